Context: an optimization exercise on an open-source flow, tuned for small area and a short achievable clock period. The choices shown serve that exercise and are no tape-out recipe. At most, simulation tests tie the RTL to the original design; equivalence was not proved. Order is by start time. A run may have started before the one above it ended, and the first run may already hold edits. Not every run is shown, and edits may drop behaviour that the tests do not exercise. Function not checked in runs 2 to 6 and 14 to 16: the RTL went through the layout flow alone.

===== design/flow/run.sh =====
#!/bin/bash
# synth_recipe.tcl (not shown) runs the flow's synth.tcl, then flattens the netlist and writes it again
# the make line also repeats each setting of config.mk as NAME=value (left out here)
make -C /OpenROAD-flow-scripts/flow DESIGN_CONFIG=/design/flow/config.mk WORK_HOME=/design/flow/orfs CLKGATE_MAP_FILE= SYNTH_SCRIPT=/design/flow/synth_recipe.tcl finish

===== design/flow/config.mk =====
export PLATFORM = sky130hd
export DESIGN_NAME = crc_unit
export DESIGN_NICKNAME = crc_unit
export VERILOG_FILES = /design/flow/design.v
export SDC_FILE = /design/flow/constraint.sdc
export NUM_CORES = 4
export LEC_CHECK = 0
export CAP_MARGIN = 20
export CORE_MARGIN = 2
export CORE_UTILIZATION = 40
export SLEW_MARGIN = 20

===== design/flow/constraint.sdc =====
create_clock -name core_clock -period 80.0 [get_ports {clk}]
set_input_delay 16.0000 -clock core_clock [delete_from_list [all_inputs] [get_ports {clk}]]
set_output_delay 16.0000 -clock core_clock [all_outputs]
set_load 0.01 [all_outputs]

===== design/flow/design.v =====
module crc_byte_step (
    input  wire [31:0] crc_in,
    input  wire [7:0]  data,
    input  wire [1:0]  width,    
    input  wire [31:0] poly,     
    input  wire        refin,
    output reg  [31:0] crc_out
);
    reg [7:0]  d;
    reg [31:0] mask;
    reg        top;
    reg        fb;
    integer    i;
    always @(*) begin
        for (i = 0; i < 8; i = i + 1)
            d[i] = refin ? data[7 - i] : data[i];
        case (width)
            2'd0:    mask = 32'h0000_00FF;
            2'd1:    mask = 32'h0000_FFFF;
            default: mask = 32'hFFFF_FFFF;
        endcase
        crc_out = crc_in;
        for (i = 7; i >= 0; i = i - 1) begin
            case (width)
                2'd0:    top = crc_out[7];
                2'd1:    top = crc_out[15];
                default: top = crc_out[31];
            endcase
            fb      = top ^ d[i];
            crc_out = ((crc_out << 1) ^ (fb ? poly : 32'd0)) & mask;
        end
    end
endmodule
module crc_unit (
    input  wire        clk,
    input  wire        rst,           
    input  wire [2:0]  op,            
    input  wire [1:0]  size,          
    input  wire [63:0] wdata,         
    input  wire [1:0]  cfg_width,     
    input  wire [31:0] cfg_poly,
    input  wire [31:0] cfg_init,
    input  wire [1:0]  cfg_reflect,   
    input  wire [31:0] cfg_xorout,
    output wire [31:0] running,
    output wire [31:0] result,
    output wire [1:0]  cmp_status,    
    output wire [63:0] bytes_fed
);
    localparam OP_RESET   = 3'd1;
    localparam OP_COMPARE = 3'd2;
    localparam OP_WRITE   = 3'd3;
    localparam OP_FEED    = 3'd4;
    reg [1:0]  width_q;
    reg [31:0] poly_q;
    reg [31:0] xorout_q;
    reg        refin_q;
    reg        refout_q;
    reg [31:0] crc_q;
    reg [1:0]  status_q;
    reg [63:0] count_q;
    wire [31:0] mask_q   = (width_q == 2'd0)   ? 32'h0000_00FF :
                           (width_q == 2'd1)   ? 32'h0000_FFFF : 32'hFFFF_FFFF;
    wire [31:0] cfg_mask = (cfg_width == 2'd0) ? 32'h0000_00FF :
                           (cfg_width == 2'd1) ? 32'h0000_FFFF : 32'hFFFF_FFFF;
    wire [31:0] stage [0:8];
    assign stage[0] = crc_q;
    genvar g;
    generate
        for (g = 0; g < 8; g = g + 1) begin : bytes
            crc_byte_step u_step (
                .crc_in  (stage[g]),
                .data    (wdata[8*g +: 8]),
                .width   (width_q),
                .poly    (poly_q),
                .refin   (refin_q),
                .crc_out (stage[g + 1])
            );
        end
    endgenerate
    reg [31:0] fed_crc;
    reg [3:0]  fed_bytes;
    always @(*) begin
        case (size)
            2'd0:    begin fed_crc = stage[1]; fed_bytes = 4'd1; end
            2'd1:    begin fed_crc = stage[2]; fed_bytes = 4'd2; end
            2'd2:    begin fed_crc = stage[4]; fed_bytes = 4'd4; end
            default: begin fed_crc = stage[8]; fed_bytes = 4'd8; end
        endcase
    end
    reg [31:0] reflected;
    integer i;
    always @(*) begin
        reflected = 32'd0;
        case (width_q)
            2'd0:    for (i = 0; i < 8;  i = i + 1) reflected[i] = crc_q[7 - i];
            2'd1:    for (i = 0; i < 16; i = i + 1) reflected[i] = crc_q[15 - i];
            default: for (i = 0; i < 32; i = i + 1) reflected[i] = crc_q[31 - i];
        endcase
    end
    wire [31:0] result_w = ((refout_q ? reflected : crc_q) ^ xorout_q) & mask_q;
    always @(posedge clk) begin
        if (rst) begin
            width_q  <= 2'd2;
            poly_q   <= 32'h1EDC_6F41;
            xorout_q <= 32'hFFFF_FFFF;
            refin_q  <= 1'b1;
            refout_q <= 1'b1;
            crc_q    <= 32'hFFFF_FFFF;
            status_q <= 2'd0;
            count_q  <= 64'd0;
        end else begin
            case (op)
                OP_RESET: begin
                    width_q  <= cfg_width;
                    poly_q   <= cfg_poly & cfg_mask;
                    xorout_q <= cfg_xorout & cfg_mask;
                    refin_q  <= cfg_reflect[0];
                    refout_q <= cfg_reflect[1];
                    crc_q    <= cfg_init & cfg_mask;
                    status_q <= 2'd0;
                    count_q  <= 64'd0;
                end
                OP_COMPARE: begin
                    status_q <= (result_w == (wdata[31:0] & mask_q)) ? 2'd1 : 2'd2;
                end
                OP_WRITE: begin
                    crc_q <= wdata[31:0] & mask_q;
                end
                OP_FEED: begin
                    crc_q   <= fed_crc;
                    count_q <= count_q + {60'd0, fed_bytes};
                end
                default: ;
            endcase
        end
    end
    assign running    = crc_q;
    assign result     = result_w;
    assign cmp_status = status_q;
    assign bytes_fed  = count_q;
endmodule

==> results of run 1 <==
-- flip-flops by register name (all words and copies together), names as in the netlist --
signal    count
poly_q       32
refout_q      1
crc_q        32
xorout_q     32
refin_q       1
width_q       2
count_q      64
status_q      2
-- layer usage --
metal	vias up	wire, um	track usage [%]
li1	28400	-	-
met3	1134	43700	13.4
met2	4870	119000	55.2
met5	-	115	0
met4	18	26700	27.9
met1	30400	111000	48.1
-- per-stage QoR --
stage          hold slack, ns  area (um2)  std cells  util [%]  setup WS [ns]
6_report                0.489       61100      10000      42.5           3.59
4_1_cts                 0.489       60900      10000      42.4           3.87
5_1_grt                 0.509       61000      10000      42.4         0.0884
3_5_place_dp            0.473       60300       9976      41.9           3.52
2_1_floorplan           0.456       58100       8241         -          15.09
3_3_place_gp            0.468       60300       9975      41.9           5.11
-- timing repair --
action / 4_1_cts / 5_1_grt
hold buffers: 0 / 0
gates resized for setup: 0 / 6
setup endpoints to repair: 0 / 32
-- layout make-up --
| cell class | instances | area [um2] |
|---|---|---|
| fill | 14800 | 82700 |
| tap | 1903 | 2380 |
| clock buffer | 17 | 425 |
| antenna | 25 | 62.6 |
| inverter | 74 | 283 |
| clock inverter | 15 | 211 |
| multi-input combinational | 7310 | 49600 |
| timing repair buffer | 525 | 4710 |
| sequential | 166 | 3390 |
-- how the worst min path moves through the flow --
stage | from | to | slack (ns) | cells after the start
3_5_place_dp | xorout_q[16]$_SDFFE_PP1P_ | xorout_q[16]$_SDFFE_PP1P_ | 0.47 | 1
5_1_grt | xorout_q[7]$_SDFFE_PP1P_ | xorout_q[7]$_SDFFE_PP1P_ | 0.51 | 2
4_1_cts | xorout_q[5]$_SDFFE_PP1P_ | xorout_q[5]$_SDFFE_PP1P_ | 0.49 | 2
3_3_place_gp | xorout_q[16]$_SDFFE_PP1P_ | xorout_q[16]$_SDFFE_PP1P_ | 0.47 | 1
6_report | xorout_q[28]$_SDFFE_PP1P_ | xorout_q[28]$_SDFFE_PP1P_ | 0.49 | 1
2_1_floorplan | xorout_q[19]$_SDFFE_PP1P_ | xorout_q[19]$_SDFFE_PP1P_ | 0.46 | 1
-- logic make-up (layout without fill, tap and decap cells) --
group	after synthesis	in the layout	share of synthesized area [%]
XOR/XNOR	1863	1864	29.0
multiplexers	312	312	5.95
buffers and inverters	766	631	9.27
other	0	25	0
AO/OA/AOI/OAI	1613	1613	21.9
AND/OR/NAND/NOR	3516	3516	28.0
flip-flops	166	166	5.72
adder cells (fa/ha/maj)	5	5	0.121
-- cells in the final DEF (no fill, tap or decap), drive strengths merged, types with 25 or more instances in the layout --
master | netlist | layout
a2111oi | 34 | 34
a211o | 72 | 72
a211oi | 99 | 99
a21o | 39 | 39
a21oi | 373 | 373
a221o | 30 | 30
a221oi | 40 | 40
a22oi | 28 | 28
a311oi | 35 | 35
a31oi | 94 | 94
and2 | 62 | 62
and3 | 120 | 120
and4 | 31 | 31
buf | 268 | 228
clkdlybuf4s50 | 4 | 297
dfxtp | 166 | 166
diode | 0 | 25
inv | 71 | 78
mux2 | 112 | 112
mux2i | 198 | 198
nand2 | 1736 | 1736
nand2b | 36 | 36
nand3 | 218 | 218
nand4 | 130 | 130
nor2 | 754 | 754
nor3 | 137 | 137
nor4 | 79 | 79
o2111ai | 26 | 26
o211a | 34 | 34
o211ai | 89 | 89
o21a | 34 | 34
o21ai | 197 | 197
o22ai | 39 | 39
o31ai | 63 | 63
or2 | 61 | 61
or3 | 56 | 56
or4 | 38 | 38
xnor2 | 1630 | 1631
xor2 | 210 | 210
-- worst max-delay path, delay by kind of cell --
kind	cells	cell delay (ns)
xor gates and xnor gates	9	2.65
AOI/OAI and AO/OA	87	28.07
buffers and inverters	13	4.75
muxes	20	7.09
and+or+nand+nor	58	18.07
==> metrics.md, run 1 <==
| Metric | Value |
|---|---|
| Run status | timing/DRC/antenna clean |
| Setup_tns | 0 ns |
| #FFs+latches synth | 166 |
| Via density per instance | 6.46 |
| Worst EP required | 80.42 ns |
| Die W | 385 um |
| Register area share after synthesis | 5.72% |
| Largest area contributor in the netlist | xnor2_1 |
| First-pass DRT Iterations | 10 |
| Tmin final | 76.41 ns |
| Core Area | 144,000 um2 |
| Worst R2R Path Depth | 187 |
| Crit-path max cell delay | 0.78 ns |
| Post-synth EDFFs | 0 |
| Post-synth cell types | 184 |
| Yosys warning total | 2 |
| Yosys top cell area share | 24.2% |
| Clock buffer depth | 2 |
| Final period util | 95.5% |
| Max-slew violations | 0 |
| Worst Max-Slew Pin Slew | 1.35 ns |
| Post-Synthesis Cells | 8,241 |
| First-pass GRT wire length | 425,000 um |
| Critical R2R Launch | refin_q$_SDFFE_PP1P_ |
| CP Capture Type | flop |
| Async S/R FF share, synth | 0% |
| Most common cell in the netlist | nand2_1 |
| Layout cell share with drive strength beyond 1 | 12.3% |
| Mapped Nets | 8,417 |
| Worst EP arrival | 76.83 ns |
| CP Class | input pin to flop |
| Slew headroom | 9.36% |
| Initial Util | 40.4% |
| PortBufs | 300 |
| Synth Cell Area | 58,100 um2 |
| Initial antenna violation count | 30 |
| Ports | 301 |
| Total GRT Usage | 38.7% |
| Total setup buffers inserted after CTS | 0 |
| Placer Congestion | 1.05 |
| Hold Crit Class | flop to flop |
| Iter 0 DRT Violations | 9,762 |
| TritonCTS clock tree | done |
| Top_reg_cell synth | dfxtp_1 |
| Num CTS Buffers | 17 |
| Crit-path max FO | 52 |
| CP endpoint | crc_q[25]$_SDFFE_PP1P_ |
| Drt wl/cell | 29.9 um |
| Area growth from synthesis to layout | 5.14% |
| Die height | 385 um |
| Critical Path Start Type | input pin |
| Vias in the first global route | 59,100 |
| Final hold vios | 0 |
| Clock Skews | 0.0307 ns |
| FP Rows | 139 |
| Fmax achieved | 0.0131 GHz |
| Largest cells by area after synthesis | xnor2_1 24%, nand2_1 11%, dfxtp_1 5.7% |
| Grt total ovfl | 0 |
| # H-tree levels | 4 |
| R2r endpoint | crc_q[25]$_SDFFE_PP1P_ |
| RSZ-0062 raised after global routing | no |
| Synth top cells by count | 1,708 x nand2_1, 1,606 x xnor2_1, 727 x nor2_1 |
| Worst path slowest cell | a2111oi_0 |
| Reg2Reg Setup Slack | 18.39 ns |
| Most frequent CP cell | buf_4 |
| Root buf cell | clkbuf_16 |
| Worst-path clk slew | 0.08 ns |
| Final antenna-violating net count | 0 |
| Worst Setup SP | wdata[7] |
| Hpwl dp | 214,000 um |
| Post-Synthesis Mean Instance Area | 7.05 um2 |
| Vias | 64,800 |
| Largest net degree at the start of global routing | 85 |
| Detailed Route WL | 301,000 um |
| Worst skew pair latency | 0.51 ns |
| # Max-Cap Violations | 0 |
| Final nets | 8,270 |
| Die area | 148,000 um2 |
| Clock sink total | 166 |
| Final Setup Violations | 0 |
| Residual DRC | 0 |
Power of run 1 is left out: the tool's default activity adds up to more than one toggle a clock period on the data nets, which glitch-free logic cannot reach.
==> run 2, diff against run 1 <==
==> design/flow/design.v (replaced) <==
module crc_bit_step (
    input  wire [31:0] s_in,
    input  wire [31:0] poly,
    input  wire        din,
    output wire [31:0] s_out
);
    wire fb = s_in[31];
    assign s_out = {s_in[30:0], din} ^ ({32{fb}} & poly);
endmodule
module crc_bit_step0 (
    input  wire [31:0] s_in,
    input  wire [31:0] poly,
    output wire [31:0] s_out
);
    wire fb = s_in[31];
    assign s_out = {s_in[30:0], 1'b0} ^ ({32{fb}} & poly);
endmodule
module crc_unit (
    input  wire        clk,
    input  wire        rst,           
    input  wire [2:0]  op,            
    input  wire [1:0]  size,          
    input  wire [63:0] wdata,
    input  wire [1:0]  cfg_width,     
    input  wire [31:0] cfg_poly,
    input  wire [31:0] cfg_init,
    input  wire [1:0]  cfg_reflect,   
    input  wire [31:0] cfg_xorout,
    output wire [31:0] running,
    output wire [31:0] result,
    output wire [1:0]  cmp_status,    
    output wire [63:0] bytes_fed
);
    localparam OP_RESET   = 3'd1;
    localparam OP_COMPARE = 3'd2;
    localparam OP_WRITE   = 3'd3;
    localparam OP_FEED    = 3'd4;
    reg        w8_q, w16_q;           
    reg [31:0] poly_q;                
    reg [31:0] xorout_q;              
    reg        refin_q, refout_q;
    reg [31:0] crc_q;                 
    reg [1:0]  status_q;
    reg [63:0] count_q;
    wire [7:0] byte_en = {{4{size == 2'd3}}, {2{size[1]}}, size != 2'd0, 1'b1};
    reg  [63:0] d;                    
    integer i, j;
    always @(*) begin
        for (i = 0; i < 8; i = i + 1)
            for (j = 0; j < 8; j = j + 1)
                d[8*i + j] = byte_en[i] & (refin_q ? wdata[8*i + j] : wdata[8*i + 7 - j]);
    end
    wire [31:0] st [0:64];
    genvar g;
    generate
        for (g = 0; g < 32; g = g + 1) begin : place
            assign st[0][31 - g] = crc_q[31 - g] ^ d[g];
        end
        for (g = 0; g < 64; g = g + 1) begin : steps
            if (g < 32) begin : with_data
                crc_bit_step u_step (.s_in(st[g]), .poly(poly_q), .din(d[32 + g]), .s_out(st[g + 1]));
            end else begin : no_data
                crc_bit_step0 u_step (.s_in(st[g]), .poly(poly_q), .s_out(st[g + 1]));
            end
        end
    endgenerate
    wire [31:0] tap1 = st[8], tap2 = st[16], tap4 = st[32], tap8 = st[64];
    reg [31:0] fed_crc;
    always @(*) begin
        case (size)
            2'd0:    fed_crc = tap1;
            2'd1:    fed_crc = tap2;
            2'd2:    fed_crc = tap4;
            default: fed_crc = tap8;
        endcase
    end
    wire w32_q = ~w8_q & ~w16_q;
    wire [31:0] run_w = {crc_q[31:16] & {16{w32_q}},
                         crc_q[15:8] | (crc_q[31:24] & {8{w16_q}}),
                         crc_q[7:0] | (crc_q[31:24] & {8{w8_q}}) | (crc_q[23:16] & {8{w16_q}})};
    reg [31:0] crc_rev;
    always @(*)
        for (i = 0; i < 32; i = i + 1)
            crc_rev[i] = crc_q[31 - i];
    wire [31:0] result_w = (refout_q ? crc_rev : run_w) ^ xorout_q;
    wire cw8  = cfg_width == 2'd0;
    wire cw16 = cfg_width == 2'd1;
    wire cw32 = cfg_width[1];
    function [31:0] align;
        input [31:0] v;
        input        a8, a16, a32;
        align = {(v[31:24] & {8{a32}}) | (v[15:8] & {8{a16}}) | (v[7:0] & {8{a8}}),
                 (v[23:16] & {8{a32}}) | (v[7:0] & {8{a16}}),
                 v[15:0] & {16{a32}}};
    endfunction
    wire        is_reset = (op == OP_RESET);
    wire [31:0] load_src = is_reset ? cfg_init : wdata[31:0];
    wire [31:0] load_val = is_reset ? align(load_src, cw8, cw16, cw32)
                                    : align(load_src, w8_q, w16_q, w32_q);
    wire [31:0] cmp_mask = {{16{w32_q}}, {8{~w8_q}}, 8'hFF};
    wire        cmp_eq   = ~|((result_w ^ wdata[31:0]) & cmp_mask);
    always @(posedge clk) begin
        if (rst) begin
            w8_q     <= 1'b0;
            w16_q    <= 1'b0;
            poly_q   <= 32'h1EDC_6F41;
            xorout_q <= 32'hFFFF_FFFF;
            refin_q  <= 1'b1;
            refout_q <= 1'b1;
            crc_q    <= 32'hFFFF_FFFF;
            status_q <= 2'd0;
            count_q  <= 64'd0;
        end else begin
            case (op)
                OP_RESET: begin
                    w8_q     <= cw8;
                    w16_q    <= cw16;
                    poly_q   <= align(cfg_poly, cw8, cw16, cw32);
                    xorout_q <= cfg_xorout & {{16{cw32}}, {8{~cw8}}, 8'hFF};
                    refin_q  <= cfg_reflect[0];
                    refout_q <= cfg_reflect[1];
                    crc_q    <= load_val;
                    status_q <= 2'd0;
                    count_q  <= 64'd0;
                end
                OP_COMPARE: status_q <= cmp_eq ? 2'd1 : 2'd2;
                OP_WRITE:   crc_q <= load_val;
                OP_FEED: begin
                    crc_q   <= fed_crc;
                    count_q <= count_q + ({63'd0, 1'b1} << size);
                end
                default: ;
            endcase
        end
    end
    assign running    = run_w;
    assign result     = result_w;
    assign cmp_status = status_q;
    assign bytes_fed  = count_q;
endmodule
--- a/design/flow/config.mk
+++ b/design/flow/config.mk
@@ -9,3 +9,4 @@
 export CORE_MARGIN = 2
 export CORE_UTILIZATION = 40
 export SLEW_MARGIN = 20
+export SYNTH_HIERARCHICAL = 1
==> run 2 against run 1 <==
  * Still clean on timing, DRC and antenna
  * Clock skew down 0.021 ns
  * Critical path depth grew 10
  * Utilization rose by 2.4 points
  * Synthesized cell count fell by 31%
  * First-iteration DRC count shrank 51%
  * Design area fell by 29%
  * Count of clock-buffer cells in the layout is the same
  * Die area shrank 32%
  * Sequential share of layout area is 2.2 points higher
  * Hold slack got worse by 0.0021 ns
  * Synthesized area is 32% lower
==> metrics.md, run 2 <==
| Metric | Value |
|---|---|
| Most common cell in the netlist | nand2_1 |
| Top reg by flops | count_q |
| Worst skew pair latency | 0.48 ns |
| Largest cells by area after synthesis | xnor2_1 46%, nand2_1 21%, dfxtp_1 8.5% |
| Run status | timing/DRC/antenna clean |
| Mapped Nets | 5,861 |
| Iter 0 DRT Violations | 4,750 |
| FP Rows | 114 |
| Post-synth cell types | 68 |
| Die W | 317 um |
| Worst path slowest cell | clkdlybuf4s50_1 |
| Grt total ovfl | 0 |
| Main combinational cell family by area after synthesis | XOR/XNOR gates |
| Die height | 317 um |
| # Max-Cap Violations | 0 |
| Largest net degree at the start of global routing | 104 |
| Yosys top cell area share | 46.5% |
| Post-synth EDFFs | 0 |
| Final nets | 6,013 |
| First-pass GRT wire length | 239,000 um |
| Area growth from synthesis to layout | 11.0% |
| Clock buffer depth | 2 |
| Final period util | 69.9% |
| Adder-cell share of the synthesized area | 0.198% |
| Simple-gate portion of the synthesized area | 26.7% |
| RSZ-0062 raised after global routing | no |
| Register area share after synthesis | 8.46% |
| Synth top cells by count | 2,191 x nand2_1, 2,083 x xnor2_1, 195 x buf_6 |
| Critical Path Start Type | input pin |
| # H-tree levels | 4 |
| Clock sink total | 166 |
| Async S/R FF share, synth | 0% |
| Vias in the first global route | 35,700 |
| FILL cells | 9,846 |
| Max-slew violations | 0 |
| Compound-Gate Fraction of Synth Area | 5.96% |
| Detailed Route WL | 165,000 um |
| Root buf cell | clkbuf_16 |
| Mux contribution to synthesized area | 4.76% |
| Largest register FFs | 64 |
| Vias | 38,500 |
| Setup_tns | 0 ns |
| TritonCTS clock tree | done |
| PortBufs | 300 |
| Yosys warning total | 7 |
| Worst EP required | 80.36 ns |
| Fmax achieved | 0.0179 GHz |
| Layout cell share with drive strength beyond 1 | 6.14% |
| Most frequent cells in the layout | 2,190 x nand2_1, 2,019 x xnor2_1, 296 x clkdlybuf4s50_1 |
| Crit-path max FO | 33 |
| Crit-path max cell delay | 0.59 ns |
| Post-Synthesis Cells | 5,686 |
| Drt wl/cell | 23.1 um |
| Final hold vios | 0 |
| CP Capture Type | flop |
| Total GRT Usage | 31.3% |
| Initial Util | 40.5% |
| Residual DRC | 0 |
| Worst Setup SP | wdata[0] |
| Clock Skews | 0.00996 ns |
| Post-cts sizing count | 0 |
| Num CTS Buffers | 17 |
| Final Setup Violations | 0 |
| Xor/xnor cell area share of the yosys netlist | 47.1% |
| Worst EP arrival | 56.32 ns |
| Largest area contributor in the netlist | xnor2_1 |
| Hold Crit Class | flop to flop |
| Worst Max-Slew Pin Slew | 1.13 ns |
| Total setup buffers inserted after CTS | 0 |
| CP Class | input pin to flop |
| Worst-path clk slew | 0.07 ns |
| Via density per instance | 5.39 |
| Post-Synthesis Mean Instance Area | 6.90 um2 |
| First-pass DRT Iterations | 9 |
| Post-CTS Hold Fix Bufs | 0 |
| Placer Congestion | 0.997 |
| Die area | 101,000 um2 |
| Hold Startpoint | w16_q$_SDFFE_PP0N_ |
| Initial antenna violation count | 16 |
| Final antenna-violating net count | 0 |
| Top_reg_cell synth | dfxtp_1 |
| WHS | 0.487 ns |
| Commonest non-fill, non-tap cell in the layout | nand2_1 |
| Slew headroom | 24.2% |
| Synth Cell Area | 39,300 um2 |
| Hpwl dp | 114,000 um |
| Critical R2R Launch | refin_q$_SDFFE_PP1N_ |
| Ports | 301 |
| Core Area | 97,000 um2 |
| Tmin final | 55.96 ns |
| #FFs+latches synth | 166 |
==> run 2: cell types whose count changed in the layout (fill, tap and decap cells not counted), sizes merged, moves of 81 or more <==
cell	before	now
nand3	218	44
nand4	130	9
xnor2	1631	2083
nor3	137	14
a21oi	373	101
mux2i	198	74
nand2	1736	2191
xor2	210	30
buf	228	147
nor2	754	154
a31oi	94	2
o21ai	197	21
==> run 2: final cells by class <==
class | instances | area [um2] | share of cell area, %
Antenna cell | 12 | 30.0 | 0.0689
Multi-Input combinational cell | 5199 | 33800 | 77.5
Timing Repair Buffer | 443 | 4130 | 9.47
Tap cell | 1276 | 1600 | 3.66
Clock buffer | 17 | 425 | 0.977
Sequential cell | 166 | 3370 | 7.73
Clock inverter | 15 | 205 | 0.471
Inverter | 11 | 41.3 | 0.0948
==> run 2: per-layer routing <==
| layer | routed length, um | GRT usage (%) | vias up |
|---|---|---|---|
| li1 | - | - | 18100 |
| met1 | 68500 | 41.4 | 17900 |
| met2 | 73200 | 49.1 | 2017 |
| met3 | 14800 | 5.76 | 425 |
| met4 | 8330 | 14.8 | 6 |
| met5 | 51 | 0 | - |
==> run 2: modules after synthesis, one instance, submodules excluded <==
module | flip-flops and latches | cells | area (um2)
crc_unit | 166 | 1430 | 11700
crc_bit_step | 0 | 67 | 434
crc_bit_step0 | 0 | 66 | 428
==> run 2: logic make-up (layout without fill, tap and decap cells) <==
| group | after synthesis | count (layout) |
|---|---|---|
| compound gates | 334 | 334 |
| xor+xnor | 2113 | 2113 |
| fa+ha+maj | 6 | 6 |
| buf+inv | 321 | 486 |
| flops | 166 | 166 |
| mux | 142 | 142 |
| other cells | 0 | 12 |
| simple gates | 2604 | 2604 |
==> run 2: stage by stage <==
| stage | util (%) | setup slack [ns] | area, um2 | std cells |
|---|---|---|---|---|
| detailed placement | 44.2 | 24.29 | 42900 | 7095 |
| finish | 44.9 | 24.05 | 43600 | 7139 |
| floorplan | - | 27.15 | 39300 | 5686 |
| CTS | 44.9 | 24.70 | 43500 | 7127 |
| global placement | 44.2 | 25.08 | 42900 | 7095 |
| global route | 44.9 | 20.66 | 43600 | 7135 |
==> run 2: worst paths after layout <==
kind / endpoint / slack, ns / depth (start not counted)
setup reg to reg: crc_q[21]$_SDFFE_PP1P_ / 39.52 / 196
hold reg to reg: w16_q$_SDFFE_PP0N_ / 0.49 / 2
hold / removal: w16_q$_SDFFE_PP0N_ / 0.49 / 2
setup / recovery: crc_q[21]$_SDFFE_PP1P_ / 24.05 / 197
==> run 2: worst max-delay path, delay by kind of cell <==
kind | cells | cell delay (ns)
mux | 2 | 0.78
buf+inv | 62 | 20.07
simple gates | 65 | 9.15
compound gates | 3 | 0.41
xor+xnor | 65 | 9.58
Power of run 2 is left out for the same reason.
==> run 3, diff against run 2 <==
==> design/flow/design.v (replaced) <==
module crc_bit_step (
    input  wire [30:0] s_in,      
    input  wire        fb_f, fb_a, fb_b,
    input  wire [31:0] poly,
    input  wire        din_n,     
    output wire [30:0] s_out,     
    output wire        n31        
);
    assign n31 = ~(fb_f & poly[31]);
    assign s_out[30]    = s_in[29]    ^ (fb_f & poly[30]);
    assign s_out[29:15] = s_in[28:14] ^ ({15{fb_a}} & poly[29:15]);
    assign s_out[14:1]  = s_in[13:0]  ^ ({14{fb_b}} & poly[14:1]);
    assign s_out[0]     = ~din_n      ^ (fb_b & poly[0]);
endmodule
module crc_bit_step0 (
    input  wire [30:0] s_in,
    input  wire        fb_f, fb_a, fb_b,
    input  wire [31:0] poly,
    output wire [30:0] s_out,
    output wire        n31
);
    assign n31 = ~(fb_f & poly[31]);
    assign s_out[30]    = s_in[29]    ^ (fb_f & poly[30]);
    assign s_out[29:15] = s_in[28:14] ^ ({15{fb_a}} & poly[29:15]);
    assign s_out[14:1]  = s_in[13:0]  ^ ({14{fb_b}} & poly[14:1]);
    assign s_out[0]     = fb_b & poly[0];
endmodule
module crc_fb_copy (
    input  wire s30,
    input  wire n31,
    output wire fb
);
    assign fb = s30 ^ ~n31;
endmodule
module crc_fb_first (
    input  wire c,
    input  wire d_n,
    output wire fb
);
    assign fb = c ^ ~d_n;
endmodule
module crc_unit (
    input  wire        clk,
    input  wire        rst,           
    input  wire [2:0]  op,            
    input  wire [1:0]  size,          
    input  wire [63:0] wdata,
    input  wire [1:0]  cfg_width,     
    input  wire [31:0] cfg_poly,
    input  wire [31:0] cfg_init,
    input  wire [1:0]  cfg_reflect,   
    input  wire [31:0] cfg_xorout,
    output wire [31:0] running,
    output wire [31:0] result,
    output wire [1:0]  cmp_status,    
    output wire [63:0] bytes_fed
);
    localparam OP_RESET   = 3'd1;
    localparam OP_COMPARE = 3'd2;
    localparam OP_WRITE   = 3'd3;
    localparam OP_FEED    = 3'd4;
    reg        w8_q, w16_q;           
    reg [31:0] poly_q;                
    reg [31:0] xorout_q;              
    reg        refin_q, refout_q;
    reg [31:0] crc_q;                 
    reg [1:0]  status_q;
    reg [63:0] count_q;
    wire        do_reset = rst | (op == OP_RESET);
    wire        do_cmp   = ~rst & (op == OP_COMPARE);
    wire        do_write = ~rst & (op == OP_WRITE);
    wire        do_feed  = ~rst & (op == OP_FEED);
    wire [1:0]  c_width  = rst ? 2'd2 : cfg_width;
    wire [31:0] c_poly   = rst ? 32'h1EDC_6F41 : cfg_poly;
    wire [31:0] c_init   = cfg_init | {32{rst}};
    wire [31:0] c_xorout = cfg_xorout | {32{rst}};
    wire [1:0]  c_refl   = cfg_reflect | {2{rst}};
    wire        cw8  = c_width == 2'd0;
    wire        cw16 = c_width == 2'd1;
    wire [7:0] byte_en = {{4{size == 2'd3}}, {2{size[1]}}, size != 2'd0, 1'b1};
    wire [7:0] sel_r   = byte_en & {8{refin_q}};
    wire [7:0] sel_n   = byte_en & {8{~refin_q}};
    wire [63:0] dn;
    crc_data u_data (.wdata(wdata), .sel_r(sel_r), .sel_n(sel_n), .dn(dn));
    wire [30:0] st [0:64];            
    wire [64:0] fb_f, fb_a, fb_b;     
    wire [63:0] n31;
    genvar g;
    generate
        for (g = 0; g < 31; g = g + 1) begin : place
            assign st[0][30 - g] = crc_q[30 - g] ^ ~dn[g + 1];
        end
        crc_fb_first u_f0f (.c(crc_q[31]), .d_n(dn[0]), .fb(fb_f[0]));
        crc_fb_first u_f0a (.c(crc_q[31]), .d_n(dn[0]), .fb(fb_a[0]));
        crc_fb_first u_f0b (.c(crc_q[31]), .d_n(dn[0]), .fb(fb_b[0]));
        for (g = 0; g < 64; g = g + 1) begin : steps
            if (g < 32) begin : with_data
                crc_bit_step u_step (.s_in(st[g]), .fb_f(fb_f[g]), .fb_a(fb_a[g]), .fb_b(fb_b[g]),
                                     .poly(poly_q), .din_n(dn[32 + g]), .s_out(st[g + 1]), .n31(n31[g]));
            end else begin : no_data
                crc_bit_step0 u_step (.s_in(st[g]), .fb_f(fb_f[g]), .fb_a(fb_a[g]), .fb_b(fb_b[g]),
                                      .poly(poly_q), .s_out(st[g + 1]), .n31(n31[g]));
            end
            crc_fb_copy u_ff (.s30(st[g][30]), .n31(n31[g]), .fb(fb_f[g + 1]));
            crc_fb_copy u_fa (.s30(st[g][30]), .n31(n31[g]), .fb(fb_a[g + 1]));
            crc_fb_copy u_fb (.s30(st[g][30]), .n31(n31[g]), .fb(fb_b[g + 1]));
        end
    endgenerate
    wire [31:0] tap1 = {fb_b[8],  st[8]};
    wire [31:0] tap2 = {fb_b[16], st[16]};
    wire [31:0] tap4 = {fb_b[32], st[32]};
    wire [31:0] tap8 = {fb_b[64], st[64]};
    wire [31:0] run_w, result_w;
    wire        cmp_eq;
    crc_out u_out (.crc(crc_q), .w8(w8_q), .w16(w16_q), .refout(refout_q), .xorout(xorout_q),
                   .exp_val(wdata[31:0]), .running(run_w), .result(result_w), .eq(cmp_eq));
    wire [31:0] crc_d, poly_d;
    crc_next u_next (.crc(crc_q), .tap1(tap1), .tap2(tap2), .tap4(tap4), .tap8(tap8),
                     .size(size), .do_reset(do_reset), .do_write(do_write), .do_feed(do_feed),
                     .init(c_init), .wval(wdata[31:0]), .cw8(cw8), .cw16(cw16),
                     .w8(w8_q), .w16(w16_q), .crc_d(crc_d));
    crc_align u_palign (.v(c_poly), .a8(cw8), .a16(cw16), .y(poly_d));
    wire [3:0] inc = {do_feed & (size == 2'd3), do_feed & (size == 2'd2),
                      do_feed & (size == 2'd1), do_feed & (size == 2'd0)};
    wire [64:0] carry;
    wire [63:0] count_d;
    assign carry[0] = 1'b0;
    generate
        for (g = 0; g < 64; g = g + 1) begin : cnt
            if (g < 4) begin : low
                crc_cnt_fa u_bit (.q(count_q[g]), .a(inc[g]), .ci(carry[g]), .clr(do_reset),
                                  .d(count_d[g]), .co(carry[g + 1]));
            end else begin : high
                crc_cnt_ha u_bit (.q(count_q[g]), .ci(carry[g]), .clr(do_reset),
                                  .d(count_d[g]), .co(carry[g + 1]));
            end
        end
    endgenerate
    always @(posedge clk) begin
        crc_q   <= crc_d;
        count_q <= count_d;
        if (do_reset) begin
            w8_q     <= cw8;
            w16_q    <= cw16;
            poly_q   <= poly_d;
            xorout_q <= c_xorout & {{16{~cw8 & ~cw16}}, {8{~cw8}}, 8'hFF};
            refin_q  <= c_refl[0];
            refout_q <= c_refl[1];
            status_q <= 2'd0;
        end else if (do_cmp) begin
            status_q <= cmp_eq ? 2'd1 : 2'd2;
        end
    end
    assign running    = run_w;
    assign result     = result_w;
    assign cmp_status = status_q;
    assign bytes_fed  = count_q;
endmodule
module crc_data (
    input  wire [63:0] wdata,
    input  wire [7:0]  sel_r, sel_n,
    output reg  [63:0] dn
);
    integer i, j;
    always @(*)
        for (i = 0; i < 8; i = i + 1)
            for (j = 0; j < 8; j = j + 1)
                dn[8*i + j] = ~((sel_r[i] & wdata[8*i + j]) | (sel_n[i] & wdata[8*i + 7 - j]));
endmodule
module crc_cnt_fa (
    input  wire q, a, ci, clr,
    output wire d, co
);
    assign d  = ~clr & (q ^ a ^ ci);
    assign co = (q & a) | (q & ci) | (a & ci);
endmodule
module crc_cnt_ha (
    input  wire q, ci, clr,
    output wire d, co
);
    assign d  = ~clr & (q ^ ci);
    assign co = q & ci;
endmodule
module crc_align (
    input  wire [31:0] v,
    input  wire        a8, a16,
    output wire [31:0] y
);
    wire a32 = ~a8 & ~a16;
    assign y = {(v[31:24] & {8{a32}}) | (v[15:8] & {8{a16}}) | (v[7:0] & {8{a8}}),
                (v[23:16] & {8{a32}}) | (v[7:0] & {8{a16}}),
                v[15:0] & {16{a32}}};
endmodule
module crc_out (
    input  wire [31:0] crc,
    input  wire        w8, w16, refout,
    input  wire [31:0] xorout,
    input  wire [31:0] exp_val,
    output wire [31:0] running,
    output wire [31:0] result,
    output wire        eq
);
    wire w32 = ~w8 & ~w16;
    assign running = {crc[31:16] & {16{w32}},
                      crc[15:8] | (crc[31:24] & {8{w16}}),
                      crc[7:0] | (crc[31:24] & {8{w8}}) | (crc[23:16] & {8{w16}})};
    reg [31:0] rev;
    integer i;
    always @(*)
        for (i = 0; i < 32; i = i + 1)
            rev[i] = crc[31 - i];
    assign result = (refout ? rev : running) ^ xorout;
    wire [31:0] mask = {{16{w32}}, {8{~w8}}, 8'hFF};
    assign eq = ~|((result ^ exp_val) & mask);
endmodule
module crc_next (
    input  wire [31:0] crc, tap1, tap2, tap4, tap8,
    input  wire [1:0]  size,
    input  wire        do_reset, do_write, do_feed,
    input  wire [31:0] init, wval,
    input  wire        cw8, cw16, w8, w16,
    output reg  [31:0] crc_d
);
    wire [31:0] ld = do_reset ? init : wval;
    wire        a8  = do_reset ? cw8 : w8;
    wire        a16 = do_reset ? cw16 : w16;
    wire        a32 = ~a8 & ~a16;
    wire [31:0] ld_al = {(ld[31:24] & {8{a32}}) | (ld[15:8] & {8{a16}}) | (ld[7:0] & {8{a8}}),
                         (ld[23:16] & {8{a32}}) | (ld[7:0] & {8{a16}}),
                         ld[15:0] & {16{a32}}};
    always @(*) begin
        if (do_reset | do_write)
            crc_d = ld_al;
        else if (do_feed)
            case (size)
                2'd0:    crc_d = tap1;
                2'd1:    crc_d = tap2;
                2'd2:    crc_d = tap4;
                default: crc_d = tap8;
            endcase
        else
            crc_d = crc;
    end
endmodule
==> run 3 against run 2 <==
  * Still clean
  * Maximum frequency rose by 18%
  * Wire length decreased by 17%
  * Critical path depth fell by 77
  * Sequential share of layout area grew 1.2 points
  * Register-to-register slack better by 7.9 ns
  * Sequential cell count is the same
  * Utilization rose by 0.32 points
  * First-iteration DRC count is 29% lower
  * Global-route usage is 5.2 points lower
  * Via count decreased by 7.9%
  * Cell count down 2.5%
  * Critical endpoint is now crc_q[5]$_DFF_P_
==> metrics.md, run 3 <==
| Metric | Value |
|---|---|
| Run status | timing/DRC/antenna clean |
| Top_reg_cell synth | dfxtp_1 |
| #FFs+latches synth | 166 |
| Synth Cell Area | 40,000 um2 |
| Register area share after synthesis | 10.0% |
| Die height | 320 um |
| Iter 0 DRT Violations | 3,354 |
| Clock buffer depth | 2 |
| Critical R2R Launch | refin_q$_DFFE_PP_ |
| Die W | 320 um |
| Mux contribution to synthesized area | 3.36% |
| Xor/xnor cell area share of the yosys netlist | 49.0% |
| Worst Max-Slew Pin Slew | 1.13 ns |
| Post-cts sizing count | 0 |
| Final hold vios | 0 |
| R2r endpoint | crc_q[5]$_DFF_P_ |
| WHS | 0.505 ns |
| Crit-path max FO | 15 |
| RSZ-0062 raised after global routing | no |
| Hold Crit Class | flop to flop |
| Initial antenna violation count | 5 |
| Root buf cell | clkbuf_16 |
| FP Rows | 115 |
| TritonCTS clock tree | done |
| Ports | 301 |
| Via density per instance | 5.09 |
| Total setup buffers inserted after CTS | 0 |
| Vias in the first global route | 33,700 |
| Reg2Reg Setup Slack | 47.44 ns |
| PortBufs | 300 |
| Worst EP required | 80.30 ns |
| Initial Util | 40.5% |
| Hold Startpoint | status_q[0]$_SDFFE_PP0P_ |
| Worst R2R Path Depth | 120 |
| Clock sink total | 166 |
| Layout cell share with drive strength beyond 1 | 6.70% |
| Tmin final | 47.59 ns |
| Most frequent cells in the layout | 2,146 x xnor2_1, 2,036 x nand2_1, 297 x clkdlybuf4s50_1 |
| Top reg by flops | count_q |
| Grt total ovfl | 0 |
| FILL cells | 9,922 |
| Worst-path clk slew | 0.08 ns |
| Placer Congestion | 0.993 |
| Post-synth EDFFs | 68 |
| # H-tree levels | 4 |
| Commonest non-fill, non-tap cell in the layout | xnor2_1 |
| Total GRT Usage | 26.1% |
| Crit-path max cell delay | 0.92 ns |
| CP Capture Type | flop |
| Setup_tns | 0 ns |
| Core Area | 98,700 um2 |
| Final period util | 59.5% |
| Final nets | 5,894 |
| Final core utilization | 45.2% |
| Slew headroom | 24.6% |
| Detailed Route WL | 137,000 um |
| Compound-Gate Fraction of Synth Area | 4.87% |
| Largest net degree at the start of global routing | 81 |
| First-pass DRT Iterations | 8 |
| Area growth from synthesis to layout | 11.7% |
| Final antenna-violating net count | 0 |
| Residual DRC | 0 |
| Critical Path Start Type | input pin |
| Vias | 35,400 |
| Hold Path Depth | 2 |
| Post-synth cell types | 73 |
| Worst path slowest cell | xnor2_1 |
| Largest area contributor in the netlist | xnor2_1 |
| Final Setup Violations | 0 |
| Simple-gate portion of the synthesized area | 25.5% |
| Worst hold path endpoint | status_q[0]$_SDFFE_PP0P_ |
| Async S/R FF share, synth | 0% |
| Largest cells by area after synthesis | xnor2_1 48%, nand2_1 19%, edfxtp_1 5.1% |
| Post-CTS Hold Fix Bufs | 0 |
| CP Class | input pin to flop |
| Drt wl/cell | 19.7 um |
| Die area | 102,000 um2 |
| Post-Synthesis Cells | 5,390 |
| Yosys top cell area share | 47.7% |
| Main combinational cell family by area after synthesis | XOR/XNOR gates |
| Worst EP arrival | 47.90 ns |
| Largest register FFs | 64 |
| First-pass GRT wire length | 209,000 um |
| Mapped Nets | 5,625 |
| Max-slew violations | 0 |
| Most common cell in the netlist | xnor2_1 |
| Worst skew pair latency | 0.46 ns |
| # Max-Cap Violations | 0 |
| Post-Synthesis Mean Instance Area | 7.42 um2 |
| Fmax achieved | 0.0210 GHz |
| Yosys warning total | 10 |
| Register area | 4000 um2 |
| Synth top cells by count | 2,178 x xnor2_1, 2,036 x nand2_1, 154 x buf_6 |
| Num CTS Buffers | 17 |
| Most frequent CP cell | xnor2_1 |
| Clock Skews | 0.0145 ns |
| Multi-input gate area | 34,200 um2 |
| Hpwl dp | 102,000 um |
| Adder-cell share of the synthesized area | 2.08% |
-- run 3: changes by cell type after synthesis, sizes merged, moves of 79 or more --
cell    before   now
nand2     2191  2036
nor2       154    18
nor2b       12    91
clkbuf     100    14
a21oi      101    21
xnor2     2083  2178
-- run 3: logic make-up after synthesis --
kind of cell,count (synthesis)
fa+ha+maj,64
simple gates,2354
flops,166
other cells,1
xor+xnor,2234
mux,97
buf+inv,218
compound gates,256
-- run 3: area by class of cell --
class                   instances  share of cell area (%)
multi-input cells            5006                    76.6
repair buffers                457                    9.34
flip-flops and latches        166                    8.97
well taps                    1287                    3.61
clock buffers                  18                   0.984
clock inverters                14                   0.398
inverters                      11                  0.0925
diodes                          3                  0.0168
-- run 3: per-stage QoR --
step	setup slack (ns)	std cells	area, um2
after CTS	31.83	6958	44500
after global placement	32.44	6925	43800
after detailed placement	31.61	6926	43900
after floorplan	36.58	5390	40000
after global routing	28.86	6961	44600
final	32.41	6962	44600
-- run 3: per-module statistics from Yosys (local to each module, per instance) --
| module | copies in the design | cells | cell area (um2) | flops+latches |
|---|---|---|---|---|
| crc_next | 1 | 233 | 2190 | 0 |
| crc_bit_step0 | 32 | 64 | 408 | 0 |
| crc_fb_copy | 190 | 1 | 8.76 | 0 |
| crc_cnt_fa | 4 | 2 | 33.8 | 0 |
| crc_cnt_ha | 60 | 2 | 26.3 | 0 |
| crc_bit_step | 32 | 65 | 414 | 0 |
| crc_out | 1 | 239 | 1780 | 0 |
| crc_align | 1 | 47 | 393 | 0 |
| crc_data | 1 | 80 | 706 | 0 |
| crc_unit | 1 | 342 | 5200 | 166 |
| crc_fb_first | 3 | 1 | 8.76 | 0 |
-- run 3: routing by layer --
layer / up-vias / wire length (um) / track usage [%]
met3: 198 / 10900 / 4.20
met5: - / 27 / 0
li1: 17400 / - / -
met4: 4 / 3810 / 7.03
met2: 1240 / 62300 / 42.2
met1: 16600 / 60400 / 35.8
-- run 3: worst max path at each step --
stage          startpoint           endpoint  slack (ns)  depth (start not counted)
6_report         wdata[7]   crc_q[5]$_DFF_P_       32.41                        120
3_5_place_dp     wdata[7]  crc_q[10]$_DFF_P_       31.61                        111
2_1_floorplan    wdata[0]  crc_q[24]$_DFF_P_       36.58                        134
5_1_grt          wdata[7]   crc_q[1]$_DFF_P_       28.86                        119
4_1_cts          wdata[7]  crc_q[10]$_DFF_P_       31.83                        111
3_3_place_gp     wdata[7]  crc_q[30]$_DFF_P_       32.44                        110
-- run 3: worst max-delay path, delay by kind of cell --
family | cells | cell delay (ns)
AOI/OAI and AO/OA | 2 | 0.51
xor gates and xnor gates | 65 | 21.95
buffers and inverters | 2 | 0.90
muxes | 2 | 0.62
and+or+nand+nor | 49 | 7.82
Power of run 3 is left out for the same reason.
==> run 4, diff against run 3 <==
--- a/design/flow/design.v
+++ b/design/flow/design.v
@@ -1,36 +1,35 @@
 module crc_bit_step (
     input  wire [30:0] s_in,      
-    input  wire        fb_f, fb_a, fb_b,
-    input  wire [31:0] poly,
+    input  wire        fb_f, fb_a, fb_b, fb_c,
+    input  wire [30:0] poly,      
     input  wire        din_n,     
-    output wire [30:0] s_out,     
-    output wire        n31        
-);
-    assign n31 = ~(fb_f & poly[31]);
+    output wire [30:0] s_out      
+);
     assign s_out[30]    = s_in[29]    ^ (fb_f & poly[30]);
-    assign s_out[29:15] = s_in[28:14] ^ ({15{fb_a}} & poly[29:15]);
-    assign s_out[14:1]  = s_in[13:0]  ^ ({14{fb_b}} & poly[14:1]);
-    assign s_out[0]     = ~din_n      ^ (fb_b & poly[0]);
+    assign s_out[29:26] = s_in[28:25] ^ ({4{fb_a}} & poly[29:26]);
+    assign s_out[25:13] = s_in[24:12] ^ ({13{fb_b}} & poly[25:13]);
+    assign s_out[12:1]  = s_in[11:0]  ^ ({12{fb_c}} & poly[12:1]);
+    assign s_out[0]     = ~din_n      ^ (fb_c & poly[0]);
 endmodule
 module crc_bit_step0 (
     input  wire [30:0] s_in,
-    input  wire        fb_f, fb_a, fb_b,
-    input  wire [31:0] poly,
-    output wire [30:0] s_out,
-    output wire        n31
-);
-    assign n31 = ~(fb_f & poly[31]);
+    input  wire        fb_f, fb_a, fb_b, fb_c,
+    input  wire [30:0] poly,
+    output wire [30:0] s_out
+);
     assign s_out[30]    = s_in[29]    ^ (fb_f & poly[30]);
-    assign s_out[29:15] = s_in[28:14] ^ ({15{fb_a}} & poly[29:15]);
-    assign s_out[14:1]  = s_in[13:0]  ^ ({14{fb_b}} & poly[14:1]);
-    assign s_out[0]     = fb_b & poly[0];
+    assign s_out[29:26] = s_in[28:25] ^ ({4{fb_a}} & poly[29:26]);
+    assign s_out[25:13] = s_in[24:12] ^ ({13{fb_b}} & poly[25:13]);
+    assign s_out[12:1]  = s_in[11:0]  ^ ({12{fb_c}} & poly[12:1]);
+    assign s_out[0]     = fb_c & poly[0];
 endmodule
 module crc_fb_copy (
     input  wire s30,
-    input  wire n31,
-    output wire fb
-);
-    assign fb = s30 ^ ~n31;
+    input  wire fb,
+    input  wire p31,
+    output wire fb_next
+);
+    assign fb_next = s30 ^ (fb & p31);
 endmodule
 module crc_fb_first (
     input  wire c,
@@ -83,8 +82,7 @@
     wire [63:0] dn;
     crc_data u_data (.wdata(wdata), .sel_r(sel_r), .sel_n(sel_n), .dn(dn));
     wire [30:0] st [0:64];            
-    wire [64:0] fb_f, fb_a, fb_b;     
-    wire [63:0] n31;
+    wire [64:0] fb_f, fb_a, fb_b, fb_c;   
     genvar g;
     generate
         for (g = 0; g < 31; g = g + 1) begin : place
@@ -93,23 +91,26 @@
         crc_fb_first u_f0f (.c(crc_q[31]), .d_n(dn[0]), .fb(fb_f[0]));
         crc_fb_first u_f0a (.c(crc_q[31]), .d_n(dn[0]), .fb(fb_a[0]));
         crc_fb_first u_f0b (.c(crc_q[31]), .d_n(dn[0]), .fb(fb_b[0]));
+        crc_fb_first u_f0c (.c(crc_q[31]), .d_n(dn[0]), .fb(fb_c[0]));
         for (g = 0; g < 64; g = g + 1) begin : steps
             if (g < 32) begin : with_data
                 crc_bit_step u_step (.s_in(st[g]), .fb_f(fb_f[g]), .fb_a(fb_a[g]), .fb_b(fb_b[g]),
-                                     .poly(poly_q), .din_n(dn[32 + g]), .s_out(st[g + 1]), .n31(n31[g]));
+                                     .fb_c(fb_c[g]), .poly(poly_q[30:0]), .din_n(dn[32 + g]),
+                                     .s_out(st[g + 1]));
             end else begin : no_data
                 crc_bit_step0 u_step (.s_in(st[g]), .fb_f(fb_f[g]), .fb_a(fb_a[g]), .fb_b(fb_b[g]),
-                                      .poly(poly_q), .s_out(st[g + 1]), .n31(n31[g]));
+                                      .fb_c(fb_c[g]), .poly(poly_q[30:0]), .s_out(st[g + 1]));
             end
-            crc_fb_copy u_ff (.s30(st[g][30]), .n31(n31[g]), .fb(fb_f[g + 1]));
-            crc_fb_copy u_fa (.s30(st[g][30]), .n31(n31[g]), .fb(fb_a[g + 1]));
-            crc_fb_copy u_fb (.s30(st[g][30]), .n31(n31[g]), .fb(fb_b[g + 1]));
+            crc_fb_copy u_ff (.s30(st[g][30]), .fb(fb_f[g]), .p31(poly_q[31]), .fb_next(fb_f[g + 1]));
+            crc_fb_copy u_fa (.s30(st[g][30]), .fb(fb_f[g]), .p31(poly_q[31]), .fb_next(fb_a[g + 1]));
+            crc_fb_copy u_fb (.s30(st[g][30]), .fb(fb_f[g]), .p31(poly_q[31]), .fb_next(fb_b[g + 1]));
+            crc_fb_copy u_fc (.s30(st[g][30]), .fb(fb_f[g]), .p31(poly_q[31]), .fb_next(fb_c[g + 1]));
         end
     endgenerate
-    wire [31:0] tap1 = {fb_b[8],  st[8]};
-    wire [31:0] tap2 = {fb_b[16], st[16]};
-    wire [31:0] tap4 = {fb_b[32], st[32]};
-    wire [31:0] tap8 = {fb_b[64], st[64]};
+    wire [31:0] tap1 = {fb_c[8],   st[8]};
+    wire [31:0] tap2 = {fb_c[16], st[16]};
+    wire [31:0] tap4 = {fb_c[32], st[32]};
+    wire [31:0] tap8 = {fb_c[64], st[64]};
     wire [31:0] run_w, result_w;
     wire        cmp_eq;
     crc_out u_out (.crc(crc_q), .w8(w8_q), .w16(w16_q), .refout(refout_q), .xorout(xorout_q),
==> run 4 against run 3 <==
  * First-iteration DRC count up 4.0%
  * Register-to-register slack worse by 1.6 ns
  * Non-clock buffer count up 4
  * Hold slack got worse by 0.0035 ns
  * Synthesized area grew 3.2%
  * Die area increased by 3.1%
  * Count of clock-buffer cells in the layout increased by 1
  * Utilization is 0.15 points lower
  * Critical path type unchanged
  * Highest routed layer unchanged
==> metrics.md, run 4 <==
| Metric | Value |
|---|---|
| Run status | timing/DRC/antenna clean |
| Die height | 325 um |
| TritonCTS clock tree | done |
| Xor/xnor cell area share of the yosys netlist | 48.9% |
| Commonest non-fill, non-tap cell in the layout | nand2_1 |
| Root buf cell | clkbuf_16 |
| FILL cells | 10,300 |
| Met2 WL post-DR | 66,900 um |
| Final nets | 6,151 |
| Post-Synthesis Mean Instance Area | 7.31 um2 |
| # Max-Cap Violations | 0 |
| Worst-path clk slew | 0.08 ns |
| Total GRT Usage | 27.7% |
| Main combinational cell family by area after synthesis | XOR/XNOR gates |
| Final period util | 61.6% |
| Fmax achieved | 0.0203 GHz |
| Worst Max-Slew Pin Slew | 1.18 ns |
| CP Class | input pin to flop |
| Worst R2R Path Depth | 127 |
| First-pass DRT Iterations | 6 |
| Tmin final | 49.26 ns |
| Worst path slowest cell | xnor2_1 |
| Drt wl/cell | 20.7 um |
| Met1 WL | 65,500 um |
| Layout cell share with drive strength beyond 1 | 6.39% |
| Core Area | 102,000 um2 |
| Crit-path max FO | 13 |
| Via density per instance | 5.11 |
| Die area | 106,000 um2 |
| Ports | 301 |
| Initial antenna violation count | 16 |
| CP Capture Type | flop |
| WHS | 0.502 ns |
| Highest routed layer | met5 |
| Async S/R FF share, synth | 0% |
| Area growth from synthesis to layout | 11.5% |
| Max-slew violations | 0 |
| Adder-cell share of the synthesized area | 2.01% |
| Top_reg_cell synth | dfxtp_1 |
| Final hold vios | 0 |
| Worst EP arrival | 49.58 ns |
| Vias in the first global route | 34,700 |
| Largest register FFs | 64 |
| FP Rows | 117 |
| Critical Path Start Type | input pin |
| Most frequent cells in the layout | 2,225 x nand2_1, 2,212 x xnor2_1, 297 x clkdlybuf4s50_1 |
| Largest area contributor in the netlist | xnor2_1 |
| Post-synth cell types | 73 |
| Worst Setup Slack, final | 30.74 ns |
| Routed met3 length | 12,000 um |
| Synth Cell Area | 41,200 um2 |
| Hold Path Depth | 2 |
| Most frequent CP cell | xnor2_1 |
| Residual DRC | 0 |
| Dpl ws | 31.25 ns |
| Iter 0 DRT Violations | 3,488 |
| Clock Skews | 0.0194 ns |
| Hpwl dp | 115,000 um |
| Slew headroom | 21.1% |
| Mux contribution to synthesized area | 3.25% |
| Vias | 37,400 |
| Setup_tns | 0 ns |
| Worst EP required | 80.31 ns |
| Post-cts sizing count | 0 |
| #FFs+latches synth | 166 |
| Mapped Nets | 5,878 |
| Initial Util | 40.4% |
| Largest cells by area after synthesis | xnor2_1 48%, nand2_1 20%, edfxtp_1 5.0% |
| Most common cell in the netlist | xnor2_1 |
| Post-CTS Hold Fix Bufs | 0 |
| Final Setup Violations | 0 |
| Synth top cells by count | 2,242 x xnor2_1, 2,225 x nand2_1, 154 x buf_6 |
| Total setup buffers inserted after CTS | 0 |
| Detailed Route WL | 151,000 um |
| Largest net degree at the start of global routing | 105 |
| First-pass GRT wire length | 226,000 um |
| # H-tree levels | 4 |
| Placer Congestion | 1.03 |
| Yosys warning total | 10 |
| Top reg by flops | count_q |
| Grt total ovfl | 0 |
| Register area share after synthesis | 9.71% |
| Clock buffer depth | 2 |
| Hold Crit Class | flop to flop |
| Yosys top cell area share | 47.6% |
| Simple-gate portion of the synthesized area | 26.5% |
| Clock sink total | 166 |
| Crit-path max cell delay | 0.71 ns |
| Post-Synthesis Cells | 5,643 |
| RSZ-0062 raised after global routing | no |
| Num CTS Buffers | 17 |
| Compound-Gate Fraction of Synth Area | 4.72% |
| Final antenna-violating net count | 0 |
| Worst skew pair latency | 0.46 ns |
| Post-synth EDFFs | 68 |
| PortBufs | 300 |
| Die W | 325 um |
-- run 4: cells by family after synthesis --
kind of cell	after synthesis
AND/OR/NAND/NOR	2543
XOR/XNOR	2298
AO/OA/AOI/OAI	256
buffers and inverters	218
flip-flops	166
multiplexers	97
adder cells (fa/ha/maj)	64
other	1
-- run 4: metrics by stage --
stage | std cells | utilization [%] | cell area (um2)
4_1_cts | 7296 | 44.9 | 45800
3_3_place_gp | 7264 | 44.3 | 45200
3_5_place_dp | 7264 | 44.4 | 45300
6_report | 7308 | 45.1 | 46000
2_1_floorplan | 5643 | - | 41200
5_1_grt | 7308 | 45.1 | 46000
-- run 4: metal layers --
| metal | vias to the layer above | global-route usage [%] |
|---|---|---|
| met5 | - | 0 |
| met4 | 2 | 11.9 |
| met3 | 286 | 4.52 |
| met2 | 1533 | 43.6 |
| met1 | 17400 | 37.1 |
| li1 | 18200 | - |
-- run 4: area by class of cell --
cell class                      count  area, um2  share of cell area (%)
Inverter                           11       41.3                  0.0898
Clock buffer                       19        433                   0.941
Tap cell                         1368       1710                    3.72
Timing Repair Buffer              461       4190                    9.12
Antenna cell                       11       27.5                  0.0598
Sequential cell                   166       4000                    8.70
Multi-Input combinational cell   5259      35400                    77.1
Clock inverter                     13        145                   0.316
-- run 4: critical path: cells and delay by family --
family                    cells  cell delay [ns]
AOI/OAI and AO/OA             2             0.50
xor gates and xnor gates     65            24.87
buffers and inverters         1             0.57
and+or+nand+nor              57             6.93
muxes                         2             0.63
-- run 4: worst paths after layout --
path,slack (ns),end,start
worst max-delay path,30.74,crc_q[12]$_DFF_P_,wdata[7]
worst min-delay path,0.50,status_q[1]$_SDFFE_PP0P_,status_q[1]$_SDFFE_PP0P_
worst max register to register,45.79,crc_q[12]$_DFF_P_,refin_q$_DFFE_PP_
worst min register to register,0.50,status_q[1]$_SDFFE_PP0P_,status_q[1]$_SDFFE_PP0P_
-- run 4: Yosys stat by module (local to each module, per instance), excerpt --
| module | cells inside | cell area, um2 | flops+latches |
|---|---|---|---|
| crc_bit_step0 | 63 | 404 | 0 |
| crc_align | 47 | 393 | 0 |
| crc_cnt_fa | 2 | 33.8 | 0 |
| crc_bit_step | 64 | 410 | 0 |
| crc_fb_first | 1 | 8.76 | 0 |
| crc_unit | 342 | 5200 | 166 |
| crc_fb_copy | 2 | 12.5 | 0 |
| crc_data | 80 | 706 | 0 |
| crc_next | 233 | 2190 | 0 |
Power of run 4 is left out for the same reason.
==> run 5, diff against run 4 <==
==> design/flow/design.v: back to that of run 3 <==
==> design/flow/flow/run.sh (new file) <==
#!/bin/bash
set -euo pipefail
MARGIN=$(cat "$(dirname "$0")/margin.txt")
bash standard.sh SETUP_SLACK_MARGIN="$MARGIN" finish > make_finish.log 2>&1
==> design/flow/flow/margin.txt (new file) <==
40
==> design/flow/standard.sh (new file) <==
#!/bin/bash
# synth_recipe.tcl (not shown) runs the flow's synth.tcl, then flattens the netlist and writes it again
# the make line also repeats each setting of config.mk as NAME=value (left out here)
make -C /OpenROAD-flow-scripts/flow DESIGN_CONFIG=/design/flow/config.mk WORK_HOME=/design/flow/orfs CLKGATE_MAP_FILE= SYNTH_SCRIPT=/design/flow/synth_recipe.tcl "${@:-finish}"
removed: design/flow/run.sh
==> run 5 against run 4 <==
  * Sequential cell count unchanged
  * Hold slack improved by 0.014 ns
  * Count of clock-buffer cells in the layout decreased by 1
  * Sequential share of layout area decreased by 0.50 points
  * Wire length decreased by 4.0%
  * Die area decreased by 3.0%
  * First-iteration DRC count increased by 2.1%
  * Worst setup slack improved by 8.1 ns
  * Register-to-register slack improved by 7.5 ns
  * Critical path type unchanged
  * Utilization increased by 4.4 points
  * Design area increased by 6.1%
  * Cell count decreased by 1.5%
==> metrics.md, run 5 <==
| Metric | Value |
|---|---|
| Run status | timing/DRC/antenna clean |
| #FFs+latches synth | 166 |
| Async S/R FF share, synth | 0% |
| FILL cells | 9,376 |
| Initial antenna violation count | 14 |
| Yosys warning total | 10 |
| CP Capture Type | flop |
| Hold Crit Class | flop to flop |
| Post-synth cell types | 73 |
| Initial Util | 40.5% |
| First-pass GRT wire length | 217,000 um |
| Post-Synthesis Cells | 5,390 |
| Via density per instance | 5.15 |
| Final antenna-violating net count | 0 |
| Die area | 102,000 um2 |
| Post-CTS Hold Fix Bufs | 0 |
| Most common cell in the netlist | xnor2_1 |
| Synth top cells by count | 2,178 x xnor2_1, 2,036 x nand2_1, 154 x buf_6 |
| Worst R2R Path Depth | 132 |
| # Max-Cap Violations | 0 |
| Reg2Reg Setup Slack | 53.28 ns |
| Setup_tns | 0 ns |
| Clock buffer depth | 2 |
| Root buf cell | clkbuf_16 |
| Ports | 301 |
| Hold Startpoint | status_q[1]$_SDFFE_PP0P_ |
| Max-slew violations | 0 |
| Worst EP arrival | 41.44 ns |
| FP Rows | 115 |
| Area growth from synthesis to layout | 22.1% |
| Vias | 37,100 |
| Largest net degree at the start of global routing | 102 |
| Layout cell share with drive strength beyond 1 | 14.8% |
| Top_reg_cell synth | dfxtp_1 |
| Crit-path max FO | 15 |
| Core Area | 98,700 um2 |
| Worst EP required | 80.29 ns |
| Yosys top cell area share | 47.7% |
| Post-Synthesis Mean Instance Area | 7.42 um2 |
| Top reg by flops | count_q |
| Hold Path Depth | 2 |
| Worst path slowest cell | mux4_2 |
| TritonCTS clock tree | done |
| Worst Max-Slew Pin Slew | 1.11 ns |
| Mapped Nets | 5,625 |
| Final Setup Violations | 0 |
| Worst skew pair latency | 0.46 ns |
| Post-synth EDFFs | 68 |
| Register area share after synthesis | 10.0% |
| Most frequent cells in the layout | 1,976 x xnor2_1, 1,951 x nand2_1, 366 x buf_4 |
| Commonest non-fill, non-tap cell in the layout | xnor2_1 |
| Drt wl/cell | 20.2 um |
| Vias in the first global route | 35,100 |
| Hpwl dp | 104,000 um |
| Buf+Inv Stages, Crit Path | 15 |
| Placer Congestion | 0.981 |
| Slew headroom | 25.8% |
| Crit-path max cell delay | 0.47 ns |
| Tmin final | 41.14 ns |
| PortBufs | 300 |
| Multi-input gate area | 36,500 um2 |
| Worst-path clk slew | 0.07 ns |
| Synth Cell Area | 40,000 um2 |
| Critical Path Start Type | input pin |
| Worst hold path endpoint | status_q[1]$_SDFFE_PP0P_ |
| CP Class | input pin to flop |
| Top delay family on crit path | XOR/XNOR gates |
| Critical R2R Launch | refin_q$_DFFE_PP_ |
| Final period util | 51.4% |
| Final hold vios | 0 |
| Residual DRC | 0 |
| Largest cells by area after synthesis | xnor2_1 48%, nand2_1 19%, edfxtp_1 5.1% |
| Final core utilization | 49.5% |
| Most frequent CP cell | xnor2_2 |
| Iter 0 DRT Violations | 3,560 |
| Die height | 320 um |
| Register area | 4000 um2 |
| First-pass DRT Iterations | 8 |
| R2r endpoint | crc_q[10]$_DFF_P_ |
| Fmax achieved | 0.0243 GHz |
| # H-tree levels | 4 |
| Num CTS Buffers | 17 |
| Clock Skews | 0.0131 ns |
| Largest area contributor in the netlist | xnor2_1 |
| Detailed Route WL | 145,000 um |
| Grt total ovfl | 0 |
| Die W | 320 um |
| Final nets | 6,120 |
| Clock sink total | 166 |
| RSZ-0062 raised after global routing | yes |
| Total GRT Usage | 27.2% |
| Largest register FFs | 64 |
run 5: cell count changes after synthesis:
cell | before | now
xnor2_1 | 2242 | 2178
nand2_1 | 2225 | 2036
run 5: timing repair:
| action | CTS | global route |
|---|---|---|
| resized for setup | 304 | 92 |
| setup endpoints to repair | 32 | 32 |
| setup buffers | 127 | 96 |
| pin swaps | 63 | 89 |
| gates cloned | 1 | 0 |
run 5: kinds of logic (layout without fill, tap and decap cells):
| logic type | count (synthesis) | after routing | synth area share, % |
|---|---|---|---|
| flip-flops | 166 | 166 | 10.0 |
| buffers and inverters | 218 | 725 | 5.14 |
| AND/OR/NAND/NOR | 2354 | 2354 | 25.5 |
| multiplexers | 97 | 97 | 3.36 |
| other | 1 | 11 | 0.00938 |
| adder cells (fa/ha/maj) | 64 | 64 | 2.08 |
| AO/OA/AOI/OAI | 256 | 256 | 4.87 |
| XOR/XNOR | 2234 | 2235 | 49.0 |
run 5: final cells by class:
cell class | instances | share of cell area [%]
timing repair buffer | 682 | 12.3
tap | 1287 | 3.30
clock buffer | 18 | 0.879
sequential | 166 | 8.20
multi-input combinational | 5007 | 74.8
clock inverter | 14 | 0.323
inverter | 11 | 0.0846
antenna | 10 | 0.0513
run 5: worst max path at each step:
stage / start / to / slack (ns) / depth (start not counted)
2_1_floorplan: wdata[0] / crc_q[12]$_DFF_P_ / 36.67 / 134
3_3_place_gp: wdata[7] / crc_q[6]$_DFF_P_ / 32.35 / 106
3_5_place_dp: wdata[7] / crc_q[6]$_DFF_P_ / 31.32 / 106
4_1_cts: wdata[0] / crc_q[16]$_DFF_P_ / 39.97 / 131
5_1_grt: wdata[0] / crc_q[1]$_DFF_P_ / 37.64 / 134
6_report: wdata[6] / crc_q[10]$_DFF_P_ / 38.86 / 131
run 5: worst reg2reg max path: cells and delay by family (launching register included):
family,cells,cell delay [ns]
AO/OA/AOI/OAI,2,0.41
flip-flops,1,0.83
AND/OR/NAND/NOR,48,5.52
XOR/XNOR,65,15.79
buffers and inverters,15,3.43
multiplexers,2,0.63
run 5: per-stage QoR:
step	setup WS, ns	std cells	hold WS (ns)	area, um2
finish	38.86	7195	0.516	48800
global route	37.64	7193	0.525	48800
CTS	39.97	7089	0.510	47600
detailed placement	31.32	6929	0.496	43900
global placement	32.35	6928	0.483	43900
floorplan	36.67	5390	0.508	40000
run 5: per-module statistics from Yosys (local to each module, per instance):
module,flip-flops and latches,cells
crc_out,0,239
crc_fb_copy,0,1
crc_bit_step0,0,64
crc_bit_step,0,65
crc_align,0,47
crc_unit,166,342
crc_cnt_fa,0,2
crc_data,0,80
crc_next,0,233
crc_cnt_ha,0,2
crc_fb_first,0,1
run 5: routing by layer:
metal	share of wire [%]	global-route usage, %	routed length (um)	up-vias
li1	-	-	-	17900
met3	8.9	5.83	12900	280
met4	3.9	10.2	5630	4
met2	45	43.5	65800	1450
met1	42	35.7	60800	17400
met5	0.12	0	169	-
Power of run 5 is left out for the same reason.
==> run 6, diff against run 5 <==
==> design/flow/design.v: back to that of run 4 <==
==> run 6 against run 5 <==
  * Sequential cell count is the same
  * Clock skew increased by 0.0062 ns
  * Maximum frequency up 1.6%
  * Global-route usage shrank 0.37 points
  * Non-clock buffer count decreased by 46
  * Still clean
  * Highest routed layer unchanged
  * Sequential share of layout area decreased by 0.23 points
  * Largest cell class unchanged
  * Critical path type unchanged
==> metrics.md, run 6 <==
| Metric | Value |
|---|---|
| Run status | timing/DRC/antenna clean |
| PortBufs | 300 |
| Final antenna-violating net count | 0 |
| First-pass GRT wire length | 223,000 um |
| FILL cells | 9,811 |
| Top delay family on crit path | XOR/XNOR gates |
| TritonCTS clock tree | done |
| Initial Util | 40.4% |
| Yosys top cell area share | 47.6% |
| Commonest non-fill, non-tap cell in the layout | nand2_1 |
| CP Capture Type | flop |
| Hpwl dp | 109,000 um |
| Detailed Route WL | 149,000 um |
| Clock Skews | 0.0193 ns |
| Final period util | 50.6% |
| Synth Cell Area | 41,200 um2 |
| Critical Path Start Type | input pin |
| # H-tree levels | 4 |
| Die W | 325 um |
| Residual DRC | 0 |
| Drt wl/cell | 20.0 um |
| Cells after DPL | 7,262 |
| Synth top cells by count | 2,242 x xnor2_1, 2,225 x nand2_1, 154 x buf_6 |
| Root buf cell | clkbuf_16 |
| Max-slew violations | 0 |
| Worst Setup Slack, final | 39.52 ns |
| Vias in the first global route | 36,300 |
| Dpl ws | 34.11 ns |
| Num CTS Buffers | 17 |
| FP Rows | 117 |
| Hold Crit Class | flop to flop |
| Die height | 325 um |
| #FFs+latches synth | 166 |
| Final nets | 6,328 |
| Clock sink total | 166 |
| Slew headroom | 24.1% |
| Mapped Nets | 5,878 |
| Buf+Inv Stages, Crit Path | 15 |
| Grt total ovfl | 0 |
| Post-synth cell types | 73 |
| Final hold vios | 0 |
| Total GRT Usage | 26.8% |
| Largest register FFs | 64 |
| Worst EP arrival | 40.80 ns |
| Core Area | 102,000 um2 |
| Largest area contributor in the netlist | xnor2_1 |
| Post-CTS Hold Fix Bufs | 0 |
| Worst Max-Slew Pin Slew | 1.13 ns |
| Top_reg_cell synth | dfxtp_1 |
| Area growth from synthesis to layout | 21.7% |
| CP Class | input pin to flop |
| Worst-path clk slew | 0.08 ns |
| Worst EP required | 80.32 ns |
| Vias | 38,300 |
| Yosys warning total | 10 |
| Crit-path max cell delay | 0.52 ns |
| Tmin final | 40.48 ns |
| Worst skew pair latency | 0.47 ns |
| RSZ-0062 raised after global routing | yes |
| Largest cells by area after synthesis | xnor2_1 48%, nand2_1 20%, edfxtp_1 5.0% |
| First-pass DRT Iterations | 6 |
| Post-Synthesis Cells | 5,643 |
| Crit-path max FO | 6 |
| Final non-filler cell total | 7,477 |
| Layout cell share with drive strength beyond 1 | 14.0% |
| Placer Congestion | 0.948 |
| Via density per instance | 5.12 |
| Most frequent cells in the layout | 2,171 x nand2_1, 1,987 x xnor2_1, 321 x buf_4 |
| Iter 0 DRT Violations | 3,655 |
| # Max-Cap Violations | 0 |
| Most frequent CP cell | xnor2_2 |
| Final Setup Violations | 0 |
| Worst path slowest cell | mux4_2 |
| Register area share after synthesis | 9.71% |
| Setup_tns | 0 ns |
| Async S/R FF share, synth | 0% |
| Ports | 301 |
| Fmax achieved | 0.0247 GHz |
| Post-Synthesis Mean Instance Area | 7.31 um2 |
| Largest net degree at the start of global routing | 121 |
| Die area | 106,000 um2 |
| Post-synth EDFFs | 68 |
| Most common cell in the netlist | xnor2_1 |
| Reg2Reg Setup Slack | 54.07 ns |
| Clock buffer depth | 2 |
| Top reg by flops | count_q |
| Initial antenna violation count | 13 |
## run 6: cell types whose count changed after synthesis
cell	change
nand2_1	+189
xnor2_1	+64
## run 6: layer usage
layer | part of all wire, % | vias up | track usage, % | routed length [um]
li1 | - | 18500 | - | -
met1 | 42 | 17800 | 35.1 | 62900
met2 | 44 | 1601 | 42.3 | 65300
met3 | 9.4 | 308 | 6.18 | 14100
met4 | 4.6 | 8 | 10.6 | 6850
met5 | 0.038 | - | 0 | 57
## run 6: cell type report
cell class              instances  area (um2)  share of cell area [%]
well taps                    1368        1710                    3.41
clock inverters                14         186                   0.371
diodes                          3        7.51                  0.0150
clock buffers                  18         439                   0.875
inverters                      11        41.3                  0.0823
repair buffers                636        5710                    11.4
flip-flops and latches        166        4000                    7.98
multi-input cells            5261       38100                    75.9
## run 6: cell families (layout without fill, tap and decap cells)
family,Yosys count,after routing,synth area share (%)
other cells,1,4,0.00909
xor+xnor,2298,2300,48.9
compound gates,256,256,4.72
simple gates,2543,2543,26.5
fa+ha+maj,64,64,2.01
flops,166,166,9.71
mux,97,97,3.25
buf+inv,218,679,4.98
## run 6: path summary, 6_finish.rpt
check,cells past startpoint,startpoint,end
worst max-delay path,132,wdata[0],crc_q[23]$_DFF_P_
worst max register to register,132,refin_q$_DFFE_PP_,crc_q[23]$_DFF_P_
worst min-delay path,2,status_q[0]$_SDFFE_PP0P_,status_q[0]$_SDFFE_PP0P_
worst min register to register,2,status_q[0]$_SDFFE_PP0P_,status_q[0]$_SDFFE_PP0P_
## run 6: timing repair
item                                   in CTS  in global routing
setup buffers                             103                 74
pin swaps                                  94                112
endpoints found under the hold margin       0                  0
setup endpoints to repair                  32                 32
gates resized for setup                   174                144
cloned                                      2                  1
## run 6: Yosys stat by module (local to each module, per instance), a selection
| module | times used | cells | flops+latches | area [um2] |
|---|---|---|---|---|
| crc_align | 1 | 47 | 0 | 393 |
| crc_bit_step | 32 | 64 | 0 | 410 |
| crc_bit_step0 | 32 | 63 | 0 | 404 |
| crc_cnt_fa | 4 | 2 | 0 | 33.8 |
| crc_cnt_ha | 60 | 2 | 0 | 26.3 |
| crc_data | 1 | 80 | 0 | 706 |
| crc_fb_copy | 253 | 2 | 0 | 12.5 |
| crc_fb_first | 4 | 1 | 0 | 8.76 |
| crc_out | 1 | 239 | 0 | 1780 |
| crc_unit | 1 | 342 | 166 | 5200 |
## run 6: metrics by stage
stage               utilization (%)  hold WS [ns]  cell area, um2
finish                         49.2         0.507           50200
global route                   49.2         0.547           50200
CTS                            47.4         0.513           48400
detailed placement             44.9         0.499           45800
global placement               44.9         0.489           45800
floorplan                         -         0.508           41800
## run 6: worst register-to-register path, delay by kind of cell (launching register included)
family / cells / cell delay (ns)
xor gates and xnor gates: 65 / 15.82
and+or+nand+nor: 48 / 5.83
buffers and inverters: 15 / 2.35
muxes: 2 / 0.72
DFF: 1 / 0.70
AOI/OAI and AO/OA: 2 / 0.41
Power of run 6 is left out for the same reason.
==> run 7, diff against run 6 <==
--- a/design/flow/design.v
+++ b/design/flow/design.v
@@ -1,35 +1,36 @@
 module crc_bit_step (
     input  wire [30:0] s_in,      
-    input  wire        fb_f, fb_a, fb_b, fb_c,
-    input  wire [30:0] poly,      
+    input  wire        fb_f, fb_a, fb_b,
+    input  wire [31:0] poly,
     input  wire        din_n,     
-    output wire [30:0] s_out      
-);
+    output wire [30:0] s_out,     
+    output wire        n31        
+);
+    assign n31 = ~(fb_f & poly[31]);
     assign s_out[30]    = s_in[29]    ^ (fb_f & poly[30]);
-    assign s_out[29:26] = s_in[28:25] ^ ({4{fb_a}} & poly[29:26]);
-    assign s_out[25:13] = s_in[24:12] ^ ({13{fb_b}} & poly[25:13]);
-    assign s_out[12:1]  = s_in[11:0]  ^ ({12{fb_c}} & poly[12:1]);
-    assign s_out[0]     = ~din_n      ^ (fb_c & poly[0]);
+    assign s_out[29:15] = s_in[28:14] ^ ({15{fb_a}} & poly[29:15]);
+    assign s_out[14:1]  = s_in[13:0]  ^ ({14{fb_b}} & poly[14:1]);
+    assign s_out[0]     = ~din_n      ^ (fb_b & poly[0]);
 endmodule
 module crc_bit_step0 (
     input  wire [30:0] s_in,
-    input  wire        fb_f, fb_a, fb_b, fb_c,
-    input  wire [30:0] poly,
-    output wire [30:0] s_out
-);
+    input  wire        fb_f, fb_a, fb_b,
+    input  wire [31:0] poly,
+    output wire [30:0] s_out,
+    output wire        n31
+);
+    assign n31 = ~(fb_f & poly[31]);
     assign s_out[30]    = s_in[29]    ^ (fb_f & poly[30]);
-    assign s_out[29:26] = s_in[28:25] ^ ({4{fb_a}} & poly[29:26]);
-    assign s_out[25:13] = s_in[24:12] ^ ({13{fb_b}} & poly[25:13]);
-    assign s_out[12:1]  = s_in[11:0]  ^ ({12{fb_c}} & poly[12:1]);
-    assign s_out[0]     = fb_c & poly[0];
+    assign s_out[29:15] = s_in[28:14] ^ ({15{fb_a}} & poly[29:15]);
+    assign s_out[14:1]  = s_in[13:0]  ^ ({14{fb_b}} & poly[14:1]);
+    assign s_out[0]     = fb_b & poly[0];
 endmodule
 module crc_fb_copy (
     input  wire s30,
-    input  wire fb,
-    input  wire p31,
-    output wire fb_next
-);
-    assign fb_next = s30 ^ (fb & p31);
+    input  wire n31,
+    output wire fb
+);
+    assign fb = s30 ^ ~n31;
 endmodule
 module crc_fb_first (
     input  wire c,
@@ -82,7 +83,8 @@
     wire [63:0] dn;
     crc_data u_data (.wdata(wdata), .sel_r(sel_r), .sel_n(sel_n), .dn(dn));
     wire [30:0] st [0:64];            
-    wire [64:0] fb_f, fb_a, fb_b, fb_c;   
+    wire [64:0] fb_f, fb_a, fb_b;     
+    wire [63:0] n31;
     genvar g;
     generate
         for (g = 0; g < 31; g = g + 1) begin : place
@@ -91,26 +93,23 @@
         crc_fb_first u_f0f (.c(crc_q[31]), .d_n(dn[0]), .fb(fb_f[0]));
         crc_fb_first u_f0a (.c(crc_q[31]), .d_n(dn[0]), .fb(fb_a[0]));
         crc_fb_first u_f0b (.c(crc_q[31]), .d_n(dn[0]), .fb(fb_b[0]));
-        crc_fb_first u_f0c (.c(crc_q[31]), .d_n(dn[0]), .fb(fb_c[0]));
         for (g = 0; g < 64; g = g + 1) begin : steps
             if (g < 32) begin : with_data
                 crc_bit_step u_step (.s_in(st[g]), .fb_f(fb_f[g]), .fb_a(fb_a[g]), .fb_b(fb_b[g]),
-                                     .fb_c(fb_c[g]), .poly(poly_q[30:0]), .din_n(dn[32 + g]),
-                                     .s_out(st[g + 1]));
+                                     .poly(poly_q), .din_n(dn[32 + g]), .s_out(st[g + 1]), .n31(n31[g]));
             end else begin : no_data
                 crc_bit_step0 u_step (.s_in(st[g]), .fb_f(fb_f[g]), .fb_a(fb_a[g]), .fb_b(fb_b[g]),
-                                      .fb_c(fb_c[g]), .poly(poly_q[30:0]), .s_out(st[g + 1]));
+                                      .poly(poly_q), .s_out(st[g + 1]), .n31(n31[g]));
             end
-            crc_fb_copy u_ff (.s30(st[g][30]), .fb(fb_f[g]), .p31(poly_q[31]), .fb_next(fb_f[g + 1]));
-            crc_fb_copy u_fa (.s30(st[g][30]), .fb(fb_f[g]), .p31(poly_q[31]), .fb_next(fb_a[g + 1]));
-            crc_fb_copy u_fb (.s30(st[g][30]), .fb(fb_f[g]), .p31(poly_q[31]), .fb_next(fb_b[g + 1]));
-            crc_fb_copy u_fc (.s30(st[g][30]), .fb(fb_f[g]), .p31(poly_q[31]), .fb_next(fb_c[g + 1]));
+            crc_fb_copy u_ff (.s30(st[g][30]), .n31(n31[g]), .fb(fb_f[g + 1]));
+            crc_fb_copy u_fa (.s30(st[g][30]), .n31(n31[g]), .fb(fb_a[g + 1]));
+            crc_fb_copy u_fb (.s30(st[g][30]), .n31(n31[g]), .fb(fb_b[g + 1]));
         end
     endgenerate
-    wire [31:0] tap1 = {fb_c[8],   st[8]};
-    wire [31:0] tap2 = {fb_c[16], st[16]};
-    wire [31:0] tap4 = {fb_c[32], st[32]};
-    wire [31:0] tap8 = {fb_c[64], st[64]};
+    wire [31:0] tap1 = {fb_b[8],  st[8]};
+    wire [31:0] tap2 = {fb_b[16], st[16]};
+    wire [31:0] tap4 = {fb_b[32], st[32]};
+    wire [31:0] tap8 = {fb_b[64], st[64]};
     wire [31:0] run_w, result_w;
     wire        cmp_eq;
     crc_out u_out (.crc(crc_q), .w8(w8_q), .w16(w16_q), .refout(refout_q), .xorout(xorout_q),
@@ -124,15 +123,16 @@
     wire [3:0] inc = {do_feed & (size == 2'd3), do_feed & (size == 2'd2),
                       do_feed & (size == 2'd1), do_feed & (size == 2'd0)};
     wire [64:0] carry;
+    wire        keep_count = ~do_reset;
     wire [63:0] count_d;
     assign carry[0] = 1'b0;
     generate
         for (g = 0; g < 64; g = g + 1) begin : cnt
             if (g < 4) begin : low
-                crc_cnt_fa u_bit (.q(count_q[g]), .a(inc[g]), .ci(carry[g]), .clr(do_reset),
+                crc_cnt_fa u_bit (.q(count_q[g]), .a(inc[g]), .ci(carry[g]), .clr_n(keep_count),
                                   .d(count_d[g]), .co(carry[g + 1]));
             end else begin : high
-                crc_cnt_ha u_bit (.q(count_q[g]), .ci(carry[g]), .clr(do_reset),
+                crc_cnt_ha u_bit (.q(count_q[g]), .ci(carry[g]), .clr_n(keep_count),
                                   .d(count_d[g]), .co(carry[g + 1]));
             end
         end
@@ -169,17 +169,17 @@
                 dn[8*i + j] = ~((sel_r[i] & wdata[8*i + j]) | (sel_n[i] & wdata[8*i + 7 - j]));
 endmodule
 module crc_cnt_fa (
-    input  wire q, a, ci, clr,
+    input  wire q, a, ci, clr_n,
     output wire d, co
 );
-    assign d  = ~clr & (q ^ a ^ ci);
+    assign d  = clr_n & (q ^ a ^ ci);
     assign co = (q & a) | (q & ci) | (a & ci);
 endmodule
 module crc_cnt_ha (
-    input  wire q, ci, clr,
+    input  wire q, ci, clr_n,
     output wire d, co
 );
-    assign d  = ~clr & (q ^ ci);
+    assign d  = clr_n & (q ^ ci);
     assign co = q & ci;
 endmodule
 module crc_align (
@@ -201,17 +201,36 @@
     output wire [31:0] result,
     output wire        eq
 );
+    crc_out_run u_run (.crc(crc), .w8(w8), .w16(w16), .running(running));
+    crc_out_res u_res (.crc(crc), .running(running), .refout(refout), .xorout(xorout), .result(result));
+    crc_out_cmp u_cmp (.result(result), .exp_val(exp_val), .w8(w8), .w16(w16), .eq(eq));
+endmodule
+module crc_out_run (
+    input  wire [31:0] crc,
+    input  wire        w8, w16,
+    output wire [31:0] running
+);
     wire w32 = ~w8 & ~w16;
     assign running = {crc[31:16] & {16{w32}},
                       crc[15:8] | (crc[31:24] & {8{w16}}),
                       crc[7:0] | (crc[31:24] & {8{w8}}) | (crc[23:16] & {8{w16}})};
-    reg [31:0] rev;
+endmodule
+module crc_out_res (
+    input  wire [31:0] crc, running, xorout,
+    input  wire        refout,
+    output reg  [31:0] result
+);
     integer i;
     always @(*)
         for (i = 0; i < 32; i = i + 1)
-            rev[i] = crc[31 - i];
-    assign result = (refout ? rev : running) ^ xorout;
-    wire [31:0] mask = {{16{w32}}, {8{~w8}}, 8'hFF};
+            result[i] = ((refout & crc[31 - i]) | (~refout & running[i])) ^ xorout[i];
+endmodule
+module crc_out_cmp (
+    input  wire [31:0] result, exp_val,
+    input  wire        w8, w16,
+    output wire        eq
+);
+    wire [31:0] mask = {{16{~w8 & ~w16}}, {8{~w8}}, 8'hFF};
     assign eq = ~|((result ^ exp_val) & mask);
 endmodule
 module crc_next (
@@ -220,26 +239,47 @@
     input  wire        do_reset, do_write, do_feed,
     input  wire [31:0] init, wval,
     input  wire        cw8, cw16, w8, w16,
-    output reg  [31:0] crc_d
-);
-    wire [31:0] ld = do_reset ? init : wval;
-    wire        a8  = do_reset ? cw8 : w8;
-    wire        a16 = do_reset ? cw16 : w16;
-    wire        a32 = ~a8 & ~a16;
-    wire [31:0] ld_al = {(ld[31:24] & {8{a32}}) | (ld[15:8] & {8{a16}}) | (ld[7:0] & {8{a8}}),
-                         (ld[23:16] & {8{a32}}) | (ld[7:0] & {8{a16}}),
-                         ld[15:0] & {16{a32}}};
-    always @(*) begin
-        if (do_reset | do_write)
-            crc_d = ld_al;
-        else if (do_feed)
-            case (size)
-                2'd0:    crc_d = tap1;
-                2'd1:    crc_d = tap2;
-                2'd2:    crc_d = tap4;
-                default: crc_d = tap8;
-            endcase
-        else
-            crc_d = crc;
-    end
-endmodule
+    output wire [31:0] crc_d
+);
+    wire [31:0] ld;
+    wire        h, f1, f2, f4, f8, l8, l16, l32;
+    crc_next_sel u_sel (.size(size), .do_reset(do_reset), .do_write(do_write), .do_feed(do_feed),
+                        .init(init), .wval(wval), .cw8(cw8), .cw16(cw16), .w8(w8), .w16(w16),
+                        .ld(ld), .h(h), .f1(f1), .f2(f2), .f4(f4), .f8(f8),
+                        .l8(l8), .l16(l16), .l32(l32));
+    crc_next_mux u_mux (.crc(crc), .tap1(tap1), .tap2(tap2), .tap4(tap4), .tap8(tap8), .ld(ld),
+                        .h(h), .f1(f1), .f2(f2), .f4(f4), .f8(f8), .l8(l8), .l16(l16), .l32(l32),
+                        .crc_d(crc_d));
+endmodule
+module crc_next_sel (
+    input  wire [1:0]  size,
+    input  wire        do_reset, do_write, do_feed,
+    input  wire [31:0] init, wval,
+    input  wire        cw8, cw16, w8, w16,
+    output wire [31:0] ld,
+    output wire        h, f1, f2, f4, f8, l8, l16, l32
+);
+    wire load = do_reset | do_write;
+    wire a8   = do_reset ? cw8 : w8;
+    wire a16  = do_reset ? cw16 : w16;
+    assign ld  = do_reset ? init : wval;
+    assign l8  = load & a8;
+    assign l16 = load & a16;
+    assign l32 = load & ~a8 & ~a16;
+    assign h   = ~load & ~do_feed;
+    assign f1  = ~load & do_feed & (size == 2'd0);
+    assign f2  = ~load & do_feed & (size == 2'd1);
+    assign f4  = ~load & do_feed & (size == 2'd2);
+    assign f8  = ~load & do_feed & (size == 2'd3);
+endmodule
+module crc_next_mux (
+    input  wire [31:0] crc, tap1, tap2, tap4, tap8, ld,
+    input  wire        h, f1, f2, f4, f8, l8, l16, l32,
+    output wire [31:0] crc_d
+);
+    assign crc_d = ({32{h}} & crc) | ({32{f1}} & tap1) | ({32{f2}} & tap2)
+                 | ({32{f4}} & tap4) | ({32{f8}} & tap8)
+                 | {({8{l32}} & ld[31:24]) | ({8{l16}} & ld[15:8]) | ({8{l8}} & ld[7:0]),
+                    ({8{l32}} & ld[23:16]) | ({8{l16}} & ld[7:0]),
+                    {16{l32}} & ld[15:0]};
+endmodule
==> design/flow/run.sh (new file) <==
#!/bin/bash
# synth_recipe.tcl (not shown) runs the flow's synth.tcl, then flattens the netlist and writes it again
# the make line also repeats each setting of config.mk as NAME=value (left out here)
make -C /OpenROAD-flow-scripts/flow DESIGN_CONFIG=/design/flow/config.mk WORK_HOME=/design/flow/orfs CLKGATE_MAP_FILE= SYNTH_SCRIPT=/design/flow/synth_recipe.tcl finish
removed: design/flow/flow/run.sh
removed: design/flow/flow/margin.txt
removed: design/flow/standard.sh
==> run 7 against run 6 <==
  * Non-clock buffer count shrank 193
  * Die area decreased by 6.4%
  * Utilization down 4.0 points
  * Synthesized area decreased by 6.4%
  * Design area decreased by 14%
  * Via count is 11% lower
  * Hold slack better by 0.025 ns
  * Sequential share of layout area rose by 1.3 points
  * Global-route usage down 0.12 points
  * Critical path type unchanged
  * Critical endpoint is now crc_q[16]$_DFF_P_
  * Largest cell class unchanged
==> metrics.md, run 7 <==
| Metric | Value |
|---|---|
| Run status | timing/DRC/antenna clean |
| # Max-Cap Violations | 0 |
| Async S/R FF share, synth | 0% |
| Die W | 315 um |
| Post-Synthesis Cells | 5,290 |
| Post-synth EDFFs | 68 |
| Area growth from synthesis to layout | 11.6% |
| Final antenna-violating net count | 0 |
| Drt wl/cell | 19.8 um |
| Top reg by flops | count_q |
| Largest net degree at the start of global routing | 66 |
| Die area | 99,000 um2 |
| Worst EP required | 80.33 ns |
| Synth Cell Area | 38,600 um2 |
| #FFs+latches synth | 166 |
| Clock sink total | 166 |
| Post-CTS Hold Fix Bufs | 0 |
| First-pass GRT wire length | 205,000 um |
| Mapped Nets | 5,525 |
| Root buf cell | clkbuf_16 |
| Fmax achieved | 0.0211 GHz |
| Post-synth cell types | 47 |
| Total GRT Usage | 26.7% |
| Num CTS Buffers | 17 |
| Clock Skews | 0.0202 ns |
| PortBufs | 300 |
| Top_reg_cell synth | dfxtp_1 |
| Final nets | 5,788 |
| CP Class | input pin to flop |
| Placer Congestion | 0.965 |
| Register area | 4000 um2 |
| Top delay family on crit path | XOR/XNOR gates |
| Initial antenna violation count | 5 |
| Most common cell in the netlist | xnor2_1 |
| Core Area | 95,300 um2 |
| Critical Path Start Type | input pin |
| Commonest non-fill, non-tap cell in the layout | xnor2_1 |
| Worst skew pair latency | 0.46 ns |
| FP Rows | 113 |
| Multi-input gate area | 32,800 um2 |
| Worst path slowest cell | xnor2_1 |
| Grt total ovfl | 0 |
| Buf+Inv Stages, Crit Path | 2 |
| RSZ-0062 raised after global routing | no |
| Setup_tns | 0 ns |
| TritonCTS clock tree | done |
| Crit-path max cell delay | 0.89 ns |
| Max-slew violations | 0 |
| Post-cts sizing count | 0 |
| Die height | 315 um |
| Iter 0 DRT Violations | 2,673 |
| Final hold vios | 0 |
| Tmin final | 47.33 ns |
| Ports | 301 |
| CP Capture Type | flop |
| Most frequent CP cell | xnor2_1 |
| Final Setup Violations | 0 |
| Most frequent cells in the layout | 2,145 x xnor2_1, 2,018 x nand2_1, 299 x clkdlybuf4s50_1 |
| Post-Synthesis Mean Instance Area | 7.30 um2 |
| Residual DRC | 0 |
| Hold Crit Class | flop to flop |
| Initial Util | 40.5% |
| Yosys warning total | 9 |
| Register area share after synthesis | 10.4% |
| Via density per instance | 4.99 |
| Worst Max-Slew Pin Slew | 1.06 ns |
| FILL cells | 9,619 |
| Worst EP arrival | 47.65 ns |
| Layout cell share with drive strength beyond 1 | 5.01% |
| Final core utilization | 45.2% |
| Crit-path max FO | 15 |
| # H-tree levels | 4 |
| Synth top cells by count | 2,176 x xnor2_1, 2,018 x nand2_1, 158 x buf_6 |
| Largest area contributor in the netlist | xnor2_1 |
| Largest register FFs | 64 |
| Vias in the first global route | 32,500 |
| Detailed Route WL | 135,000 um |
| Final period util | 59.2% |
| Slew headroom | 28.8% |
| Largest cells by area after synthesis | xnor2_1 49%, nand2_1 20%, edfxtp_1 5.3% |
| First-pass DRT Iterations | 6 |
| Yosys top cell area share | 49.4% |
| Vias | 34,100 |
| Clock buffer depth | 2 |
| Hpwl dp | 103,000 um |
| Worst-path clk slew | 0.07 ns |
| Total setup buffers inserted after CTS | 0 |
run 7: through the flow:
| step | worst slack [ns] | cell area (um2) | instances | hold slack [ns] |
|---|---|---|---|---|
| floorplan | 36.90 | 38600 | 5290 | 0.508 |
| finish | 32.67 | 43100 | 6833 | 0.531 |
| CTS | 32.15 | 42900 | 6830 | 0.522 |
| detailed placement | 31.86 | 42300 | 6798 | 0.506 |
| global route | 29.10 | 43100 | 6832 | 0.544 |
| global placement | 32.62 | 42300 | 6798 | 0.498 |
run 7: layout make-up:
type | count | area share, %
diodes | 2 | 0.0116
clock buffers | 19 | 1.05
clock inverters | 13 | 0.288
inverters | 18 | 0.163
multi-input cells | 4907 | 76.1
flip-flops and latches | 166 | 9.30
well taps | 1265 | 3.67
repair buffers | 443 | 9.45
run 7: worst paths after layout:
check | startpoint | end | slack, ns | cells after the start
worst min-delay path | status_q[0]$_SDFFE_PP0P_ | status_q[0]$_SDFFE_PP0P_ | 0.53 | 2
worst max register to register | refin_q$_DFFE_PP_ | crc_q[16]$_DFF_P_ | 47.59 | 114
worst min register to register | status_q[0]$_SDFFE_PP0P_ | status_q[0]$_SDFFE_PP0P_ | 0.53 | 2
worst max-delay path | wdata[7] | crc_q[16]$_DFF_P_ | 32.67 | 114
run 7: kinds of logic after synthesis:
family                   after synthesis  share of synthesized area, %
adder cells (fa/ha/maj)               64                          2.15
flip-flops                           166                          10.4
other                                  1                       0.00972
multiplexers                          64                          1.92
buffers and inverters                217                          5.41
AND/OR/NAND/NOR                     2294                          24.3
AO/OA/AOI/OAI                        244                          5.03
XOR/XNOR                            2240                          50.8
run 7: tightest hold or removal path, cell delays in order, from the launching register on:
cell and delay [ns]:
dfxtp_1 0.33, o21ai_0 0.09, a21oi_1 0.07
run 7: layer usage:
layer	track usage, %	routed length [um]
met2	45.4	63000
met5	0	56
met1	32.3	55100
met4	12.2	6700
met3	5.20	10100
run 7: modules after synthesis (local to each module, per instance), a selection:
| module | cells inside | copies in the design | flops+latches | cell area, um2 |
|---|---|---|---|---|
| crc_bit_step0 | 64 | 32 | 0 | 408 |
| crc_cnt_fa | 6 | 4 | 0 | 48.8 |
| crc_cnt_ha | 2 | 60 | 0 | 18.8 |
| crc_data | 80 | 1 | 0 | 706 |
| crc_fb_first | 1 | 3 | 0 | 8.76 |
| crc_next_mux | 157 | 1 | 0 | 1090 |
| crc_next_sel | 48 | 1 | 0 | 549 |
| crc_out_res | 68 | 1 | 0 | 657 |
| crc_out_run | 37 | 1 | 0 | 298 |
| crc_unit | 343 | 1 | 166 | 5200 |
Power of run 7 is left out for the same reason.
==> run 8, diff against run 7 <==
==> design/flow/flow/run.sh (new file) <==
#!/bin/bash
set -euo pipefail
MARGIN=$(cat "$(dirname "$0")/margin.txt")
bash standard.sh SETUP_SLACK_MARGIN="$MARGIN" SETUP_MOVE_SEQUENCE=sizeup,swap SKIP_GATE_CLONING=1 \
    finish > make_finish.log 2>&1
==> design/flow/flow/margin.txt (new file) <==
40
==> design/flow/standard.sh (new file) <==
#!/bin/bash
# synth_recipe.tcl (not shown) runs the flow's synth.tcl, then flattens the netlist and writes it again
# the make line also repeats each setting of config.mk as NAME=value (left out here)
make -C /OpenROAD-flow-scripts/flow DESIGN_CONFIG=/design/flow/config.mk WORK_HOME=/design/flow/orfs CLKGATE_MAP_FILE= SYNTH_SCRIPT=/design/flow/synth_recipe.tcl "${@:-finish}"
removed: design/flow/run.sh
==> run 8 against run 7 <==
  * Clock skew is 0.0030 ns lower
  * Still clean
  * Sequential share of layout area fell by 0.36 points
  * Count of clock-buffer cells in the layout is 2 lower
  * Sequential cell count unchanged
  * Highest routed layer unchanged
  * Synthesized cell count unchanged
  * Utilization up 1.8 points
==> metrics.md, run 8 <==
| Metric | Value |
|---|---|
| Top reg by flops | count_q |
| Clock sink total | 166 |
| Mapped Nets | 5,525 |
| Hpwl dp | 103,000 um |
| Largest area contributor in the netlist | xnor2_1 |
| Post-CTS Hold Fix Bufs | 0 |
| Core Area | 95,300 um2 |
| Largest cells by area after synthesis | xnor2_1 49%, nand2_1 20%, edfxtp_1 5.3% |
| Hold Crit Class | flop to flop |
| Iter 0 DRT Violations | 3,024 |
| Most common cell in the netlist | xnor2_1 |
| Post-Synthesis Cells | 5,290 |
| CP Capture Type | flop |
| PortBufs | 300 |
| Critical Path Start Type | input pin |
| Crit-path max cell delay | 0.58 ns |
| Tmin final | 42.28 ns |
| Largest register FFs | 64 |
| Die area | 99,000 um2 |
| Final nets | 5,780 |
| Vias | 34,500 |
| Setup_tns | 0 ns |
| Initial antenna violation count | 5 |
| Yosys top cell area share | 49.4% |
| Worst skew pair latency | 0.46 ns |
| Register area | 4000 um2 |
| CP Class | input pin to flop |
| Commonest non-fill, non-tap cell in the layout | xnor2_1 |
| Max-slew violations | 0 |
| Register area share after synthesis | 10.4% |
| Ports | 301 |
| Final antenna-violating net count | 0 |
| Worst Max-Slew Pin Slew | 1.03 ns |
| Num CTS Buffers | 17 |
| Fmax achieved | 0.0237 GHz |
| Clock buffer depth | 2 |
| Dpl ws | 31.61 ns |
| Largest net degree at the start of global routing | 75 |
| Post-synth EDFFs | 68 |
| Post-Synthesis Mean Instance Area | 7.30 um2 |
| Async S/R FF share, synth | 0% |
| Worst-path clk slew | 0.08 ns |
| Worst Setup Slack, final | 37.72 ns |
| Synth Cell Area | 38,600 um2 |
| Final Setup Violations | 0 |
| First-pass DRT Iterations | 9 |
| Worst path slowest cell | xnor2_2 |
| Top_reg_cell synth | dfxtp_1 |
| Drt wl/cell | 20.3 um |
| Worst EP required | 80.32 ns |
| TritonCTS clock tree | done |
| Most frequent cells in the layout | 2,006 x xnor2_1, 1,951 x nand2_1, 293 x clkdlybuf4s50_1 |
| Slew headroom | 31.3% |
| FILL cells | 9,476 |
| # Max-Cap Violations | 0 |
| Area growth from synthesis to layout | 16.1% |
| Vias in the first global route | 33,400 |
| Yosys warning total | 9 |
| First-pass GRT wire length | 211,000 um |
| # H-tree levels | 4 |
| Multi-input gate area | 34,500 um2 |
| #FFs+latches synth | 166 |
| Clock Skews | 0.0172 ns |
| Residual DRC | 0 |
| Crit-path max FO | 15 |
| Run status | timing/DRC/antenna clean |
| Root buf cell | clkbuf_16 |
| RSZ-0062 raised after global routing | yes |
| Detailed Route WL | 139,000 um |
| Initial Util | 40.5% |
| Layout cell share with drive strength beyond 1 | 8.64% |
| Post-synth cell types | 47 |
| Final hold vios | 0 |
| Grt total ovfl | 0 |
| Die height | 315 um |
| Die W | 315 um |
| Placer Congestion | 0.997 |
| FP Rows | 113 |
| Final period util | 52.9% |
| Most frequent CP cell | xnor2_2 |
| Synth top cells by count | 2,176 x xnor2_1, 2,018 x nand2_1, 158 x buf_6 |
| Worst EP arrival | 42.61 ns |
| Total GRT Usage | 27.6% |
| Via density per instance | 5.06 |
run 8: cell count changes in the layout (fill, tap and decap cells not counted), sizes merged:
cell | before | now
bufinv | 0 | 1
dlygate4sd2 | 0 | 2
buf | 144 | 138
inv | 27 | 24
clkbuf | 19 | 17
diode | 2 | 1
clkdlybuf4s50 | 299 | 293
clkinv | 4 | 8
clkdlybuf4s15 | 0 | 2
run 8: final timing paths:
kind                                          startpoint                       end  slack (ns)  cells after the start
worst min register to register  status_q[1]$_SDFFE_PP0P_  status_q[1]$_SDFFE_PP0P_        0.53                      2
worst max register to register         refin_q$_DFFE_PP_         crc_q[23]$_DFF_P_       52.57                    129
worst min-delay path            status_q[1]$_SDFFE_PP0P_  status_q[1]$_SDFFE_PP0P_        0.53                      2
worst max-delay path                            wdata[0]         crc_q[23]$_DFF_P_       37.72                    128
run 8: cells by family after synthesis:
logic type	after synthesis	synth area share [%]
XOR/XNOR	2240	50.8
multiplexers	64	1.92
AND/OR/NAND/NOR	2294	24.3
buffers and inverters	217	5.41
AO/OA/AOI/OAI	244	5.03
adder cells (fa/ha/maj)	64	2.15
flip-flops	166	10.4
other	1	0.00972
run 8: area by class of cell:
| type | instances | share of cell area [%] |
|---|---|---|
| multi-input cells | 4907 | 77.0 |
| clock inverters | 15 | 0.419 |
| flip-flops and latches | 166 | 8.93 |
| clock buffers | 17 | 0.949 |
| diodes | 1 | 0.00558 |
| well taps | 1265 | 3.53 |
| repair buffers | 435 | 8.98 |
| inverters | 18 | 0.156 |
run 8: critical path, delay by kind of cell:
| family | cells | cell delay [ns] |
|---|---|---|
| simple gates | 59 | 8.50 |
| buf+inv | 2 | 0.34 |
| compound gates | 2 | 0.68 |
| xor+xnor | 65 | 16.99 |
run 8: routing by layer:
layer | wire length (um) | GRT usage, % | up-vias
li1 | - | - | 17000
met5 | 55 | 0 | -
met1 | 55200 | 33.2 | 15900
met3 | 11100 | 5.65 | 339
met2 | 63900 | 46.1 | 1320
met4 | 8500 | 14.5 | 8
run 8: stage by stage:
stage / hold slack, ns / std cells / utilization [%] / cell area [um2]
6_report: 0.526 / 6824 / 47.0 / 44800
5_1_grt: 0.566 / 6823 / 47.0 / 44800
4_1_cts: 0.523 / 6823 / 46.6 / 44400
3_5_place_dp: 0.509 / 6791 / 44.4 / 42300
3_3_place_gp: 0.490 / 6791 / 44.4 / 42300
2_1_floorplan: 0.508 / 5290 / - / 38600
run 8: Yosys stat by module, one instance, submodules excluded, excerpt:
module / copies in the design / cells inside / cell area, um2
crc_align: 1 / 47 / 393
crc_bit_step: 32 / 65 / 414
crc_bit_step0: 32 / 64 / 408
crc_cnt_fa: 4 / 6 / 48.8
crc_cnt_ha: 60 / 2 / 18.8
crc_data: 1 / 80 / 706
crc_fb_copy: 190 / 1 / 8.76
crc_fb_first: 3 / 1 / 8.76
crc_next_mux: 1 / 157 / 1090
crc_next_sel: 1 / 48 / 549
crc_out_res: 1 / 68 / 657
crc_out_run: 1 / 37 / 298
crc_unit: 1 / 343 / 5200
run 8: timing repair:
| item | CTS | global route |
|---|---|---|
| pin swaps | 75 | 74 |
| setup buffers | 0 | 0 |
| setup endpoints to repair | 32 | 32 |
| gates resized for setup | 248 | 47 |
Power of run 8 is left out for the same reason.
==> run 9, diff against run 8 <==
--- a/design/flow/design.v
+++ b/design/flow/design.v
@@ -1,29 +1,34 @@
 module crc_bit_step (
     input  wire [30:0] s_in,      
-    input  wire        fb_f, fb_a, fb_b,
-    input  wire [31:0] poly,
+    input  wire        fb_f, fb_a, fb_b, fb_c,
+    input  wire [30:0] poly,      
     input  wire        din_n,     
-    output wire [30:0] s_out,     
-    output wire        n31        
-);
-    assign n31 = ~(fb_f & poly[31]);
+    output wire [30:0] s_out      
+);
     assign s_out[30]    = s_in[29]    ^ (fb_f & poly[30]);
-    assign s_out[29:15] = s_in[28:14] ^ ({15{fb_a}} & poly[29:15]);
-    assign s_out[14:1]  = s_in[13:0]  ^ ({14{fb_b}} & poly[14:1]);
-    assign s_out[0]     = ~din_n      ^ (fb_b & poly[0]);
+    assign s_out[29:27] = s_in[28:26] ^ ({3{fb_a}} & poly[29:27]);
+    assign s_out[26:15] = s_in[25:14] ^ ({12{fb_b}} & poly[26:15]);
+    assign s_out[14:1]  = s_in[13:0]  ^ ({14{fb_c}} & poly[14:1]);
+    assign s_out[0]     = ~din_n      ^ (fb_c & poly[0]);
 endmodule
 module crc_bit_step0 (
     input  wire [30:0] s_in,
-    input  wire        fb_f, fb_a, fb_b,
-    input  wire [31:0] poly,
-    output wire [30:0] s_out,
-    output wire        n31
-);
-    assign n31 = ~(fb_f & poly[31]);
+    input  wire        fb_f, fb_a, fb_b, fb_c,
+    input  wire [30:0] poly,
+    output wire [30:0] s_out
+);
     assign s_out[30]    = s_in[29]    ^ (fb_f & poly[30]);
-    assign s_out[29:15] = s_in[28:14] ^ ({15{fb_a}} & poly[29:15]);
-    assign s_out[14:1]  = s_in[13:0]  ^ ({14{fb_b}} & poly[14:1]);
-    assign s_out[0]     = fb_b & poly[0];
+    assign s_out[29:27] = s_in[28:26] ^ ({3{fb_a}} & poly[29:27]);
+    assign s_out[26:15] = s_in[25:14] ^ ({12{fb_b}} & poly[26:15]);
+    assign s_out[14:1]  = s_in[13:0]  ^ ({14{fb_c}} & poly[14:1]);
+    assign s_out[0]     = fb_c & poly[0];
+endmodule
+module crc_fb_nand (
+    input  wire fb,
+    input  wire p31,
+    output wire n
+);
+    assign n = ~(fb & p31);
 endmodule
 module crc_fb_copy (
     input  wire s30,
@@ -83,8 +88,8 @@
     wire [63:0] dn;
     crc_data u_data (.wdata(wdata), .sel_r(sel_r), .sel_n(sel_n), .dn(dn));
     wire [30:0] st [0:64];            
-    wire [64:0] fb_f, fb_a, fb_b;     
-    wire [63:0] n31;
+    wire [64:0] fb_f, fb_a, fb_b, fb_c;   
+    wire [63:0] n_f, n_x;             
     genvar g;
     generate
         for (g = 0; g < 31; g = g + 1) begin : place
@@ -93,23 +98,28 @@
         crc_fb_first u_f0f (.c(crc_q[31]), .d_n(dn[0]), .fb(fb_f[0]));
         crc_fb_first u_f0a (.c(crc_q[31]), .d_n(dn[0]), .fb(fb_a[0]));
         crc_fb_first u_f0b (.c(crc_q[31]), .d_n(dn[0]), .fb(fb_b[0]));
+        crc_fb_first u_f0c (.c(crc_q[31]), .d_n(dn[0]), .fb(fb_c[0]));
         for (g = 0; g < 64; g = g + 1) begin : steps
             if (g < 32) begin : with_data
                 crc_bit_step u_step (.s_in(st[g]), .fb_f(fb_f[g]), .fb_a(fb_a[g]), .fb_b(fb_b[g]),
-                                     .poly(poly_q), .din_n(dn[32 + g]), .s_out(st[g + 1]), .n31(n31[g]));
+                                     .fb_c(fb_c[g]), .poly(poly_q[30:0]), .din_n(dn[32 + g]),
+                                     .s_out(st[g + 1]));
             end else begin : no_data
                 crc_bit_step0 u_step (.s_in(st[g]), .fb_f(fb_f[g]), .fb_a(fb_a[g]), .fb_b(fb_b[g]),
-                                      .poly(poly_q), .s_out(st[g + 1]), .n31(n31[g]));
+                                      .fb_c(fb_c[g]), .poly(poly_q[30:0]), .s_out(st[g + 1]));
             end
-            crc_fb_copy u_ff (.s30(st[g][30]), .n31(n31[g]), .fb(fb_f[g + 1]));
-            crc_fb_copy u_fa (.s30(st[g][30]), .n31(n31[g]), .fb(fb_a[g + 1]));
-            crc_fb_copy u_fb (.s30(st[g][30]), .n31(n31[g]), .fb(fb_b[g + 1]));
+            crc_fb_nand u_nf (.fb(fb_f[g]), .p31(poly_q[31]), .n(n_f[g]));
+            crc_fb_nand u_nx (.fb(fb_f[g]), .p31(poly_q[31]), .n(n_x[g]));
+            crc_fb_copy u_ff (.s30(st[g][30]), .n31(n_f[g]), .fb(fb_f[g + 1]));
+            crc_fb_copy u_fa (.s30(st[g][30]), .n31(n_x[g]), .fb(fb_a[g + 1]));
+            crc_fb_copy u_fb (.s30(st[g][30]), .n31(n_x[g]), .fb(fb_b[g + 1]));
+            crc_fb_copy u_fc (.s30(st[g][30]), .n31(n_x[g]), .fb(fb_c[g + 1]));
         end
     endgenerate
-    wire [31:0] tap1 = {fb_b[8],  st[8]};
-    wire [31:0] tap2 = {fb_b[16], st[16]};
-    wire [31:0] tap4 = {fb_b[32], st[32]};
-    wire [31:0] tap8 = {fb_b[64], st[64]};
+    wire [31:0] tap1 = {fb_c[8],  st[8]};
+    wire [31:0] tap2 = {fb_c[16], st[16]};
+    wire [31:0] tap4 = {fb_c[32], st[32]};
+    wire [31:0] tap8 = {fb_c[64], st[64]};
     wire [31:0] run_w, result_w;
     wire        cmp_eq;
     crc_out u_out (.crc(crc_q), .w8(w8_q), .w16(w16_q), .refout(refout_q), .xorout(xorout_q),
==> design/flow/flow/margin.txt (replaced) <==
45
==> run 9 against run 8 <==
  * Cell count is 2.2% higher
  * Synthesized area rose by 1.5%
  * Global-route usage shrank 0.96 points
  * Wire length shrank 2.6%
  * Critical path type unchanged
  * Still clean on timing, DRC and antenna
  * Highest routed layer is now met4
  * Critical path depth down 8
  * Via count rose by 0.33%
==> metrics.md, run 9 <==
| Metric | Value |
|---|---|
| Core Area | 96,900 um2 |
| Top reg by flops | count_q |
| Mapped Nets | 5,652 |
| Worst Setup SP | wdata[4] |
| Initial antenna violation count | 1 |
| Residual DRC | 0 |
| First-pass GRT wire length | 207,000 um |
| Layout cell share with drive strength beyond 1 | 8.32% |
| Worst Max-Slew Pin Slew | 1.07 ns |
| #FFs+latches synth | 166 |
| Total setup buffers inserted after CTS | 0 |
| Largest register FFs | 64 |
| Tmin final | 39.78 ns |
| Detailed Route WL | 135,000 um |
| TritonCTS clock tree | done |
| Root buf cell | clkbuf_16 |
| Grt total ovfl | 0 |
| Cells after DPL | 6,939 |
| Crit-path max cell delay | 0.65 ns |
| PortBufs | 300 |
| Run status | timing/DRC/antenna clean |
| Placer Congestion | 0.951 |
| CP Capture Type | flop |
| Hold Crit Class | flop to flop |
| Final non-filler cell total | 6,971 |
| Worst-path clk slew | 0.08 ns |
| Final nets | 5,917 |
| Post-synth EDFFs | 68 |
| Clock buffer depth | 2 |
| Post-synth cell types | 48 |
| Via density per instance | 4.97 |
| Clock sink total | 166 |
| Slew headroom | 28.6% |
| Fmax achieved | 0.0251 GHz |
| Worst path slowest cell | clkdlybuf4s50_1 |
| Vias in the first global route | 33,100 |
| Iter 0 DRT Violations | 2,592 |
| Final hold vios | 0 |
| RSZ-0062 raised after global routing | yes |
| FP Rows | 114 |
| # Max-Cap Violations | 0 |
| Clock Skews | 0.0151 ns |
| First-pass DRT Iterations | 6 |
| Crit-path max FO | 12 |
| Initial Util | 40.5% |
| Worst skew pair latency | 0.47 ns |
| Setup_tns | 0 ns |
| Total GRT Usage | 26.6% |
| # H-tree levels | 4 |
| Post-CTS Hold Fix Bufs | 0 |
| Yosys warning total | 9 |
| Die height | 317 um |
| Final period util | 49.7% |
| Largest area contributor in the netlist | xnor2_1 |
| Synth Cell Area | 39,200 um2 |
| Critical R2R Launch | refin_q$_DFFE_PP_ |
| Post-Synthesis Mean Instance Area | 7.23 um2 |
| Async S/R FF share, synth | 0% |
| Synth top cells by count | 2,240 x xnor2_1, 2,081 x nand2_1, 151 x a22oi_1 |
| WHS | 0.523 ns |
| CP Class | input pin to flop |
| Most frequent CP cell | xnor2_2 |
| Largest cells by area after synthesis | xnor2_1 50%, nand2_1 20%, edfxtp_1 5.2% |
| Worst EP arrival | 40.12 ns |
| Area growth from synthesis to layout | 15.4% |
| Vias | 34,700 |
| Max-slew violations | 0 |
| Final antenna-violating net count | 0 |
| Critical Path Start Type | input pin |
| Die area | 100,000 um2 |
| Die W | 317 um |
| Most common cell in the netlist | xnor2_1 |
| Num CTS Buffers | 17 |
| Post-Synthesis Cells | 5,417 |
| Worst EP required | 80.34 ns |
| Ports | 301 |
| Yosys top cell area share | 50.1% |
| Final Setup Violations | 0 |
| Antenna Cells | 0 |
| Drt wl/cell | 19.4 um |
| Commonest non-fill, non-tap cell in the layout | xnor2_1 |
| Top_reg_cell synth | dfxtp_1 |
| Hold Startpoint | status_q[0]$_SDFFE_PP0P_ |
| Largest net degree at the start of global routing | 126 |
| Register area share after synthesis | 10.2% |
| Most frequent cells in the layout | 2,084 x xnor2_1, 2,053 x nand2_1, 292 x clkdlybuf4s50_1 |
| Final core utilization | 46.7% |
| Hpwl dp | 103,000 um |
[run 9: final cells by class]
class | count | area [um2]
fill | 9650 | 51600
multi-input combinational | 5034 | 34800
timing repair buffer | 445 | 4090
sequential | 166 | 4000
tap | 1276 | 1600
clock buffer | 17 | 425
clock inverter | 15 | 213
inverter | 18 | 70.1
[run 9: routing by layer]
metal	up-vias	share of wire [%]	global-route usage, %
li1	17400	-	-
met1	15900	41	32.0
met2	1096	48	47.3
met3	225	6.7	4.37
met4	0	4.2	9.94
met5	-	0	0
[run 9: cell families after synthesis]
| family | Yosys count | share of synthesized area, % |
|---|---|---|
| adder cells (fa/ha/maj) | 64 | 2.12 |
| XOR/XNOR | 2304 | 51.5 |
| AO/OA/AOI/OAI | 244 | 4.96 |
| other | 1 | 0.00957 |
| buffers and inverters | 217 | 4.71 |
| multiplexers | 64 | 1.89 |
| AND/OR/NAND/NOR | 2357 | 24.6 |
| flip-flops | 166 | 10.2 |
[run 9: modules after synthesis (local to each module, per instance), a selection]
module         times used  cells inside  area (um2)
crc_fb_copy           253             1        8.76
crc_next_mux            1           157        1090
crc_out_cmp             1            45         387
crc_unit                1           343        5200
crc_cnt_ha             60             2        18.8
crc_out_run             1            37         298
crc_bit_step0          32            63         402
crc_cnt_fa              4             6        48.8
crc_data                1            80         706
[run 9: path summary, 6_finish.rpt]
check	to	depth (start not counted)	slack (ns)
max	crc_q[23]$_DFF_P_	120	40.22
min	status_q[0]$_SDFFE_PP0P_	2	0.52
max reg2reg	crc_q[23]$_DFF_P_	122	54.83
min reg2reg	status_q[0]$_SDFFE_PP0P_	2	0.52
[run 9: stage by stage]
| step | setup WS [ns] | instance area (um2) |
|---|---|---|
| 5_1_grt | 38.07 | 45200 |
| 2_1_floorplan | 37.12 | 39700 |
| 3_3_place_gp | 36.59 | 43700 |
| 3_5_place_dp | 35.74 | 43700 |
| 4_1_cts | 39.77 | 44900 |
| 6_report | 40.22 | 45200 |
[run 9: what timing repair did]
item,in CTS,in global routing
setup endpoints to repair,32,32
resized for setup,99,46
pin swaps,31,34
[run 9: worst max-delay path, delay by kind of cell]
kind | cells | cell delay, ns
simple gates | 52 | 6.10
xor+xnor | 65 | 16.89
buf+inv | 1 | 0.65
compound gates | 2 | 0.42
Power of run 9 is left out for the same reason.
==> run 10, diff against run 9 <==
==> design/flow/flow/margin.txt (replaced) <==
40
==> run 10 against run 9 <==
  * Non-clock buffer count stayed put
  * Maximum frequency hardly changed
  * Cell count stayed put
  * Critical path depth is 1 higher
  * Critical endpoint is now crc_q[14]$_DFF_P_
  * Design area hardly changed
  * Register-to-register slack worse by 0.06 ns
  * Sequential cell count stayed put
==> metrics.md, run 10 <==
| Metric | Value |
|---|---|
| Run status | timing/DRC/antenna clean |
| Commonest non-fill, non-tap cell in the layout | xnor2_1 |
| TritonCTS clock tree | done |
| Worst R2R Path Depth | 121 |
| First-pass DRT Iterations | 6 |
| Worst-path clk slew | 0.09 ns |
| Worst Setup Slack, final | 40.21 ns |
| Area growth from synthesis to layout | 15.4% |
| # Max-Cap Violations | 0 |
| Root buf cell | clkbuf_16 |
| Vias | 34,700 |
| Synth top cells by count | 2,240 x xnor2_1, 2,081 x nand2_1, 151 x a22oi_1 |
| Worst path slowest cell | xnor2_4 |
| Detailed Route WL | 135,000 um |
| Worst Setup SP | wdata[0] |
| Final period util | 49.7% |
| Buf+Inv Stages, Crit Path | 1 |
| Final nets | 5,917 |
| Placer Congestion | 0.951 |
| Largest cells by area after synthesis | xnor2_1 50%, nand2_1 20%, edfxtp_1 5.2% |
| Fmax achieved | 0.0251 GHz |
| Hold Startpoint | status_q[1]$_SDFFE_PP0P_ |
| Yosys warning total | 9 |
| Worst skew pair latency | 0.47 ns |
| Final Setup Violations | 0 |
| Crit-path max cell delay | 0.60 ns |
| Post-CTS Hold Fix Bufs | 0 |
| Final hold vios | 0 |
| Mapped Nets | 5,652 |
| RSZ-0062 raised after global routing | yes |
| Vias in the first global route | 33,100 |
| Design Area, Final | 45,200 um2 |
| Worst EP required | 80.34 ns |
| Initial Util | 40.5% |
| Initial antenna violation count | 1 |
| Final antenna-violating net count | 0 |
| Post-Synthesis Cells | 5,417 |
| CP Class | input pin to flop |
| Grt total ovfl | 0 |
| # H-tree levels | 4 |
| Ports | 301 |
| Core Area | 96,900 um2 |
| Reg2Reg Setup Slack | 54.77 ns |
| Post-synth EDFFs | 68 |
| Setup_tns | 0 ns |
| Largest net degree at the start of global routing | 126 |
| CP endpoint | crc_q[14]$_DFF_P_ |
| Die area | 100,000 um2 |
| Most frequent cells in the layout | 2,083 x xnor2_1, 2,053 x nand2_1, 292 x clkdlybuf4s50_1 |
| Drt wl/cell | 19.4 um |
| WP depth | 121 |
| Synth Cell Area | 39,200 um2 |
| Post-synth cell types | 48 |
| Clock sink total | 166 |
| FP Rows | 114 |
| Worst EP arrival | 40.13 ns |
| Most frequent CP cell | xnor2_2 |
| Dpl ws | 35.74 ns |
| Num CTS Buffers | 17 |
| CP Capture Type | flop |
| #FFs+latches synth | 166 |
| Iter 0 DRT Violations | 2,525 |
| Most common cell in the netlist | xnor2_1 |
| Top delay family on crit path | XOR/XNOR gates |
| Register area share after synthesis | 10.2% |
| PortBufs | 300 |
| Clock buffer depth | 2 |
| Max-slew violations | 0 |
| Worst Max-Slew Pin Slew | 1.07 ns |
| Critical Path Start Type | input pin |
| Top reg by flops | count_q |
| Placed inst area | 43,700 um2 |
| Antenna Cells | 0 |
| Yosys top cell area share | 50.1% |
| Post-Synthesis Mean Instance Area | 7.23 um2 |
| First-pass GRT wire length | 207,000 um |
| Die height | 317 um |
| Hold Crit Class | flop to flop |
| Top_reg_cell synth | dfxtp_1 |
| Total setup buffers inserted after CTS | 0 |
| Total GRT Usage | 26.6% |
| R2r endpoint | crc_q[14]$_DFF_P_ |
| Via density per instance | 4.98 |
| Largest area contributor in the netlist | xnor2_1 |
| Clock Skews | 0.0166 ns |
| Residual DRC | 0 |
| Crit-path max FO | 15 |
| Layout cell share with drive strength beyond 1 | 8.34% |
| Tmin final | 39.79 ns |
| Die W | 317 um |
| Async S/R FF share, synth | 0% |
| Critical R2R Launch | refin_q$_DFFE_PP_ |
| Slew headroom | 28.4% |
| Hpwl dp | 103,000 um |
| Largest register FFs | 64 |
==> run 10: cell count changes in the layout (fill, tap and decap cells not counted) <==
cell     delta
xnor2_1     -1
xnor2_2     +1
==> run 10: stage by stage <==
| stage | hold slack, ns | instances | util, % |
|---|---|---|---|
| 6_report | 0.514 | 6971 | 46.7 |
| 4_1_cts | 0.509 | 6971 | 46.4 |
| 2_1_floorplan | 0.508 | 5417 | - |
| 3_5_place_dp | 0.491 | 6939 | 45.1 |
| 5_1_grt | 0.533 | 6971 | 46.7 |
| 3_3_place_gp | 0.486 | 6939 | 45.1 |
==> run 10: cell type report <==
class                      count  area, um2
fill                        9648      51600
multi-input combinational   5034      34800
timing repair buffer         445       4090
sequential                   166       4000
tap                         1276       1600
clock buffer                  17        425
clock inverter                15        213
inverter                      18       70.1
==> run 10: worst register-to-register path: cells and delay by family, from the launching register on <==
kind            cells  cell delay (ns)
xor+xnor           65            17.13
flops               1             0.71
compound gates      2             0.59
buf+inv             1             0.33
simple gates       53             6.35
==> run 10: worst min-delay path by stage <==
stage          cells after the start                  endpoint  slack (ns)
5_1_grt                            2  status_q[1]$_SDFFE_PP0P_        0.53
6_report                           2  status_q[1]$_SDFFE_PP0P_        0.51
3_3_place_gp                       2  status_q[0]$_SDFFE_PP0P_        0.49
2_1_floorplan                      2  status_q[0]$_SDFFE_PP0P_        0.51
4_1_cts                            2  status_q[1]$_SDFFE_PP0P_        0.51
3_5_place_dp                       2  status_q[1]$_SDFFE_PP0P_        0.49
==> run 10: timing repair <==
item                                    4_1_cts  5_1_grt
pin swaps                                    28       37
endpoints found under the setup margin       32       32
resized for setup                            97       49
gates cloned                                  0        0
==> run 10: per-module statistics from Yosys, one instance, submodules excluded, a selection <==
module | cells inside | copies in the design | flops+latches | area (um2)
crc_align | 47 | 1 | 0 | 393
crc_out_cmp | 45 | 1 | 0 | 387
crc_fb_copy | 1 | 253 | 0 | 8.76
crc_bit_step | 64 | 32 | 0 | 407
crc_out_res | 68 | 1 | 0 | 657
crc_cnt_fa | 6 | 4 | 0 | 48.8
crc_bit_step0 | 63 | 32 | 0 | 402
crc_data | 80 | 1 | 0 | 706
crc_fb_first | 1 | 4 | 0 | 8.76
crc_unit | 343 | 1 | 166 | 5200
crc_next_mux | 157 | 1 | 0 | 1090
==> run 10: cell families after synthesis <==
kind of cell	after synthesis	share of synthesized area, %
buf+inv	217	4.71
fa+ha+maj	64	2.12
flops	166	10.2
mux	64	1.89
xor+xnor	2304	51.5
other cells	1	0.00957
simple gates	2357	24.6
compound gates	244	4.96
==> run 10: layer usage <==
metal	vias to the layer above	track usage, %	share of wire [%]
li1	17400	-	-
met1	15900	31.9	41
met2	1125	47.3	48
met3	221	4.43	6.7
met4	0	10.1	4.2
met5	-	0	0
Power of run 10 is left out for the same reason.
==> run 11, diff against run 10 <==
--- a/design/flow/config.mk
+++ b/design/flow/config.mk
@@ -7,6 +7,6 @@
 export LEC_CHECK = 0
 export CAP_MARGIN = 20
 export CORE_MARGIN = 2
-export CORE_UTILIZATION = 40
+export CORE_UTILIZATION = 65
 export SLEW_MARGIN = 20
 export SYNTH_HIERARCHICAL = 1
==> run 11 against run 10 <==
  * Global-route usage increased by 15 points
  * Die area decreased by 38%
  * Design area increased by 0.40%
  * Count of clock-buffer cells in the layout unchanged
  * First-iteration DRC count increased by 33%
  * Critical endpoint is now crc_q[17]$_DFF_P_
  * Largest cell class unchanged
  * Highest routed layer is now met5
==> metrics.md, run 11 <==
| Metric | Value |
|---|---|
| Register area | 4000 um2 |
| GRT met1 Usage | 48.6% |
| Yosys top cell area share | 50.1% |
| Critical Path Start Type | input pin |
| FILL cells | 4,722 |
| Crit-path max FO | 12 |
| Most frequent CP cell | xnor2_2 |
| R2r endpoint | crc_q[17]$_DFF_P_ |
| Worst skew pair latency | 0.47 ns |
| Die area | 62,300 um2 |
| Post-Synthesis Cells | 5,417 |
| Largest area contributor in the netlist | xnor2_1 |
| CP Class | input pin to flop |
| Die height | 250 um |
| Fmax achieved | 0.0250 GHz |
| Final hold vios | 0 |
| M3 GR Usage | 7.13% |
| Post-synth cell types | 48 |
| Worst Max-Slew Pin Slew | 1.12 ns |
| Total GRT Usage | 41.3% |
| Largest register FFs | 64 |
| Root buf cell | clkbuf_16 |
| Yosys warning total | 9 |
| WHS | 0.512 ns |
| #FFs+latches synth | 166 |
| Hold Startpoint | status_q[0]$_SDFFE_PP0P_ |
| Post-CTS Hold Fix Bufs | 0 |
| Run status | timing/DRC/antenna clean |
| Worst R2R Path Depth | 117 |
| Ports | 301 |
| Hold Path Depth | 2 |
| Final antenna-violating net count | 0 |
| Via density per instance | 5.65 |
| Iter 0 DRT Violations | 3,363 |
| Final period util | 50.1% |
| # H-tree levels | 4 |
| Most frequent cells in the layout | 2,042 x nand2_1, 2,010 x xnor2_1, 293 x clkdlybuf4s50_1 |
| # Max-Cap Violations | 0 |
| Area growth from synthesis to layout | 15.9% |
| PortBufs | 300 |
| Post-synth EDFFs | 68 |
| Multi-input gate area | 35,700 um2 |
| First-pass GRT wire length | 202,000 um |
| Die W | 250 um |
| Largest net degree at the start of global routing | 122 |
| Core Area | 60,000 um2 |
| Worst Setup SP | wdata[6] |
| Register area share after synthesis | 10.2% |
| M2 GR Usage | 68.5% |
| Initial antenna violation count | 4 |
| Max-slew violations | 0 |
| Clock buffer depth | 2 |
| Hpwl dp | 99,600 um |
| CP Capture Type | flop |
| Tmin final | 40.07 ns |
| Critical R2R Launch | refin_q$_DFFE_PP_ |
| Worst EP required | 80.33 ns |
| Synth top cells by count | 2,240 x xnor2_1, 2,081 x nand2_1, 151 x a22oi_1 |
| Clock sink total | 166 |
| Hold Crit Class | flop to flop |
| TritonCTS clock tree | done |
| Largest cells by area after synthesis | xnor2_1 50%, nand2_1 20%, edfxtp_1 5.2% |
| Worst hold path endpoint | status_q[0]$_SDFFE_PP0P_ |
| Commonest non-fill, non-tap cell in the layout | nand2_1 |
| Worst-path clk slew | 0.08 ns |
| Top reg by flops | count_q |
| Mapped Nets | 5,652 |
| Grt total ovfl | 0 |
| GR peak layer | met2 |
| Worst EP arrival | 40.40 ns |
| First-pass DRT Iterations | 7 |
| Drt wl/cell | 20.6 um |
| Vias in the first global route | 34,200 |
| RSZ-0062 raised after global routing | yes |
| Worst path slowest cell | xnor2_2 |
| Clock Skews | 0.0134 ns |
| FP Rows | 90 |
| Async S/R FF share, synth | 0% |
| Top_reg_cell synth | dfxtp_1 |
| Residual DRC | 0 |
| Placer Congestion | 1.01 |
| Crit-path max cell delay | 0.60 ns |
| Detailed Route WL | 133,000 um |
| Final nets | 5,904 |
| Synth Cell Area | 39,200 um2 |
| Layout cell share with drive strength beyond 1 | 9.75% |
| Slew headroom | 25.3% |
| Num CTS Buffers | 17 |
| Reg2Reg Setup Slack | 54.82 ns |
| Post-Synthesis Mean Instance Area | 7.23 um2 |
| Initial Util | 65.3% |
| Most common cell in the netlist | xnor2_1 |
| Setup_tns | 0 ns |
| Final Setup Violations | 0 |
| Vias | 36,500 |
==> run 11: cell counts after synthesis <==
No cell type changed its count.
==> run 11: kinds of logic (layout without fill, tap and decap cells) <==
group                      after synthesis  count (layout)  synth area share (%)
and+or+nand+nor                       2357            2357                  24.6
xor gates and xnor gates              2304            2304                  51.5
AOI/OAI and AO/OA                      244             244                  4.96
buffers and inverters                  217             482                  4.71
DFF                                    166             166                  10.2
adders and majority gates               64              64                  2.12
muxes                                   64              64                  1.89
other                                    1               3               0.00957
==> run 11: worst max-delay path by stage <==
stage / to / slack [ns] / cells past startpoint
finish: crc_q[17]$_DFF_P_ / 39.93 / 115
detailed placement: crc_q[23]$_DFF_P_ / 35.39 / 102
CTS: crc_q[17]$_DFF_P_ / 39.95 / 131
floorplan: crc_q[23]$_DFF_P_ / 37.12 / 133
global placement: crc_q[17]$_DFF_P_ / 36.18 / 102
global route: crc_q[17]$_DFF_P_ / 37.98 / 126
==> run 11: worst max-delay path, delay by kind of cell <==
kind | cells | cell delay (ns)
xor+xnor | 65 | 17.45
buf+inv | 1 | 0.36
compound gates | 2 | 0.60
simple gates | 47 | 5.95
==> run 11: what timing repair did <==
action	4_1_cts	5_1_grt
setup buffers	0	0
gates resized for setup	118	113
pin swaps	17	32
endpoints found under the setup margin	32	32
==> run 11: area by class of cell <==
cell class                      instances  area share (%)
Multi-Input combinational cell       5034            78.6
Tap cell                              782            2.15
Timing Repair Buffer                  432            8.80
Sequential cell                       166            8.82
Inverter                               18           0.154
Antenna cell                            2          0.0110
Clock inverter                         15           0.479
Clock buffer                           17           0.937
==> run 11: metrics by stage <==
step,instances,util (%),setup WS (ns),instance area (um2)
after floorplan,5417,-,37.12,39700
after global placement,6432,71.9,36.18,43100
after detailed placement,6432,71.9,35.39,43100
after CTS,6464,74.4,39.95,44600
after global routing,6465,75.6,37.98,45400
final,6466,75.6,39.93,45400
==> run 11: metal layers <==
layer  routed length [um]  part of all wire [%]
met1                49900                    37
met2                60800                    46
met3                11700                   8.8
met4                11100                   8.3
met5                   21                 0.016
==> run 11: per-module statistics from Yosys (local to each module, per instance), excerpt <==
module	copies in the design	area, um2
crc_cnt_ha	60	18.8
crc_out_run	1	298
crc_cnt_fa	4	48.8
crc_fb_first	4	8.76
crc_fb_copy	253	8.76
crc_out_cmp	1	387
crc_fb_nand	127	3.75
Power of run 11 is left out for the same reason.
==> run 12, diff against run 11 <==
==> design/flow/flow/run.sh (replaced) <==
#!/bin/bash
set -euo pipefail
MARGIN=$(cat "$(dirname "$0")/margin.txt")
bash standard.sh SETUP_SLACK_MARGIN="$MARGIN" SETUP_MOVE_SEQUENCE=sizeup,swap SKIP_GATE_CLONING=1 \
    BUFFER_PORTS_ARGS="-buffer_cell sky130_fd_sc_hd__buf_1" \
    finish > make_finish.log 2>&1
--- a/design/flow/config.mk
+++ b/design/flow/config.mk
@@ -7,6 +7,6 @@
 export LEC_CHECK = 0
 export CAP_MARGIN = 20
 export CORE_MARGIN = 2
-export CORE_UTILIZATION = 65
+export CORE_UTILIZATION = 40
 export SLEW_MARGIN = 20
 export SYNTH_HIERARCHICAL = 1
==> run 12 against run 11 <==
  * Sequential cell count did not move
  * Utilization is 30 points lower
  * Largest cell class unchanged
  * Worst setup slack better by 0.34 ns
  * Hold slack worse by 0.0035 ns
  * Synthesized cell count is the same
  * Still clean on timing, DRC and antenna
  * Cell count rose by 7.7%
==> metrics.md, run 12 <==
| Metric | Value |
|---|---|
| Run status | timing/DRC/antenna clean |
| Final nets | 5,911 |
| Clock sink total | 166 |
| Root buf cell | clkbuf_16 |
| Core Area | 96,900 um2 |
| Xor/xnor cell area share of the yosys netlist | 51.5% |
| Most common cell in the netlist | xnor2_1 |
| Commonest non-fill, non-tap cell in the layout | nand2_1 |
| Final antenna-violating net count | 0 |
| Max-slew violations | 0 |
| Most frequent CP cell | xnor2_2 |
| Largest register FFs | 64 |
| Die height | 317 um |
| Post-synth EDFFs | 68 |
| Initial Util | 40.5% |
| Yosys warning total | 9 |
| Residual DRC | 0 |
| Iter 0 DRT Violations | 2,560 |
| Hold Crit Class | flop to flop |
| Post-Synthesis Cells | 5,417 |
| Main combinational cell family by area after synthesis | XOR/XNOR gates |
| #FFs+latches synth | 166 |
| Synth top cells by count | 2,240 x xnor2_1, 2,081 x nand2_1, 151 x a22oi_1 |
| Total setup buffers inserted after CTS | 0 |
| Adder-cell share of the synthesized area | 2.12% |
| Placer Congestion | 0.944 |
| FILL cells | 9,746 |
| # H-tree levels | 4 |
| PortBufs | 300 |
| Register area share after synthesis | 10.2% |
| Drt wl/cell | 19.4 um |
| Post-synth cell types | 48 |
| Fmax achieved | 0.0252 GHz |
| Crit-path max FO | 12 |
| Die W | 317 um |
| FP Rows | 114 |
| Largest net degree at the start of global routing | 119 |
| Worst path slowest cell | xnor2_1 |
| Ports | 301 |
| Layout cell share with drive strength beyond 1 | 9.09% |
| Via density per instance | 5.00 |
| Num CTS Buffers | 17 |
| Async S/R FF share, synth | 0% |
| Worst EP required | 80.33 ns |
| Die area | 100,000 um2 |
| Hpwl dp | 103,000 um |
| Compound-Gate Fraction of Synth Area | 4.96% |
| Grt total ovfl | 0 |
| Setup_tns | 0 ns |
| Clock buffer depth | 2 |
| Simple-gate portion of the synthesized area | 24.6% |
| Final hold vios | 0 |
| Vias | 34,900 |
| # Max-Cap Violations | 0 |
| CP Capture Type | flop |
| CP Class | input pin to flop |
| Most frequent cells in the layout | 2,046 x nand2_1, 2,041 x xnor2_1, 295 x buf_1 |
| Initial antenna violation count | 3 |
| Tmin final | 39.74 ns |
| Worst-path clk slew | 0.08 ns |
| Final core utilization | 45.3% |
| First-pass GRT wire length | 206,000 um |
| Top_reg_cell synth | dfxtp_1 |
| Critical Path Start Type | input pin |
| Mapped Nets | 5,652 |
| Worst skew pair latency | 0.46 ns |
| Mux contribution to synthesized area | 1.89% |
| Clock Skews | 0.0177 ns |
| RSZ-0062 raised after global routing | yes |
| Total GRT Usage | 26.4% |
| Post-Synthesis Mean Instance Area | 7.23 um2 |
| Largest area contributor in the netlist | xnor2_1 |
| Slew headroom | 27.3% |
| Final Setup Violations | 0 |
| Detailed Route WL | 135,000 um |
| TritonCTS clock tree | done |
| Worst EP arrival | 40.06 ns |
| Top reg by flops | count_q |
| Crit-path max cell delay | 0.75 ns |
| Worst Max-Slew Pin Slew | 1.08 ns |
| Largest cells by area after synthesis | xnor2_1 50%, nand2_1 20%, edfxtp_1 5.2% |
| Yosys top cell area share | 50.1% |
| Synth Cell Area | 39,200 um2 |
| Final period util | 49.7% |
| Vias in the first global route | 33,300 |
| First-pass DRT Iterations | 9 |
| Area growth from synthesis to layout | 11.9% |
## run 12: changes by cell type in the layout (fill, tap and decap cells not counted), moves of 5 or more
cell             before   now
buf_1                 0   295
clkdlybuf4s50_1     293     0
xnor2_1            2010  2041
xnor2_2             191   165
a22oi_1             137   149
a22oi_2              23    11
buf_4               132   138
xnor2_4              39    34
## run 12: cells by family after synthesis
kind of cell             Yosys count
multiplexers                      64
AND/OR/NAND/NOR                 2357
adder cells (fa/ha/maj)           64
flip-flops                       166
other                              1
XOR/XNOR                        2304
buffers and inverters            217
AO/OA/AOI/OAI                    244
## run 12: critical path: cells and delay by family
family	cells	cell delay (ns)
AOI/OAI and AO/OA	2	0.49
xor gates and xnor gates	65	17.97
buffers and inverters	2	0.51
and+or+nand+nor	40	5.03
## run 12: layout make-up
class                   instances  area (um2)  share of cell area [%]
diodes                          1        2.50                 0.00571
clock buffers                  17         425                   0.970
clock inverters                15         209                   0.477
inverters                      18        70.1                   0.160
multi-input cells            5034       35300                    80.6
flip-flops and latches        166        4000                    9.13
well taps                    1276        1600                    3.64
repair buffers                439        2200                    5.01
## run 12: metrics by stage
stage | setup WS [ns] | hold slack, ns | area (um2) | std cells
after floorplan | 37.12 | 0.508 | 39700 | 5417
after global placement | 37.17 | 0.485 | 41800 | 6933
after detailed placement | 36.35 | 0.494 | 41800 | 6933
after CTS | 40.01 | 0.509 | 42900 | 6965
after global routing | 38.48 | 0.550 | 43900 | 6966
final | 40.26 | 0.509 | 43900 | 6966
## run 12: worst paths after layout
kind,startpoint,endpoint,slack (ns),depth (start not counted)
min reg2reg,status_q[1]$_SDFFE_PP0P_,status_q[1]$_SDFFE_PP0P_,0.51,2
max reg2reg,refin_q$_DFFE_PP_,crc_q[16]$_DFF_P_,54.98,110
min,status_q[1]$_SDFFE_PP0P_,status_q[1]$_SDFFE_PP0P_,0.51,2
max,wdata[2],crc_q[16]$_DFF_P_,40.26,109
## run 12: layer usage
metal	up-vias	share of wire (%)	global-route usage, %
li1	17400	-	-
met1	16000	41	31.8
met2	1196	48	46.5
met3	251	6.4	4.00
met4	0	4.7	11.2
met5	-	0	0
## run 12: what timing repair did
item | CTS | global route
hold buffers | 0 | 0
pin swaps | 1 | 33
setup endpoints to repair | 32 | 32
gates resized for setup | 64 | 136
## run 12: modules after synthesis, one instance, submodules excluded, excerpt
| module | flip-flops and latches | cell area, um2 |
|---|---|---|
| crc_align | 0 | 393 |
| crc_bit_step | 0 | 407 |
| crc_bit_step0 | 0 | 402 |
| crc_cnt_fa | 0 | 48.8 |
| crc_cnt_ha | 0 | 18.8 |
| crc_data | 0 | 706 |
| crc_fb_copy | 0 | 8.76 |
| crc_fb_first | 0 | 8.76 |
| crc_fb_nand | 0 | 3.75 |
| crc_next_mux | 0 | 1090 |
| crc_next_sel | 0 | 549 |
| crc_out_cmp | 0 | 387 |
| crc_out_res | 0 | 657 |
| crc_out_run | 0 | 298 |
| crc_unit | 166 | 5200 |
Power of run 12 is left out for the same reason.
==> run 13, diff against run 12 <==
--- a/design/flow/design.v
+++ b/design/flow/design.v
@@ -77,7 +77,7 @@
     wire        do_feed  = ~rst & (op == OP_FEED);
     wire [1:0]  c_width  = rst ? 2'd2 : cfg_width;
     wire [31:0] c_poly   = rst ? 32'h1EDC_6F41 : cfg_poly;
-    wire [31:0] c_init   = cfg_init | {32{rst}};
+    wire [31:0] c_init   = cfg_init;      
     wire [31:0] c_xorout = cfg_xorout | {32{rst}};
     wire [1:0]  c_refl   = cfg_reflect | {2{rst}};
     wire        cw8  = c_width == 2'd0;
@@ -126,7 +126,7 @@
                    .exp_val(wdata[31:0]), .running(run_w), .result(result_w), .eq(cmp_eq));
     wire [31:0] crc_d, poly_d;
     crc_next u_next (.crc(crc_q), .tap1(tap1), .tap2(tap2), .tap4(tap4), .tap8(tap8),
-                     .size(size), .do_reset(do_reset), .do_write(do_write), .do_feed(do_feed),
+                     .size(size), .rst(rst), .do_reset(do_reset), .do_write(do_write), .do_feed(do_feed),
                      .init(c_init), .wval(wdata[31:0]), .cw8(cw8), .cw16(cw16),
                      .w8(w8_q), .w16(w16_q), .crc_d(crc_d));
     crc_align u_palign (.v(c_poly), .a8(cw8), .a16(cw16), .y(poly_d));
@@ -246,7 +246,7 @@
 module crc_next (
     input  wire [31:0] crc, tap1, tap2, tap4, tap8,
     input  wire [1:0]  size,
-    input  wire        do_reset, do_write, do_feed,
+    input  wire        rst, do_reset, do_write, do_feed,
     input  wire [31:0] init, wval,
     input  wire        cw8, cw16, w8, w16,
     output wire [31:0] crc_d
@@ -259,7 +259,7 @@
                         .l8(l8), .l16(l16), .l32(l32));
     crc_next_mux u_mux (.crc(crc), .tap1(tap1), .tap2(tap2), .tap4(tap4), .tap8(tap8), .ld(ld),
                         .h(h), .f1(f1), .f2(f2), .f4(f4), .f8(f8), .l8(l8), .l16(l16), .l32(l32),
-                        .crc_d(crc_d));
+                        .ones(rst), .crc_d(crc_d));
 endmodule
 module crc_next_sel (
     input  wire [1:0]  size,
@@ -285,9 +285,10 @@
 module crc_next_mux (
     input  wire [31:0] crc, tap1, tap2, tap4, tap8, ld,
     input  wire        h, f1, f2, f4, f8, l8, l16, l32,
+    input  wire        ones,
     output wire [31:0] crc_d
 );
-    assign crc_d = ({32{h}} & crc) | ({32{f1}} & tap1) | ({32{f2}} & tap2)
+    assign crc_d = {32{ones}} | ({32{h}} & crc) | ({32{f1}} & tap1) | ({32{f2}} & tap2)
                  | ({32{f4}} & tap4) | ({32{f8}} & tap8)
                  | {({8{l32}} & ld[31:24]) | ({8{l16}} & ld[15:8]) | ({8{l8}} & ld[7:0]),
                     ({8{l32}} & ld[23:16]) | ({8{l16}} & ld[7:0]),
==> run 13 against run 12 <==
  * Synthesized cell count fell by 0.46%
  * Cell count fell by 0.17%
  * Worst setup slack got worse by 0.79 ns
  * Non-clock buffer count rose by 11
==> metrics.md, run 13 <==
| Metric | Value |
|---|---|
| Worst Setup Slack, final | 39.47 ns |
| Post-Synthesis Cells | 5,392 |
| Initial Util | 40.4% |
| Detailed Route WL | 136,000 um |
| Worst R2R Path Depth | 122 |
| Crit-path max FO | 12 |
| Largest cells by area after synthesis | xnor2_1 50%, nand2_1 20%, edfxtp_1 5.2% |
| Synth top cells by count | 2,240 x xnor2_1, 2,081 x nand2_1, 98 x dfxtp_1 |
| Die W | 317 um |
| Top_reg_cell synth | dfxtp_1 |
| Run status | timing/DRC/antenna clean |
| Ports | 301 |
| Mapped Nets | 5,627 |
| Most frequent cells in the layout | 2,066 x xnor2_1, 2,059 x nand2_1, 295 x buf_1 |
| Worst-path clk slew | 0.08 ns |
| Async S/R FF share, synth | 0% |
| Critical R2R Launch | refin_q$_DFFE_PP_ |
| Top reg by flops | count_q |
| Grt total ovfl | 0 |
| # H-tree levels | 4 |
| Crit-path max cell delay | 0.53 ns |
| Yosys warning total | 9 |
| Core Area | 96,700 um2 |
| Largest area contributor in the netlist | xnor2_1 |
| Via density per instance | 5.02 |
| Reg2Reg Setup Slack | 54.32 ns |
| TritonCTS clock tree | done |
| Iter 0 DRT Violations | 2,509 |
| Die area | 100,000 um2 |
| Largest register FFs | 64 |
| Worst EP required | 80.33 ns |
| FP Rows | 114 |
| Root buf cell | clkbuf_16 |
| Post-synth EDFFs | 68 |
| Final Setup Violations | 0 |
| Clock Skews | 0.0113 ns |
| Area growth from synthesis to layout | 11.2% |
| Worst hold path endpoint | status_q[0]$_SDFFE_PP0P_ |
| Die height | 317 um |
| Num CTS Buffers | 17 |
| Vias in the first global route | 33,100 |
| Register area share after synthesis | 10.2% |
| Drt wl/cell | 19.5 um |
| Largest net degree at the start of global routing | 114 |
| Tmin final | 40.53 ns |
| Max-slew violations | 0 |
| Hpwl dp | 103,000 um |
| Total GRT Usage | 26.7% |
| Synth Cell Area | 39,100 um2 |
| Critical Path Start Type | input pin |
| Final period util | 50.7% |
| Post-Synthesis Mean Instance Area | 7.25 um2 |
| First-pass GRT wire length | 208,000 um |
| Hold Path Depth | 2 |
| Residual DRC | 0 |
| CP Class | input pin to flop |
| Dpl ws | 35.86 ns |
| Layout cell share with drive strength beyond 1 | 9.28% |
| Setup_tns | 0 ns |
| Most frequent CP cell | xnor2_2 |
| Yosys top cell area share | 50.2% |
| Hold Crit Class | flop to flop |
| #FFs+latches synth | 166 |
| Worst path slowest cell | xnor2_4 |
| Initial antenna violation count | 6 |
| Worst skew pair latency | 0.47 ns |
| Most common cell in the netlist | xnor2_1 |
| First-pass DRT Iterations | 6 |
| Final antenna-violating net count | 0 |
| Clock buffer depth | 2 |
| Placer Congestion | 0.955 |
| PortBufs | 300 |
| Clock sink total | 166 |
| Hold Startpoint | status_q[0]$_SDFFE_PP0P_ |
| Worst EP arrival | 40.85 ns |
| CP Capture Type | flop |
| RSZ-0062 raised after global routing | yes |
| Worst Max-Slew Pin Slew | 1.25 ns |
| Vias | 34,900 |
| Final nets | 5,898 |
| Fmax achieved | 0.0247 GHz |
| Final hold vios | 0 |
| Commonest non-fill, non-tap cell in the layout | xnor2_1 |
| # Max-Cap Violations | 0 |
| R2r endpoint | crc_q[24]$_DFF_P_ |
| Post-synth cell types | 51 |
| Slew headroom | 16.3% |
## run 13: how the worst max path moves through the flow
stage | start | to | slack [ns] | cells after the start
final | wdata[0] | crc_q[24]$_DFF_P_ | 39.47 | 121
after global routing | wdata[0] | crc_q[10]$_DFF_P_ | 37.61 | 129
after CTS | wdata[0] | crc_q[24]$_DFF_P_ | 40.01 | 126
after detailed placement | wdata[6] | crc_q[27]$_DFF_P_ | 35.86 | 102
after global placement | wdata[6] | crc_q[27]$_DFF_P_ | 36.63 | 101
after floorplan | wdata[0] | crc_q[16]$_DFF_P_ | 37.07 | 134
## run 13: routing by layer
layer  share of wire [%]  GRT usage (%)  wire, um
met1                  41           32.4     55300
met3                 6.2           4.00      8440
met2                  46           45.2     63000
met5               0.038              0        51
met4                 6.6           14.9      8980
## run 13: final cells by class
cell class / count / area [um2]
clock inverter: 13 / 124
sequential: 166 / 4000
multi-input combinational: 5010 / 34900
tap: 1276 / 1600
antenna: 2 / 5.00
timing repair buffer: 450 / 2280
clock buffer: 19 / 454
inverter: 18 / 70.1
fill: 9869 / 53200
## run 13: per-stage QoR
| stage | instance area (um2) | util, % | cells | hold slack [ns] |
|---|---|---|---|---|
| 6_report | 43500 | 44.9 | 6954 | 0.523 |
| 5_1_grt | 43500 | 44.9 | 6952 | 0.553 |
| 3_5_place_dp | 41700 | 43.2 | 6920 | 0.508 |
| 4_1_cts | 43100 | 44.6 | 6952 | 0.519 |
| 2_1_floorplan | 39600 | - | 5392 | 0.511 |
| 3_3_place_gp | 41700 | 43.1 | 6920 | 0.510 |
## run 13: kinds of logic after synthesis
family / after synthesis / share of synthesized area [%]
other: 1 / 0.00959
AND/OR/NAND/NOR: 2325 / 24.1
AO/OA/AOI/OAI: 252 / 5.29
adder cells (fa/ha/maj): 64 / 2.13
multiplexers: 64 / 1.90
flip-flops: 166 / 10.2
XOR/XNOR: 2304 / 51.6
buffers and inverters: 216 / 4.69
## run 13: repair_timing
item	CTS	global route
cloned	0	0
resized for setup	98	65
setup endpoints to repair	32	32
pin swaps	3	16
setup buffers	0	0
hold buffers	0	0
## run 13: critical path: cells and delay by family
family | cells | cell delay, ns
AND/OR/NAND/NOR | 53 | 6.55
AO/OA/AOI/OAI | 2 | 0.84
XOR/XNOR | 65 | 17.25
buffers and inverters | 1 | 0.10
## run 13: Yosys stat by module (local to each module, per instance), a selection
module / cell area [um2] / cells / flops+latches
crc_fb_nand: 3.75 / 1 / 0
crc_out_run: 298 / 37 / 0
crc_out_cmp: 387 / 45 / 0
crc_fb_first: 8.76 / 1 / 0
crc_next_mux: 1220 / 168 / 0
crc_fb_copy: 8.76 / 1 / 0
crc_bit_step: 407 / 64 / 0
crc_unit: 4960 / 307 / 166
Power of run 13 is left out for the same reason.
==> run 14, diff against run 13 <==
--- a/design/flow/design.v
+++ b/design/flow/design.v
@@ -6,9 +6,9 @@
     output wire [30:0] s_out      
 );
     assign s_out[30]    = s_in[29]    ^ (fb_f & poly[30]);
-    assign s_out[29:27] = s_in[28:26] ^ ({3{fb_a}} & poly[29:27]);
-    assign s_out[26:15] = s_in[25:14] ^ ({12{fb_b}} & poly[26:15]);
-    assign s_out[14:1]  = s_in[13:0]  ^ ({14{fb_c}} & poly[14:1]);
+    assign s_out[29:25] = s_in[28:24] ^ ({5{fb_a}} & poly[29:25]);
+    assign s_out[24:13] = s_in[23:12] ^ ({12{fb_b}} & poly[24:13]);
+    assign s_out[12:1]  = s_in[11:0]  ^ ({12{fb_c}} & poly[12:1]);
     assign s_out[0]     = ~din_n      ^ (fb_c & poly[0]);
 endmodule
 module crc_bit_step0 (
@@ -18,9 +18,9 @@
     output wire [30:0] s_out
 );
     assign s_out[30]    = s_in[29]    ^ (fb_f & poly[30]);
-    assign s_out[29:27] = s_in[28:26] ^ ({3{fb_a}} & poly[29:27]);
-    assign s_out[26:15] = s_in[25:14] ^ ({12{fb_b}} & poly[26:15]);
-    assign s_out[14:1]  = s_in[13:0]  ^ ({14{fb_c}} & poly[14:1]);
+    assign s_out[29:25] = s_in[28:24] ^ ({5{fb_a}} & poly[29:25]);
+    assign s_out[24:13] = s_in[23:12] ^ ({12{fb_b}} & poly[24:13]);
+    assign s_out[12:1]  = s_in[11:0]  ^ ({12{fb_c}} & poly[12:1]);
     assign s_out[0]     = fb_c & poly[0];
 endmodule
 module crc_fb_nand (
==> run 14 against run 13 <==
  * Cell count is 0.16% higher
  * Worst setup slack better by 0.38 ns
  * Critical path depth is 13 lower
  * Wire length is 5.7% higher
  * Via count is 2.1% higher
  * Global-route usage is 1.2 points higher
  * Sequential share of layout area is 0.19 points lower
  * Die area stayed put
  * Sequential cell count stayed put
  * Critical endpoint is now crc_q[28]$_DFF_P_
==> metrics.md, run 14 <==
| Metric | Value |
|---|---|
| Most frequent cells in the layout | 2,079 x nand2_1, 1,985 x xnor2_1, 299 x buf_1 |
| Post-synth EDFFs | 68 |
| #FFs+latches synth | 166 |
| Top_reg_cell synth | dfxtp_1 |
| R2r endpoint | crc_q[28]$_DFF_P_ |
| Worst EP required | 80.31 ns |
| Most common cell in the netlist | xnor2_1 |
| Clock Skews | 0.0143 ns |
| Tmin final | 40.15 ns |
| Clock buffer depth | 2 |
| Root buf cell | clkbuf_16 |
| Critical R2R Launch | refin_q$_DFFE_PP_ |
| Worst R2R Path Depth | 109 |
| Vias | 35,600 |
| Iter 0 DRT Violations | 3,093 |
| Mapped Nets | 5,627 |
| Final period util | 50.2% |
| TritonCTS clock tree | done |
| Async S/R FF share, synth | 0% |
| # H-tree levels | 4 |
| Grt total ovfl | 0 |
| Hpwl dp | 109,000 um |
| Ports | 301 |
| Worst skew pair latency | 0.47 ns |
| Final core utilization | 45.9% |
| Final hold vios | 0 |
| Area growth from synthesis to layout | 13.5% |
| FILL cells | 9,760 |
| Die W | 317 um |
| Setup_tns | 0 ns |
| RSZ-0062 raised after global routing | yes |
| Placer Congestion | 1.00 |
| Worst-path clk slew | 0.08 ns |
| Die height | 317 um |
| Yosys warning total | 9 |
| Initial antenna violation count | 6 |
| Fmax achieved | 0.0249 GHz |
| Total GRT Usage | 27.9% |
| Num CTS Buffers | 17 |
| CP Capture Type | flop |
| Post-Synthesis Cells | 5,392 |
| Residual DRC | 0 |
| Largest area contributor in the netlist | xnor2_1 |
| Worst EP arrival | 40.46 ns |
| Hold Crit Class | flop to flop |
| Top reg by flops | count_q |
| Most frequent CP cell | xnor2_2 |
| Post-Synthesis Mean Instance Area | 7.25 um2 |
| Worst path slowest cell | a222oi_1 |
| Initial Util | 40.4% |
| Reg2Reg Setup Slack | 54.76 ns |
| Vias in the first global route | 33,900 |
| Drt wl/cell | 20.6 um |
| Synth top cells by count | 2,240 x xnor2_1, 2,081 x nand2_1, 98 x dfxtp_1 |
| Final nets | 5,908 |
| Final antenna-violating net count | 0 |
| Core Area | 96,700 um2 |
| First-pass GRT wire length | 215,000 um |
| Max-slew violations | 0 |
| Run status | timing/DRC/antenna clean |
| Largest net degree at the start of global routing | 79 |
| Synth Cell Area | 39,100 um2 |
| CP Class | input pin to flop |
| Detailed Route WL | 143,000 um |
| Largest cells by area after synthesis | xnor2_1 50%, nand2_1 20%, edfxtp_1 5.2% |
| Post-synth cell types | 51 |
| Largest register FFs | 64 |
| Final Setup Violations | 0 |
| PortBufs | 300 |
| Commonest non-fill, non-tap cell in the layout | nand2_1 |
| Via density per instance | 5.12 |
| Yosys top cell area share | 50.2% |
| Layout cell share with drive strength beyond 1 | 10.4% |
| Clock sink total | 166 |
| Die area | 100,000 um2 |
| Worst Setup SP | wdata[0] |
| Crit-path max FO | 5 |
| Slew headroom | 25.2% |
| FP Rows | 114 |
| First-pass DRT Iterations | 7 |
| Register area share after synthesis | 10.2% |
| Worst Max-Slew Pin Slew | 1.11 ns |
| Crit-path max cell delay | 0.74 ns |
| Critical Path Start Type | input pin |
| CP endpoint | crc_q[28]$_DFF_P_ |
| # Max-Cap Violations | 0 |
==> run 14: logic make-up (layout without fill, tap and decap cells) <==
group | count (synthesis) | count (layout) | synth area share [%]
adder cells (fa/ha/maj) | 64 | 64 | 2.13
AND/OR/NAND/NOR | 2325 | 2325 | 24.1
multiplexers | 64 | 64 | 1.90
other | 1 | 4 | 0.00959
XOR/XNOR | 2304 | 2304 | 51.6
buffers and inverters | 216 | 510 | 4.69
AO/OA/AOI/OAI | 252 | 252 | 5.29
flip-flops | 166 | 166 | 10.2
==> run 14: per-module statistics from Yosys, one instance, submodules excluded, a selection <==
| module | area (um2) | cells | times used |
|---|---|---|---|
| crc_out_run | 298 | 37 | 1 |
| crc_fb_nand | 3.75 | 1 | 127 |
| crc_bit_step | 407 | 64 | 32 |
| crc_out_cmp | 387 | 45 | 1 |
| crc_out_res | 657 | 68 | 1 |
| crc_next_sel | 549 | 48 | 1 |
| crc_fb_first | 8.76 | 1 | 4 |
| crc_data | 706 | 80 | 1 |
==> run 14: how the worst min path moves through the flow <==
stage / startpoint / to / slack [ns] / cells after the start
final: status_q[0]$_SDFFE_PP0P_ / status_q[0]$_SDFFE_PP0P_ / 0.51 / 2
after global routing: status_q[1]$_SDFFE_PP0P_ / status_q[1]$_SDFFE_PP0P_ / 0.56 / 2
after CTS: status_q[0]$_SDFFE_PP0P_ / status_q[0]$_SDFFE_PP0P_ / 0.51 / 2
after detailed placement: status_q[0]$_SDFFE_PP0P_ / status_q[0]$_SDFFE_PP0P_ / 0.49 / 2
after global placement: status_q[0]$_SDFFE_PP0P_ / status_q[0]$_SDFFE_PP0P_ / 0.48 / 2
after floorplan: status_q[0]$_SDFFE_PP0P_ / status_q[0]$_SDFFE_PP0P_ / 0.51 / 2
==> run 14: cell type report <==
type	instances	area, um2	area share [%]
Clock buffer	19	464	1.05
Inverter	18	70.1	0.158
Clock inverter	13	144	0.324
Tap cell	1276	1600	3.60
Multi-Input combinational cell	5010	35700	80.6
Antenna cell	3	7.51	0.0169
Sequential cell	166	4000	9.03
Timing Repair Buffer	460	2330	5.25
==> run 14: critical path: cells and delay by family <==
family,cells,cell delay [ns]
AND/OR/NAND/NOR,40,5.77
buffers and inverters,1,0.14
AO/OA/AOI/OAI,2,1.10
XOR/XNOR,65,17.37
==> run 14: routing by layer <==
metal / vias to the layer above / routed length [um] / GRT usage, %
met5: - / 60 / 0
met4: 8 / 7930 / 13.7
met3: 289 / 9610 / 4.40
met2: 1281 / 66100 / 46.1
met1: 16700 / 59700 / 35.1
li1: 17400 / - / -
==> run 14: through the flow <==
stage               setup slack [ns]  cell area (um2)  instances  hold slack (ns)
floorplan                      37.11            39600       5392            0.511
global placement               36.09            41800       6928            0.482
detailed placement             35.77            41900       6929            0.490
CTS                            40.00            43400       6961            0.506
global route                   38.26            44400       6962            0.561
finish                         39.85            44400       6965            0.507
==> run 14: what timing repair did <==
item,CTS,global route
setup endpoints to repair,32,32
hold buffers,0,0
gates resized for setup,114,102
pin swaps,3,16
setup buffers,0,0
Power of run 14 is left out for the same reason.
==> run 15, diff against run 14 <==
--- a/design/flow/design.v
+++ b/design/flow/design.v
@@ -6,9 +6,9 @@
     output wire [30:0] s_out      
 );
     assign s_out[30]    = s_in[29]    ^ (fb_f & poly[30]);
-    assign s_out[29:25] = s_in[28:24] ^ ({5{fb_a}} & poly[29:25]);
-    assign s_out[24:13] = s_in[23:12] ^ ({12{fb_b}} & poly[24:13]);
-    assign s_out[12:1]  = s_in[11:0]  ^ ({12{fb_c}} & poly[12:1]);
+    assign s_out[29:27] = s_in[28:26] ^ ({3{fb_a}} & poly[29:27]);
+    assign s_out[26:15] = s_in[25:14] ^ ({12{fb_b}} & poly[26:15]);
+    assign s_out[14:1]  = s_in[13:0]  ^ ({14{fb_c}} & poly[14:1]);
     assign s_out[0]     = ~din_n      ^ (fb_c & poly[0]);
 endmodule
 module crc_bit_step0 (
@@ -18,24 +18,28 @@
     output wire [30:0] s_out
 );
     assign s_out[30]    = s_in[29]    ^ (fb_f & poly[30]);
-    assign s_out[29:25] = s_in[28:24] ^ ({5{fb_a}} & poly[29:25]);
-    assign s_out[24:13] = s_in[23:12] ^ ({12{fb_b}} & poly[24:13]);
-    assign s_out[12:1]  = s_in[11:0]  ^ ({12{fb_c}} & poly[12:1]);
+    assign s_out[29:27] = s_in[28:26] ^ ({3{fb_a}} & poly[29:27]);
+    assign s_out[26:15] = s_in[25:14] ^ ({12{fb_b}} & poly[26:15]);
+    assign s_out[14:1]  = s_in[13:0]  ^ ({14{fb_c}} & poly[14:1]);
     assign s_out[0]     = fb_c & poly[0];
 endmodule
-module crc_fb_nand (
-    input  wire fb,
-    input  wire p31,
-    output wire n
-);
-    assign n = ~(fb & p31);
-endmodule
-module crc_fb_copy (
-    input  wire s30,
-    input  wire n31,
-    output wire fb
+module crc_xor2 (
+    input  wire a, b,
+    output wire y
+);
+    assign y = a ^ b;
+endmodule
+module crc_and2 (
+    input  wire a, b,
+    output wire y
+);
+    assign y = a & b;
+endmodule
+module crc_gterm (
+    input  wire s29, p31, fb, q,
+    output wire y
 );
-    assign fb = s30 ^ ~n31;
+    assign y = (p31 & s29) ^ (fb & q);
 endmodule
 module crc_fb_first (
     input  wire c,
@@ -89,7 +93,9 @@
     crc_data u_data (.wdata(wdata), .sel_r(sel_r), .sel_n(sel_n), .dn(dn));
     wire [30:0] st [0:64];            
     wire [64:0] fb_f, fb_a, fb_b, fb_c;   
-    wire [63:0] n_f, n_x;             
+    wire [64:0] h, h2;                
+    wire [64:0] gt;                   
+    wire        q = poly_q[31] & poly_q[30];
     genvar g;
     generate
         for (g = 0; g < 31; g = g + 1) begin : place
@@ -99,6 +105,9 @@
         crc_fb_first u_f0a (.c(crc_q[31]), .d_n(dn[0]), .fb(fb_a[0]));
         crc_fb_first u_f0b (.c(crc_q[31]), .d_n(dn[0]), .fb(fb_b[0]));
         crc_fb_first u_f0c (.c(crc_q[31]), .d_n(dn[0]), .fb(fb_c[0]));
+        crc_and2 u_h0  (.a(fb_a[0]), .b(poly_q[31]), .y(h[0]));
+        crc_and2 u_h20 (.a(fb_b[0]), .b(poly_q[31]), .y(h2[0]));
+        crc_and2 u_g0  (.a(st[0][30]), .b(poly_q[31]), .y(gt[0]));
         for (g = 0; g < 64; g = g + 1) begin : steps
             if (g < 32) begin : with_data
                 crc_bit_step u_step (.s_in(st[g]), .fb_f(fb_f[g]), .fb_a(fb_a[g]), .fb_b(fb_b[g]),
@@ -108,12 +117,13 @@
                 crc_bit_step0 u_step (.s_in(st[g]), .fb_f(fb_f[g]), .fb_a(fb_a[g]), .fb_b(fb_b[g]),
                                       .fb_c(fb_c[g]), .poly(poly_q[30:0]), .s_out(st[g + 1]));
             end
-            crc_fb_nand u_nf (.fb(fb_f[g]), .p31(poly_q[31]), .n(n_f[g]));
-            crc_fb_nand u_nx (.fb(fb_f[g]), .p31(poly_q[31]), .n(n_x[g]));
-            crc_fb_copy u_ff (.s30(st[g][30]), .n31(n_f[g]), .fb(fb_f[g + 1]));
-            crc_fb_copy u_fa (.s30(st[g][30]), .n31(n_x[g]), .fb(fb_a[g + 1]));
-            crc_fb_copy u_fb (.s30(st[g][30]), .n31(n_x[g]), .fb(fb_b[g + 1]));
-            crc_fb_copy u_fc (.s30(st[g][30]), .n31(n_x[g]), .fb(fb_c[g + 1]));
+            crc_gterm u_gt (.s29(st[g][29]), .p31(poly_q[31]), .fb(fb_f[g]), .q(q), .y(gt[g + 1]));
+            crc_xor2 u_h  (.a(gt[g]), .b(h[g]), .y(h[g + 1]));
+            crc_xor2 u_h2 (.a(gt[g]), .b(h[g]), .y(h2[g + 1]));
+            crc_xor2 u_ff (.a(st[g][30]), .b(h[g]),  .y(fb_f[g + 1]));
+            crc_xor2 u_fa (.a(st[g][30]), .b(h2[g]), .y(fb_a[g + 1]));
+            crc_xor2 u_fb (.a(st[g][30]), .b(h2[g]), .y(fb_b[g + 1]));
+            crc_xor2 u_fc (.a(st[g][30]), .b(h2[g]), .y(fb_c[g + 1]));
         end
     endgenerate
     wire [31:0] tap1 = {fb_c[8],  st[8]};
==> run 15 against run 14 <==
  * Still clean on timing, DRC and antenna
  * Critical path depth is 9 lower
  * Sequential cell count stayed put
  * Die area is 4.2% higher
  * Wire length is 2.8% higher
  * Cell count is 3.6% higher
  * Hold slack worse by 0.0013 ns
  * Count of clock-buffer cells in the layout is 2 lower
  * Utilization is 1.1 points higher
==> metrics.md, run 15 <==
| Metric | Value |
|---|---|
| Run status | timing/DRC/antenna clean |
| First-pass GRT wire length | 217,000 um |
| Setup_tns | 0 ns |
| Die W | 323 um |
| Most frequent CP cell | nand2_1 |
| Post-Synthesis Mean Instance Area | 7.30 um2 |
| CP Class | input pin to flop |
| Top reg by flops | count_q |
| Worst Max-Slew Pin Slew | 1.12 ns |
| Tmin final | 42.05 ns |
| Hpwl dp | 109,000 um |
| Most frequent cells in the layout | 2,078 x nand2_1, 1,852 x xnor2_1, 297 x buf_1 |
| Detailed Route WL | 147,000 um |
| Placer Congestion | 0.973 |
| Synth top cells by count | 2,078 x nand2_1, 1,987 x xnor2_1, 504 x xor2_1 |
| Final period util | 52.6% |
| Drt wl/cell | 20.4 um |
| Final antenna-violating net count | 0 |
| Grt total ovfl | 0 |
| Cells after DPL | 7,181 |
| Largest net degree at the start of global routing | 73 |
| Fmax achieved | 0.0238 GHz |
| Worst EP required | 80.33 ns |
| Worst path slowest cell | xor2_1 |
| # Max-Cap Violations | 0 |
| Residual DRC | 0 |
| Initial Util | 40.2% |
| Final hold vios | 0 |
| # H-tree levels | 4 |
| TritonCTS clock tree | done |
| Max-slew violations | 0 |
| Vias in the first global route | 34,600 |
| Ports | 301 |
| Top delay family on crit path | XOR/XNOR gates |
| Yosys warning total | 9 |
| Worst skew pair latency | 0.48 ns |
| Most common cell in the netlist | nand2_1 |
| Die area | 104,000 um2 |
| M3 GR Usage | 3.73% |
| Worst EP arrival | 42.38 ns |
| Initial antenna violation count | 7 |
| FP Rows | 117 |
| GRT met1 Usage | 32.5% |
| Clock buffer depth | 2 |
| Post-synth EDFFs | 68 |
| Via density per instance | 5.06 |
| Layout cell share with drive strength beyond 1 | 11.6% |
| Total GRT Usage | 26.8% |
| Commonest non-fill, non-tap cell in the layout | nand2_1 |
| PortBufs | 300 |
| First-pass DRT Iterations | 6 |
| Worst-path clk slew | 0.08 ns |
| Slew headroom | 25.0% |
| Critical Path Start Type | input pin |
| Largest area contributor in the netlist | xnor2_1 |
| Mapped Nets | 5,815 |
| Top_reg_cell synth | dfxtp_1 |
| #FFs+latches synth | 166 |
| Crit-path max cell delay | 0.70 ns |
| Vias | 36,500 |
| Final nets | 6,067 |
| Iter 0 DRT Violations | 2,914 |
| Clock sink total | 166 |
| CP Capture Type | flop |
| Final Setup Violations | 0 |
| Final non-filler cell total | 7,219 |
| Yosys top cell area share | 42.7% |
| Post-synth cell types | 51 |
| Async S/R FF share, synth | 0% |
| WHS | 0.506 ns |
| RSZ-0062 raised after global routing | yes |
| Post-Synthesis Cells | 5,580 |
| Num CTS Buffers | 17 |
| Synth Cell Area | 40,700 um2 |
| Post-CTS Hold Fix Bufs | 0 |
| Reg2Reg Setup Slack | 52.54 ns |
| Largest register FFs | 64 |
| Crit-path max FO | 12 |
| Area growth from synthesis to layout | 17.0% |
| Register area share after synthesis | 9.83% |
| Core Area | 101,000 um2 |
| Largest cells by area after synthesis | xnor2_1 43%, nand2_1 19%, xor2_1 11% |
| Die height | 323 um |
| Hold Crit Class | flop to flop |
| Clock Skews | 0.0143 ns |
| Buf+Inv Stages, Crit Path | 2 |
| M2 GR Usage | 45.5% |
| Root buf cell | clkbuf_16 |
| GR peak layer | met2 |
==> run 15: per-layer routing <==
metal / part of all wire (%) / wire [um]
met1: 40 / 58500
met2: 47 / 69400
met3: 6.3 / 9220
met4: 6.9 / 10200
met5: 0.0088 / 13
==> run 15: layout make-up <==
type / count / area [um2]
Multi-Input combinational cell: 5198 / 39100
Sequential cell: 166 / 4000
Inverter: 18 / 70.1
Antenna cell: 6 / 15.0
Tap cell: 1368 / 1710
Timing Repair Buffer: 431 / 2120
Clock buffer: 17 / 425
Fill cell: 9845 / 53800
Clock inverter: 15 / 190
==> run 15: final timing paths <==
check | endpoint | start | cells after the start
worst max-delay path | crc_q[25]$_DFF_P_ | wdata[0] | 99
worst max register to register | crc_q[25]$_DFF_P_ | refin_q$_DFFE_PP_ | 99
worst min-delay path | status_q[0]$_SDFFE_PP0P_ | status_q[0]$_SDFFE_PP0P_ | 2
worst min register to register | status_q[0]$_SDFFE_PP0P_ | status_q[0]$_SDFFE_PP0P_ | 2
==> run 15: what timing repair did <==
item	CTS	global route
resized for setup	66	421
setup buffers	0	0
endpoints found under the setup margin	32	32
pin swaps	0	21
==> run 15: logic make-up (layout without fill, tap and decap cells) <==
family          after synthesis  after routing  synth area share (%)
xor+xnor                   2491           2491                  53.6
mux                          64             64                  1.82
fa+ha+maj                    64             64                  2.04
other cells                   1              7               0.00921
flops                       166            166                  9.83
buf+inv                     216            481                  4.50
simple gates               2326           2326                  23.2
compound gates              252            252                  5.07
==> run 15: modules after synthesis (local to each module, per instance), a selection <==
module	area, um2	cells	copies in the design	flip-flops and latches
crc_align	393	47	1	0
crc_and2	6.26	1	3	0
crc_bit_step	407	64	32	0
crc_bit_step0	402	63	32	0
crc_cnt_fa	48.8	6	4	0
crc_data	706	80	1	0
crc_fb_first	8.76	1	4	0
crc_gterm	16.3	3	62	0
crc_next_mux	1220	168	1	0
crc_out_cmp	387	45	1	0
crc_out_res	657	68	1	0
crc_out_run	298	37	1	0
crc_unit	4970	308	1	166
crc_xor2	8.76	1	378	0
==> run 15: through the flow <==
stage,cell area (um2),setup slack [ns],util (%)
after floorplan,40800,40.07,-
after global placement,42800,36.55,42.2
after detailed placement,42900,36.18,42.3
after CTS,44000,38.43,43.4
after global routing,47700,36.36,47.0
final,47700,37.95,47.0
==> run 15: tightest hold or removal path, stage by stage (launching register included) <==
cell	delay (ns)
dfxtp_1	0.33
o21ai_0	0.07
a21oi_1	0.07
Power of run 15 is left out for the same reason.
==> run 16, diff against run 15 <==
==> design/flow/flow/margin.txt (replaced) <==
46
==> run 16 against run 15 <==
  * Sequential share of layout area about the same
  * Count of clock-buffer cells in the layout did not move
  * Utilization barely moved
  * Global-route usage is 1.3 points higher
  * Design area about the same
  * Critical endpoint is now crc_q[28]$_DFF_P_
  * Highest routed layer unchanged
==> metrics.md, run 16 <==
| Metric | Value |
|---|---|
| Yosys top cell area share | 42.7% |
| Placer Congestion | 0.969 |
| Dpl ws | 37.82 ns |
| Core Area | 101,000 um2 |
| Post-Synthesis Mean Instance Area | 7.30 um2 |
| Run status | timing/DRC/antenna clean |
| Ports | 301 |
| Iter 0 DRT Violations | 2,671 |
| Crit-path max cell delay | 0.73 ns |
| Commonest non-fill, non-tap cell in the layout | nand2_1 |
| Synth top cells by count | 2,078 x nand2_1, 1,987 x xnor2_1, 504 x xor2_1 |
| Hpwl dp | 111,000 um |
| R2r endpoint | crc_q[28]$_DFF_P_ |
| TritonCTS clock tree | done |
| Total GRT Usage | 28.1% |
| Detailed Route WL | 148,000 um |
| Largest area contributor in the netlist | xnor2_1 |
| FILL cells | 9,905 |
| Most common cell in the netlist | nand2_1 |
| Worst Max-Slew Pin Slew | 1.20 ns |
| Initial antenna violation count | 5 |
| Top reg by flops | count_q |
| Clock Skews | 0.0138 ns |
| Register area share after synthesis | 9.83% |
| Worst EP required | 80.31 ns |
| CP Capture Type | flop |
| Async S/R FF share, synth | 0% |
| Worst skew pair latency | 0.47 ns |
| Worst R2R Path Depth | 98 |
| Worst-path clk slew | 0.09 ns |
| Worst EP arrival | 41.90 ns |
| Hold Startpoint | status_q[0]$_SDFFE_PP0P_ |
| Via density per instance | 5.04 |
| # Max-Cap Violations | 0 |
| Critical Path Start Type | input pin |
| Clock sink total | 166 |
| Hold Crit Class | flop to flop |
| Root buf cell | clkbuf_16 |
| #FFs+latches synth | 166 |
| Hold Path Depth | 2 |
| RSZ-0062 raised after global routing | yes |
| Critical R2R Launch | refin_q$_DFFE_PP_ |
| Initial Util | 40.2% |
| Vias in the first global route | 35,900 |
| Most frequent cells in the layout | 2,071 x nand2_1, 1,841 x xnor2_1, 297 x buf_1 |
| Top_reg_cell synth | dfxtp_1 |
| Post-Synthesis Cells | 5,580 |
| Crit-path max FO | 12 |
| Antenna Cells | 0 |
| Grt total ovfl | 0 |
| Post-CTS Hold Fix Bufs | 0 |
| First-pass GRT wire length | 225,000 um |
| Largest cells by area after synthesis | xnor2_1 43%, nand2_1 19%, xor2_1 11% |
| Mapped Nets | 5,815 |
| Reg2Reg Setup Slack | 53.05 ns |
| # H-tree levels | 4 |
| Final nets | 6,073 |
| Die area | 104,000 um2 |
| Setup_tns | 0 ns |
| Largest register FFs | 64 |
| Layout cell share with drive strength beyond 1 | 12.2% |
| Slew headroom | 19.6% |
| Final hold vios | 0 |
| Area growth from synthesis to layout | 16.9% |
| Die W | 323 um |
| Tmin final | 41.58 ns |
| Most frequent CP cell | nand2_1 |
| First-pass DRT Iterations | 7 |
| Drt wl/cell | 20.5 um |
| Vias | 36,400 |
| CP Class | input pin to flop |
| Residual DRC | 0 |
| Worst path slowest cell | a222oi_1 |
| PortBufs | 300 |
| FP Rows | 117 |
| Worst hold path endpoint | status_q[0]$_SDFFE_PP0P_ |
| Yosys warning total | 9 |
| Final period util | 52.0% |
| Num CTS Buffers | 17 |
| Synth Cell Area | 40,700 um2 |
| Max-slew violations | 0 |
| Fmax achieved | 0.0240 GHz |
| Die height | 323 um |
| Clock buffer depth | 2 |
| Worst Setup Slack, final | 38.42 ns |
| Final Setup Violations | 0 |
| Post-synth EDFFs | 68 |
| Post-synth cell types | 51 |
| Largest net degree at the start of global routing | 96 |
| Final antenna-violating net count | 0 |
| Final core utilization | 46.9% |
[run 16: cell counts after synthesis]
No cell type changed its count.
[run 16: layout make-up]
cell class / count / area [um2] / area share, %
clock buffer: 17 / 425 / 0.893
sequential: 166 / 4000 / 8.41
clock inverter: 15 / 210 / 0.441
timing repair buffer: 437 / 2160 / 4.54
inverter: 18 / 70.1 / 0.147
multi-input combinational: 5198 / 39000 / 82.0
tap: 1368 / 1710 / 3.59
[run 16: worst max-delay path, delay by kind of cell]
kind / cells / cell delay [ns]
xor gates and xnor gates: 65 / 20.33
and+or+nand+nor: 29 / 4.37
AOI/OAI and AO/OA: 2 / 0.90
buffers and inverters: 1 / 0.22
[run 16: how the worst max path moves through the flow]
| stage | depth (start not counted) | from | end | slack (ns) |
|---|---|---|---|---|
| after floorplan | 79 | wdata[0] | crc_q[16]$_DFF_P_ | 42.25 |
| after global placement | 86 | wdata[0] | crc_q[16]$_DFF_P_ | 38.14 |
| after global routing | 101 | wdata[0] | crc_q[24]$_DFF_P_ | 36.83 |
| after detailed placement | 88 | wdata[0] | crc_q[16]$_DFF_P_ | 37.82 |
| final | 97 | wdata[2] | crc_q[28]$_DFF_P_ | 38.42 |
| after CTS | 99 | wdata[0] | crc_q[28]$_DFF_P_ | 39.55 |
[run 16: kinds of logic (layout without fill, tap and decap cells)]
kind of cell | count (synthesis) | count (layout) | share of synthesized area (%)
AO/OA/AOI/OAI | 252 | 252 | 5.07
XOR/XNOR | 2491 | 2491 | 53.6
adder cells (fa/ha/maj) | 64 | 64 | 2.04
buffers and inverters | 216 | 487 | 4.50
flip-flops | 166 | 166 | 9.83
multiplexers | 64 | 64 | 1.82
other | 1 | 1 | 0.00921
AND/OR/NAND/NOR | 2326 | 2326 | 23.2
[run 16: through the flow]
step | cells | area, um2 | hold slack [ns]
floorplan | 5580 | 41700 | 0.511
finish | 7219 | 47600 | 0.509
detailed placement | 7187 | 43800 | 0.491
CTS | 7219 | 47100 | 0.505
global placement | 7187 | 43800 | 0.486
global route | 7219 | 47600 | 0.518
[run 16: metal layers]
layer  global-route usage (%)  up-vias  routed length, um
met3                     4.36      360               9650
met5                        0        -                 52
met2                     48.4     1260              69900
li1                         -    17700                  -
met1                     33.0    17100              58500
met4                     16.7       10              10100
[run 16: what timing repair did]
action,CTS,global route
resized for setup,335,47
cloned,0,0
pin swaps,28,3
endpoints found under the setup margin,32,32
setup buffers,0,0
[run 16: modules after synthesis (local to each module, per instance), excerpt]
module / flip-flops and latches / copies in the design / cells / area [um2]
crc_bit_step: 0 / 32 / 64 / 407
crc_bit_step0: 0 / 32 / 63 / 402
crc_out_run: 0 / 1 / 37 / 298
crc_next_mux: 0 / 1 / 168 / 1220
crc_align: 0 / 1 / 47 / 393
crc_fb_first: 0 / 4 / 1 / 8.76
crc_out_cmp: 0 / 1 / 45 / 387
crc_gterm: 0 / 62 / 3 / 16.3
crc_data: 0 / 1 / 80 / 706
crc_xor2: 0 / 378 / 1 / 8.76
crc_unit: 166 / 1 / 308 / 4970
crc_next_sel: 0 / 1 / 48 / 549
Power of run 16 is left out for the same reason.

==> port drivers added, routing unchanged <==
The results above use ideal ports. As a check the final layouts listed here were re-extracted and re-timed, cells and wires unchanged. Step 1 assumes that a clkbuf_16 drives the clock port and a buf_2 every other input. Step 2, shift: input delay + t, output delay - t, t = (earliest + latest rising clock arrival at the registers) / 2. This alone moves slack from input paths to output paths. Three values: ideal, step 1, step 2; two values: the first two.
| run | t, ns | setup slack, ns | hold WS [ns] | clock arrival spread, ns | worst register clock-pin slew, ns |
|---|---|---|---|---|---|
| run 1 | 0.553 | 3.592 / 3.627 / 3.074 | 0.489 / 0.489 / 0.489 | 0.033 / 0.033 | 0.11 / 0.11 |
| run 2 | 0.524 | 24.045 / 24.078 / 23.554 | 0.487 / 0.487 / 0.487 | 0.013 / 0.013 | 0.08 / 0.08 |
| run 3 | 0.501 | 32.406 / 32.410 / 31.909 | 0.505 / 0.505 / 0.505 | 0.016 / 0.016 | 0.08 / 0.08 |
| run 4 | 0.508 | 30.735 / 30.769 / 30.261 | 0.502 / 0.502 / 0.502 | 0.021 / 0.021 | 0.08 / 0.08 |
| run 5 | 0.502 | 38.857 / 38.868 / 38.367 | 0.516 / 0.516 / 0.516 | 0.015 / 0.015 | 0.08 / 0.08 |
| run 6 | 0.520 | 39.519 / 39.532 / 39.013 | 0.507 / 0.507 / 0.507 | 0.021 / 0.021 | 0.09 / 0.09 |
| run 7 | 0.518 | 32.674 / 32.682 / 32.164 | 0.531 / 0.531 / 0.531 | 0.021 / 0.020 | 0.09 / 0.09 |
| run 8 | 0.522 | 37.717 / 37.716 / 37.194 | 0.526 / 0.526 / 0.526 | 0.017 / 0.018 | 0.09 / 0.09 |
| run 9 | 0.517 | 40.224 / 40.201 / 39.684 | 0.523 / 0.523 / 0.523 | 0.015 / 0.016 | 0.09 / 0.09 |
| run 10 | 0.518 | 40.215 / 40.202 / 39.684 | 0.514 / 0.514 / 0.514 | 0.017 / 0.018 | 0.09 / 0.09 |
| run 11 | 0.524 | 39.929 / 39.962 / 39.438 | 0.512 / 0.512 / 0.512 | 0.017 / 0.017 | 0.09 / 0.09 |
| run 12 | 0.517 | 40.265 / 40.292 / 39.775 | 0.509 / 0.509 / 0.509 | 0.018 / 0.018 | 0.09 / 0.09 |
| run 13 | 0.520 | 39.473 / 39.483 / 38.963 | 0.523 / 0.523 / 0.523 | 0.014 / 0.013 | 0.08 / 0.08 |
| run 14 | 0.513 | 39.848 / 39.868 / 39.355 | 0.507 / 0.507 / 0.507 | 0.016 / 0.016 | 0.08 / 0.08 |
| run 15 | 0.534 | 37.951 / 37.938 / 37.405 | 0.506 / 0.506 / 0.506 | 0.017 / 0.017 | 0.09 / 0.09 |
| run 16 | 0.516 | 38.415 / 38.426 / 37.909 | 0.509 / 0.509 / 0.509 | 0.018 / 0.017 | 0.09 / 0.09 |
After both steps every run listed still meets setup and hold. The setup slack of run 15, which loses most, moves by -0.013 ns with the drivers and by -0.546 ns with both steps.
